Context: an optimization exercise on an open-source flow, tuned for small area and a short achievable clock period. The choices shown serve that exercise and are no tape-out recipe. Function was checked by simulation only, so behaviour that the tests miss may differ from the original. Order is by start time. A run may have started before the one above it ended, and the first run may already hold edits. The series may have gaps, and a smaller design here may also do less where the tests do not look.

==> flow/design.v <==
module s4_modulate (
    input  wire        clk,
    input  wire        rst,
    input  wire        in_valid,
    input  wire        rail,       
    input  wire        cmode,      
    input  wire        lead,       
    input  wire [31:0] v,          
    input  wire [31:0] rvin,       
    input  wire [31:0] icmd,       
    input  wire [31:0] isamp,      
    input  wire [31:0] kc,         
    input  wire [31:0] dmin,       
    input  wire [31:0] dmax,       
    input  wire [31:0] dmid,       
    input  wire [17:0] lper,       
    input  wire [11:0] tonmin,     
    input  wire [11:0] toffmin,    
    output reg         out_valid,
    output reg  [26:0] on_word,    
    output reg  [26:0] off_word,   
    output reg  [27:0] ton,        
    output reg         skip        
);
    wire signed [32:0] ierr   = $signed({icmd[31], icmd}) - $signed({isamp[31], isamp});
    wire signed [63:0] ff_mul = $signed(v) * $signed(rvin);
    wire signed [64:0] fb_mul = ierr * $signed(kc);
    reg               s1_valid;
    reg               s1_rail, s1_cmode, s1_lead;
    reg signed [63:0] s1_ff;
    reg signed [64:0] s1_fb;
    reg signed [31:0] s1_dmin, s1_dmax, s1_dmid;
    reg        [17:0] s1_lper;
    reg        [11:0] s1_tonmin, s1_toffmin;
    always @(posedge clk) begin
        if (rst)
            s1_valid <= 1'b0;
        else
            s1_valid <= in_valid;
        s1_rail    <= rail;
        s1_cmode   <= cmode;
        s1_lead    <= lead;
        s1_ff      <= ff_mul;
        s1_fb      <= fb_mul;
        s1_dmin    <= dmin;
        s1_dmax    <= dmax;
        s1_dmid    <= dmid;
        s1_lper    <= lper;
        s1_tonmin  <= tonmin;
        s1_toffmin <= toffmin;
    end
    wire signed [38:0] ff_q   = s1_ff >>> 25;
    wire               ff_inc = s1_ff[24] & ((|s1_ff[23:0]) | ff_q[0]);
    wire signed [38:0] dff    = ff_q + $signed({38'd0, ff_inc});
    wire signed [53:0] fb_q   = s1_fb >>> 11;
    wire               fb_inc = s1_fb[10] & ((|s1_fb[9:0]) | fb_q[0]);
    wire signed [53:0] dfb    = fb_q + $signed({53'd0, fb_inc});
    wire signed [54:0] base    = s1_rail ? {{16{dff[38]}}, dff} : {{23{s1_dmid[31]}}, s1_dmid};
    wire signed [54:0] dsum    = base + {dfb[53], dfb};
    wire signed [31:0] dsat    = (dsum > 55'sh7FFF_FFFF)           ? 32'sh7FFF_FFFF :
                                 (dsum < -55'sh8000_0000)          ? 32'sh8000_0000 :
                                 dsum[31:0];
    wire signed [31:0] dlo     = (dsat < s1_dmin) ? s1_dmin : dsat;
    wire signed [31:0] duty    = (dlo > s1_dmax) ? s1_dmax : dlo;
    wire signed [50:0] tmul   = duty * $signed({1'b0, s1_lper});
    wire signed [28:0] t_q    = tmul >>> 22;
    wire               t_inc  = tmul[21] & ((|tmul[20:0]) | t_q[0]);
    wire signed [28:0] tr     = t_q + $signed({28'd0, t_inc});
    wire signed [28:0] tmin   = $signed({8'd0, s1_tonmin, 9'd0});
    wire signed [28:0] tmax   = ($signed({11'd0, s1_lper}) - $signed({17'd0, s1_toffmin})) * 29'sd512;
    wire               sk     = tr < tmin;
    wire signed [28:0] t_lo   = sk ? 29'sd0 : tr;
    wire signed [28:0] t_lim  = (t_lo > tmax) ? tmax : t_lo;
    reg               s2_valid;
    reg               s2_cmode, s2_lead, s2_skip;
    reg signed [28:0] s2_ton;
    reg        [17:0] s2_lper;
    always @(posedge clk) begin
        if (rst)
            s2_valid <= 1'b0;
        else
            s2_valid <= s1_valid;
        s2_cmode <= s1_cmode;
        s2_lead  <= s1_lead;
        s2_skip  <= sk;
        s2_ton   <= t_lim;
        s2_lper  <= s1_lper;
    end
    wire signed [29:0] big_l  = $signed({3'd0, s2_lper, 9'd0});
    wire signed [29:0] ton_x  = {s2_ton[28], s2_ton};
    wire signed [29:0] l_ton  = big_l - ton_x;
    wire signed [29:0] ud_on  = l_ton >>> 1;             
    wire signed [29:0] ud_off = l_ton - ud_on;
    reg signed [29:0] on_raw, off_raw;
    always @(*) begin
        if (s2_cmode) begin
            on_raw  = ud_on;
            off_raw = ud_off;
        end else if (s2_lead) begin
            on_raw  = l_ton;
            off_raw = big_l;
        end else begin
            on_raw  = 30'sd0;
            off_raw = ton_x;
        end
    end
    wire signed [29:0] on_c  = (on_raw < 0)  ? 30'sd0 : (on_raw > big_l)  ? big_l : on_raw;
    wire signed [29:0] off_c = (off_raw < 0) ? 30'sd0 : (off_raw > big_l) ? big_l : off_raw;
    always @(posedge clk) begin
        if (rst)
            out_valid <= 1'b0;
        else
            out_valid <= s2_valid;
        on_word  <= on_c[26:0];
        off_word <= off_c[26:0];
        ton      <= s2_ton[27:0];
        skip     <= s2_skip;
    end
endmodule
==> flow/run.sh <==
#!/bin/bash
# synth_recipe.tcl (not shown) runs the flow's synth.tcl, then flattens the netlist and writes it again
# the make line also repeats each setting of config.mk as NAME=value (left out here)
make -C /OpenROAD-flow-scripts/flow DESIGN_CONFIG=/design/flow/config.mk WORK_HOME=/design/flow/orfs CLKGATE_MAP_FILE= SYNTH_SCRIPT=/design/flow/synth_recipe.tcl finish
==> flow/config.mk <==
export PLATFORM = sky130hd
export DESIGN_NAME = s4_modulate
export DESIGN_NICKNAME = s4_modulate
export VERILOG_FILES = /design/flow/design.v
export SDC_FILE = /design/flow/constraint.sdc
export NUM_CORES = 4
export LEC_CHECK = 0
export CAP_MARGIN = 20
export CORE_MARGIN = 2
export CORE_UTILIZATION = 40
export SLEW_MARGIN = 20
==> flow/constraint.sdc <==
create_clock -name core_clock -period 25.0 [get_ports {clk}]
set_input_delay 5.0000 -clock core_clock [delete_from_list [all_inputs] [get_ports {clk}]]
set_output_delay 5.0000 -clock core_clock [all_outputs]
set_load 0.01 [all_outputs]
==> results.yml, run 1 <==
clock_tree:
  cts_inserted_buffers: 48
  cts.sinks: 406
  clockBufferDepth: 3
  cts_tree: "built"
  path_clk_slew_ns: 0.07
  cts_root_buf: "clkbuf_16"
  insertion_delay_ns: 0.69
  htree_levels: 2
layout:
  syn2layout_area_growth_pct: 8.442
  final_cell_mix: "inv_1 (3215), fa_1 (2754), nand2_1 (2003), ha_1 (769), and2_1 (640)"
  fillCellCount: 30010
  mostFrequentLayoutCell: "inv_1"
  drive_above_1_share_pct: 3.715
  nets: 17770
detailed_routing:
  postRouteAntennaNets: 0
  route.met3.wl_um: 20420
  dr.max_layer_used: "met5"
  drtIter0Drc: 6144
  wl_um: 364900
  viasPerCell: 5.175
  met1Wirelength_um: 148800
  first_pass_iters: 6
  drc: 0
  vias: 92960
  avgRoutedWirePerCell_um: 20.31
  wl_met2_um: 174100
floorplan:
  initial_utilization_pct: 40.26
  io-pin-count: 388
  die_h_um: 556.3
  die_x_um: 556.3
  coreArea_um2: 303000
  die-area_um2: 309400
  core.rowCount: 202
global_routing:
  first_global_vias: 98630
  grt_max_degree: 92
  grt_pass1_wl_um: 576800
  gr-usage-all-layers_pct: 24.05
  antenna_found_initial: 17
  grt-ovfl-total: 0
synthesis:
  ys_seq_area_share_pct: 6.663
  yosysTopAreaCell: "fa_1"
  async_flop_share_pct: 0
  yosysUniqueCellTypes: 97
  yosys_warnings: 1
  synthCells: 13960
  synth_edf_count: 0
  syn_area_um2: 122000
  synth.top_cell.area_share_pct: 45.19
  synth_ff_type: "dfxtp_1"
  syn_nets: 17790
  ys_ff_latch: 406
  yosys-top-cells-area: "fa_1 (45%), inv_1 (9.9%), ha_1 (8.0%)"
  syn_area_per_cell_um2: 8.740
timing:
  post-route-period-util_pct: 94.07
  fin_skew_ns: 0.04050
  slew_headroom_pct: 30.35
  fin_setup_tns_ns: 0
  fin_ws_ns: 1.483
  slew_violations: 0
  finalHoldViolations: 0
  min_period_ns: 23.52
  worst_slew_pin_slew_ns: 1.035
  fmax_ghz: 0.04252
  finalSetupViolCount: 0
run:
  drv_cap: 0
setup_path:
  setup.worst_path.class: "register to register"
  critPathMaxStageDelay_ns: 0.60
  crit_buf_inv: 10
  cp-start-kind: "register"
  reg2reg_from: "s1_ff[25]$_DFF_P_"
  critPathMaxFanout: 27
  cp.arrival_ns: 24.06
  cp-end-kind: "register"
  cpMostUsedCell: "ha_1"
  required_ns: 25.54
  crit_path_start: "s1_ff[25]$_DFF_P_"
  critPathTopFamily: "simple AND/OR/NAND/NOR gates"
  slowest_stage: "or4_4"
outcome:
  status: "finished clean"
placed_design:
  pre_cts_slack_ns: -0.2705
  place_hpwl_um: 286800
  gp_congestion: 0.9157
  io_buffers: 387
min_path:
  hp-class: "register to register"
  hp-start: "s1_lead$_DFF_P_"
cell usage after synthesis, types with 67 or more instances:
library cell,n
nand2_1,2004
nor3_1,67
o21ai_0,230
nor4_1,68
nand2b_1,237
nor2_1,366
nand4_1,81
and3_1,69
a21o_1,159
clkbuf_1,651
nand3b_1,67
a21oi_1,330
xor2_1,132
inv_1,3216
and2_1,640
xnor2_1,293
nand3_1,221
nor2b_1,331
dfxtp_1,406
fa_1,2754
ha_1,778
through the flow:
| stage | utilization (%) | hold slack [ns] | area [um2] | cells |
|---|---|---|---|---|
| detailed placement | 42.92 | 0.3143 | 130100 | 17840 |
| floorplan | - | 0.3096 | 122000 | 13960 |
| global route | 43.65 | 0.3388 | 132300 | 17960 |
| global placement | 42.92 | 0.3115 | 130100 | 17840 |
| finish | 43.65 | 0.3206 | 132300 | 17960 |
| CTS | 43.52 | 0.3315 | 131900 | 17940 |
registers in the layout (all words and copies together), names as in the netlist, 12 cells and up:
name,flops
ton,28
s1_ff,64
s1_toffmin,12
on_word,27
s2_ton,29
s1_lper,18
s2_lper,18
off_word,27
s1_fb,65
s1_dmin,32
s1_dmax,32
s1_dmid,32
s1_tonmin,12
cell type report:
cell class | instances | area (um2) | area share [%]
inverters | 3217 | 12080 | 9.131
multi-input cells | 9629 | 99650 | 75.32
flip-flops and latches | 406 | 8138 | 6.151
clock inverters | 34 | 434.2 | 0.3282
clock buffers | 55 | 1259 | 0.9515
well taps | 3978 | 4977 | 3.762
diodes | 15 | 37.54 | 0.02837
repair buffers | 630 | 5718 | 4.322
path summary, 6_finish.rpt:
path | endpoint | slack, ns | cells after the start
max | s2_ton[23]$_DFF_P_ | 1.48 | 102
min | s2_lead$_DFF_P_ | 0.32 | 0
max reg2reg | s2_ton[23]$_DFF_P_ | 1.48 | 102
min reg2reg | s2_lead$_DFF_P_ | 0.32 | 0
logic make-up after synthesis:
kind of cell             share of synthesized area (%)
AND/OR/NAND/NOR                                  17.11
AO/OA/AOI/OAI                                    7.348
multiplexers                                    0.5251
buffers and inverters                            12.13
XOR/XNOR                                         3.051
adder cells (fa/ha/maj)                          53.17
flip-flops                                       6.663
per-layer routing:
metal	up-vias	track usage (%)
li1	41880	-
met4	2	12.10
met1	47560	30.64
met5	-	0
met2	2919	40.58
met3	602	2.479
timing repair:
item / 4_1_cts / 5_1_grt
resized for setup: 5 / 55
gates cloned: 0 / 2
setup buffers: 11 / 12
pin swaps: 3 / 7
hold buffers: 0 / 0
setup endpoints to repair: 25 / 29
Power of run 1 is not shown: default switching activity piles up to over one toggle a cycle in this logic, so the estimate is an artifact.
==> run 2, diff against run 1 <==
==> flow/design.v (replaced) <==
module s4_modulate (
    input  wire        clk,
    input  wire        rst,
    input  wire        in_valid,
    input  wire        rail,       
    input  wire        cmode,      
    input  wire        lead,       
    input  wire [31:0] v,          
    input  wire [31:0] rvin,       
    input  wire [31:0] icmd,       
    input  wire [31:0] isamp,      
    input  wire [31:0] kc,         
    input  wire [31:0] dmin,       
    input  wire [31:0] dmax,       
    input  wire [31:0] dmid,       
    input  wire [17:0] lper,       
    input  wire [11:0] tonmin,     
    input  wire [11:0] toffmin,    
    output reg         out_valid,
    output reg  [26:0] on_word,    
    output reg  [26:0] off_word,   
    output reg  [27:0] ton,        
    output reg         skip        
);
    reg               s0_valid, s0_cmode, s0_lead;
    reg signed [31:0] s0_fa, s0_fb;           
    reg signed [31:0] s0_icmd, s0_isamp, s0_kc, s0_dmin, s0_dmax;
    reg        [17:0] s0_lper;
    reg        [11:0] s0_tonmin, s0_toffmin;
    always @(posedge clk) begin
        if (rst) s0_valid <= 1'b0;
        else     s0_valid <= in_valid;
        s0_cmode   <= cmode;
        s0_lead    <= lead;
        s0_fa      <= rail ? v : dmid;
        s0_fb      <= rail ? rvin : 32'h0200_0000;
        s0_icmd    <= icmd;
        s0_isamp   <= isamp;
        s0_kc      <= kc;
        s0_dmin    <= dmin;
        s0_dmax    <= dmax;
        s0_lper    <= lper;
        s0_tonmin  <= tonmin;
        s0_toffmin <= toffmin;
    end
    reg               s1_valid, s1_cmode, s1_lead;
    reg signed [63:0] s1_ff;
    reg signed [32:0] s1_ierr;
    reg signed [31:0] s1_kc, s1_dmin, s1_dmax;
    reg        [17:0] s1_lper;
    reg        [11:0] s1_tonmin;
    reg signed [18:0] s1_tmax;                
    always @(posedge clk) begin
        if (rst) s1_valid <= 1'b0;
        else     s1_valid <= s0_valid;
        s1_cmode  <= s0_cmode;
        s1_lead   <= s0_lead;
        s1_ff     <= s0_fa * s0_fb;
        s1_ierr   <= $signed({s0_icmd[31], s0_icmd}) - $signed({s0_isamp[31], s0_isamp});
        s1_kc     <= s0_kc;
        s1_dmin   <= (s0_dmin > s0_dmax) ? s0_dmax : s0_dmin;
        s1_dmax   <= s0_dmax;
        s1_lper   <= s0_lper;
        s1_tonmin <= s0_tonmin;
        s1_tmax   <= $signed({1'b0, s0_lper}) - $signed({7'd0, s0_toffmin});
    end
    wire signed [38:0] ff_q   = s1_ff >>> 25;
    wire               ff_inc = s1_ff[24] & ((|s1_ff[23:0]) | ff_q[0]);
    reg               s2_valid, s2_cmode, s2_lead;
    reg signed [64:0] s2_fb;
    reg signed [38:0] s2_dff;
    reg signed [31:0] s2_dmin, s2_dmax;
    reg        [17:0] s2_lper;
    reg        [11:0] s2_tonmin;
    reg signed [18:0] s2_tmax;
    always @(posedge clk) begin
        if (rst) s2_valid <= 1'b0;
        else     s2_valid <= s1_valid;
        s2_cmode  <= s1_cmode;
        s2_lead   <= s1_lead;
        s2_fb     <= s1_ierr * s1_kc;
        s2_dff    <= ff_q + $signed({38'd0, ff_inc});
        s2_dmin   <= s1_dmin;
        s2_dmax   <= s1_dmax;
        s2_lper   <= s1_lper;
        s2_tonmin <= s1_tonmin;
        s2_tmax   <= s1_tmax;
    end
    wire signed [53:0] fb_q   = s2_fb >>> 11;
    wire               fb_inc = s2_fb[10] & ((|s2_fb[9:0]) | fb_q[0]);
    wire signed [54:0] dsum   = {{16{s2_dff[38]}}, s2_dff} + {fb_q[53], fb_q} + {54'd0, fb_inc};
    wire               d_ok   = (dsum[54:31] == {24{dsum[31]}});
    wire signed [31:0] dsat   = d_ok ? dsum[31:0] : {dsum[54], {31{~dsum[54]}}};
    wire signed [31:0] dlo    = (dsat < s2_dmin) ? s2_dmin : dsat;
    wire signed [31:0] duty   = (dlo > s2_dmax) ? s2_dmax : dlo;
    reg               s3_valid, s3_cmode, s3_lead;
    reg signed [31:0] s3_duty;
    reg        [17:0] s3_lper;
    reg        [11:0] s3_tonmin;
    reg signed [18:0] s3_tmax;
    always @(posedge clk) begin
        if (rst) s3_valid <= 1'b0;
        else     s3_valid <= s2_valid;
        s3_cmode  <= s2_cmode;
        s3_lead   <= s2_lead;
        s3_duty   <= duty;
        s3_lper   <= s2_lper;
        s3_tonmin <= s2_tonmin;
        s3_tmax   <= s2_tmax;
    end
    reg               s4_valid, s4_cmode, s4_lead;
    reg signed [50:0] s4_tmul;
    reg        [17:0] s4_lper;
    reg        [11:0] s4_tonmin;
    reg signed [18:0] s4_tmax;
    always @(posedge clk) begin
        if (rst) s4_valid <= 1'b0;
        else     s4_valid <= s3_valid;
        s4_cmode  <= s3_cmode;
        s4_lead   <= s3_lead;
        s4_tmul   <= s3_duty * $signed({1'b0, s3_lper});
        s4_lper   <= s3_lper;
        s4_tonmin <= s3_tonmin;
        s4_tmax   <= s3_tmax;
    end
    wire signed [28:0] t_q   = s4_tmul >>> 22;
    wire               t_inc = s4_tmul[21] & ((|s4_tmul[20:0]) | t_q[0]);
    wire signed [28:0] tr    = t_q + $signed({28'd0, t_inc});
    wire signed [28:0] tmin  = $signed({8'd0, s4_tonmin, 9'd0});
    wire signed [28:0] tmax  = $signed({s4_tmax, 9'd0});
    wire               sk    = tr < tmin;
    wire signed [28:0] t_lo  = sk ? 29'sd0 : tr;
    wire signed [28:0] t_lim = (t_lo > tmax) ? tmax : t_lo;
    reg               s5_valid, s5_cmode, s5_lead, s5_skip;
    reg signed [28:0] s5_ton;
    reg        [17:0] s5_lper;
    always @(posedge clk) begin
        if (rst) s5_valid <= 1'b0;
        else     s5_valid <= s4_valid;
        s5_cmode <= s4_cmode;
        s5_lead  <= s4_lead;
        s5_skip  <= sk;
        s5_ton   <= t_lim;
        s5_lper  <= s4_lper;
    end
    wire signed [29:0] big_l  = $signed({3'd0, s5_lper, 9'd0});
    wire signed [29:0] ton_x  = {s5_ton[28], s5_ton};
    wire signed [29:0] l_ton  = big_l - ton_x;
    wire signed [29:0] ud_on  = l_ton >>> 1;             
    wire signed [29:0] ud_off = l_ton - ud_on;
    reg signed [29:0] on_raw, off_raw;
    always @(*) begin
        if (s5_cmode) begin
            on_raw  = ud_on;
            off_raw = ud_off;
        end else if (s5_lead) begin
            on_raw  = l_ton;
            off_raw = big_l;
        end else begin
            on_raw  = 30'sd0;
            off_raw = ton_x;
        end
    end
    wire signed [29:0] on_c  = (on_raw < 0)  ? 30'sd0 : (on_raw > big_l)  ? big_l : on_raw;
    wire signed [29:0] off_c = (off_raw < 0) ? 30'sd0 : (off_raw > big_l) ? big_l : off_raw;
    always @(posedge clk) begin
        if (rst) out_valid <= 1'b0;
        else     out_valid <= s5_valid;
        on_word  <= on_c[26:0];
        off_word <= off_c[26:0];
        ton      <= s5_ton[27:0];
        skip     <= s5_skip;
    end
endmodule
==> run 2 against run 1 <==
Synthesized cell count decreased by 0.19%. Non-clock buffer count is 78 lower. Fmax rose by 96%. Critical path type unchanged. Hold slack got worse by 0.017 ns. Critical path depth is 56 lower. Wire length shrank 1.1%.
==> results.yml, run 2 <==
synthesis:
  ys_seq_area_share_pct: 16.11
  syn_nets: 17800
  synth_edf_count: 0
  yosys_warnings: 1
  synth.top_cell.area_share_pct: 42.04
  syn_area_per_cell_um2: 9.421
  post-synth-top-count-cell: "inv_1"
  yosys-top-cells-count: "inv_1 (3163), fa_1 (2756), nand2_1 (2144)"
  syn_area_um2: 131200
  yosysUniqueCellTypes: 90
  synthCells: 13930
  ys_ff_latch: 1056
  synth_ff_type: "dfxtp_1"
  yosysTopAreaCell: "fa_1"
  async_flop_share_pct: 0
  yosys-top-cells-area: "fa_1 (42%), dfxtp_1 (16%), inv_1 (9.0%)"
timing:
  fin_skew_ns: 0.1366
  finalSetupViolCount: 0
  rsz0062_at_grt: "no"
  fin_ws_ns: 13.01
  min_period_ns: 11.99
  post-route-period-util_pct: 47.94
  hold_ws_ns: 0.3041
  fin_setup_tns_ns: 0
  fmax_ghz: 0.08343
  finalHoldViolations: 0
  worst_slew_pin_slew_ns: 1.157
  slew_headroom_pct: 22.74
  slew_violations: 0
placed_design:
  place_hpwl_um: 273500
  io_buffers: 387
  gp_congestion: 0.8939
  pre_cts_slack_ns: 13.07
global_routing:
  gr-usage-all-layers_pct: 22.19
  grt_max_degree: 65
  grt_pass1_wl_um: 572400
  antenna_found_initial: 8
  first_global_vias: 98640
  grt-ovfl-total: 0
clock_tree:
  htree_levels: 3
  cts_resized: 0
  cts_inserted_buffers: 125
  path_clk_slew_ns: 0.06
  cts_root_buf: "clkbuf_16"
  cts.hold.buffers_added: 0
  cts.sinks: 1056
  post_cts_buffers: 0
  cts_tree: "built"
  insertion_delay_ns: 0.96
  clockBufferDepth: 4
setup_path:
  critPathMaxFanout: 42
  rrSetupSlack_ns: 13.01
  setup.worst_path.class: "register to register"
  critPathMaxStageDelay_ns: 0.61
  reg2reg_from: "s2_fb[11]$_DFF_P_"
  cp-end-kind: "register"
  slowest_stage: "and3_1"
  reg2reg_depth: 46
  cpMostUsedCell: "a21o_1"
  cp.arrival_ns: 12.78
  cp-start-kind: "register"
  rr_endpoint: "s3_duty[10]$_DFF_P_"
  required_ns: 25.79
layout:
  top_regs: "s2_fb (65), s1_ff (64), s4_tmul (51)"
  fillCellCount: 31880
  drive_above_1_share_pct: 4.187
  multi_input_area_um2: 95960
  seqCellArea_um2: 21210
  syn2layout_area_growth_pct: 9.804
  nets: 17880
  largest_reg_flops: 65
  final_util_pct: 44.09
  final_cell_mix: "inv_1 (3163), fa_1 (2756), nand2_1 (2144), dfxtp_1 (1003), ha_1 (807)"
  mostFrequentLayoutCell: "inv_1"
  largest_register: "s2_fb"
detailed_routing:
  drtIter0Drc: 5806
  drc: 0
  vias: 92480
  first_pass_iters: 5
  avgRoutedWirePerCell_um: 19.54
  viasPerCell: 5.009
  wl_um: 360900
  postRouteAntennaNets: 0
outcome:
  status: "finished clean"
floorplan:
  coreArea_um2: 326900
  die_x_um: 576.8
  die-area_um2: 332700
  core.rowCount: 210
  initial_utilization_pct: 40.15
  die_h_um: 576.8
  io-pin-count: 388
min_path:
  hold_end: "s2_dmin[24]$_DFF_P_"
  hold_depth: 0
  hp-start: "s1_dmin[24]$_DFF_P_"
  hp-class: "register to register"
run:
  drv_cap: 0
-- run 2: metal layers --
layer	wire, um	share of wire (%)	GRT usage (%)
met4	11640	3.2	6.350
met3	26550	7.4	4.094
met2	168300	47	36.41
met5	7	0.0019	0
met1	154400	43	29.92
-- run 2: final cells by class --
cell class,instances,area share [%]
Tap cell,4346,3.773
Clock buffer,149,2.323
Multi-Input combinational cell,9110,66.59
Timing Repair Buffer,552,3.542
Clock inverter,83,0.8109
Inverter,3165,8.243
Antenna cell,4,0.006945
Sequential cell,1056,14.71
-- run 2: worst max-delay path by stage --
| stage | to | start | slack, ns |
|---|---|---|---|
| 3_5_place_dp | s3_duty[5]$_DFF_P_ | s2_fb[11]$_DFF_P_ | 13.07 |
| 5_1_grt | s3_duty[28]$_DFF_P_ | s2_fb[11]$_DFF_P_ | 12.29 |
| 4_1_cts | s3_duty[5]$_DFF_P_ | s2_fb[11]$_DFF_P_ | 13.04 |
| 3_3_place_gp | s3_duty[28]$_DFF_P_ | s2_fb[11]$_DFF_P_ | 13.16 |
| 2_1_floorplan | s3_duty[25]$_DFF_P_ | s2_fb[2]$_DFF_P_ | 15.34 |
| 6_report | s3_duty[10]$_DFF_P_ | s2_fb[11]$_DFF_P_ | 13.01 |
-- run 2: logic make-up after synthesis --
kind of cell	after synthesis	synth area share, %
buffers and inverters	3766	10.82
xor gates and xnor gates	375	2.502
muxes	145	1.205
adders and majority gates	3563	49.73
DFF	1056	16.11
and+or+nand+nor	3838	13.61
AOI/OAI and AO/OA	1189	6.029
-- run 2: worst max-delay path, delay by kind of cell (launching register included) --
kind | cells | cell delay [ns]
xor gates and xnor gates | 1 | 0.19
adders and majority gates | 4 | 1.22
AOI/OAI and AO/OA | 28 | 6.41
DFF | 1 | 0.35
and+or+nand+nor | 8 | 2.14
buffers and inverters | 4 | 1.17
muxes | 1 | 0.34
-- run 2: stage by stage --
stage                     cells  cell area [um2]
after CTS                 18460           144100
after floorplan           13930           131300
after global routing      18460           144100
final                     18470           144100
after global placement    18230           139600
after detailed placement  18230           139600
Power of run 2 is left out for the same reason.
==> run 3: too many edits to list; what changed since run 2 <==
flow/design.v: 174 -> 4458 lines; modules unchanged: 0
  s4_modulate: edited, 174 -> 4430 lines, shown in part
  s4m_fa: new, 10 lines
  s4m_fa1: new, 9 lines
  s4m_ha: new, 9 lines
==> module s4_modulate, changes in run 3, first 39 of 4514 lines <==
@@ -22,11 +22,11 @@
     output reg  [27:0] ton,        
     output reg         skip        
 );
-    reg               s0_valid, s0_cmode, s0_lead;
-    reg signed [31:0] s0_fa, s0_fb;           
-    reg signed [31:0] s0_icmd, s0_isamp, s0_kc, s0_dmin, s0_dmax;
-    reg        [17:0] s0_lper;
-    reg        [11:0] s0_tonmin, s0_toffmin;
+    reg        s0_valid, s0_cmode, s0_lead;
+    reg [31:0] s0_fa, s0_fb;                
+    reg [31:0] s0_icmd, s0_isamp, s0_kc, s0_dmin, s0_dmax;
+    reg [17:0] s0_lper;
+    reg [11:0] s0_tonmin, s0_toffmin;
     always @(posedge clk) begin
         if (rst) s0_valid <= 1'b0;
         else     s0_valid <= in_valid;
@@ -43,132 +43,4388 @@
         s0_tonmin  <= tonmin;
         s0_toffmin <= toffmin;
     end
-    reg               s1_valid, s1_cmode, s1_lead;
-    reg signed [63:0] s1_ff;
-    reg signed [32:0] s1_ierr;
-    reg signed [31:0] s1_kc, s1_dmin, s1_dmax;
-    reg        [17:0] s1_lper;
-    reg        [11:0] s1_tonmin;
-    reg signed [18:0] s1_tmax;                
+    wire bf_one0 = s0_fb[0] ^ 1'b0;
+    wire bf_two0 = (s0_fb[1] & ~s0_fb[0] & ~1'b0) | (~s0_fb[1] & s0_fb[0] & 1'b0);
+    wire bf_neg0 = s0_fb[1];
+    wire [32:0] bf_pp0;
+    assign bf_pp0[0] = ((bf_one0 & s0_fa[0]) | (bf_two0 & 1'b0)) ^ bf_neg0;
+    assign bf_pp0[1] = ((bf_one0 & s0_fa[1]) | (bf_two0 & s0_fa[0])) ^ bf_neg0;
+    assign bf_pp0[2] = ((bf_one0 & s0_fa[2]) | (bf_two0 & s0_fa[1])) ^ bf_neg0;
+    assign bf_pp0[3] = ((bf_one0 & s0_fa[3]) | (bf_two0 & s0_fa[2])) ^ bf_neg0;
+    assign bf_pp0[4] = ((bf_one0 & s0_fa[4]) | (bf_two0 & s0_fa[3])) ^ bf_neg0;
+    assign bf_pp0[5] = ((bf_one0 & s0_fa[5]) | (bf_two0 & s0_fa[4])) ^ bf_neg0;
+    assign bf_pp0[6] = ((bf_one0 & s0_fa[6]) | (bf_two0 & s0_fa[5])) ^ bf_neg0;
==> module s4m_fa as of run 3 <==
module s4m_fa (
    input  wire a,
    input  wire b,
    input  wire c,
    output wire s,
    output wire co
);
    assign s  = a ^ b ^ c;
    assign co = (a & b) | (a & c) | (b & c);
endmodule
==> module s4m_fa1 as of run 3 <==
module s4m_fa1 (
    input  wire a,
    input  wire b,
    output wire s,
    output wire co
);
    assign s  = ~(a ^ b);
    assign co = a | b;
endmodule
==> module s4m_ha as of run 3 <==
module s4m_ha (
    input  wire a,
    input  wire b,
    output wire s,
    output wire co
);
    assign s  = a ^ b;
    assign co = a & b;
endmodule
--- a/flow/config.mk
+++ b/flow/config.mk
@@ -5,7 +5,10 @@
 export SDC_FILE = /design/flow/constraint.sdc
 export NUM_CORES = 4
 export LEC_CHECK = 0
+export ABC_AREA = 1
 export CAP_MARGIN = 20
 export CORE_MARGIN = 2
-export CORE_UTILIZATION = 40
+export CORE_UTILIZATION = 50
 export SLEW_MARGIN = 20
+export SYNTH_HIERARCHICAL = 1
+export SYNTH_MINIMUM_KEEP_SIZE = 0
==> run 3 against run 2 <==
Flip-flop and latch count rose by 213. Register-to-register slack improved by 4.3 ns. Non-clock buffer count is 46 higher. Die area decreased by 38%. Highest routed layer unchanged. Via count is 2.9% lower. Still clean on timing, DRC and antenna. Final area down 22%. Count of clock-buffer cells in the layout up 28.
==> results.yml, run 3 <==
setup_path:
  crit_buf_inv: 1
  required_ns: 25.71
  crit_path_start: "s3_dmax[31]$_DFF_P_"
  critical_path.cell_chain: "inv_1, ha_1, nand2_1, nor2_1, nand4_1, nor4_2, nand2_1, nand3_2, nand3_2, nand2_1, nand3_1, nand3_1, nand2_1, nand2_1, nand2_1, fa_1, fa_1, fa_1, fa_1, fa_1, fa_1"
  reg2reg_depth: 21
  cp-start-kind: "register"
  setup.worst_path.class: "register to register"
  rr_endpoint: "s4_t1[34]$_DFF_P_"
  rrSetupSlack_ns: 17.30
  critPathMaxStageDelay_ns: 0.83
  slowest_stage: "nand3_1"
  reg2reg_from: "s3_dmax[31]$_DFF_P_"
  cp.arrival_ns: 8.41
  critPathMaxFanout: 33
  cp-end-kind: "register"
  critPathTopFamily: "simple AND/OR/NAND/NOR gates"
min_path:
  hold_end: "s3_dmax[30]$_DFF_P_"
  hp-class: "register to register"
  hold_depth: 0
  hp-start: "s2_dmax[30]$_DFF_P_"
clock_tree:
  cts_tree: "built"
  cts_resized: 0
  cts_root_buf: "clkbuf_16"
  cts.hold.buffers_added: 0
  cts.sinks: 1269
  post_cts_buffers: 0
  path_clk_slew_ns: 0.07
  insertion_delay_ns: 0.85
  cts_inserted_buffers: 138
  htree_levels: 4
  clockBufferDepth: 3
global_routing:
  grt_pass1_wl_um: 566300
  gr-usage-all-layers_pct: 36.29
  antenna_found_initial: 20
  grt-ovfl-total: 0
  first_global_vias: 91150
  grt_max_degree: 66
floorplan:
  die_x_um: 454.6
  io-pin-count: 388
  core.rowCount: 165
  die_h_um: 454.6
  die-area_um2: 206700
  coreArea_um2: 201900
  initial_utilization_pct: 50.28
synthesis:
  synth_ff_type: "dfxtp_1"
  post-synth-top-count-cell: "nand2_1"
  synth.top_cell.area_share_pct: 25.02
  ys_seq_area_share_pct: 25.02
  yosys-top-cells-area: "dfxtp_1 (25%), fa_1 (23%), xor2_1 (9.5%)"
  yosysTopAreaCell: "dfxtp_1"
  yosys_warnings: 7
  async_flop_share_pct: 0
  syn_area_um2: 101500
  synth_edf_count: 0
  syn_area_per_cell_um2: 8.475
  yosys-top-cells-count: "nand2_1 (2101), dfxtp_1 (1269), fa_1 (1177)"
  syn_nets: 13950
  ys_ff_latch: 1269
  yosysUniqueCellTypes: 58
  synthCells: 11980
detailed_routing:
  viasPerCell: 6.125
  drtIter0Drc: 9594
  avgRoutedWirePerCell_um: 25.96
  wl_um: 380500
  first_pass_iters: 8
  drc: 0
  vias: 89770
  postRouteAntennaNets: 0
layout:
  drive_above_1_share_pct: 5.640
  final_cell_mix: "nand2_1 (2078), dfxtp_1 (1231), fa_1 (1177), xor2_1 (1106), nand3_1 (1095)"
  mostFrequentLayoutCell: "nand2_1"
  largest_reg_flops: 52
  top_regs: "s2_h0 (52), s4_t0 (50), s2_h1 (49)"
  syn2layout_area_growth_pct: 10.63
  largest_register: "s2_h0"
  nets: 13830
timing:
  slew_headroom_pct: 23.44
  min_period_ns: 7.699
  worst_slew_pin_slew_ns: 1.144
  fin_skew_ns: 0.07335
  fmax_ghz: 0.1299
  finalSetupViolCount: 0
  rsz0062_at_grt: "no"
  finalHoldViolations: 0
  fin_setup_tns_ns: 0
  post-route-period-util_pct: 30.80
  slew_violations: 0
placed_design:
  place_hpwl_um: 262600
  gp_congestion: 0.9572
  io_buffers: 387
run:
  drv_cap: 0
outcome:
  status: "finished clean"
-- run 3: cell types whose count changed after synthesis, sizes merged, moves of 312 or more --
cell   change
nand3   +1015
xor2     +989
and2     -757
ha       -312
o22ai    +947
inv     -2141
fa      -1579
-- run 3: metal layers --
layer / GRT usage (%) / vias up / wire [um]
li1: - / 39240 / -
met1: 44.23 / 43420 / 143800
met2: 58.12 / 5559 / 171600
met3: 8.764 / 1546 / 38120
met4: 21.95 / 4 / 26940
met5: 0 / - / 45
-- run 3: worst max-delay path by stage --
| stage | to | slack (ns) | cells past startpoint |
|---|---|---|---|
| 2_1_floorplan | s0_fa[10]$_DFF_P_ | 18.85 | 3 |
| 3_3_place_gp | s4_t1[34]$_DFF_P_ | 17.59 | 21 |
| 3_5_place_dp | s4_t1[34]$_DFF_P_ | 17.49 | 21 |
| 4_1_cts | s4_t1[34]$_DFF_P_ | 17.48 | 21 |
| 5_1_grt | s4_t1[34]$_DFF_P_ | 16.92 | 21 |
| 6_report | s4_t1[34]$_DFF_P_ | 17.30 | 21 |
-- run 3: cell families (layout without fill, tap and decap cells) --
group / after synthesis / count (layout) / share of synthesized area, %
AND/OR/NAND/NOR: 4032 / 4032 / 16.97
AO/OA/AOI/OAI: 1925 / 1925 / 11.10
buffers and inverters: 1892 / 1883 / 7.264
adder cells (fa/ha/maj): 1672 / 1672 / 29.31
flip-flops: 1269 / 1269 / 25.02
XOR/XNOR: 1156 / 1156 / 9.973
multiplexers: 32 / 32 / 0.3550
other: 0 / 15 / 0
-- run 3: modules after synthesis (local to each module, per instance) --
module / flip-flops and latches / cell area, um2 / copies in the design / cells inside
s4m_fa: 0 / 20.02 / 1174 / 1
s4m_ha: 0 / 12.51 / 117 / 1
s4m_fa1: 0 / 27.53 / 42 / 5
s4_modulate: 1269 / 75390 / 1 / 10480
-- run 3: layout make-up --
cell class | count | area [um2]
Antenna cell | 15 | 37.54
Clock buffer | 177 | 3840
Clock inverter | 75 | 1204
Fill cell | 18420 | 89600
Inverter | 1033 | 3877
Multi-Input combinational cell | 8817 | 69100
Sequential cell | 1269 | 25450
Tap cell | 2672 | 3343
Timing Repair Buffer | 598 | 5456
-- run 3: metrics by stage --
step	instances	instance area [um2]	hold WS (ns)	worst slack (ns)	utilization, %
after floorplan	11980	101500	0.3096	18.85	-
after global placement	14390	107200	0.3099	17.59	53.10
after detailed placement	14390	107200	0.3121	17.49	53.10
after CTS	14640	112300	0.3033	17.48	55.60
after global routing	14650	112300	0.3124	16.92	55.62
final	14660	112300	0.2984	17.30	55.62
Power of run 3 is left out for the same reason.
==> run 4, diff against run 3 <==
--- a/flow/design.v
+++ b/flow/design.v
@@ -1625,6 +1625,7 @@
     wire [26:0] fl = {1'b0, s1_fl0} + {1'b0, s1_fl1};
     wire        kf = fl[26];
     wire        bf = fl[25] & (|fl[24:0]);           
+    wire        kb, bb, k0;
     wire bk_one0 = s1_kc[0] ^ 1'b0;
     wire bk_two0 = (s1_kc[1] & ~s1_kc[0] & ~1'b0) | (~s1_kc[1] & s1_kc[0] & 1'b0);
     wire bk_neg0 = s1_kc[1];
@@ -2293,6 +2294,7 @@
     s4m_fa u_ts100057 (.a(ts100053), .b(tc100046), .c(ts100055), .s(ts100057), .co(tc100058));
     wire ts100059, tc100060;
     s4m_ha u_ts100059 (.a(tc100048), .b(ts100057), .s(ts100059), .co(tc100060));
+    wire [12:0] bl = {1'b0, {tc100050, tc100040, ts100037, tc100024, tc100018, ts100015, tc100008, ts100005, tc100002, ts100001, bk_pp0[1], bk_pp0[0]}} + {1'b0, {ts100059, ts100049, ts100039, ts100031, ts100023, ts100017, ts100011, ts100007, ts100003, 1'b0, 1'b0, bk_neg0}};
     wire ts100061, tc100062;
     s4m_fa u_ts100061 (.a(s1_fh0[0]), .b(s1_fh1[0]), .c(bk_neg6), .s(ts100061), .co(tc100062));
     wire ts100063, tc100064;
@@ -3376,10 +3378,12 @@
     wire ts101141, tc101142;
     assign ts101141 = ~bk_pp15[32];
     assign tc101142 = bk_pp15[32];
-    reg        s2_valid, s2_cmode, s2_lead, s2_bf;
+    assign kb = bl[12];
+    assign bb = bl[11] & (|bl[10:0]);                
+    assign k0 = bf & bb;
+    reg        s2_valid, s2_cmode, s2_lead, s2_b0, s2_kb, s2_k0;
     reg [53:0] s2_h0;
     reg [53:1] s2_h1;
-    reg [11:0] s2_bl0, s2_bl1;
     reg [31:0] s2_dmin, s2_dmax;
     reg [17:0] s2_lper;
     reg [11:0] s2_tonmin, s2_toffmin;
@@ -3388,25 +3392,24 @@
         else     s2_valid <= s1_valid;
         s2_cmode   <= s1_cmode;
         s2_lead    <= s1_lead;
-        s2_bf      <= bf;
+        s2_b0      <= bf ^ bb;
+        s2_kb      <= kb;
+        s2_k0      <= k0;
         s2_h0      <= {1'b1, 1'b1, ~bk_pp15[33], tc101140, tc101138, tc101134, tc101130, tc101124, tc101118, tc101110, tc101102, tc101092, tc101082, tc101070, tc101058, tc101044, tc101026, tc101006, tc100986, tc100964, tc100942, tc100918, tc100894, tc100868, tc100842, tc100814, tc100786, tc100756, tc100726, tc100694, tc100662, tc100628, tc100594, tc100560, tc100526, tc100492, tc100460, tc100428, tc100398, ts100397, tc100340, tc100312, tc100286, tc100260, tc100236, tc100212, tc100190, tc100168, ts100167, tc100128, tc100110, tc100092, tc100076, ts100075};
         s2_h1      <= {1'b0, 1'b0, tc101142, ts101141, ts101139, ts101137, ts101133, ts101129, ts101123, ts101117, ts101109, ts101101, ts101091, ts101081, ts101069, ts101057, ts101043, ts101025, ts101005, ts100985, ts100963, ts100941, ts100917, ts100893, ts100867, ts100841, ts100813, ts100785, ts100755, ts100725, ts100693, ts100661, ts100627, ts100593, ts100559, ts100525, ts100491, ts100459, ts100427, 1'b0, ts100367, ts100339, ts100311, ts100285, ts100259, ts100235, ts100211, ts100189, 1'b0, ts100147, ts100127, ts100109, ts100091};
-        s2_bl0     <= {tc100050, tc100040, ts100037, tc100024, tc100018, ts100015, tc100008, ts100005, tc100002, ts100001, bk_pp0[1], bk_pp0[0]};
-        s2_bl1     <= {ts100059, ts100049, ts100039, ts100031, ts100023, ts100017, ts100011, ts100007, ts100003, 1'b0, 1'b0, bk_neg0};
         s2_dmin    <= s1_dmin;
         s2_dmax    <= s1_dmax;
         s2_lper    <= s1_lper;
         s2_tonmin  <= s1_tonmin;
         s2_toffmin <= s1_toffmin;
     end
-    wire [12:0] bl   = {1'b0, s2_bl0} + {1'b0, s2_bl1};
-    wire        kb   = bl[12];
-    wire        bb   = bl[11] & (|bl[10:0]);           
-    wire [55:0] hsum = {s2_h0, 1'b1} + {s2_h1, kb, s2_bf & bb};
-    wire [54:0] dsum = {hsum[54:1], s2_bf ^ bb};
+    wire [55:0] hsum = {s2_h0, 1'b1} + {s2_h1, s2_kb, s2_k0};
+    wire [54:0] dsum = {hsum[54:1], s2_b0};
     wire        d_ok = (dsum[54:31] == {24{dsum[31]}});
     wire [31:0] dsat = d_ok ? dsum[31:0] : {dsum[54], {31{~dsum[54]}}};
-    reg        s3_valid, s3_cmode, s3_lead;
+    wire        d_lo = d_ok ? ($signed(dsum[31:0]) < $signed(s2_dmin)) : dsum[54];
+    wire        d_hi = d_ok ? ($signed(dsum[31:0]) > $signed(s2_dmax)) : ~dsum[54];
+    reg        s3_valid, s3_cmode, s3_lead, s3_lo, s3_hi;
     reg [31:0] s3_dsat, s3_dmin, s3_dmax;
     reg [17:0] s3_lper;
     reg [11:0] s3_tonmin, s3_toffmin;
@@ -3415,6 +3418,8 @@
         else     s3_valid <= s2_valid;
         s3_cmode   <= s2_cmode;
         s3_lead    <= s2_lead;
+        s3_lo      <= d_lo;
+        s3_hi      <= d_hi;
         s3_dsat    <= dsat;
         s3_dmin    <= s2_dmin;
         s3_dmax    <= s2_dmax;
@@ -3422,9 +3427,7 @@
         s3_tonmin  <= s2_tonmin;
         s3_toffmin <= s2_toffmin;
     end
-    wire        d_lo = $signed(s3_dsat) < $signed(s3_dmin);
-    wire        d_hi = $signed(s3_dsat) > $signed(s3_dmax);
-    wire [31:0] duty = d_lo ? s3_dmin : d_hi ? s3_dmax : s3_dsat;
+    wire [31:0] duty = s3_lo ? s3_dmin : s3_hi ? s3_dmax : s3_dsat;
     wire bl_one0 = s3_lper[0] ^ 1'b0;
     wire bl_two0 = (s3_lper[1] & ~s3_lper[0] & ~1'b0) | (~s3_lper[1] & s3_lper[0] & 1'b0);
     wire bl_neg0 = s3_lper[1];
--- a/flow/config.mk
+++ b/flow/config.mk
@@ -9,6 +9,6 @@
 export CAP_MARGIN = 20
 export CORE_MARGIN = 2
 export CORE_UTILIZATION = 50
-export SLEW_MARGIN = 20
+export SLEW_MARGIN = 70
 export SYNTH_HIERARCHICAL = 1
 export SYNTH_MINIMUM_KEEP_SIZE = 0
==> run 4 against run 3 <==
Still clean. Final cell count fell by 8.0%. Critical path depth fell by 20. Register-to-register slack improved by 2.2 ns. Clock skew rose by 0.0086 ns. Sequential share of layout area fell by 0.10 points. Synthesized cell count fell by 10%. Synthesized area fell by 4.1%. Via count fell by 8.7%. Fmax rose by 15%. Non-clock buffer count rose by 83. Critical path type is now register to output pin. Highest routed layer unchanged.
==> results.yml, run 4 <==
detailed_routing:
  dr.max_layer_used: "met5"
  vias: 81930
  first_pass_iters: 7
  route.met3.wl_um: 32630
  postRouteAntennaNets: 0
  met1Wirelength_um: 133600
  drc: 0
  wl_met2_um: 159700
  drtIter0Drc: 8534
  wl_um: 348700
  viasPerCell: 6.074
  avgRoutedWirePerCell_um: 25.85
layout:
  drive_above_1_share_pct: 7.593
  fillCellCount: 17120
  mostFrequentLayoutCell: "xor2_1"
  final_cells: 13490
  nets: 12810
  largest_register: "s2_h0"
  top_regs: "s2_h0 (52), s4_t0 (50), s2_h1 (49)"
  seqCellArea_um2: 25110
  multi_input_area_um2: 66420
  final_cell_mix: "xor2_1 (1370), nand2_1 (1275), o22ai_1 (1253), dfxtp_1 (1207), fa_1 (1177)"
  largest_reg_flops: 52
  syn2layout_area_growth_pct: 14.27
setup_path:
  required_ns: 20.00
  critPathMaxFanout: 1
  critPathTopFamily: "buffers and inverters"
  cp-start-kind: "register"
  cp.arrival_ns: 1.72
  crit_buf_inv: 1
  reg2reg_from: "s1_kc[21]$_DFF_P_"
  reg2reg_depth: 14
  critPathMaxStageDelay_ns: 0.56
  slowest_stage: "clkdlybuf4s50_1"
  rrSetupSlack_ns: 19.50
  setup.worst_path.class: "register to output pin"
  rr_endpoint: "s2_h1[22]$_DFF_P_"
  critical_path.cell_chain: "clkdlybuf4s50_1"
  cp-end-kind: "output pin"
timing:
  slew_headroom_pct: 66.48
  rsz0062_at_grt: "no"
  worst_slew_pin_slew_ns: 0.5024
  fmax_ghz: 0.1488
  fin_setup_tns_ns: 0
  slew_violations: 0
  finalHoldViolations: 0
  post-route-period-util_pct: 26.87
  min_period_ns: 6.719
  fin_skew_ns: 0.08194
  finalSetupViolCount: 0
clock_tree:
  cts_tree: "built"
  htree_levels: 4
  cts.sinks: 1251
  clockBufferDepth: 3
  cts_root_buf: "clkbuf_16"
  post_cts_buffers: 0
  path_clk_slew_ns: 0.06
  insertion_delay_ns: 0.88
  cts.hold.buffers_added: 0
  cts_resized: 0
  cts_inserted_buffers: 140
floorplan:
  die_x_um: 445.4
  initial_utilization_pct: 50.16
  die-area_um2: 198400
  io-pin-count: 388
  coreArea_um2: 194200
  die_h_um: 445.4
  core.rowCount: 162
run:
  drv_cap: 0
min_path:
  hp-start: "s1_lper[1]$_DFF_P_"
  hold_depth: 0
  hp-class: "register to register"
  hold_end: "s2_lper[1]$_DFF_P_"
global_routing:
  gr-usage-all-layers_pct: 34.66
  grt_max_degree: 65
  antenna_found_initial: 8
  first_global_vias: 84810
  grt-ovfl-total: 0
  grt_pass1_wl_um: 521000
synthesis:
  yosysUniqueCellTypes: 55
  yosys_warnings: 7
  yosysTopAreaCell: "dfxtp_1"
  syn_area_um2: 97400
  synth_ff_type: "dfxtp_1"
  synth.top_cell.area_share_pct: 25.71
  synthCells: 10730
  post-synth-top-count-cell: "xor2_1"
  ys_seq_area_share_pct: 25.71
  async_flop_share_pct: 0
  synth_edf_count: 0
  syn_nets: 12710
  ys_ff_latch: 1251
  yosys-top-cells-count: "xor2_1 (1403), nand2_1 (1296), o22ai_1 (1255)"
  yosys-top-cells-area: "dfxtp_1 (26%), fa_1 (24%), xor2_1 (13%)"
  syn_area_per_cell_um2: 9.078
placed_design:
  gp_congestion: 0.9633
  io_buffers: 387
  place_inst: 13220
  place_hpwl_um: 249100
outcome:
  status: "finished clean"
==> run 4: cell families (layout without fill, tap and decap cells) <==
logic type | count (synthesis) | in the layout | synth area share (%)
mux | 32 | 32 | 0.3700
flops | 1251 | 1251 | 25.71
compound gates | 2203 | 2203 | 13.50
fa+ha+maj | 1672 | 1672 | 30.55
xor+xnor | 1447 | 1447 | 13.01
simple gates | 2274 | 2274 | 9.636
other cells | 0 | 3 | 0
buf+inv | 1850 | 2065 | 7.219
==> run 4: layout make-up <==
class                           count  share of cell area, %
Timing Repair Buffer              681                  6.536
Multi-Input combinational cell   7628                  59.68
Tap cell                         2542                  2.858
Sequential cell                  1251                  22.56
Antenna cell                        3               0.006745
Clock inverter                     73                  1.018
Clock buffer                      184                  3.496
Inverter                         1127                  3.847
==> run 4: modules after synthesis, one instance, submodules excluded <==
module       cells inside  cell area, um2  flops+latches
s4m_fa1                 5           27.53              0
s4m_fa                  1           20.02              0
s4_modulate          9228           71280           1251
s4m_ha                  1           12.51              0
==> run 4: per-layer routing <==
layer | track usage, % | vias to the layer above
met4 | 20.39 | 5
met3 | 7.887 | 1232
li1 | - | 35630
met2 | 55.18 | 4951
met5 | 0.2686 | -
met1 | 43.12 | 40120
==> run 4: worst max path at each step <==
stage	endpoint	cells after the start	slack [ns]	from
finish	on_word[3]	1	18.28	on_word[3]$_SDFF_PP0_
CTS	off_word[12]	1	18.23	off_word[12]$_DFF_P_
global route	ton[27]	1	18.23	ton[27]$_SDFF_PP0_
detailed placement	s0_fa[22]$_DFF_P_	3	19.01	rail
global placement	s0_fa[22]$_DFF_P_	3	18.83	rail
floorplan	s0_fa[10]$_DFF_P_	3	18.85	rail
==> run 4: worst register-to-register path, stage by stage, from the launching register on <==
cell and delay [ns]:
dfxtp_2 0.32, buf_4 0.35, buf_6 0.45, nor2_1 0.19
a21oi_2 0.18, buf_6 0.34, o22ai_1 0.15, xor2_1 0.20
fa_1 0.49, fa_1 0.46, fa_1 0.44, fa_1 0.47
fa_1 0.43, fa_1 0.51, fa_1 0.41
==> run 4: through the flow <==
stage	worst slack [ns]	utilization, %	hold WS (ns)	area [um2]
after floorplan	18.85	-	0.3096	97400
after global placement	18.83	53.37	0.3103	103600
after detailed placement	19.01	54.53	0.3118	105900
after CTS	18.23	57.12	0.3021	110900
after global routing	18.23	57.32	0.3182	111300
final	18.28	57.32	0.3018	111300
Power of run 4 is left out for the same reason.
==> run 5, diff against run 4 <==
--- a/flow/design.v
+++ b/flow/design.v
@@ -3409,8 +3409,8 @@
     wire [31:0] dsat = d_ok ? dsum[31:0] : {dsum[54], {31{~dsum[54]}}};
     wire        d_lo = d_ok ? ($signed(dsum[31:0]) < $signed(s2_dmin)) : dsum[54];
     wire        d_hi = d_ok ? ($signed(dsum[31:0]) > $signed(s2_dmax)) : ~dsum[54];
-    reg        s3_valid, s3_cmode, s3_lead, s3_lo, s3_hi;
-    reg [31:0] s3_dsat, s3_dmin, s3_dmax;
+    reg        s3_valid, s3_cmode, s3_lead;
+    reg [31:0] s3_duty;
     reg [17:0] s3_lper;
     reg [11:0] s3_tonmin, s3_toffmin;
     always @(posedge clk) begin
@@ -3418,386 +3418,381 @@
         else     s3_valid <= s2_valid;
         s3_cmode   <= s2_cmode;
         s3_lead    <= s2_lead;
-        s3_lo      <= d_lo;
-        s3_hi      <= d_hi;
-        s3_dsat    <= dsat;
-        s3_dmin    <= s2_dmin;
-        s3_dmax    <= s2_dmax;
+        s3_duty    <= d_lo ? s2_dmin : d_hi ? s2_dmax : dsat;
         s3_lper    <= s2_lper;
         s3_tonmin  <= s2_tonmin;
         s3_toffmin <= s2_toffmin;
     end
-    wire [31:0] duty = s3_lo ? s3_dmin : s3_hi ? s3_dmax : s3_dsat;
     wire bl_one0 = s3_lper[0] ^ 1'b0;
     wire bl_two0 = (s3_lper[1] & ~s3_lper[0] & ~1'b0) | (~s3_lper[1] & s3_lper[0] & 1'b0);
     wire bl_neg0 = s3_lper[1];
     wire [32:0] bl_pp0;
-    assign bl_pp0[0] = ((bl_one0 & duty[0]) | (bl_two0 & 1'b0)) ^ bl_neg0;
-    assign bl_pp0[1] = ((bl_one0 & duty[1]) | (bl_two0 & duty[0])) ^ bl_neg0;
-    assign bl_pp0[2] = ((bl_one0 & duty[2]) | (bl_two0 & duty[1])) ^ bl_neg0;
-    assign bl_pp0[3] = ((bl_one0 & duty[3]) | (bl_two0 & duty[2])) ^ bl_neg0;
-    assign bl_pp0[4] = ((bl_one0 & duty[4]) | (bl_two0 & duty[3])) ^ bl_neg0;
-    assign bl_pp0[5] = ((bl_one0 & duty[5]) | (bl_two0 & duty[4])) ^ bl_neg0;
-    assign bl_pp0[6] = ((bl_one0 & duty[6]) | (bl_two0 & duty[5])) ^ bl_neg0;
-    assign bl_pp0[7] = ((bl_one0 & duty[7]) | (bl_two0 & duty[6])) ^ bl_neg0;
-    assign bl_pp0[8] = ((bl_one0 & duty[8]) | (bl_two0 & duty[7])) ^ bl_neg0;
-    assign bl_pp0[9] = ((bl_one0 & duty[9]) | (bl_two0 & duty[8])) ^ bl_neg0;
-    assign bl_pp0[10] = ((bl_one0 & duty[10]) | (bl_two0 & duty[9])) ^ bl_neg0;
-    assign bl_pp0[11] = ((bl_one0 & duty[11]) | (bl_two0 & duty[10])) ^ bl_neg0;
-    assign bl_pp0[12] = ((bl_one0 & duty[12]) | (bl_two0 & duty[11])) ^ bl_neg0;
-    assign bl_pp0[13] = ((bl_one0 & duty[13]) | (bl_two0 & duty[12])) ^ bl_neg0;
-    assign bl_pp0[14] = ((bl_one0 & duty[14]) | (bl_two0 & duty[13])) ^ bl_neg0;
-    assign bl_pp0[15] = ((bl_one0 & duty[15]) | (bl_two0 & duty[14])) ^ bl_neg0;
-    assign bl_pp0[16] = ((bl_one0 & duty[16]) | (bl_two0 & duty[15])) ^ bl_neg0;
-    assign bl_pp0[17] = ((bl_one0 & duty[17]) | (bl_two0 & duty[16])) ^ bl_neg0;
-    assign bl_pp0[18] = ((bl_one0 & duty[18]) | (bl_two0 & duty[17])) ^ bl_neg0;
-    assign bl_pp0[19] = ((bl_one0 & duty[19]) | (bl_two0 & duty[18])) ^ bl_neg0;
-    assign bl_pp0[20] = ((bl_one0 & duty[20]) | (bl_two0 & duty[19])) ^ bl_neg0;
-    assign bl_pp0[21] = ((bl_one0 & duty[21]) | (bl_two0 & duty[20])) ^ bl_neg0;
-    assign bl_pp0[22] = ((bl_one0 & duty[22]) | (bl_two0 & duty[21])) ^ bl_neg0;
-    assign bl_pp0[23] = ((bl_one0 & duty[23]) | (bl_two0 & duty[22])) ^ bl_neg0;
-    assign bl_pp0[24] = ((bl_one0 & duty[24]) | (bl_two0 & duty[23])) ^ bl_neg0;
-    assign bl_pp0[25] = ((bl_one0 & duty[25]) | (bl_two0 & duty[24])) ^ bl_neg0;
-    assign bl_pp0[26] = ((bl_one0 & duty[26]) | (bl_two0 & duty[25])) ^ bl_neg0;
-    assign bl_pp0[27] = ((bl_one0 & duty[27]) | (bl_two0 & duty[26])) ^ bl_neg0;
-    assign bl_pp0[28] = ((bl_one0 & duty[28]) | (bl_two0 & duty[27])) ^ bl_neg0;
-    assign bl_pp0[29] = ((bl_one0 & duty[29]) | (bl_two0 & duty[28])) ^ bl_neg0;
-    assign bl_pp0[30] = ((bl_one0 & duty[30]) | (bl_two0 & duty[29])) ^ bl_neg0;
-    assign bl_pp0[31] = ((bl_one0 & duty[31]) | (bl_two0 & duty[30])) ^ bl_neg0;
-    assign bl_pp0[32] = ((bl_one0 & duty[31]) | (bl_two0 & duty[31])) ^ bl_neg0;
+    assign bl_pp0[0] = ((bl_one0 & s3_duty[0]) | (bl_two0 & 1'b0)) ^ bl_neg0;
+    assign bl_pp0[1] = ((bl_one0 & s3_duty[1]) | (bl_two0 & s3_duty[0])) ^ bl_neg0;
+    assign bl_pp0[2] = ((bl_one0 & s3_duty[2]) | (bl_two0 & s3_duty[1])) ^ bl_neg0;
+    assign bl_pp0[3] = ((bl_one0 & s3_duty[3]) | (bl_two0 & s3_duty[2])) ^ bl_neg0;
+    assign bl_pp0[4] = ((bl_one0 & s3_duty[4]) | (bl_two0 & s3_duty[3])) ^ bl_neg0;
+    assign bl_pp0[5] = ((bl_one0 & s3_duty[5]) | (bl_two0 & s3_duty[4])) ^ bl_neg0;
+    assign bl_pp0[6] = ((bl_one0 & s3_duty[6]) | (bl_two0 & s3_duty[5])) ^ bl_neg0;
+    assign bl_pp0[7] = ((bl_one0 & s3_duty[7]) | (bl_two0 & s3_duty[6])) ^ bl_neg0;
+    assign bl_pp0[8] = ((bl_one0 & s3_duty[8]) | (bl_two0 & s3_duty[7])) ^ bl_neg0;
+    assign bl_pp0[9] = ((bl_one0 & s3_duty[9]) | (bl_two0 & s3_duty[8])) ^ bl_neg0;
+    assign bl_pp0[10] = ((bl_one0 & s3_duty[10]) | (bl_two0 & s3_duty[9])) ^ bl_neg0;
+    assign bl_pp0[11] = ((bl_one0 & s3_duty[11]) | (bl_two0 & s3_duty[10])) ^ bl_neg0;
+    assign bl_pp0[12] = ((bl_one0 & s3_duty[12]) | (bl_two0 & s3_duty[11])) ^ bl_neg0;
+    assign bl_pp0[13] = ((bl_one0 & s3_duty[13]) | (bl_two0 & s3_duty[12])) ^ bl_neg0;
+    assign bl_pp0[14] = ((bl_one0 & s3_duty[14]) | (bl_two0 & s3_duty[13])) ^ bl_neg0;
+    assign bl_pp0[15] = ((bl_one0 & s3_duty[15]) | (bl_two0 & s3_duty[14])) ^ bl_neg0;
+    assign bl_pp0[16] = ((bl_one0 & s3_duty[16]) | (bl_two0 & s3_duty[15])) ^ bl_neg0;
+    assign bl_pp0[17] = ((bl_one0 & s3_duty[17]) | (bl_two0 & s3_duty[16])) ^ bl_neg0;
+    assign bl_pp0[18] = ((bl_one0 & s3_duty[18]) | (bl_two0 & s3_duty[17])) ^ bl_neg0;
+    assign bl_pp0[19] = ((bl_one0 & s3_duty[19]) | (bl_two0 & s3_duty[18])) ^ bl_neg0;
+    assign bl_pp0[20] = ((bl_one0 & s3_duty[20]) | (bl_two0 & s3_duty[19])) ^ bl_neg0;
+    assign bl_pp0[21] = ((bl_one0 & s3_duty[21]) | (bl_two0 & s3_duty[20])) ^ bl_neg0;
+    assign bl_pp0[22] = ((bl_one0 & s3_duty[22]) | (bl_two0 & s3_duty[21])) ^ bl_neg0;
+    assign bl_pp0[23] = ((bl_one0 & s3_duty[23]) | (bl_two0 & s3_duty[22])) ^ bl_neg0;
+    assign bl_pp0[24] = ((bl_one0 & s3_duty[24]) | (bl_two0 & s3_duty[23])) ^ bl_neg0;
+    assign bl_pp0[25] = ((bl_one0 & s3_duty[25]) | (bl_two0 & s3_duty[24])) ^ bl_neg0;
+    assign bl_pp0[26] = ((bl_one0 & s3_duty[26]) | (bl_two0 & s3_duty[25])) ^ bl_neg0;
+    assign bl_pp0[27] = ((bl_one0 & s3_duty[27]) | (bl_two0 & s3_duty[26])) ^ bl_neg0;
+    assign bl_pp0[28] = ((bl_one0 & s3_duty[28]) | (bl_two0 & s3_duty[27])) ^ bl_neg0;
+    assign bl_pp0[29] = ((bl_one0 & s3_duty[29]) | (bl_two0 & s3_duty[28])) ^ bl_neg0;
+    assign bl_pp0[30] = ((bl_one0 & s3_duty[30]) | (bl_two0 & s3_duty[29])) ^ bl_neg0;
+    assign bl_pp0[31] = ((bl_one0 & s3_duty[31]) | (bl_two0 & s3_duty[30])) ^ bl_neg0;
+    assign bl_pp0[32] = ((bl_one0 & s3_duty[31]) | (bl_two0 & s3_duty[31])) ^ bl_neg0;
     wire bl_one1 = s3_lper[2] ^ s3_lper[1];
     wire bl_two1 = (s3_lper[3] & ~s3_lper[2] & ~s3_lper[1]) | (~s3_lper[3] & s3_lper[2] & s3_lper[1]);
     wire bl_neg1 = s3_lper[3];
     wire [32:0] bl_pp1;
-    assign bl_pp1[0] = ((bl_one1 & duty[0]) | (bl_two1 & 1'b0)) ^ bl_neg1;
-    assign bl_pp1[1] = ((bl_one1 & duty[1]) | (bl_two1 & duty[0])) ^ bl_neg1;
-    assign bl_pp1[2] = ((bl_one1 & duty[2]) | (bl_two1 & duty[1])) ^ bl_neg1;
-    assign bl_pp1[3] = ((bl_one1 & duty[3]) | (bl_two1 & duty[2])) ^ bl_neg1;
-    assign bl_pp1[4] = ((bl_one1 & duty[4]) | (bl_two1 & duty[3])) ^ bl_neg1;
-    assign bl_pp1[5] = ((bl_one1 & duty[5]) | (bl_two1 & duty[4])) ^ bl_neg1;
-    assign bl_pp1[6] = ((bl_one1 & duty[6]) | (bl_two1 & duty[5])) ^ bl_neg1;
-    assign bl_pp1[7] = ((bl_one1 & duty[7]) | (bl_two1 & duty[6])) ^ bl_neg1;
-    assign bl_pp1[8] = ((bl_one1 & duty[8]) | (bl_two1 & duty[7])) ^ bl_neg1;
-    assign bl_pp1[9] = ((bl_one1 & duty[9]) | (bl_two1 & duty[8])) ^ bl_neg1;
-    assign bl_pp1[10] = ((bl_one1 & duty[10]) | (bl_two1 & duty[9])) ^ bl_neg1;
-    assign bl_pp1[11] = ((bl_one1 & duty[11]) | (bl_two1 & duty[10])) ^ bl_neg1;
-    assign bl_pp1[12] = ((bl_one1 & duty[12]) | (bl_two1 & duty[11])) ^ bl_neg1;
-    assign bl_pp1[13] = ((bl_one1 & duty[13]) | (bl_two1 & duty[12])) ^ bl_neg1;
-    assign bl_pp1[14] = ((bl_one1 & duty[14]) | (bl_two1 & duty[13])) ^ bl_neg1;
-    assign bl_pp1[15] = ((bl_one1 & duty[15]) | (bl_two1 & duty[14])) ^ bl_neg1;
-    assign bl_pp1[16] = ((bl_one1 & duty[16]) | (bl_two1 & duty[15])) ^ bl_neg1;
-    assign bl_pp1[17] = ((bl_one1 & duty[17]) | (bl_two1 & duty[16])) ^ bl_neg1;
-    assign bl_pp1[18] = ((bl_one1 & duty[18]) | (bl_two1 & duty[17])) ^ bl_neg1;
-    assign bl_pp1[19] = ((bl_one1 & duty[19]) | (bl_two1 & duty[18])) ^ bl_neg1;
-    assign bl_pp1[20] = ((bl_one1 & duty[20]) | (bl_two1 & duty[19])) ^ bl_neg1;
-    assign bl_pp1[21] = ((bl_one1 & duty[21]) | (bl_two1 & duty[20])) ^ bl_neg1;
-    assign bl_pp1[22] = ((bl_one1 & duty[22]) | (bl_two1 & duty[21])) ^ bl_neg1;
-    assign bl_pp1[23] = ((bl_one1 & duty[23]) | (bl_two1 & duty[22])) ^ bl_neg1;
-    assign bl_pp1[24] = ((bl_one1 & duty[24]) | (bl_two1 & duty[23])) ^ bl_neg1;
-    assign bl_pp1[25] = ((bl_one1 & duty[25]) | (bl_two1 & duty[24])) ^ bl_neg1;
-    assign bl_pp1[26] = ((bl_one1 & duty[26]) | (bl_two1 & duty[25])) ^ bl_neg1;
-    assign bl_pp1[27] = ((bl_one1 & duty[27]) | (bl_two1 & duty[26])) ^ bl_neg1;
-    assign bl_pp1[28] = ((bl_one1 & duty[28]) | (bl_two1 & duty[27])) ^ bl_neg1;
-    assign bl_pp1[29] = ((bl_one1 & duty[29]) | (bl_two1 & duty[28])) ^ bl_neg1;
-    assign bl_pp1[30] = ((bl_one1 & duty[30]) | (bl_two1 & duty[29])) ^ bl_neg1;
-    assign bl_pp1[31] = ((bl_one1 & duty[31]) | (bl_two1 & duty[30])) ^ bl_neg1;
-    assign bl_pp1[32] = ((bl_one1 & duty[31]) | (bl_two1 & duty[31])) ^ bl_neg1;
+    assign bl_pp1[0] = ((bl_one1 & s3_duty[0]) | (bl_two1 & 1'b0)) ^ bl_neg1;
+    assign bl_pp1[1] = ((bl_one1 & s3_duty[1]) | (bl_two1 & s3_duty[0])) ^ bl_neg1;
+    assign bl_pp1[2] = ((bl_one1 & s3_duty[2]) | (bl_two1 & s3_duty[1])) ^ bl_neg1;
+    assign bl_pp1[3] = ((bl_one1 & s3_duty[3]) | (bl_two1 & s3_duty[2])) ^ bl_neg1;
+    assign bl_pp1[4] = ((bl_one1 & s3_duty[4]) | (bl_two1 & s3_duty[3])) ^ bl_neg1;
+    assign bl_pp1[5] = ((bl_one1 & s3_duty[5]) | (bl_two1 & s3_duty[4])) ^ bl_neg1;
+    assign bl_pp1[6] = ((bl_one1 & s3_duty[6]) | (bl_two1 & s3_duty[5])) ^ bl_neg1;
+    assign bl_pp1[7] = ((bl_one1 & s3_duty[7]) | (bl_two1 & s3_duty[6])) ^ bl_neg1;
+    assign bl_pp1[8] = ((bl_one1 & s3_duty[8]) | (bl_two1 & s3_duty[7])) ^ bl_neg1;
+    assign bl_pp1[9] = ((bl_one1 & s3_duty[9]) | (bl_two1 & s3_duty[8])) ^ bl_neg1;
+    assign bl_pp1[10] = ((bl_one1 & s3_duty[10]) | (bl_two1 & s3_duty[9])) ^ bl_neg1;
+    assign bl_pp1[11] = ((bl_one1 & s3_duty[11]) | (bl_two1 & s3_duty[10])) ^ bl_neg1;
+    assign bl_pp1[12] = ((bl_one1 & s3_duty[12]) | (bl_two1 & s3_duty[11])) ^ bl_neg1;
+    assign bl_pp1[13] = ((bl_one1 & s3_duty[13]) | (bl_two1 & s3_duty[12])) ^ bl_neg1;
+    assign bl_pp1[14] = ((bl_one1 & s3_duty[14]) | (bl_two1 & s3_duty[13])) ^ bl_neg1;
+    assign bl_pp1[15] = ((bl_one1 & s3_duty[15]) | (bl_two1 & s3_duty[14])) ^ bl_neg1;
+    assign bl_pp1[16] = ((bl_one1 & s3_duty[16]) | (bl_two1 & s3_duty[15])) ^ bl_neg1;
+    assign bl_pp1[17] = ((bl_one1 & s3_duty[17]) | (bl_two1 & s3_duty[16])) ^ bl_neg1;
+    assign bl_pp1[18] = ((bl_one1 & s3_duty[18]) | (bl_two1 & s3_duty[17])) ^ bl_neg1;
+    assign bl_pp1[19] = ((bl_one1 & s3_duty[19]) | (bl_two1 & s3_duty[18])) ^ bl_neg1;
+    assign bl_pp1[20] = ((bl_one1 & s3_duty[20]) | (bl_two1 & s3_duty[19])) ^ bl_neg1;
+    assign bl_pp1[21] = ((bl_one1 & s3_duty[21]) | (bl_two1 & s3_duty[20])) ^ bl_neg1;
+    assign bl_pp1[22] = ((bl_one1 & s3_duty[22]) | (bl_two1 & s3_duty[21])) ^ bl_neg1;
+    assign bl_pp1[23] = ((bl_one1 & s3_duty[23]) | (bl_two1 & s3_duty[22])) ^ bl_neg1;
+    assign bl_pp1[24] = ((bl_one1 & s3_duty[24]) | (bl_two1 & s3_duty[23])) ^ bl_neg1;
+    assign bl_pp1[25] = ((bl_one1 & s3_duty[25]) | (bl_two1 & s3_duty[24])) ^ bl_neg1;
+    assign bl_pp1[26] = ((bl_one1 & s3_duty[26]) | (bl_two1 & s3_duty[25])) ^ bl_neg1;
+    assign bl_pp1[27] = ((bl_one1 & s3_duty[27]) | (bl_two1 & s3_duty[26])) ^ bl_neg1;
+    assign bl_pp1[28] = ((bl_one1 & s3_duty[28]) | (bl_two1 & s3_duty[27])) ^ bl_neg1;
+    assign bl_pp1[29] = ((bl_one1 & s3_duty[29]) | (bl_two1 & s3_duty[28])) ^ bl_neg1;
+    assign bl_pp1[30] = ((bl_one1 & s3_duty[30]) | (bl_two1 & s3_duty[29])) ^ bl_neg1;
+    assign bl_pp1[31] = ((bl_one1 & s3_duty[31]) | (bl_two1 & s3_duty[30])) ^ bl_neg1;
+    assign bl_pp1[32] = ((bl_one1 & s3_duty[31]) | (bl_two1 & s3_duty[31])) ^ bl_neg1;
     wire bl_one2 = s3_lper[4] ^ s3_lper[3];
     wire bl_two2 = (s3_lper[5] & ~s3_lper[4] & ~s3_lper[3]) | (~s3_lper[5] & s3_lper[4] & s3_lper[3]);
     wire bl_neg2 = s3_lper[5];
     wire [32:0] bl_pp2;
-    assign bl_pp2[0] = ((bl_one2 & duty[0]) | (bl_two2 & 1'b0)) ^ bl_neg2;
-    assign bl_pp2[1] = ((bl_one2 & duty[1]) | (bl_two2 & duty[0])) ^ bl_neg2;
-    assign bl_pp2[2] = ((bl_one2 & duty[2]) | (bl_two2 & duty[1])) ^ bl_neg2;
-    assign bl_pp2[3] = ((bl_one2 & duty[3]) | (bl_two2 & duty[2])) ^ bl_neg2;
-    assign bl_pp2[4] = ((bl_one2 & duty[4]) | (bl_two2 & duty[3])) ^ bl_neg2;
-    assign bl_pp2[5] = ((bl_one2 & duty[5]) | (bl_two2 & duty[4])) ^ bl_neg2;
-    assign bl_pp2[6] = ((bl_one2 & duty[6]) | (bl_two2 & duty[5])) ^ bl_neg2;
-    assign bl_pp2[7] = ((bl_one2 & duty[7]) | (bl_two2 & duty[6])) ^ bl_neg2;
-    assign bl_pp2[8] = ((bl_one2 & duty[8]) | (bl_two2 & duty[7])) ^ bl_neg2;
-    assign bl_pp2[9] = ((bl_one2 & duty[9]) | (bl_two2 & duty[8])) ^ bl_neg2;
-    assign bl_pp2[10] = ((bl_one2 & duty[10]) | (bl_two2 & duty[9])) ^ bl_neg2;
-    assign bl_pp2[11] = ((bl_one2 & duty[11]) | (bl_two2 & duty[10])) ^ bl_neg2;
-    assign bl_pp2[12] = ((bl_one2 & duty[12]) | (bl_two2 & duty[11])) ^ bl_neg2;
-    assign bl_pp2[13] = ((bl_one2 & duty[13]) | (bl_two2 & duty[12])) ^ bl_neg2;
-    assign bl_pp2[14] = ((bl_one2 & duty[14]) | (bl_two2 & duty[13])) ^ bl_neg2;
-    assign bl_pp2[15] = ((bl_one2 & duty[15]) | (bl_two2 & duty[14])) ^ bl_neg2;
-    assign bl_pp2[16] = ((bl_one2 & duty[16]) | (bl_two2 & duty[15])) ^ bl_neg2;
-    assign bl_pp2[17] = ((bl_one2 & duty[17]) | (bl_two2 & duty[16])) ^ bl_neg2;
-    assign bl_pp2[18] = ((bl_one2 & duty[18]) | (bl_two2 & duty[17])) ^ bl_neg2;
-    assign bl_pp2[19] = ((bl_one2 & duty[19]) | (bl_two2 & duty[18])) ^ bl_neg2;
-    assign bl_pp2[20] = ((bl_one2 & duty[20]) | (bl_two2 & duty[19])) ^ bl_neg2;
-    assign bl_pp2[21] = ((bl_one2 & duty[21]) | (bl_two2 & duty[20])) ^ bl_neg2;
-    assign bl_pp2[22] = ((bl_one2 & duty[22]) | (bl_two2 & duty[21])) ^ bl_neg2;
-    assign bl_pp2[23] = ((bl_one2 & duty[23]) | (bl_two2 & duty[22])) ^ bl_neg2;
-    assign bl_pp2[24] = ((bl_one2 & duty[24]) | (bl_two2 & duty[23])) ^ bl_neg2;
-    assign bl_pp2[25] = ((bl_one2 & duty[25]) | (bl_two2 & duty[24])) ^ bl_neg2;
-    assign bl_pp2[26] = ((bl_one2 & duty[26]) | (bl_two2 & duty[25])) ^ bl_neg2;
-    assign bl_pp2[27] = ((bl_one2 & duty[27]) | (bl_two2 & duty[26])) ^ bl_neg2;
-    assign bl_pp2[28] = ((bl_one2 & duty[28]) | (bl_two2 & duty[27])) ^ bl_neg2;
-    assign bl_pp2[29] = ((bl_one2 & duty[29]) | (bl_two2 & duty[28])) ^ bl_neg2;
-    assign bl_pp2[30] = ((bl_one2 & duty[30]) | (bl_two2 & duty[29])) ^ bl_neg2;
-    assign bl_pp2[31] = ((bl_one2 & duty[31]) | (bl_two2 & duty[30])) ^ bl_neg2;
-    assign bl_pp2[32] = ((bl_one2 & duty[31]) | (bl_two2 & duty[31])) ^ bl_neg2;
+    assign bl_pp2[0] = ((bl_one2 & s3_duty[0]) | (bl_two2 & 1'b0)) ^ bl_neg2;
+    assign bl_pp2[1] = ((bl_one2 & s3_duty[1]) | (bl_two2 & s3_duty[0])) ^ bl_neg2;
+    assign bl_pp2[2] = ((bl_one2 & s3_duty[2]) | (bl_two2 & s3_duty[1])) ^ bl_neg2;
+    assign bl_pp2[3] = ((bl_one2 & s3_duty[3]) | (bl_two2 & s3_duty[2])) ^ bl_neg2;
+    assign bl_pp2[4] = ((bl_one2 & s3_duty[4]) | (bl_two2 & s3_duty[3])) ^ bl_neg2;
+    assign bl_pp2[5] = ((bl_one2 & s3_duty[5]) | (bl_two2 & s3_duty[4])) ^ bl_neg2;
+    assign bl_pp2[6] = ((bl_one2 & s3_duty[6]) | (bl_two2 & s3_duty[5])) ^ bl_neg2;
+    assign bl_pp2[7] = ((bl_one2 & s3_duty[7]) | (bl_two2 & s3_duty[6])) ^ bl_neg2;
+    assign bl_pp2[8] = ((bl_one2 & s3_duty[8]) | (bl_two2 & s3_duty[7])) ^ bl_neg2;
+    assign bl_pp2[9] = ((bl_one2 & s3_duty[9]) | (bl_two2 & s3_duty[8])) ^ bl_neg2;
+    assign bl_pp2[10] = ((bl_one2 & s3_duty[10]) | (bl_two2 & s3_duty[9])) ^ bl_neg2;
+    assign bl_pp2[11] = ((bl_one2 & s3_duty[11]) | (bl_two2 & s3_duty[10])) ^ bl_neg2;
+    assign bl_pp2[12] = ((bl_one2 & s3_duty[12]) | (bl_two2 & s3_duty[11])) ^ bl_neg2;
+    assign bl_pp2[13] = ((bl_one2 & s3_duty[13]) | (bl_two2 & s3_duty[12])) ^ bl_neg2;
+    assign bl_pp2[14] = ((bl_one2 & s3_duty[14]) | (bl_two2 & s3_duty[13])) ^ bl_neg2;
+    assign bl_pp2[15] = ((bl_one2 & s3_duty[15]) | (bl_two2 & s3_duty[14])) ^ bl_neg2;
+    assign bl_pp2[16] = ((bl_one2 & s3_duty[16]) | (bl_two2 & s3_duty[15])) ^ bl_neg2;
+    assign bl_pp2[17] = ((bl_one2 & s3_duty[17]) | (bl_two2 & s3_duty[16])) ^ bl_neg2;
+    assign bl_pp2[18] = ((bl_one2 & s3_duty[18]) | (bl_two2 & s3_duty[17])) ^ bl_neg2;
+    assign bl_pp2[19] = ((bl_one2 & s3_duty[19]) | (bl_two2 & s3_duty[18])) ^ bl_neg2;
+    assign bl_pp2[20] = ((bl_one2 & s3_duty[20]) | (bl_two2 & s3_duty[19])) ^ bl_neg2;
+    assign bl_pp2[21] = ((bl_one2 & s3_duty[21]) | (bl_two2 & s3_duty[20])) ^ bl_neg2;
+    assign bl_pp2[22] = ((bl_one2 & s3_duty[22]) | (bl_two2 & s3_duty[21])) ^ bl_neg2;
+    assign bl_pp2[23] = ((bl_one2 & s3_duty[23]) | (bl_two2 & s3_duty[22])) ^ bl_neg2;
+    assign bl_pp2[24] = ((bl_one2 & s3_duty[24]) | (bl_two2 & s3_duty[23])) ^ bl_neg2;
+    assign bl_pp2[25] = ((bl_one2 & s3_duty[25]) | (bl_two2 & s3_duty[24])) ^ bl_neg2;
+    assign bl_pp2[26] = ((bl_one2 & s3_duty[26]) | (bl_two2 & s3_duty[25])) ^ bl_neg2;
+    assign bl_pp2[27] = ((bl_one2 & s3_duty[27]) | (bl_two2 & s3_duty[26])) ^ bl_neg2;
+    assign bl_pp2[28] = ((bl_one2 & s3_duty[28]) | (bl_two2 & s3_duty[27])) ^ bl_neg2;
+    assign bl_pp2[29] = ((bl_one2 & s3_duty[29]) | (bl_two2 & s3_duty[28])) ^ bl_neg2;
+    assign bl_pp2[30] = ((bl_one2 & s3_duty[30]) | (bl_two2 & s3_duty[29])) ^ bl_neg2;
+    assign bl_pp2[31] = ((bl_one2 & s3_duty[31]) | (bl_two2 & s3_duty[30])) ^ bl_neg2;
+    assign bl_pp2[32] = ((bl_one2 & s3_duty[31]) | (bl_two2 & s3_duty[31])) ^ bl_neg2;
     wire bl_one3 = s3_lper[6] ^ s3_lper[5];
     wire bl_two3 = (s3_lper[7] & ~s3_lper[6] & ~s3_lper[5]) | (~s3_lper[7] & s3_lper[6] & s3_lper[5]);
     wire bl_neg3 = s3_lper[7];
     wire [32:0] bl_pp3;
-    assign bl_pp3[0] = ((bl_one3 & duty[0]) | (bl_two3 & 1'b0)) ^ bl_neg3;
-    assign bl_pp3[1] = ((bl_one3 & duty[1]) | (bl_two3 & duty[0])) ^ bl_neg3;
-    assign bl_pp3[2] = ((bl_one3 & duty[2]) | (bl_two3 & duty[1])) ^ bl_neg3;
-    assign bl_pp3[3] = ((bl_one3 & duty[3]) | (bl_two3 & duty[2])) ^ bl_neg3;
-    assign bl_pp3[4] = ((bl_one3 & duty[4]) | (bl_two3 & duty[3])) ^ bl_neg3;
-    assign bl_pp3[5] = ((bl_one3 & duty[5]) | (bl_two3 & duty[4])) ^ bl_neg3;
-    assign bl_pp3[6] = ((bl_one3 & duty[6]) | (bl_two3 & duty[5])) ^ bl_neg3;
-    assign bl_pp3[7] = ((bl_one3 & duty[7]) | (bl_two3 & duty[6])) ^ bl_neg3;
-    assign bl_pp3[8] = ((bl_one3 & duty[8]) | (bl_two3 & duty[7])) ^ bl_neg3;
-    assign bl_pp3[9] = ((bl_one3 & duty[9]) | (bl_two3 & duty[8])) ^ bl_neg3;
-    assign bl_pp3[10] = ((bl_one3 & duty[10]) | (bl_two3 & duty[9])) ^ bl_neg3;
-    assign bl_pp3[11] = ((bl_one3 & duty[11]) | (bl_two3 & duty[10])) ^ bl_neg3;
-    assign bl_pp3[12] = ((bl_one3 & duty[12]) | (bl_two3 & duty[11])) ^ bl_neg3;
-    assign bl_pp3[13] = ((bl_one3 & duty[13]) | (bl_two3 & duty[12])) ^ bl_neg3;
-    assign bl_pp3[14] = ((bl_one3 & duty[14]) | (bl_two3 & duty[13])) ^ bl_neg3;
-    assign bl_pp3[15] = ((bl_one3 & duty[15]) | (bl_two3 & duty[14])) ^ bl_neg3;
-    assign bl_pp3[16] = ((bl_one3 & duty[16]) | (bl_two3 & duty[15])) ^ bl_neg3;
-    assign bl_pp3[17] = ((bl_one3 & duty[17]) | (bl_two3 & duty[16])) ^ bl_neg3;
-    assign bl_pp3[18] = ((bl_one3 & duty[18]) | (bl_two3 & duty[17])) ^ bl_neg3;
-    assign bl_pp3[19] = ((bl_one3 & duty[19]) | (bl_two3 & duty[18])) ^ bl_neg3;
-    assign bl_pp3[20] = ((bl_one3 & duty[20]) | (bl_two3 & duty[19])) ^ bl_neg3;
-    assign bl_pp3[21] = ((bl_one3 & duty[21]) | (bl_two3 & duty[20])) ^ bl_neg3;
-    assign bl_pp3[22] = ((bl_one3 & duty[22]) | (bl_two3 & duty[21])) ^ bl_neg3;
-    assign bl_pp3[23] = ((bl_one3 & duty[23]) | (bl_two3 & duty[22])) ^ bl_neg3;
-    assign bl_pp3[24] = ((bl_one3 & duty[24]) | (bl_two3 & duty[23])) ^ bl_neg3;
-    assign bl_pp3[25] = ((bl_one3 & duty[25]) | (bl_two3 & duty[24])) ^ bl_neg3;
-    assign bl_pp3[26] = ((bl_one3 & duty[26]) | (bl_two3 & duty[25])) ^ bl_neg3;
-    assign bl_pp3[27] = ((bl_one3 & duty[27]) | (bl_two3 & duty[26])) ^ bl_neg3;
-    assign bl_pp3[28] = ((bl_one3 & duty[28]) | (bl_two3 & duty[27])) ^ bl_neg3;
-    assign bl_pp3[29] = ((bl_one3 & duty[29]) | (bl_two3 & duty[28])) ^ bl_neg3;
-    assign bl_pp3[30] = ((bl_one3 & duty[30]) | (bl_two3 & duty[29])) ^ bl_neg3;
-    assign bl_pp3[31] = ((bl_one3 & duty[31]) | (bl_two3 & duty[30])) ^ bl_neg3;
-    assign bl_pp3[32] = ((bl_one3 & duty[31]) | (bl_two3 & duty[31])) ^ bl_neg3;
+    assign bl_pp3[0] = ((bl_one3 & s3_duty[0]) | (bl_two3 & 1'b0)) ^ bl_neg3;
+    assign bl_pp3[1] = ((bl_one3 & s3_duty[1]) | (bl_two3 & s3_duty[0])) ^ bl_neg3;
+    assign bl_pp3[2] = ((bl_one3 & s3_duty[2]) | (bl_two3 & s3_duty[1])) ^ bl_neg3;
+    assign bl_pp3[3] = ((bl_one3 & s3_duty[3]) | (bl_two3 & s3_duty[2])) ^ bl_neg3;
+    assign bl_pp3[4] = ((bl_one3 & s3_duty[4]) | (bl_two3 & s3_duty[3])) ^ bl_neg3;
+    assign bl_pp3[5] = ((bl_one3 & s3_duty[5]) | (bl_two3 & s3_duty[4])) ^ bl_neg3;
+    assign bl_pp3[6] = ((bl_one3 & s3_duty[6]) | (bl_two3 & s3_duty[5])) ^ bl_neg3;
+    assign bl_pp3[7] = ((bl_one3 & s3_duty[7]) | (bl_two3 & s3_duty[6])) ^ bl_neg3;
+    assign bl_pp3[8] = ((bl_one3 & s3_duty[8]) | (bl_two3 & s3_duty[7])) ^ bl_neg3;
+    assign bl_pp3[9] = ((bl_one3 & s3_duty[9]) | (bl_two3 & s3_duty[8])) ^ bl_neg3;
+    assign bl_pp3[10] = ((bl_one3 & s3_duty[10]) | (bl_two3 & s3_duty[9])) ^ bl_neg3;
+    assign bl_pp3[11] = ((bl_one3 & s3_duty[11]) | (bl_two3 & s3_duty[10])) ^ bl_neg3;
+    assign bl_pp3[12] = ((bl_one3 & s3_duty[12]) | (bl_two3 & s3_duty[11])) ^ bl_neg3;
+    assign bl_pp3[13] = ((bl_one3 & s3_duty[13]) | (bl_two3 & s3_duty[12])) ^ bl_neg3;
+    assign bl_pp3[14] = ((bl_one3 & s3_duty[14]) | (bl_two3 & s3_duty[13])) ^ bl_neg3;
+    assign bl_pp3[15] = ((bl_one3 & s3_duty[15]) | (bl_two3 & s3_duty[14])) ^ bl_neg3;
+    assign bl_pp3[16] = ((bl_one3 & s3_duty[16]) | (bl_two3 & s3_duty[15])) ^ bl_neg3;
+    assign bl_pp3[17] = ((bl_one3 & s3_duty[17]) | (bl_two3 & s3_duty[16])) ^ bl_neg3;
+    assign bl_pp3[18] = ((bl_one3 & s3_duty[18]) | (bl_two3 & s3_duty[17])) ^ bl_neg3;
+    assign bl_pp3[19] = ((bl_one3 & s3_duty[19]) | (bl_two3 & s3_duty[18])) ^ bl_neg3;
+    assign bl_pp3[20] = ((bl_one3 & s3_duty[20]) | (bl_two3 & s3_duty[19])) ^ bl_neg3;
+    assign bl_pp3[21] = ((bl_one3 & s3_duty[21]) | (bl_two3 & s3_duty[20])) ^ bl_neg3;
+    assign bl_pp3[22] = ((bl_one3 & s3_duty[22]) | (bl_two3 & s3_duty[21])) ^ bl_neg3;
+    assign bl_pp3[23] = ((bl_one3 & s3_duty[23]) | (bl_two3 & s3_duty[22])) ^ bl_neg3;
+    assign bl_pp3[24] = ((bl_one3 & s3_duty[24]) | (bl_two3 & s3_duty[23])) ^ bl_neg3;
+    assign bl_pp3[25] = ((bl_one3 & s3_duty[25]) | (bl_two3 & s3_duty[24])) ^ bl_neg3;
+    assign bl_pp3[26] = ((bl_one3 & s3_duty[26]) | (bl_two3 & s3_duty[25])) ^ bl_neg3;
+    assign bl_pp3[27] = ((bl_one3 & s3_duty[27]) | (bl_two3 & s3_duty[26])) ^ bl_neg3;
+    assign bl_pp3[28] = ((bl_one3 & s3_duty[28]) | (bl_two3 & s3_duty[27])) ^ bl_neg3;
+    assign bl_pp3[29] = ((bl_one3 & s3_duty[29]) | (bl_two3 & s3_duty[28])) ^ bl_neg3;
+    assign bl_pp3[30] = ((bl_one3 & s3_duty[30]) | (bl_two3 & s3_duty[29])) ^ bl_neg3;
+    assign bl_pp3[31] = ((bl_one3 & s3_duty[31]) | (bl_two3 & s3_duty[30])) ^ bl_neg3;
+    assign bl_pp3[32] = ((bl_one3 & s3_duty[31]) | (bl_two3 & s3_duty[31])) ^ bl_neg3;
     wire bl_one4 = s3_lper[8] ^ s3_lper[7];
     wire bl_two4 = (s3_lper[9] & ~s3_lper[8] & ~s3_lper[7]) | (~s3_lper[9] & s3_lper[8] & s3_lper[7]);
     wire bl_neg4 = s3_lper[9];
     wire [32:0] bl_pp4;
-    assign bl_pp4[0] = ((bl_one4 & duty[0]) | (bl_two4 & 1'b0)) ^ bl_neg4;
-    assign bl_pp4[1] = ((bl_one4 & duty[1]) | (bl_two4 & duty[0])) ^ bl_neg4;
-    assign bl_pp4[2] = ((bl_one4 & duty[2]) | (bl_two4 & duty[1])) ^ bl_neg4;
-    assign bl_pp4[3] = ((bl_one4 & duty[3]) | (bl_two4 & duty[2])) ^ bl_neg4;
-    assign bl_pp4[4] = ((bl_one4 & duty[4]) | (bl_two4 & duty[3])) ^ bl_neg4;
-    assign bl_pp4[5] = ((bl_one4 & duty[5]) | (bl_two4 & duty[4])) ^ bl_neg4;
-    assign bl_pp4[6] = ((bl_one4 & duty[6]) | (bl_two4 & duty[5])) ^ bl_neg4;
-    assign bl_pp4[7] = ((bl_one4 & duty[7]) | (bl_two4 & duty[6])) ^ bl_neg4;
-    assign bl_pp4[8] = ((bl_one4 & duty[8]) | (bl_two4 & duty[7])) ^ bl_neg4;
-    assign bl_pp4[9] = ((bl_one4 & duty[9]) | (bl_two4 & duty[8])) ^ bl_neg4;
-    assign bl_pp4[10] = ((bl_one4 & duty[10]) | (bl_two4 & duty[9])) ^ bl_neg4;
-    assign bl_pp4[11] = ((bl_one4 & duty[11]) | (bl_two4 & duty[10])) ^ bl_neg4;
-    assign bl_pp4[12] = ((bl_one4 & duty[12]) | (bl_two4 & duty[11])) ^ bl_neg4;
-    assign bl_pp4[13] = ((bl_one4 & duty[13]) | (bl_two4 & duty[12])) ^ bl_neg4;
-    assign bl_pp4[14] = ((bl_one4 & duty[14]) | (bl_two4 & duty[13])) ^ bl_neg4;
-    assign bl_pp4[15] = ((bl_one4 & duty[15]) | (bl_two4 & duty[14])) ^ bl_neg4;
-    assign bl_pp4[16] = ((bl_one4 & duty[16]) | (bl_two4 & duty[15])) ^ bl_neg4;
-    assign bl_pp4[17] = ((bl_one4 & duty[17]) | (bl_two4 & duty[16])) ^ bl_neg4;
-    assign bl_pp4[18] = ((bl_one4 & duty[18]) | (bl_two4 & duty[17])) ^ bl_neg4;
-    assign bl_pp4[19] = ((bl_one4 & duty[19]) | (bl_two4 & duty[18])) ^ bl_neg4;
-    assign bl_pp4[20] = ((bl_one4 & duty[20]) | (bl_two4 & duty[19])) ^ bl_neg4;
-    assign bl_pp4[21] = ((bl_one4 & duty[21]) | (bl_two4 & duty[20])) ^ bl_neg4;
-    assign bl_pp4[22] = ((bl_one4 & duty[22]) | (bl_two4 & duty[21])) ^ bl_neg4;
-    assign bl_pp4[23] = ((bl_one4 & duty[23]) | (bl_two4 & duty[22])) ^ bl_neg4;
-    assign bl_pp4[24] = ((bl_one4 & duty[24]) | (bl_two4 & duty[23])) ^ bl_neg4;
-    assign bl_pp4[25] = ((bl_one4 & duty[25]) | (bl_two4 & duty[24])) ^ bl_neg4;
-    assign bl_pp4[26] = ((bl_one4 & duty[26]) | (bl_two4 & duty[25])) ^ bl_neg4;
-    assign bl_pp4[27] = ((bl_one4 & duty[27]) | (bl_two4 & duty[26])) ^ bl_neg4;
-    assign bl_pp4[28] = ((bl_one4 & duty[28]) | (bl_two4 & duty[27])) ^ bl_neg4;
-    assign bl_pp4[29] = ((bl_one4 & duty[29]) | (bl_two4 & duty[28])) ^ bl_neg4;
-    assign bl_pp4[30] = ((bl_one4 & duty[30]) | (bl_two4 & duty[29])) ^ bl_neg4;
-    assign bl_pp4[31] = ((bl_one4 & duty[31]) | (bl_two4 & duty[30])) ^ bl_neg4;
-    assign bl_pp4[32] = ((bl_one4 & duty[31]) | (bl_two4 & duty[31])) ^ bl_neg4;
+    assign bl_pp4[0] = ((bl_one4 & s3_duty[0]) | (bl_two4 & 1'b0)) ^ bl_neg4;
+    assign bl_pp4[1] = ((bl_one4 & s3_duty[1]) | (bl_two4 & s3_duty[0])) ^ bl_neg4;
+    assign bl_pp4[2] = ((bl_one4 & s3_duty[2]) | (bl_two4 & s3_duty[1])) ^ bl_neg4;
+    assign bl_pp4[3] = ((bl_one4 & s3_duty[3]) | (bl_two4 & s3_duty[2])) ^ bl_neg4;
+    assign bl_pp4[4] = ((bl_one4 & s3_duty[4]) | (bl_two4 & s3_duty[3])) ^ bl_neg4;
+    assign bl_pp4[5] = ((bl_one4 & s3_duty[5]) | (bl_two4 & s3_duty[4])) ^ bl_neg4;
+    assign bl_pp4[6] = ((bl_one4 & s3_duty[6]) | (bl_two4 & s3_duty[5])) ^ bl_neg4;
+    assign bl_pp4[7] = ((bl_one4 & s3_duty[7]) | (bl_two4 & s3_duty[6])) ^ bl_neg4;
+    assign bl_pp4[8] = ((bl_one4 & s3_duty[8]) | (bl_two4 & s3_duty[7])) ^ bl_neg4;
+    assign bl_pp4[9] = ((bl_one4 & s3_duty[9]) | (bl_two4 & s3_duty[8])) ^ bl_neg4;
+    assign bl_pp4[10] = ((bl_one4 & s3_duty[10]) | (bl_two4 & s3_duty[9])) ^ bl_neg4;
+    assign bl_pp4[11] = ((bl_one4 & s3_duty[11]) | (bl_two4 & s3_duty[10])) ^ bl_neg4;
+    assign bl_pp4[12] = ((bl_one4 & s3_duty[12]) | (bl_two4 & s3_duty[11])) ^ bl_neg4;
+    assign bl_pp4[13] = ((bl_one4 & s3_duty[13]) | (bl_two4 & s3_duty[12])) ^ bl_neg4;
+    assign bl_pp4[14] = ((bl_one4 & s3_duty[14]) | (bl_two4 & s3_duty[13])) ^ bl_neg4;
+    assign bl_pp4[15] = ((bl_one4 & s3_duty[15]) | (bl_two4 & s3_duty[14])) ^ bl_neg4;
+    assign bl_pp4[16] = ((bl_one4 & s3_duty[16]) | (bl_two4 & s3_duty[15])) ^ bl_neg4;
+    assign bl_pp4[17] = ((bl_one4 & s3_duty[17]) | (bl_two4 & s3_duty[16])) ^ bl_neg4;
+    assign bl_pp4[18] = ((bl_one4 & s3_duty[18]) | (bl_two4 & s3_duty[17])) ^ bl_neg4;
+    assign bl_pp4[19] = ((bl_one4 & s3_duty[19]) | (bl_two4 & s3_duty[18])) ^ bl_neg4;
+    assign bl_pp4[20] = ((bl_one4 & s3_duty[20]) | (bl_two4 & s3_duty[19])) ^ bl_neg4;
+    assign bl_pp4[21] = ((bl_one4 & s3_duty[21]) | (bl_two4 & s3_duty[20])) ^ bl_neg4;
+    assign bl_pp4[22] = ((bl_one4 & s3_duty[22]) | (bl_two4 & s3_duty[21])) ^ bl_neg4;
+    assign bl_pp4[23] = ((bl_one4 & s3_duty[23]) | (bl_two4 & s3_duty[22])) ^ bl_neg4;
+    assign bl_pp4[24] = ((bl_one4 & s3_duty[24]) | (bl_two4 & s3_duty[23])) ^ bl_neg4;
+    assign bl_pp4[25] = ((bl_one4 & s3_duty[25]) | (bl_two4 & s3_duty[24])) ^ bl_neg4;
+    assign bl_pp4[26] = ((bl_one4 & s3_duty[26]) | (bl_two4 & s3_duty[25])) ^ bl_neg4;
+    assign bl_pp4[27] = ((bl_one4 & s3_duty[27]) | (bl_two4 & s3_duty[26])) ^ bl_neg4;
+    assign bl_pp4[28] = ((bl_one4 & s3_duty[28]) | (bl_two4 & s3_duty[27])) ^ bl_neg4;
+    assign bl_pp4[29] = ((bl_one4 & s3_duty[29]) | (bl_two4 & s3_duty[28])) ^ bl_neg4;
+    assign bl_pp4[30] = ((bl_one4 & s3_duty[30]) | (bl_two4 & s3_duty[29])) ^ bl_neg4;
+    assign bl_pp4[31] = ((bl_one4 & s3_duty[31]) | (bl_two4 & s3_duty[30])) ^ bl_neg4;
+    assign bl_pp4[32] = ((bl_one4 & s3_duty[31]) | (bl_two4 & s3_duty[31])) ^ bl_neg4;
     wire bl_one5 = s3_lper[10] ^ s3_lper[9];
     wire bl_two5 = (s3_lper[11] & ~s3_lper[10] & ~s3_lper[9]) | (~s3_lper[11] & s3_lper[10] & s3_lper[9]);
     wire bl_neg5 = s3_lper[11];
     wire [32:0] bl_pp5;
-    assign bl_pp5[0] = ((bl_one5 & duty[0]) | (bl_two5 & 1'b0)) ^ bl_neg5;
-    assign bl_pp5[1] = ((bl_one5 & duty[1]) | (bl_two5 & duty[0])) ^ bl_neg5;
-    assign bl_pp5[2] = ((bl_one5 & duty[2]) | (bl_two5 & duty[1])) ^ bl_neg5;
-    assign bl_pp5[3] = ((bl_one5 & duty[3]) | (bl_two5 & duty[2])) ^ bl_neg5;
-    assign bl_pp5[4] = ((bl_one5 & duty[4]) | (bl_two5 & duty[3])) ^ bl_neg5;
-    assign bl_pp5[5] = ((bl_one5 & duty[5]) | (bl_two5 & duty[4])) ^ bl_neg5;
-    assign bl_pp5[6] = ((bl_one5 & duty[6]) | (bl_two5 & duty[5])) ^ bl_neg5;
-    assign bl_pp5[7] = ((bl_one5 & duty[7]) | (bl_two5 & duty[6])) ^ bl_neg5;
-    assign bl_pp5[8] = ((bl_one5 & duty[8]) | (bl_two5 & duty[7])) ^ bl_neg5;
-    assign bl_pp5[9] = ((bl_one5 & duty[9]) | (bl_two5 & duty[8])) ^ bl_neg5;
-    assign bl_pp5[10] = ((bl_one5 & duty[10]) | (bl_two5 & duty[9])) ^ bl_neg5;
-    assign bl_pp5[11] = ((bl_one5 & duty[11]) | (bl_two5 & duty[10])) ^ bl_neg5;
-    assign bl_pp5[12] = ((bl_one5 & duty[12]) | (bl_two5 & duty[11])) ^ bl_neg5;
-    assign bl_pp5[13] = ((bl_one5 & duty[13]) | (bl_two5 & duty[12])) ^ bl_neg5;
-    assign bl_pp5[14] = ((bl_one5 & duty[14]) | (bl_two5 & duty[13])) ^ bl_neg5;
-    assign bl_pp5[15] = ((bl_one5 & duty[15]) | (bl_two5 & duty[14])) ^ bl_neg5;
-    assign bl_pp5[16] = ((bl_one5 & duty[16]) | (bl_two5 & duty[15])) ^ bl_neg5;
-    assign bl_pp5[17] = ((bl_one5 & duty[17]) | (bl_two5 & duty[16])) ^ bl_neg5;
-    assign bl_pp5[18] = ((bl_one5 & duty[18]) | (bl_two5 & duty[17])) ^ bl_neg5;
-    assign bl_pp5[19] = ((bl_one5 & duty[19]) | (bl_two5 & duty[18])) ^ bl_neg5;
-    assign bl_pp5[20] = ((bl_one5 & duty[20]) | (bl_two5 & duty[19])) ^ bl_neg5;
-    assign bl_pp5[21] = ((bl_one5 & duty[21]) | (bl_two5 & duty[20])) ^ bl_neg5;
-    assign bl_pp5[22] = ((bl_one5 & duty[22]) | (bl_two5 & duty[21])) ^ bl_neg5;
-    assign bl_pp5[23] = ((bl_one5 & duty[23]) | (bl_two5 & duty[22])) ^ bl_neg5;
-    assign bl_pp5[24] = ((bl_one5 & duty[24]) | (bl_two5 & duty[23])) ^ bl_neg5;
-    assign bl_pp5[25] = ((bl_one5 & duty[25]) | (bl_two5 & duty[24])) ^ bl_neg5;
-    assign bl_pp5[26] = ((bl_one5 & duty[26]) | (bl_two5 & duty[25])) ^ bl_neg5;
-    assign bl_pp5[27] = ((bl_one5 & duty[27]) | (bl_two5 & duty[26])) ^ bl_neg5;
-    assign bl_pp5[28] = ((bl_one5 & duty[28]) | (bl_two5 & duty[27])) ^ bl_neg5;
-    assign bl_pp5[29] = ((bl_one5 & duty[29]) | (bl_two5 & duty[28])) ^ bl_neg5;
-    assign bl_pp5[30] = ((bl_one5 & duty[30]) | (bl_two5 & duty[29])) ^ bl_neg5;
-    assign bl_pp5[31] = ((bl_one5 & duty[31]) | (bl_two5 & duty[30])) ^ bl_neg5;
-    assign bl_pp5[32] = ((bl_one5 & duty[31]) | (bl_two5 & duty[31])) ^ bl_neg5;
+    assign bl_pp5[0] = ((bl_one5 & s3_duty[0]) | (bl_two5 & 1'b0)) ^ bl_neg5;
+    assign bl_pp5[1] = ((bl_one5 & s3_duty[1]) | (bl_two5 & s3_duty[0])) ^ bl_neg5;
+    assign bl_pp5[2] = ((bl_one5 & s3_duty[2]) | (bl_two5 & s3_duty[1])) ^ bl_neg5;
+    assign bl_pp5[3] = ((bl_one5 & s3_duty[3]) | (bl_two5 & s3_duty[2])) ^ bl_neg5;
+    assign bl_pp5[4] = ((bl_one5 & s3_duty[4]) | (bl_two5 & s3_duty[3])) ^ bl_neg5;
+    assign bl_pp5[5] = ((bl_one5 & s3_duty[5]) | (bl_two5 & s3_duty[4])) ^ bl_neg5;
+    assign bl_pp5[6] = ((bl_one5 & s3_duty[6]) | (bl_two5 & s3_duty[5])) ^ bl_neg5;
+    assign bl_pp5[7] = ((bl_one5 & s3_duty[7]) | (bl_two5 & s3_duty[6])) ^ bl_neg5;
+    assign bl_pp5[8] = ((bl_one5 & s3_duty[8]) | (bl_two5 & s3_duty[7])) ^ bl_neg5;
+    assign bl_pp5[9] = ((bl_one5 & s3_duty[9]) | (bl_two5 & s3_duty[8])) ^ bl_neg5;
+    assign bl_pp5[10] = ((bl_one5 & s3_duty[10]) | (bl_two5 & s3_duty[9])) ^ bl_neg5;
+    assign bl_pp5[11] = ((bl_one5 & s3_duty[11]) | (bl_two5 & s3_duty[10])) ^ bl_neg5;
+    assign bl_pp5[12] = ((bl_one5 & s3_duty[12]) | (bl_two5 & s3_duty[11])) ^ bl_neg5;
+    assign bl_pp5[13] = ((bl_one5 & s3_duty[13]) | (bl_two5 & s3_duty[12])) ^ bl_neg5;
+    assign bl_pp5[14] = ((bl_one5 & s3_duty[14]) | (bl_two5 & s3_duty[13])) ^ bl_neg5;
+    assign bl_pp5[15] = ((bl_one5 & s3_duty[15]) | (bl_two5 & s3_duty[14])) ^ bl_neg5;
+    assign bl_pp5[16] = ((bl_one5 & s3_duty[16]) | (bl_two5 & s3_duty[15])) ^ bl_neg5;
+    assign bl_pp5[17] = ((bl_one5 & s3_duty[17]) | (bl_two5 & s3_duty[16])) ^ bl_neg5;
+    assign bl_pp5[18] = ((bl_one5 & s3_duty[18]) | (bl_two5 & s3_duty[17])) ^ bl_neg5;
+    assign bl_pp5[19] = ((bl_one5 & s3_duty[19]) | (bl_two5 & s3_duty[18])) ^ bl_neg5;
+    assign bl_pp5[20] = ((bl_one5 & s3_duty[20]) | (bl_two5 & s3_duty[19])) ^ bl_neg5;
+    assign bl_pp5[21] = ((bl_one5 & s3_duty[21]) | (bl_two5 & s3_duty[20])) ^ bl_neg5;
+    assign bl_pp5[22] = ((bl_one5 & s3_duty[22]) | (bl_two5 & s3_duty[21])) ^ bl_neg5;
+    assign bl_pp5[23] = ((bl_one5 & s3_duty[23]) | (bl_two5 & s3_duty[22])) ^ bl_neg5;
+    assign bl_pp5[24] = ((bl_one5 & s3_duty[24]) | (bl_two5 & s3_duty[23])) ^ bl_neg5;
+    assign bl_pp5[25] = ((bl_one5 & s3_duty[25]) | (bl_two5 & s3_duty[24])) ^ bl_neg5;
+    assign bl_pp5[26] = ((bl_one5 & s3_duty[26]) | (bl_two5 & s3_duty[25])) ^ bl_neg5;
+    assign bl_pp5[27] = ((bl_one5 & s3_duty[27]) | (bl_two5 & s3_duty[26])) ^ bl_neg5;
+    assign bl_pp5[28] = ((bl_one5 & s3_duty[28]) | (bl_two5 & s3_duty[27])) ^ bl_neg5;
+    assign bl_pp5[29] = ((bl_one5 & s3_duty[29]) | (bl_two5 & s3_duty[28])) ^ bl_neg5;
+    assign bl_pp5[30] = ((bl_one5 & s3_duty[30]) | (bl_two5 & s3_duty[29])) ^ bl_neg5;
+    assign bl_pp5[31] = ((bl_one5 & s3_duty[31]) | (bl_two5 & s3_duty[30])) ^ bl_neg5;
+    assign bl_pp5[32] = ((bl_one5 & s3_duty[31]) | (bl_two5 & s3_duty[31])) ^ bl_neg5;
     wire bl_one6 = s3_lper[12] ^ s3_lper[11];
     wire bl_two6 = (s3_lper[13] & ~s3_lper[12] & ~s3_lper[11]) | (~s3_lper[13] & s3_lper[12] & s3_lper[11]);
     wire bl_neg6 = s3_lper[13];
     wire [32:0] bl_pp6;
-    assign bl_pp6[0] = ((bl_one6 & duty[0]) | (bl_two6 & 1'b0)) ^ bl_neg6;
-    assign bl_pp6[1] = ((bl_one6 & duty[1]) | (bl_two6 & duty[0])) ^ bl_neg6;
-    assign bl_pp6[2] = ((bl_one6 & duty[2]) | (bl_two6 & duty[1])) ^ bl_neg6;
-    assign bl_pp6[3] = ((bl_one6 & duty[3]) | (bl_two6 & duty[2])) ^ bl_neg6;
-    assign bl_pp6[4] = ((bl_one6 & duty[4]) | (bl_two6 & duty[3])) ^ bl_neg6;
-    assign bl_pp6[5] = ((bl_one6 & duty[5]) | (bl_two6 & duty[4])) ^ bl_neg6;
-    assign bl_pp6[6] = ((bl_one6 & duty[6]) | (bl_two6 & duty[5])) ^ bl_neg6;
-    assign bl_pp6[7] = ((bl_one6 & duty[7]) | (bl_two6 & duty[6])) ^ bl_neg6;
-    assign bl_pp6[8] = ((bl_one6 & duty[8]) | (bl_two6 & duty[7])) ^ bl_neg6;
-    assign bl_pp6[9] = ((bl_one6 & duty[9]) | (bl_two6 & duty[8])) ^ bl_neg6;
-    assign bl_pp6[10] = ((bl_one6 & duty[10]) | (bl_two6 & duty[9])) ^ bl_neg6;
-    assign bl_pp6[11] = ((bl_one6 & duty[11]) | (bl_two6 & duty[10])) ^ bl_neg6;
-    assign bl_pp6[12] = ((bl_one6 & duty[12]) | (bl_two6 & duty[11])) ^ bl_neg6;
-    assign bl_pp6[13] = ((bl_one6 & duty[13]) | (bl_two6 & duty[12])) ^ bl_neg6;
-    assign bl_pp6[14] = ((bl_one6 & duty[14]) | (bl_two6 & duty[13])) ^ bl_neg6;
-    assign bl_pp6[15] = ((bl_one6 & duty[15]) | (bl_two6 & duty[14])) ^ bl_neg6;
-    assign bl_pp6[16] = ((bl_one6 & duty[16]) | (bl_two6 & duty[15])) ^ bl_neg6;
-    assign bl_pp6[17] = ((bl_one6 & duty[17]) | (bl_two6 & duty[16])) ^ bl_neg6;
-    assign bl_pp6[18] = ((bl_one6 & duty[18]) | (bl_two6 & duty[17])) ^ bl_neg6;
-    assign bl_pp6[19] = ((bl_one6 & duty[19]) | (bl_two6 & duty[18])) ^ bl_neg6;
-    assign bl_pp6[20] = ((bl_one6 & duty[20]) | (bl_two6 & duty[19])) ^ bl_neg6;
-    assign bl_pp6[21] = ((bl_one6 & duty[21]) | (bl_two6 & duty[20])) ^ bl_neg6;
-    assign bl_pp6[22] = ((bl_one6 & duty[22]) | (bl_two6 & duty[21])) ^ bl_neg6;
-    assign bl_pp6[23] = ((bl_one6 & duty[23]) | (bl_two6 & duty[22])) ^ bl_neg6;
-    assign bl_pp6[24] = ((bl_one6 & duty[24]) | (bl_two6 & duty[23])) ^ bl_neg6;
-    assign bl_pp6[25] = ((bl_one6 & duty[25]) | (bl_two6 & duty[24])) ^ bl_neg6;
-    assign bl_pp6[26] = ((bl_one6 & duty[26]) | (bl_two6 & duty[25])) ^ bl_neg6;
-    assign bl_pp6[27] = ((bl_one6 & duty[27]) | (bl_two6 & duty[26])) ^ bl_neg6;
-    assign bl_pp6[28] = ((bl_one6 & duty[28]) | (bl_two6 & duty[27])) ^ bl_neg6;
-    assign bl_pp6[29] = ((bl_one6 & duty[29]) | (bl_two6 & duty[28])) ^ bl_neg6;
-    assign bl_pp6[30] = ((bl_one6 & duty[30]) | (bl_two6 & duty[29])) ^ bl_neg6;
-    assign bl_pp6[31] = ((bl_one6 & duty[31]) | (bl_two6 & duty[30])) ^ bl_neg6;
-    assign bl_pp6[32] = ((bl_one6 & duty[31]) | (bl_two6 & duty[31])) ^ bl_neg6;
+    assign bl_pp6[0] = ((bl_one6 & s3_duty[0]) | (bl_two6 & 1'b0)) ^ bl_neg6;
+    assign bl_pp6[1] = ((bl_one6 & s3_duty[1]) | (bl_two6 & s3_duty[0])) ^ bl_neg6;
+    assign bl_pp6[2] = ((bl_one6 & s3_duty[2]) | (bl_two6 & s3_duty[1])) ^ bl_neg6;
+    assign bl_pp6[3] = ((bl_one6 & s3_duty[3]) | (bl_two6 & s3_duty[2])) ^ bl_neg6;
+    assign bl_pp6[4] = ((bl_one6 & s3_duty[4]) | (bl_two6 & s3_duty[3])) ^ bl_neg6;
+    assign bl_pp6[5] = ((bl_one6 & s3_duty[5]) | (bl_two6 & s3_duty[4])) ^ bl_neg6;
+    assign bl_pp6[6] = ((bl_one6 & s3_duty[6]) | (bl_two6 & s3_duty[5])) ^ bl_neg6;
+    assign bl_pp6[7] = ((bl_one6 & s3_duty[7]) | (bl_two6 & s3_duty[6])) ^ bl_neg6;
+    assign bl_pp6[8] = ((bl_one6 & s3_duty[8]) | (bl_two6 & s3_duty[7])) ^ bl_neg6;
+    assign bl_pp6[9] = ((bl_one6 & s3_duty[9]) | (bl_two6 & s3_duty[8])) ^ bl_neg6;
+    assign bl_pp6[10] = ((bl_one6 & s3_duty[10]) | (bl_two6 & s3_duty[9])) ^ bl_neg6;
+    assign bl_pp6[11] = ((bl_one6 & s3_duty[11]) | (bl_two6 & s3_duty[10])) ^ bl_neg6;
+    assign bl_pp6[12] = ((bl_one6 & s3_duty[12]) | (bl_two6 & s3_duty[11])) ^ bl_neg6;
+    assign bl_pp6[13] = ((bl_one6 & s3_duty[13]) | (bl_two6 & s3_duty[12])) ^ bl_neg6;
+    assign bl_pp6[14] = ((bl_one6 & s3_duty[14]) | (bl_two6 & s3_duty[13])) ^ bl_neg6;
+    assign bl_pp6[15] = ((bl_one6 & s3_duty[15]) | (bl_two6 & s3_duty[14])) ^ bl_neg6;
+    assign bl_pp6[16] = ((bl_one6 & s3_duty[16]) | (bl_two6 & s3_duty[15])) ^ bl_neg6;
+    assign bl_pp6[17] = ((bl_one6 & s3_duty[17]) | (bl_two6 & s3_duty[16])) ^ bl_neg6;
+    assign bl_pp6[18] = ((bl_one6 & s3_duty[18]) | (bl_two6 & s3_duty[17])) ^ bl_neg6;
+    assign bl_pp6[19] = ((bl_one6 & s3_duty[19]) | (bl_two6 & s3_duty[18])) ^ bl_neg6;
+    assign bl_pp6[20] = ((bl_one6 & s3_duty[20]) | (bl_two6 & s3_duty[19])) ^ bl_neg6;
+    assign bl_pp6[21] = ((bl_one6 & s3_duty[21]) | (bl_two6 & s3_duty[20])) ^ bl_neg6;
+    assign bl_pp6[22] = ((bl_one6 & s3_duty[22]) | (bl_two6 & s3_duty[21])) ^ bl_neg6;
+    assign bl_pp6[23] = ((bl_one6 & s3_duty[23]) | (bl_two6 & s3_duty[22])) ^ bl_neg6;
+    assign bl_pp6[24] = ((bl_one6 & s3_duty[24]) | (bl_two6 & s3_duty[23])) ^ bl_neg6;
+    assign bl_pp6[25] = ((bl_one6 & s3_duty[25]) | (bl_two6 & s3_duty[24])) ^ bl_neg6;
+    assign bl_pp6[26] = ((bl_one6 & s3_duty[26]) | (bl_two6 & s3_duty[25])) ^ bl_neg6;
+    assign bl_pp6[27] = ((bl_one6 & s3_duty[27]) | (bl_two6 & s3_duty[26])) ^ bl_neg6;
+    assign bl_pp6[28] = ((bl_one6 & s3_duty[28]) | (bl_two6 & s3_duty[27])) ^ bl_neg6;
+    assign bl_pp6[29] = ((bl_one6 & s3_duty[29]) | (bl_two6 & s3_duty[28])) ^ bl_neg6;
+    assign bl_pp6[30] = ((bl_one6 & s3_duty[30]) | (bl_two6 & s3_duty[29])) ^ bl_neg6;
+    assign bl_pp6[31] = ((bl_one6 & s3_duty[31]) | (bl_two6 & s3_duty[30])) ^ bl_neg6;
+    assign bl_pp6[32] = ((bl_one6 & s3_duty[31]) | (bl_two6 & s3_duty[31])) ^ bl_neg6;
     wire bl_one7 = s3_lper[14] ^ s3_lper[13];
     wire bl_two7 = (s3_lper[15] & ~s3_lper[14] & ~s3_lper[13]) | (~s3_lper[15] & s3_lper[14] & s3_lper[13]);
     wire bl_neg7 = s3_lper[15];
     wire [32:0] bl_pp7;
-    assign bl_pp7[0] = ((bl_one7 & duty[0]) | (bl_two7 & 1'b0)) ^ bl_neg7;
-    assign bl_pp7[1] = ((bl_one7 & duty[1]) | (bl_two7 & duty[0])) ^ bl_neg7;
-    assign bl_pp7[2] = ((bl_one7 & duty[2]) | (bl_two7 & duty[1])) ^ bl_neg7;
-    assign bl_pp7[3] = ((bl_one7 & duty[3]) | (bl_two7 & duty[2])) ^ bl_neg7;
-    assign bl_pp7[4] = ((bl_one7 & duty[4]) | (bl_two7 & duty[3])) ^ bl_neg7;
-    assign bl_pp7[5] = ((bl_one7 & duty[5]) | (bl_two7 & duty[4])) ^ bl_neg7;
-    assign bl_pp7[6] = ((bl_one7 & duty[6]) | (bl_two7 & duty[5])) ^ bl_neg7;
-    assign bl_pp7[7] = ((bl_one7 & duty[7]) | (bl_two7 & duty[6])) ^ bl_neg7;
-    assign bl_pp7[8] = ((bl_one7 & duty[8]) | (bl_two7 & duty[7])) ^ bl_neg7;
-    assign bl_pp7[9] = ((bl_one7 & duty[9]) | (bl_two7 & duty[8])) ^ bl_neg7;
-    assign bl_pp7[10] = ((bl_one7 & duty[10]) | (bl_two7 & duty[9])) ^ bl_neg7;
-    assign bl_pp7[11] = ((bl_one7 & duty[11]) | (bl_two7 & duty[10])) ^ bl_neg7;
-    assign bl_pp7[12] = ((bl_one7 & duty[12]) | (bl_two7 & duty[11])) ^ bl_neg7;
-    assign bl_pp7[13] = ((bl_one7 & duty[13]) | (bl_two7 & duty[12])) ^ bl_neg7;
-    assign bl_pp7[14] = ((bl_one7 & duty[14]) | (bl_two7 & duty[13])) ^ bl_neg7;
-    assign bl_pp7[15] = ((bl_one7 & duty[15]) | (bl_two7 & duty[14])) ^ bl_neg7;
-    assign bl_pp7[16] = ((bl_one7 & duty[16]) | (bl_two7 & duty[15])) ^ bl_neg7;
-    assign bl_pp7[17] = ((bl_one7 & duty[17]) | (bl_two7 & duty[16])) ^ bl_neg7;
-    assign bl_pp7[18] = ((bl_one7 & duty[18]) | (bl_two7 & duty[17])) ^ bl_neg7;
-    assign bl_pp7[19] = ((bl_one7 & duty[19]) | (bl_two7 & duty[18])) ^ bl_neg7;
-    assign bl_pp7[20] = ((bl_one7 & duty[20]) | (bl_two7 & duty[19])) ^ bl_neg7;
-    assign bl_pp7[21] = ((bl_one7 & duty[21]) | (bl_two7 & duty[20])) ^ bl_neg7;
-    assign bl_pp7[22] = ((bl_one7 & duty[22]) | (bl_two7 & duty[21])) ^ bl_neg7;
-    assign bl_pp7[23] = ((bl_one7 & duty[23]) | (bl_two7 & duty[22])) ^ bl_neg7;
-    assign bl_pp7[24] = ((bl_one7 & duty[24]) | (bl_two7 & duty[23])) ^ bl_neg7;
-    assign bl_pp7[25] = ((bl_one7 & duty[25]) | (bl_two7 & duty[24])) ^ bl_neg7;
-    assign bl_pp7[26] = ((bl_one7 & duty[26]) | (bl_two7 & duty[25])) ^ bl_neg7;
-    assign bl_pp7[27] = ((bl_one7 & duty[27]) | (bl_two7 & duty[26])) ^ bl_neg7;
-    assign bl_pp7[28] = ((bl_one7 & duty[28]) | (bl_two7 & duty[27])) ^ bl_neg7;
-    assign bl_pp7[29] = ((bl_one7 & duty[29]) | (bl_two7 & duty[28])) ^ bl_neg7;
-    assign bl_pp7[30] = ((bl_one7 & duty[30]) | (bl_two7 & duty[29])) ^ bl_neg7;
-    assign bl_pp7[31] = ((bl_one7 & duty[31]) | (bl_two7 & duty[30])) ^ bl_neg7;
-    assign bl_pp7[32] = ((bl_one7 & duty[31]) | (bl_two7 & duty[31])) ^ bl_neg7;
+    assign bl_pp7[0] = ((bl_one7 & s3_duty[0]) | (bl_two7 & 1'b0)) ^ bl_neg7;
+    assign bl_pp7[1] = ((bl_one7 & s3_duty[1]) | (bl_two7 & s3_duty[0])) ^ bl_neg7;
+    assign bl_pp7[2] = ((bl_one7 & s3_duty[2]) | (bl_two7 & s3_duty[1])) ^ bl_neg7;
+    assign bl_pp7[3] = ((bl_one7 & s3_duty[3]) | (bl_two7 & s3_duty[2])) ^ bl_neg7;
+    assign bl_pp7[4] = ((bl_one7 & s3_duty[4]) | (bl_two7 & s3_duty[3])) ^ bl_neg7;
+    assign bl_pp7[5] = ((bl_one7 & s3_duty[5]) | (bl_two7 & s3_duty[4])) ^ bl_neg7;
+    assign bl_pp7[6] = ((bl_one7 & s3_duty[6]) | (bl_two7 & s3_duty[5])) ^ bl_neg7;
+    assign bl_pp7[7] = ((bl_one7 & s3_duty[7]) | (bl_two7 & s3_duty[6])) ^ bl_neg7;
+    assign bl_pp7[8] = ((bl_one7 & s3_duty[8]) | (bl_two7 & s3_duty[7])) ^ bl_neg7;
+    assign bl_pp7[9] = ((bl_one7 & s3_duty[9]) | (bl_two7 & s3_duty[8])) ^ bl_neg7;
+    assign bl_pp7[10] = ((bl_one7 & s3_duty[10]) | (bl_two7 & s3_duty[9])) ^ bl_neg7;
+    assign bl_pp7[11] = ((bl_one7 & s3_duty[11]) | (bl_two7 & s3_duty[10])) ^ bl_neg7;
+    assign bl_pp7[12] = ((bl_one7 & s3_duty[12]) | (bl_two7 & s3_duty[11])) ^ bl_neg7;
+    assign bl_pp7[13] = ((bl_one7 & s3_duty[13]) | (bl_two7 & s3_duty[12])) ^ bl_neg7;
+    assign bl_pp7[14] = ((bl_one7 & s3_duty[14]) | (bl_two7 & s3_duty[13])) ^ bl_neg7;
+    assign bl_pp7[15] = ((bl_one7 & s3_duty[15]) | (bl_two7 & s3_duty[14])) ^ bl_neg7;
+    assign bl_pp7[16] = ((bl_one7 & s3_duty[16]) | (bl_two7 & s3_duty[15])) ^ bl_neg7;
+    assign bl_pp7[17] = ((bl_one7 & s3_duty[17]) | (bl_two7 & s3_duty[16])) ^ bl_neg7;
+    assign bl_pp7[18] = ((bl_one7 & s3_duty[18]) | (bl_two7 & s3_duty[17])) ^ bl_neg7;
+    assign bl_pp7[19] = ((bl_one7 & s3_duty[19]) | (bl_two7 & s3_duty[18])) ^ bl_neg7;
+    assign bl_pp7[20] = ((bl_one7 & s3_duty[20]) | (bl_two7 & s3_duty[19])) ^ bl_neg7;
+    assign bl_pp7[21] = ((bl_one7 & s3_duty[21]) | (bl_two7 & s3_duty[20])) ^ bl_neg7;
+    assign bl_pp7[22] = ((bl_one7 & s3_duty[22]) | (bl_two7 & s3_duty[21])) ^ bl_neg7;
+    assign bl_pp7[23] = ((bl_one7 & s3_duty[23]) | (bl_two7 & s3_duty[22])) ^ bl_neg7;
+    assign bl_pp7[24] = ((bl_one7 & s3_duty[24]) | (bl_two7 & s3_duty[23])) ^ bl_neg7;
+    assign bl_pp7[25] = ((bl_one7 & s3_duty[25]) | (bl_two7 & s3_duty[24])) ^ bl_neg7;
+    assign bl_pp7[26] = ((bl_one7 & s3_duty[26]) | (bl_two7 & s3_duty[25])) ^ bl_neg7;
+    assign bl_pp7[27] = ((bl_one7 & s3_duty[27]) | (bl_two7 & s3_duty[26])) ^ bl_neg7;
+    assign bl_pp7[28] = ((bl_one7 & s3_duty[28]) | (bl_two7 & s3_duty[27])) ^ bl_neg7;
+    assign bl_pp7[29] = ((bl_one7 & s3_duty[29]) | (bl_two7 & s3_duty[28])) ^ bl_neg7;
+    assign bl_pp7[30] = ((bl_one7 & s3_duty[30]) | (bl_two7 & s3_duty[29])) ^ bl_neg7;
+    assign bl_pp7[31] = ((bl_one7 & s3_duty[31]) | (bl_two7 & s3_duty[30])) ^ bl_neg7;
+    assign bl_pp7[32] = ((bl_one7 & s3_duty[31]) | (bl_two7 & s3_duty[31])) ^ bl_neg7;
     wire bl_one8 = s3_lper[16] ^ s3_lper[15];
     wire bl_two8 = (s3_lper[17] & ~s3_lper[16] & ~s3_lper[15]) | (~s3_lper[17] & s3_lper[16] & s3_lper[15]);
     wire bl_neg8 = s3_lper[17];
     wire [32:0] bl_pp8;
-    assign bl_pp8[0] = ((bl_one8 & duty[0]) | (bl_two8 & 1'b0)) ^ bl_neg8;
-    assign bl_pp8[1] = ((bl_one8 & duty[1]) | (bl_two8 & duty[0])) ^ bl_neg8;
-    assign bl_pp8[2] = ((bl_one8 & duty[2]) | (bl_two8 & duty[1])) ^ bl_neg8;
-    assign bl_pp8[3] = ((bl_one8 & duty[3]) | (bl_two8 & duty[2])) ^ bl_neg8;
-    assign bl_pp8[4] = ((bl_one8 & duty[4]) | (bl_two8 & duty[3])) ^ bl_neg8;
-    assign bl_pp8[5] = ((bl_one8 & duty[5]) | (bl_two8 & duty[4])) ^ bl_neg8;
-    assign bl_pp8[6] = ((bl_one8 & duty[6]) | (bl_two8 & duty[5])) ^ bl_neg8;
-    assign bl_pp8[7] = ((bl_one8 & duty[7]) | (bl_two8 & duty[6])) ^ bl_neg8;
-    assign bl_pp8[8] = ((bl_one8 & duty[8]) | (bl_two8 & duty[7])) ^ bl_neg8;
-    assign bl_pp8[9] = ((bl_one8 & duty[9]) | (bl_two8 & duty[8])) ^ bl_neg8;
-    assign bl_pp8[10] = ((bl_one8 & duty[10]) | (bl_two8 & duty[9])) ^ bl_neg8;
-    assign bl_pp8[11] = ((bl_one8 & duty[11]) | (bl_two8 & duty[10])) ^ bl_neg8;
-    assign bl_pp8[12] = ((bl_one8 & duty[12]) | (bl_two8 & duty[11])) ^ bl_neg8;
-    assign bl_pp8[13] = ((bl_one8 & duty[13]) | (bl_two8 & duty[12])) ^ bl_neg8;
-    assign bl_pp8[14] = ((bl_one8 & duty[14]) | (bl_two8 & duty[13])) ^ bl_neg8;
-    assign bl_pp8[15] = ((bl_one8 & duty[15]) | (bl_two8 & duty[14])) ^ bl_neg8;
-    assign bl_pp8[16] = ((bl_one8 & duty[16]) | (bl_two8 & duty[15])) ^ bl_neg8;
-    assign bl_pp8[17] = ((bl_one8 & duty[17]) | (bl_two8 & duty[16])) ^ bl_neg8;
-    assign bl_pp8[18] = ((bl_one8 & duty[18]) | (bl_two8 & duty[17])) ^ bl_neg8;
-    assign bl_pp8[19] = ((bl_one8 & duty[19]) | (bl_two8 & duty[18])) ^ bl_neg8;
-    assign bl_pp8[20] = ((bl_one8 & duty[20]) | (bl_two8 & duty[19])) ^ bl_neg8;
-    assign bl_pp8[21] = ((bl_one8 & duty[21]) | (bl_two8 & duty[20])) ^ bl_neg8;
-    assign bl_pp8[22] = ((bl_one8 & duty[22]) | (bl_two8 & duty[21])) ^ bl_neg8;
-    assign bl_pp8[23] = ((bl_one8 & duty[23]) | (bl_two8 & duty[22])) ^ bl_neg8;
-    assign bl_pp8[24] = ((bl_one8 & duty[24]) | (bl_two8 & duty[23])) ^ bl_neg8;
-    assign bl_pp8[25] = ((bl_one8 & duty[25]) | (bl_two8 & duty[24])) ^ bl_neg8;
-    assign bl_pp8[26] = ((bl_one8 & duty[26]) | (bl_two8 & duty[25])) ^ bl_neg8;
-    assign bl_pp8[27] = ((bl_one8 & duty[27]) | (bl_two8 & duty[26])) ^ bl_neg8;
-    assign bl_pp8[28] = ((bl_one8 & duty[28]) | (bl_two8 & duty[27])) ^ bl_neg8;
-    assign bl_pp8[29] = ((bl_one8 & duty[29]) | (bl_two8 & duty[28])) ^ bl_neg8;
-    assign bl_pp8[30] = ((bl_one8 & duty[30]) | (bl_two8 & duty[29])) ^ bl_neg8;
-    assign bl_pp8[31] = ((bl_one8 & duty[31]) | (bl_two8 & duty[30])) ^ bl_neg8;
-    assign bl_pp8[32] = ((bl_one8 & duty[31]) | (bl_two8 & duty[31])) ^ bl_neg8;
+    assign bl_pp8[0] = ((bl_one8 & s3_duty[0]) | (bl_two8 & 1'b0)) ^ bl_neg8;
+    assign bl_pp8[1] = ((bl_one8 & s3_duty[1]) | (bl_two8 & s3_duty[0])) ^ bl_neg8;
+    assign bl_pp8[2] = ((bl_one8 & s3_duty[2]) | (bl_two8 & s3_duty[1])) ^ bl_neg8;
+    assign bl_pp8[3] = ((bl_one8 & s3_duty[3]) | (bl_two8 & s3_duty[2])) ^ bl_neg8;
+    assign bl_pp8[4] = ((bl_one8 & s3_duty[4]) | (bl_two8 & s3_duty[3])) ^ bl_neg8;
+    assign bl_pp8[5] = ((bl_one8 & s3_duty[5]) | (bl_two8 & s3_duty[4])) ^ bl_neg8;
+    assign bl_pp8[6] = ((bl_one8 & s3_duty[6]) | (bl_two8 & s3_duty[5])) ^ bl_neg8;
+    assign bl_pp8[7] = ((bl_one8 & s3_duty[7]) | (bl_two8 & s3_duty[6])) ^ bl_neg8;
+    assign bl_pp8[8] = ((bl_one8 & s3_duty[8]) | (bl_two8 & s3_duty[7])) ^ bl_neg8;
+    assign bl_pp8[9] = ((bl_one8 & s3_duty[9]) | (bl_two8 & s3_duty[8])) ^ bl_neg8;
+    assign bl_pp8[10] = ((bl_one8 & s3_duty[10]) | (bl_two8 & s3_duty[9])) ^ bl_neg8;
+    assign bl_pp8[11] = ((bl_one8 & s3_duty[11]) | (bl_two8 & s3_duty[10])) ^ bl_neg8;
+    assign bl_pp8[12] = ((bl_one8 & s3_duty[12]) | (bl_two8 & s3_duty[11])) ^ bl_neg8;
+    assign bl_pp8[13] = ((bl_one8 & s3_duty[13]) | (bl_two8 & s3_duty[12])) ^ bl_neg8;
+    assign bl_pp8[14] = ((bl_one8 & s3_duty[14]) | (bl_two8 & s3_duty[13])) ^ bl_neg8;
+    assign bl_pp8[15] = ((bl_one8 & s3_duty[15]) | (bl_two8 & s3_duty[14])) ^ bl_neg8;
+    assign bl_pp8[16] = ((bl_one8 & s3_duty[16]) | (bl_two8 & s3_duty[15])) ^ bl_neg8;
+    assign bl_pp8[17] = ((bl_one8 & s3_duty[17]) | (bl_two8 & s3_duty[16])) ^ bl_neg8;
+    assign bl_pp8[18] = ((bl_one8 & s3_duty[18]) | (bl_two8 & s3_duty[17])) ^ bl_neg8;
+    assign bl_pp8[19] = ((bl_one8 & s3_duty[19]) | (bl_two8 & s3_duty[18])) ^ bl_neg8;
+    assign bl_pp8[20] = ((bl_one8 & s3_duty[20]) | (bl_two8 & s3_duty[19])) ^ bl_neg8;
+    assign bl_pp8[21] = ((bl_one8 & s3_duty[21]) | (bl_two8 & s3_duty[20])) ^ bl_neg8;
+    assign bl_pp8[22] = ((bl_one8 & s3_duty[22]) | (bl_two8 & s3_duty[21])) ^ bl_neg8;
+    assign bl_pp8[23] = ((bl_one8 & s3_duty[23]) | (bl_two8 & s3_duty[22])) ^ bl_neg8;
+    assign bl_pp8[24] = ((bl_one8 & s3_duty[24]) | (bl_two8 & s3_duty[23])) ^ bl_neg8;
+    assign bl_pp8[25] = ((bl_one8 & s3_duty[25]) | (bl_two8 & s3_duty[24])) ^ bl_neg8;
+    assign bl_pp8[26] = ((bl_one8 & s3_duty[26]) | (bl_two8 & s3_duty[25])) ^ bl_neg8;
+    assign bl_pp8[27] = ((bl_one8 & s3_duty[27]) | (bl_two8 & s3_duty[26])) ^ bl_neg8;
+    assign bl_pp8[28] = ((bl_one8 & s3_duty[28]) | (bl_two8 & s3_duty[27])) ^ bl_neg8;
+    assign bl_pp8[29] = ((bl_one8 & s3_duty[29]) | (bl_two8 & s3_duty[28])) ^ bl_neg8;
+    assign bl_pp8[30] = ((bl_one8 & s3_duty[30]) | (bl_two8 & s3_duty[29])) ^ bl_neg8;
+    assign bl_pp8[31] = ((bl_one8 & s3_duty[31]) | (bl_two8 & s3_duty[30])) ^ bl_neg8;
+    assign bl_pp8[32] = ((bl_one8 & s3_duty[31]) | (bl_two8 & s3_duty[31])) ^ bl_neg8;
     wire bl_one9 = 1'b0 ^ s3_lper[17];
     wire bl_two9 = 1'b0 & s3_lper[17];
     wire bl_neg9 = 1'b0;
     wire [32:0] bl_pp9;
-    assign bl_pp9[0] = (bl_one9 & duty[0]) | (bl_two9 & 1'b0);
-    assign bl_pp9[1] = (bl_one9 & duty[1]) | (bl_two9 & duty[0]);
-    assign bl_pp9[2] = (bl_one9 & duty[2]) | (bl_two9 & duty[1]);
-    assign bl_pp9[3] = (bl_one9 & duty[3]) | (bl_two9 & duty[2]);
-    assign bl_pp9[4] = (bl_one9 & duty[4]) | (bl_two9 & duty[3]);
-    assign bl_pp9[5] = (bl_one9 & duty[5]) | (bl_two9 & duty[4]);
-    assign bl_pp9[6] = (bl_one9 & duty[6]) | (bl_two9 & duty[5]);
-    assign bl_pp9[7] = (bl_one9 & duty[7]) | (bl_two9 & duty[6]);
-    assign bl_pp9[8] = (bl_one9 & duty[8]) | (bl_two9 & duty[7]);
-    assign bl_pp9[9] = (bl_one9 & duty[9]) | (bl_two9 & duty[8]);
-    assign bl_pp9[10] = (bl_one9 & duty[10]) | (bl_two9 & duty[9]);
-    assign bl_pp9[11] = (bl_one9 & duty[11]) | (bl_two9 & duty[10]);
-    assign bl_pp9[12] = (bl_one9 & duty[12]) | (bl_two9 & duty[11]);
-    assign bl_pp9[13] = (bl_one9 & duty[13]) | (bl_two9 & duty[12]);
-    assign bl_pp9[14] = (bl_one9 & duty[14]) | (bl_two9 & duty[13]);
-    assign bl_pp9[15] = (bl_one9 & duty[15]) | (bl_two9 & duty[14]);
-    assign bl_pp9[16] = (bl_one9 & duty[16]) | (bl_two9 & duty[15]);
-    assign bl_pp9[17] = (bl_one9 & duty[17]) | (bl_two9 & duty[16]);
-    assign bl_pp9[18] = (bl_one9 & duty[18]) | (bl_two9 & duty[17]);
-    assign bl_pp9[19] = (bl_one9 & duty[19]) | (bl_two9 & duty[18]);
-    assign bl_pp9[20] = (bl_one9 & duty[20]) | (bl_two9 & duty[19]);
-    assign bl_pp9[21] = (bl_one9 & duty[21]) | (bl_two9 & duty[20]);
-    assign bl_pp9[22] = (bl_one9 & duty[22]) | (bl_two9 & duty[21]);
-    assign bl_pp9[23] = (bl_one9 & duty[23]) | (bl_two9 & duty[22]);
-    assign bl_pp9[24] = (bl_one9 & duty[24]) | (bl_two9 & duty[23]);
-    assign bl_pp9[25] = (bl_one9 & duty[25]) | (bl_two9 & duty[24]);
-    assign bl_pp9[26] = (bl_one9 & duty[26]) | (bl_two9 & duty[25]);
-    assign bl_pp9[27] = (bl_one9 & duty[27]) | (bl_two9 & duty[26]);
-    assign bl_pp9[28] = (bl_one9 & duty[28]) | (bl_two9 & duty[27]);
-    assign bl_pp9[29] = (bl_one9 & duty[29]) | (bl_two9 & duty[28]);
-    assign bl_pp9[30] = (bl_one9 & duty[30]) | (bl_two9 & duty[29]);
-    assign bl_pp9[31] = (bl_one9 & duty[31]) | (bl_two9 & duty[30]);
-    assign bl_pp9[32] = (bl_one9 & duty[31]) | (bl_two9 & duty[31]);
+    assign bl_pp9[0] = (bl_one9 & s3_duty[0]) | (bl_two9 & 1'b0);
+    assign bl_pp9[1] = (bl_one9 & s3_duty[1]) | (bl_two9 & s3_duty[0]);
+    assign bl_pp9[2] = (bl_one9 & s3_duty[2]) | (bl_two9 & s3_duty[1]);
+    assign bl_pp9[3] = (bl_one9 & s3_duty[3]) | (bl_two9 & s3_duty[2]);
+    assign bl_pp9[4] = (bl_one9 & s3_duty[4]) | (bl_two9 & s3_duty[3]);
+    assign bl_pp9[5] = (bl_one9 & s3_duty[5]) | (bl_two9 & s3_duty[4]);
+    assign bl_pp9[6] = (bl_one9 & s3_duty[6]) | (bl_two9 & s3_duty[5]);
+    assign bl_pp9[7] = (bl_one9 & s3_duty[7]) | (bl_two9 & s3_duty[6]);
+    assign bl_pp9[8] = (bl_one9 & s3_duty[8]) | (bl_two9 & s3_duty[7]);
+    assign bl_pp9[9] = (bl_one9 & s3_duty[9]) | (bl_two9 & s3_duty[8]);
+    assign bl_pp9[10] = (bl_one9 & s3_duty[10]) | (bl_two9 & s3_duty[9]);
+    assign bl_pp9[11] = (bl_one9 & s3_duty[11]) | (bl_two9 & s3_duty[10]);
+    assign bl_pp9[12] = (bl_one9 & s3_duty[12]) | (bl_two9 & s3_duty[11]);
+    assign bl_pp9[13] = (bl_one9 & s3_duty[13]) | (bl_two9 & s3_duty[12]);
+    assign bl_pp9[14] = (bl_one9 & s3_duty[14]) | (bl_two9 & s3_duty[13]);
+    assign bl_pp9[15] = (bl_one9 & s3_duty[15]) | (bl_two9 & s3_duty[14]);
+    assign bl_pp9[16] = (bl_one9 & s3_duty[16]) | (bl_two9 & s3_duty[15]);
+    assign bl_pp9[17] = (bl_one9 & s3_duty[17]) | (bl_two9 & s3_duty[16]);
+    assign bl_pp9[18] = (bl_one9 & s3_duty[18]) | (bl_two9 & s3_duty[17]);
+    assign bl_pp9[19] = (bl_one9 & s3_duty[19]) | (bl_two9 & s3_duty[18]);
+    assign bl_pp9[20] = (bl_one9 & s3_duty[20]) | (bl_two9 & s3_duty[19]);
+    assign bl_pp9[21] = (bl_one9 & s3_duty[21]) | (bl_two9 & s3_duty[20]);
+    assign bl_pp9[22] = (bl_one9 & s3_duty[22]) | (bl_two9 & s3_duty[21]);
+    assign bl_pp9[23] = (bl_one9 & s3_duty[23]) | (bl_two9 & s3_duty[22]);
+    assign bl_pp9[24] = (bl_one9 & s3_duty[24]) | (bl_two9 & s3_duty[23]);
+    assign bl_pp9[25] = (bl_one9 & s3_duty[25]) | (bl_two9 & s3_duty[24]);
+    assign bl_pp9[26] = (bl_one9 & s3_duty[26]) | (bl_two9 & s3_duty[25]);
+    assign bl_pp9[27] = (bl_one9 & s3_duty[27]) | (bl_two9 & s3_duty[26]);
+    assign bl_pp9[28] = (bl_one9 & s3_duty[28]) | (bl_two9 & s3_duty[27]);
+    assign bl_pp9[29] = (bl_one9 & s3_duty[29]) | (bl_two9 & s3_duty[28]);
+    assign bl_pp9[30] = (bl_one9 & s3_duty[30]) | (bl_two9 & s3_duty[29]);
+    assign bl_pp9[31] = (bl_one9 & s3_duty[31]) | (bl_two9 & s3_duty[30]);
+    assign bl_pp9[32] = (bl_one9 & s3_duty[31]) | (bl_two9 & s3_duty[31]);
     wire ts200001, tc200002;
     s4m_fa u_ts200001 (.a(bl_neg1), .b(bl_pp0[2]), .c(bl_pp1[0]), .s(ts200001), .co(tc200002));
     wire ts200003, tc200004;
@@ -4008,6 +4003,7 @@
     s4m_fa u_ts200207 (.a(tc200188), .b(ts200203), .c(ts200205), .s(ts200207), .co(tc200208));
     wire ts200209, tc200210;
     s4m_ha u_ts200209 (.a(tc200190), .b(ts200207), .s(ts200209), .co(tc200210));
+    wire [22:0] tl = {1'b0, {tc200192, tc200176, tc200160, tc200144, tc200128, tc200112, tc200098, tc200084, ts200081, tc200060, tc200050, tc200040, ts200037, tc200024, tc200018, ts200015, tc200008, ts200005, tc200002, ts200001, bl_pp0[1], bl_pp0[0]}} + {1'b0, {ts200209, ts200191, ts200175, ts200159, ts200143, ts200127, ts200111, ts200097, ts200083, ts200071, ts200059, ts200049, ts200039, ts200031, ts200023, ts200017, ts200011, ts200007, ts200003, 1'b0, 1'b0, bl_neg0}};
     wire ts200211, tc200212;
     s4m_fa u_ts200211 (.a(bl_pp0[22]), .b(bl_pp1[20]), .c(bl_pp2[18]), .s(ts200211), .co(tc200212));
     wire ts200213, tc200214;
@@ -4370,31 +4366,32 @@
     assign ts200569 = ~bl_pp9[31];
     assign tc200570 = bl_pp9[31];
     reg        s4_valid, s4_cmode, s4_lead;
-    reg [49:0] s4_t0, s4_t1;
+    reg        s4_kt, s4_nz;
+    reg [27:0] s4_t0, s4_t1;
     reg [17:0] s4_lper;
     reg [11:0] s4_tonmin, s4_toffmin;
-    reg [18:0] s4_tmax;                     
     always @(posedge clk) begin
         if (rst) s4_valid <= 1'b0;
         else     s4_valid <= s3_valid;
         s4_cmode   <= s3_cmode;
         s4_lead    <= s3_lead;
-        s4_t0      <= {tc200568, tc200566, tc200562, tc200558, tc200552, tc200546, tc200538, tc200530, tc200520, tc200510, tc200498, tc200486, tc200472, tc200458, tc200442, tc200426, tc200408, tc200390, tc200372, tc200354, tc200336, tc200318, tc200300, tc200282, tc200264, tc200246, tc200228, ts200225, tc200192, tc200176, tc200160, tc200144, tc200128, tc200112, tc200098, tc200084, ts200081, tc200060, tc200050, tc200040, ts200037, tc200024, tc200018, ts200015, tc200008, ts200005, tc200002, ts200001, bl_pp0[1], bl_pp0[0]};
-        s4_t1      <= {ts200569, ts200567, ts200565, ts200561, ts200557, ts200551, ts200545, ts200537, ts200529, ts200519, ts200509, ts200497, ts200485, ts200471, ts200457, ts200441, ts200425, ts200407, ts200389, ts200371, ts200353, ts200335, ts200317, ts200299, ts200281, ts200263, ts200245, ts200227, ts200209, ts200191, ts200175, ts200159, ts200143, ts200127, ts200111, ts200097, ts200083, ts200071, ts200059, ts200049, ts200039, ts200031, ts200023, ts200017, ts200011, ts200007, ts200003, 1'b0, 1'b0, bl_neg0};
+        s4_kt      <= tl[22];
+        s4_nz      <= |tl[21:0];
+        s4_t0      <= {tc200568, tc200566, tc200562, tc200558, tc200552, tc200546, tc200538, tc200530, tc200520, tc200510, tc200498, tc200486, tc200472, tc200458, tc200442, tc200426, tc200408, tc200390, tc200372, tc200354, tc200336, tc200318, tc200300, tc200282, tc200264, tc200246, tc200228, ts200225};
+        s4_t1      <= {ts200569, ts200567, ts200565, ts200561, ts200557, ts200551, ts200545, ts200537, ts200529, ts200519, ts200509, ts200497, ts200485, ts200471, ts200457, ts200441, ts200425, ts200407, ts200389, ts200371, ts200353, ts200335, ts200317, ts200299, ts200281, ts200263, ts200245, ts200227};
         s4_lper    <= s3_lper;
         s4_tonmin  <= s3_tonmin;
         s4_toffmin <= s3_toffmin;
-        s4_tmax    <= {1'b0, s3_lper} - {7'd0, s3_toffmin};
     end
-    wire [49:0] tm    = s4_t0 + s4_t1;
-    wire [27:0] tr    = {tm[49:23], tm[22] & (|tm[21:0])};
+    wire [18:0] tmax  = {1'b0, s4_lper} - {7'd0, s4_toffmin};    
+    wire [28:0] tm    = {s4_t0, 1'b1} + {s4_t1, s4_kt};
+    wire [27:0] tr    = {tm[28:2], tm[1] & s4_nz};
     wire        sk    = $signed(tr) < $signed({7'd0, s4_tonmin, 9'd0});
-    wire        t_hi  = $signed(tr) > $signed({s4_tmax, 9'd0});
+    wire        t_hi  = $signed(tr) > $signed({tmax, 9'd0});
     reg        s5_valid, s5_cmode, s5_lead, s5_sk, s5_hi, s5_ovr;
     reg [27:0] s5_tr;
     reg [17:0] s5_lper;
     reg [11:0] s5_toffmin;
-    reg [18:0] s5_tmax;
     always @(posedge clk) begin
         if (rst) s5_valid <= 1'b0;
         else     s5_valid <= s4_valid;
@@ -4405,12 +4402,12 @@
         s5_tr      <= tr;
         s5_lper    <= s4_lper;
         s5_toffmin <= s4_toffmin;
-        s5_tmax    <= s4_tmax;
         s5_ovr     <= {s4_toffmin, 8'd0} > {s4_lper, 9'd0};    
     end
     wire [26:0] big_l  = {s5_lper, 9'd0};
-    wire [27:0] tmax9  = {s5_tmax, 9'd0};
-    wire        t_neg  = s5_tmax[18];
+    wire [18:0] tmax_6 = {1'b0, s5_lper} - {7'd0, s5_toffmin};
+    wire [27:0] tmax9  = {tmax_6, 9'd0};
+    wire        t_neg  = tmax_6[18];
     wire [26:0] l_tr   = big_l - s5_tr[26:0];              
     wire [26:0] l_tr1  = {big_l[26:1], 1'b1} - s5_tr[26:0];  
     wire [26:0] on_r   = s5_cmode ? {1'b0, l_tr[26:1]} : s5_lead ? l_tr : 27'd0;
==> flow/flow/run.sh (new file) <==
#!/bin/bash
# The standard layout (standard.sh, the design's clock period and
# constraints), except that the port buffers are plain sky130_fd_sc_hd__buf_2
# cells instead of the delay buffers buffer_ports picks by itself.
# Each step's full output goes to its own log file here; ORFS also keeps its
# per-step logs under orfs/logs/.
set -euo pipefail
export BUFFER_PORTS_ARGS="-buffer_cell sky130_fd_sc_hd__buf_2"
for step in synth floorplan place cts route finish; do
    bash standard.sh "$step" > "flow_${step}.log" 2>&1
done
==> flow/standard.sh (new file) <==
#!/bin/bash
# synth_recipe.tcl (not shown) runs the flow's synth.tcl, then flattens the netlist and writes it again
# the make line also repeats each setting of config.mk as NAME=value (left out here)
make -C /OpenROAD-flow-scripts/flow DESIGN_CONFIG=/design/flow/config.mk WORK_HOME=/design/flow/orfs CLKGATE_MAP_FILE= SYNTH_SCRIPT=/design/flow/synth_recipe.tcl "${@:-finish}"
--- a/flow/config.mk
+++ b/flow/config.mk
@@ -8,7 +8,10 @@
 export ABC_AREA = 1
 export CAP_MARGIN = 20
 export CORE_MARGIN = 2
-export CORE_UTILIZATION = 50
-export SLEW_MARGIN = 70
+export CORE_UTILIZATION = 60
+export CTS_CLUSTER_DIAMETER = 80
+export CTS_CLUSTER_SIZE = 24
+export PLACE_DENSITY = 0.7
+export SLEW_MARGIN = 50
 export SYNTH_HIERARCHICAL = 1
 export SYNTH_MINIMUM_KEEP_SIZE = 0
removed: flow/run.sh
==> run 5 against run 4 <==
Final area shrank 9.5%. Highest routed layer unchanged. Critical endpoint is now off_word[13]. First-iteration DRC count grew 15%. Die area shrank 19%. Flip-flop and latch count shrank 143. Still clean on timing, DRC and antenna. Critical path depth is the same. Synthesized cell count shrank 3.1%. Sequential share of layout area shrank 0.50 points. Via count shrank 2.3%. Core utilization grew 7.2 points. Wire length shrank 7.7%. Global-route usage grew 4.6 points. Count of clock-buffer cells in the layout shrank 108.
==> results.yml, run 5 <==
outcome:
  status: "finished clean"
synthesis:
  yosys-top-cells-count: "xor2_1 (1455), o22ai_1 (1295), nand2_1 (1287)"
  synthCells: 10400
  yosysTopAreaCell: "fa_1"
  synth_edf_count: 0
  syn_area_um2: 94400
  ys_seq_area_share_pct: 23.50
  syn_area_per_cell_um2: 9.081
  synth.top_cell.area_share_pct: 25.00
  synth_ff_type: "dfxtp_1"
  async_flop_share_pct: 0
  post-synth-top-count-cell: "xor2_1"
  yosysUniqueCellTypes: 62
  yosys_warnings: 7
  ys_ff_latch: 1108
  yosys-top-cells-area: "fa_1 (25%), dfxtp_1 (23%), xor2_1 (13%)"
  syn_nets: 12380
clock_tree:
  htree_levels: 3
  path_clk_slew_ns: 0.09
  cts_inserted_buffers: 71
  clockBufferDepth: 3
  insertion_delay_ns: 0.78
  cts_root_buf: "clkbuf_16"
  cts.sinks: 1108
  cts_resized: 0
  post_cts_buffers: 0
  cts.hold.buffers_added: 0
  cts_tree: "built"
placed_design:
  io_buffers: 387
  place_hpwl_um: 221200
  place_inst: 12320
  gp_congestion: 0.9939
min_path:
  hold_end: "s2_dmax[10]$_DFF_P_"
  hp-class: "register to register"
  hold_depth: 0
  hp-start: "s1_dmax[10]$_DFF_P_"
floorplan:
  core.rowCount: 145
  die-area_um2: 160500
  die_h_um: 400.7
  die_x_um: 400.7
  initial_utilization_pct: 60.43
  coreArea_um2: 156200
  io-pin-count: 388
timing:
  finalSetupViolCount: 0
  post-route-period-util_pct: 25.01
  fin_setup_tns_ns: 0
  rsz0062_at_grt: "no"
  finalHoldViolations: 0
  fmax_ghz: 0.1600
  slew_violations: 0
  worst_slew_pin_slew_ns: 0.8138
  fin_skew_ns: 0.08174
  slew_headroom_pct: 45.75
  min_period_ns: 6.252
layout:
  largest_register: "s2_h0"
  top_regs: "s2_h0 (52), s2_h1 (49)"
  multi_input_area_um2: 65830
  final_cells: 12430
  largest_reg_flops: 52
  drive_above_1_share_pct: 9.283
  fillCellCount: 13050
  mostFrequentLayoutCell: "xor2_1"
  seqCellArea_um2: 22230
  syn2layout_area_growth_pct: 6.740
  final_cell_mix: "xor2_1 (1451), o22ai_1 (1295), nand2_1 (1267), fa_1 (1179), dfxtp_1 (1066)"
  nets: 12320
detailed_routing:
  avgRoutedWirePerCell_um: 25.90
  vias: 80050
  postRouteAntennaNets: 0
  first_pass_iters: 7
  drtIter0Drc: 9790
  drc: 0
  viasPerCell: 6.438
  wl_um: 322000
setup_path:
  reg2reg_from: "s3_lper[11]$_DFF_P_"
  reg2reg_depth: 18
  crit_path_start: "off_word[13]$_DFF_P_"
  required_ns: 20.00
  setup.worst_path.class: "register to output pin"
  slowest_stage: "dfxtp_1"
  critPathMaxFanout: 1
  cp-start-kind: "register"
  critical_path.cell_chain: "buf_2"
  critPathTopFamily: "flip-flops"
  cp-end-kind: "output pin"
  rr_endpoint: "s4_nz$_DFF_P_"
  crit_buf_inv: 1
  critPathMaxStageDelay_ns: 0.37
  rrSetupSlack_ns: 18.96
  cp.arrival_ns: 1.25
global_routing:
  first_global_vias: 81520
  grt-ovfl-total: 0
  grt_pass1_wl_um: 485800
  antenna_found_initial: 4
  grt_max_degree: 65
  gr-usage-all-layers_pct: 39.30
run:
  drv_cap: 0
==> run 5: cell count changes after synthesis, moves of 51 or more <==
cell | before | now
xor2_1 | 1403 | 1455
a21oi_1 | 426 | 373
o21ai_0 | 289 | 214
nor2_1 | 528 | 413
inv_1 | 1104 | 1020
clkbuf_1 | 597 | 546
dfxtp_1 | 1251 | 1108
==> run 5: worst max path at each step <==
stage	endpoint	cells after the start	slack [ns]
finish	off_word[13]	1	18.75
global route	off_word[13]	1	18.68
CTS	off_word[13]	1	18.67
detailed placement	s0_fa[10]$_DFF_P_	3	18.83
global placement	s4_nz$_DFF_P_	15	18.80
floorplan	s0_fa[10]$_DFF_P_	3	18.85
==> run 5: cells by family after synthesis <==
| group | after synthesis | share of synthesized area [%] |
|---|---|---|
| AOI/OAI and AO/OA | 2117 | 13.62 |
| xor gates and xnor gates | 1509 | 14.00 |
| adders and majority gates | 1684 | 31.70 |
| buffers and inverters | 1792 | 7.215 |
| DFF | 1108 | 23.50 |
| muxes | 32 | 0.3817 |
| and+or+nand+nor | 2153 | 9.589 |
==> run 5: routing by layer <==
| layer | GRT usage (%) | wire length [um] | share of wire [%] | vias to the layer above |
|---|---|---|---|---|
| met2 | 59.39 | 138600 | 43 | 6099 |
| met3 | 11.79 | 40390 | 13 | 1598 |
| li1 | - | - | - | 34200 |
| met1 | 49.86 | 119400 | 37 | 38140 |
| met4 | 23.33 | 23600 | 7.3 | 6 |
| met5 | 0 | 44 | 0.014 | - |
==> run 5: metrics by stage <==
step                      setup WS (ns)  hold slack [ns]  cell area, um2  utilization, %
after CTS                         18.67           0.2813          100700           64.45
after floorplan                   18.85           0.3096           94400               -
final                             18.75           0.2755          100800           64.51
after global routing              18.68           0.2882          100800           64.51
after detailed placement          18.83           0.3120           98140           62.83
after global placement            18.80           0.3103           97940           62.70
==> run 5: cell type report <==
| type | instances | area share, % |
|---|---|---|
| antenna | 1 | 0.002483 |
| clock buffer | 76 | 1.802 |
| clock inverter | 37 | 0.7127 |
| inverter | 1081 | 4.050 |
| multi-input combinational | 7495 | 65.34 |
| sequential | 1108 | 22.07 |
| tap | 2058 | 2.555 |
| timing repair buffer | 577 | 3.477 |
==> run 5: per-module statistics from Yosys (local to each module, per instance) <==
module       times used  flops+latches  cell area (um2)  cells
s4_modulate           1           1108            68280   8894
s4m_fa             1174              0            20.02      1
s4m_fa1              42              0            27.53      5
s4m_ha              117              0            12.51      1
Power of run 5 is left out for the same reason.
==> run 6, diff against run 5 <==
--- a/flow/config.mk
+++ b/flow/config.mk
@@ -9,8 +9,6 @@
 export CAP_MARGIN = 20
 export CORE_MARGIN = 2
 export CORE_UTILIZATION = 60
-export CTS_CLUSTER_DIAMETER = 80
-export CTS_CLUSTER_SIZE = 24
 export PLACE_DENSITY = 0.7
 export SLEW_MARGIN = 50
 export SYNTH_HIERARCHICAL = 1
==> run 6 against run 5 <==
Non-clock buffer count shrank 1. Final area grew 1.9%. Critical path depth is the same. Clock skew shrank 0.038 ns. Count of clock-buffer cells in the layout grew 73. Via count grew 0.75%. Core utilization grew 1.2 points. Die area is the same. Global-route usage grew 0.27 points. Final cell count grew 0.87%. Hold slack gained 0.012 ns. First-iteration DRC count shrank 2.2%. Critical endpoint unchanged. Largest cell class unchanged. Highest routed layer unchanged.
==> results.yml, run 6 <==
timing:
  fin_setup_tns_ns: 0
  slew_headroom_pct: 46.47
  rsz0062_at_grt: "no"
  hold_ws_ns: 0.2875
  slew_violations: 0
  fmax_ghz: 0.1587
  worst_slew_pin_slew_ns: 0.8030
  finalHoldViolations: 0
  finalSetupViolCount: 0
  fin_skew_ns: 0.04376
  min_period_ns: 6.302
  post-route-period-util_pct: 25.21
layout:
  largest_register: "s2_h0"
  final_cell_mix: "xor2_1 (1451), o22ai_1 (1295), nand2_1 (1267), fa_1 (1179), dfxtp_1 (1066)"
  largest_reg_flops: 52
  syn2layout_area_growth_pct: 8.724
  fillCellCount: 12830
  multi_input_area_um2: 65840
  seqCellArea_um2: 22230
  top_regs: "s2_h0 (52), s2_h1 (49)"
  mostFrequentLayoutCell: "xor2_1"
  drive_above_1_share_pct: 10.13
  nets: 12370
setup_path:
  critPathMaxStageDelay_ns: 0.35
  critical_path.cell_chain: "buf_2"
  cp-end-kind: "output pin"
  critPathTopFamily: "flip-flops"
  critPathMaxFanout: 1
  cp.arrival_ns: 1.30
  crit_path_start: "off_word[13]$_DFF_P_"
  cp-start-kind: "register"
  slowest_stage: "dfxtp_1"
  setup.worst_path.class: "register to output pin"
  required_ns: 20.00
  crit_buf_inv: 1
  reg2reg_from: "s3_lper[11]$_DFF_P_"
detailed_routing:
  drtIter0Drc: 9570
  drc: 0
  avgRoutedWirePerCell_um: 25.91
  postRouteAntennaNets: 0
  wl_met2_um: 139300
  first_pass_iters: 7
  met1Wirelength_um: 120300
  dr.max_layer_used: "met5"
  route.met3.wl_um: 41180
  viasPerCell: 6.430
  vias: 80640
  wl_um: 324900
floorplan:
  io-pin-count: 388
  die_h_um: 400.7
  core.rowCount: 145
  die-area_um2: 160500
  die_x_um: 400.7
  initial_utilization_pct: 60.43
  coreArea_um2: 156200
synthesis:
  yosys-top-cells-area: "fa_1 (25%), dfxtp_1 (23%), xor2_1 (13%)"
  synth_edf_count: 0
  synthMuxAreaShare_pct: 0.3817
  synth_ff_type: "dfxtp_1"
  yosys-top-cells-count: "xor2_1 (1455), o22ai_1 (1295), nand2_1 (1287)"
  yosysUniqueCellTypes: 62
  synth.top_cell.area_share_pct: 25.00
  async_flop_share_pct: 0
  post-synth-top-count-cell: "xor2_1"
  yosys_warnings: 7
  syn_nets: 12380
  yosysTopAreaCell: "fa_1"
  synth_xor_area_share_pct: 14.00
  syn_area_per_cell_um2: 9.081
  synth-compound-area-share_pct: 13.62
  synthCells: 10400
  synth_fa_ha_area_share_pct: 31.70
  synth_comb_area_leader: "adder cells"
  ys_seq_area_share_pct: 23.50
  ys_ff_latch: 1108
  synthSimpleGateAreaFrac_pct: 9.589
  syn_area_um2: 94400
min_path:
  hp-start: "s0_lper[7]$_DFF_P_"
  hp-class: "register to register"
clock_tree:
  insertion_delay_ns: 0.79
  path_clk_slew_ns: 0.06
  clockBufferDepth: 3
  cts_tree: "built"
  htree_levels: 3
  cts_root_buf: "clkbuf_16"
  post_cts_buffers: 0
  cts_resized: 0
  cts.hold.buffers_added: 0
  cts_inserted_buffers: 118
  cts.sinks: 1108
global_routing:
  grt_max_degree: 65
  first_global_vias: 82150
  gr-usage-all-layers_pct: 39.57
  antenna_found_initial: 3
  grt-ovfl-total: 0
  grt_pass1_wl_um: 489100
outcome:
  status: "finished clean"
placed_design:
  gp_congestion: 0.9939
  io_buffers: 387
  place_hpwl_um: 221200
run:
  drv_cap: 0
==> run 6: cell counts after synthesis <==
No cell type changed its count.
==> run 6: final cells by class <==
cell class	count	area share, %
Antenna cell	1	0.002438
Clock buffer	149	3.166
Clock inverter	73	1.141
Inverter	1081	3.978
Multi-Input combinational cell	7495	64.15
Sequential cell	1108	21.66
Tap cell	2058	2.509
Timing Repair Buffer	576	3.394
==> run 6: logic make-up after synthesis <==
family                     count (synthesis)
and+or+nand+nor                         2153
AOI/OAI and AO/OA                       2117
buffers and inverters                   1792
adders and majority gates               1684
xor gates and xnor gates                1509
DFF                                     1108
muxes                                     32
==> run 6: worst paths after layout <==
check	to	slack, ns	depth (start not counted)
max	off_word[13]	18.70	1
min	s1_lper[7]$_DFF_P_	0.29	0
min reg2reg	s1_lper[7]$_DFF_P_	0.29	0
max reg2reg	s4_nz$_DFF_P_	18.95	18
==> run 6: metal layers <==
metal  GRT usage (%)  vias to the layer above
met3           11.91                     1632
li1                -                    34390
met1           50.10                    38350
met2           59.62                     6264
met4           24.08                        6
met5               0                        -
==> run 6: through the flow <==
| step | instance area [um2] | setup slack (ns) | std cells | util [%] |
|---|---|---|---|---|
| floorplan | 94400 | 18.85 | 10400 | - |
| global placement | 97940 | 18.80 | 12320 | 62.70 |
| detailed placement | 98140 | 18.83 | 12320 | 62.83 |
| CTS | 102600 | 18.61 | 12540 | 65.66 |
| global route | 102600 | 18.62 | 12540 | 65.70 |
| finish | 102600 | 18.70 | 12540 | 65.71 |
==> run 6: per-module statistics from Yosys, one instance, submodules excluded <==
module | flops+latches | times used | cells | cell area, um2
s4_modulate | 1108 | 1 | 8894 | 68280
s4m_fa | 0 | 1174 | 1 | 20.02
s4m_fa1 | 0 | 42 | 5 | 27.53
s4m_ha | 0 | 117 | 1 | 12.51
Power of run 6 is left out for the same reason.
==> run 7, diff against run 6 <==
--- a/flow/config.mk
+++ b/flow/config.mk
@@ -8,8 +8,10 @@
 export ABC_AREA = 1
 export CAP_MARGIN = 20
 export CORE_MARGIN = 2
-export CORE_UTILIZATION = 60
-export PLACE_DENSITY = 0.7
+export CORE_UTILIZATION = 68
+export CTS_CLUSTER_DIAMETER = 80
+export CTS_CLUSTER_SIZE = 24
+export PLACE_DENSITY = 0.78
 export SLEW_MARGIN = 50
 export SYNTH_HIERARCHICAL = 1
 export SYNTH_MINIMUM_KEEP_SIZE = 0
==> run 7 against run 6 <==
Final cell count decreased by 2.9%. Synthesized area stayed put. Sequential share of layout area up 0.44 points. Fmax up 0.99%. Critical path depth unchanged. Register-to-register slack improved by 0.12 ns. Worst setup slack better by 0.061 ns. Via count grew 1.7%. Die area shrank 12%. Synthesized cell count unchanged. Critical path type unchanged. Critical endpoint unchanged. Highest routed layer unchanged.
==> results.yml, run 7 <==
timing:
  rsz0062_at_grt: "no"
  fin_setup_tns_ns: 0
  worst_slew_pin_slew_ns: 0.7863
  min_period_ns: 6.241
  slew_violations: 0
  slew_headroom_pct: 47.20
  fin_skew_ns: 0.05827
  hold_ws_ns: 0.3077
  finalHoldViolations: 0
  fmax_ghz: 0.1602
  finalSetupViolCount: 0
  post-route-period-util_pct: 24.96
synthesis:
  yosys_warnings: 7
  yosysTopAreaCell: "fa_1"
  ys_seq_area_share_pct: 23.50
  synth_edf_count: 0
  syn_nets: 12380
  syn_area_per_cell_um2: 9.081
  yosysUniqueCellTypes: 62
  yosys-top-cells-count: "xor2_1 (1455), o22ai_1 (1295), nand2_1 (1287)"
  ys_ff_latch: 1108
  async_flop_share_pct: 0
  synthCells: 10400
  synth.top_cell.area_share_pct: 25.00
  syn_area_um2: 94400
  yosys-top-cells-area: "fa_1 (25%), dfxtp_1 (23%), xor2_1 (13%)"
  post-synth-top-count-cell: "xor2_1"
  synth_ff_type: "dfxtp_1"
global_routing:
  met2_usage_pct: 65.06
  grtUsageMet1_pct: 53.71
  antenna_found_initial: 4
  top_usage_layer: "met2"
  grt-ovfl-total: 0
  grt_pass1_wl_um: 478100
  grt_max_degree: 65
  gr-usage-all-layers_pct: 43.95
  gr-usage-met3_pct: 16.45
  first_global_vias: 82960
setup_path:
  cp.arrival_ns: 1.24
  critPathTopFamily: "flip-flops"
  rrSetupSlack_ns: 19.07
  required_ns: 20.00
  setup.worst_path.class: "register to output pin"
  critical_path.cell_chain: "buf_2"
  critPathMaxFanout: 1
  cp-start-kind: "register"
  cp-end-kind: "output pin"
  slowest_stage: "dfxtp_1"
  crit_buf_inv: 1
  critPathMaxStageDelay_ns: 0.36
placed_design:
  io_buffers: 387
  gp_congestion: 1.021
  place_hpwl_um: 214100
outcome:
  status: "finished clean"
clock_tree:
  post_cts_buffers: 0
  insertion_delay_ns: 0.75
  cts.sinks: 1108
  cts.hold.buffers_added: 0
  cts_resized: 0
  cts_inserted_buffers: 71
  clockBufferDepth: 3
  path_clk_slew_ns: 0.09
  cts_root_buf: "clkbuf_16"
  htree_levels: 3
  cts_tree: "built"
floorplan:
  coreArea_um2: 137700
  die_x_um: 376.6
  io-pin-count: 388
  initial_utilization_pct: 68.58
  core.rowCount: 136
  die-area_um2: 141800
  die_h_um: 376.6
detailed_routing:
  postRouteAntennaNets: 0
  avgRoutedWirePerCell_um: 26.05
  drtIter0Drc: 11420
  vias: 81980
  viasPerCell: 6.730
  first_pass_iters: 9
  wl_um: 317300
  drc: 0
layout:
  nets: 12340
  largest_reg_flops: 52
  final_cell_mix: "xor2_1 (1451), o22ai_1 (1295), nand2_1 (1274), fa_1 (1179), dfxtp_1 (1067)"
  largest_register: "s2_h0"
  syn2layout_area_growth_pct: 6.571
  mostFrequentLayoutCell: "xor2_1"
  drive_above_1_share_pct: 9.244
  top_regs: "s2_h0 (52), s2_h1 (49)"
  final_util_pct: 73.08
min_path:
  hp-class: "register to register"
run:
  drv_cap: 0
-- run 7: changes by cell type in the layout (fill, tap and decap cells not counted), moves of 6 or more --
cell and delta:
buf_4 +8, bufinv_16 -19, clkbuf_1 -11, clkbuf_16 -47, clkbuf_8 -14, clkinv_2 -15
clkinv_8 +8, clkinvlp_4 -11, inv_1 +11, inv_16 +6, inv_4 -6, inv_6 -7
nand2_1 +7, nand2_2 -6
-- run 7: cell type report --
class,count,area [um2]
clock inverter,33,653.1
timing repair buffer,591,3696
sequential,1108,22240
inverter,1081,4065
fill,10270,37060
clock buffer,77,1839
antenna,2,5.005
tap,1794,2245
multi-input combinational,7495,65870
-- run 7: kinds of logic (layout without fill, tap and decap cells) --
kind of cell,after synthesis,in the layout,share of synthesized area (%)
buf+inv,1792,1782,7.215
xor+xnor,1509,1509,14.00
mux,32,32,0.3817
other cells,0,2,0
flops,1108,1108,23.50
simple gates,2153,2153,9.589
compound gates,2117,2117,13.62
fa+ha+maj,1684,1684,31.70
-- run 7: routing by layer --
metal  part of all wire [%]  routed length (um)  up-vias
met2                     42              134300     6831
met4                    8.5               27120        4
met1                     35              111200    38790
met3                     14               44590     2118
li1                       -                   -    34240
met5                  0.025                  79        -
-- run 7: worst register-to-register path, stage by stage, from the launching register on --
cell,delay (ns)
dfxtp_2,0.38
buf_4,0.57
nor2_1,0.27
a21oi_2,0.18
buf_4,0.42
o22ai_1,0.17
xor2_1,0.19
fa_1,0.51
fa_1,0.43
fa_1,0.45
fa_1,0.52
fa_1,0.42
ha_1,0.38
nand2_1,0.10
o311ai_0,0.47
xor2_1,0.12
nor2_1,0.13
nand4_1,0.10
-- run 7: stage by stage --
step	std cells	area (um2)	worst slack, ns
after floorplan	10400	94400	18.85
after global placement	12060	97670	18.59
after detailed placement	12060	97880	18.92
after CTS	12170	100400	18.72
after global routing	12180	100600	18.70
final	12180	100600	18.76
-- run 7: final timing paths --
check,start,end,cells past startpoint
min reg2reg,s1_dmin[8]$_DFF_P_,s2_dmin[8]$_DFF_P_,0
max,off_word[13]$_DFF_P_,off_word[13],1
max reg2reg,s3_lper[11]$_DFF_P_,s4_nz$_DFF_P_,17
min,s1_dmin[8]$_DFF_P_,s2_dmin[8]$_DFF_P_,0
-- run 7: Yosys stat by module, one instance, submodules excluded --
module / area [um2] / times used / flip-flops and latches / cells
s4_modulate: 68280 / 1 / 1108 / 8894
s4m_fa1: 27.53 / 42 / 0 / 5
s4m_fa: 20.02 / 1174 / 0 / 1
s4m_ha: 12.51 / 117 / 0 / 1
Power of run 7 is left out for the same reason.
==> run 8, diff against run 7 <==
--- a/flow/config.mk
+++ b/flow/config.mk
@@ -8,10 +8,10 @@
 export ABC_AREA = 1
 export CAP_MARGIN = 20
 export CORE_MARGIN = 2
-export CORE_UTILIZATION = 68
+export CORE_UTILIZATION = 65
 export CTS_CLUSTER_DIAMETER = 80
 export CTS_CLUSTER_SIZE = 24
-export PLACE_DENSITY = 0.78
+export PLACE_DENSITY = 0.75
 export SLEW_MARGIN = 50
 export SYNTH_HIERARCHICAL = 1
 export SYNTH_MINIMUM_KEEP_SIZE = 0
==> run 8 against run 7 <==
Register-to-register slack worse by 0.20 ns. Via count decreased by 0.61%. Hold slack got worse by 0.0037 ns. Fmax hardly changed. Flip-flop and latch count is the same. Clock skew is 0.0036 ns higher. Wire length rose by 2.1%. Non-clock buffer count fell by 6.
==> results.yml, run 8 <==
clock_tree:
  path_clk_slew_ns: 0.09
  insertion_delay_ns: 0.75
  cts_inserted_buffers: 70
  htree_levels: 3
  post_cts_buffers: 0
  cts_root_buf: "clkbuf_16"
  cts_tree: "built"
  clockBufferDepth: 3
  cts.sinks: 1108
  cts_resized: 0
  cts.hold.buffers_added: 0
setup_path:
  critPathTopFamily: "flip-flops"
  required_ns: 20.00
  cp-start-kind: "register"
  critPathMaxStageDelay_ns: 0.36
  crit_path_start: "off_word[13]$_DFF_P_"
  crit_buf_inv: 1
  reg2reg_from: "s1_kc[21]$_DFF_P_"
  critical_path.cell_chain: "buf_2"
  slowest_stage: "dfxtp_1"
  critPathMaxFanout: 1
  setup.worst_path.class: "register to output pin"
  cp.arrival_ns: 1.24
  cp-end-kind: "output pin"
run:
  drv_cap: 0
timing:
  rsz0062_at_grt: "no"
  hold_ws_ns: 0.3039
  fin_setup_tns_ns: 0
  worst_slew_pin_slew_ns: 0.8377
  slew_headroom_pct: 43.96
  slew_violations: 0
  fmax_ghz: 0.1604
  finalHoldViolations: 0
  post-route-period-util_pct: 24.94
  finalSetupViolCount: 0
  min_period_ns: 6.235
  fin_skew_ns: 0.06183
detailed_routing:
  drtIter0Drc: 11100
  vias: 81490
  drc: 0
  avgRoutedWirePerCell_um: 26.37
  first_pass_iters: 11
  postRouteAntennaNets: 0
  viasPerCell: 6.632
  wl_um: 324100
floorplan:
  core.rowCount: 139
  die_h_um: 385.1
  initial_utilization_pct: 65.63
  die-area_um2: 148300
  io-pin-count: 388
  coreArea_um2: 143800
  die_x_um: 385.1
layout:
  mostFrequentLayoutCell: "xor2_1"
  drive_above_1_share_pct: 9.402
  final_cell_mix: "xor2_1 (1451), o22ai_1 (1295), nand2_1 (1270), fa_1 (1179), dfxtp_1 (1067)"
  fillCellCount: 11260
  largest_register: "s2_h0"
  top_regs: "s2_h0 (52), s2_h1 (49)"
  nets: 12330
  largest_reg_flops: 52
  final_util_pct: 69.95
  syn2layout_area_growth_pct: 6.572
synthesis:
  synth-compound-area-share_pct: 13.62
  synth.top_cell.area_share_pct: 25.00
  ys_seq_area_share_pct: 23.50
  synthCells: 10400
  synthSimpleGateAreaFrac_pct: 9.589
  synth_xor_area_share_pct: 14.00
  syn_area_per_cell_um2: 9.081
  async_flop_share_pct: 0
  yosys-top-cells-count: "xor2_1 (1455), o22ai_1 (1295), nand2_1 (1287)"
  yosys_warnings: 7
  synthMuxAreaShare_pct: 0.3817
  synth_fa_ha_area_share_pct: 31.70
  synth_edf_count: 0
  post-synth-top-count-cell: "xor2_1"
  synth_comb_area_leader: "adder cells"
  yosysTopAreaCell: "fa_1"
  ys_ff_latch: 1108
  syn_area_um2: 94400
  yosysUniqueCellTypes: 62
  yosys-top-cells-area: "fa_1 (25%), dfxtp_1 (23%), xor2_1 (13%)"
  synth_ff_type: "dfxtp_1"
  syn_nets: 12380
global_routing:
  first_global_vias: 81990
  antenna_found_initial: 1
  grt_max_degree: 65
  grt-ovfl-total: 0
  gr-usage-all-layers_pct: 43.11
  grt_pass1_wl_um: 486500
placed_design:
  place_hpwl_um: 221000
  gp_congestion: 0.9924
  io_buffers: 387
min_path:
  hp-class: "register to register"
  hp-start: "s0_toffmin[0]$_DFF_P_"
outcome:
  status: "finished clean"
run 8: layer usage:
layer,share of wire (%),global-route usage [%],vias to the layer above,wire (um)
met3,13,14.38,1928,43430
li1,-,-,34210,-
met4,7.7,24.99,0,24950
met1,36,54.17,38500,117000
met5,0,0.1300,-,0
met2,43,64.94,6844,138700
run 8: logic make-up (layout without fill, tap and decap cells):
group           after synthesis  in the layout
buf+inv                    1792           1778
mux                          32             32
flops                      1108           1108
simple gates               2153           2153
other cells                   0              3
fa+ha+maj                  1684           1684
compound gates             2117           2117
xor+xnor                   1509           1509
run 8: per-stage QoR:
step | area, um2 | worst slack [ns] | std cells
4_1_cts | 100500 | 18.72 | 12280
3_3_place_gp | 97770 | 18.59 | 12160
3_5_place_dp | 98010 | 18.91 | 12170
6_report | 100600 | 18.76 | 12290
5_1_grt | 100600 | 18.70 | 12280
2_1_floorplan | 94400 | 18.85 | 10400
run 8: final timing paths:
kind | slack, ns | cells past startpoint | endpoint
max | 18.76 | 1 | off_word[13]
min | 0.30 | 0 | s1_toffmin[0]$_DFF_P_
max reg2reg | 18.87 | 13 | s2_h0[14]$_DFF_P_
min reg2reg | 0.30 | 0 | s1_toffmin[0]$_DFF_P_
run 8: final cells by class:
| class | count | area (um2) | area share (%) |
|---|---|---|---|
| sequential | 1108 | 22230 | 22.10 |
| clock buffer | 72 | 1779 | 1.768 |
| multi-input combinational | 7495 | 65840 | 65.44 |
| tap | 1903 | 2381 | 2.367 |
| timing repair buffer | 585 | 3595 | 3.573 |
| clock inverter | 40 | 690.7 | 0.6865 |
| inverter | 1081 | 4084 | 4.059 |
| antenna | 3 | 7.507 | 0.007462 |
run 8: Yosys stat by module, one instance, submodules excluded:
module | times used | flip-flops and latches
s4_modulate | 1 | 1108
s4m_fa1 | 42 | 0
s4m_fa | 1174 | 0
s4m_ha | 117 | 0
Power of run 8 is left out for the same reason.

port drivers added, routing unchanged:
In the flow no input, the clock included, has a driving cell. The finished layouts below were timed again as built, in two steps.
Step 1 (the two cells are an assumption about what drives the block):
set clk [get_ports {clk}]
set_driving_cell -lib_cell sky130_fd_sc_hd__clkbuf_16 $clk
set_driving_cell -lib_cell sky130_fd_sc_hd__buf_2 [delete_from_list [all_inputs] $clk]
Step 2 also shifts input and output timing later by t, the mid clock arrival at the registers, as if the neighbouring blocks saw the same clock.
Three values: ideal, step 1, step 2; two values: the first two.
run | t, ns | setup WS [ns] | pins driven straight from the clock port
run 1 | 0.770 | 1.483 / 1.483 / 1.483 | 1
run 2 | 0.998 | 13.014 / 13.014 / 13.014 | 1
run 3 | 0.911 | 17.301 / 17.301 / 17.301 | 1
run 4 | 0.930 | 18.281 / 18.186 / 18.982 | 1
run 5 | 0.831 | 18.748 / 18.660 / 18.885 | 1
run 6 | 0.869 | 18.698 / 18.611 / 18.816 | 1
run 7 | 0.810 | 18.759 / 18.674 / 18.923 | 1
run 8 | 0.803 | 18.765 / 18.682 / 18.866 | 1
After both steps every run listed still meets setup and hold.
